What follows belongs to an exercise in optimizing a design on an open flow for small area and a short achievable clock period; a production flow would make more cautious choices.
At most, simulation tests tie the RTL to the original design; equivalence was not proved.
The runs stand in the order in which they began. Some may have run side by side, so a run need not build on the results above it, and the first need not be the original design.
Not every run is shown, and edits may drop behaviour that the tests do not exercise.
The RTL of runs 2 and 11 was laid out without a check of its function.
Power is estimated from default activity; no workload was simulated.

$ cat flow/design.v
module zasyn_rx (
    input  wire        clk,
    input  wire        rst,           
    input  wire [1:0]  pol_mode,      
    input  wire        in_valid,
    input  wire [1:0]  in_hdr,        
    input  wire [63:0] in_data,       
    output reg         o_valid,
    output reg  [1:0]  o_kind,        
    output reg  [63:0] o_data,
    output reg  [9:0]  o_row,
    output reg  [6:0]  o_blk,
    output reg         o_hdr_err,
    output reg         o_bip_valid,
    output reg  [4:0]  o_bip_errs,
    output reg         frame_lock,
    output reg         lom,
    output reg         pol_inv,
    output reg  [6:0]  exp_mfi,
    output reg  [6:0]  exp_sfi,
    output wire [2:0]  cand_cnt,
    output reg  [15:0] cnt_missing,
    output reg  [15:0] cnt_moves,
    output reg  [15:0] cnt_ignored,
    output reg  [15:0] cnt_disagree,
    output reg  [15:0] cnt_hdr_err,
    output reg  [15:0] cnt_bip
);
    localparam [16:0] BLOCKS_PER_FRAME = 17'd97000;
    localparam [1:0]  HDR_DATA = 2'b01;
    localparam [1:0]  HDR_CTRL = 2'b10;
    localparam [7:0]  TYPE_FAB = 8'hC3;
    localparam [7:0]  TYPE_OH  = 8'h96;
    function [7:0] fab_crc;
        input [63:0] b;
        reg   [7:0]  c;
        integer      k, j;
        begin
            c = 8'hFF;
            for (k = 1; k <= 6; k = k + 1) begin
                c = c ^ b[8*k +: 8];
                for (j = 0; j < 8; j = j + 1)
                    c = c[7] ? ((c << 1) ^ 8'h2F) : (c << 1);
            end
            fab_crc = c;
        end
    endfunction
    function fab_ok;
        input [63:0] b;
        reg   [7:6]  tag_ll;
        reg   [5:4]  tag_w;
        reg          tag_ok;
        begin
            tag_ll = b[55:54];
            tag_w  = b[53:52];
            case (tag_w)
                2'b00:   tag_ok = (tag_ll == 2'd0);
                2'b01:   tag_ok = (tag_ll <  2'd2);
                2'b10:   tag_ok = 1'b1;
                default: tag_ok = 1'b0;
            endcase
            fab_ok = (b[7:0]   == TYPE_FAB) &&
                     (b[15:8]  == 8'h5B) &&
                     (b[23:16] == 8'hA6) &&
                     (b[31:24] == 8'h3C) &&
                     (b[39:32] <= 8'd127) &&
                     (b[47:40] <= 8'd124) &&
                     tag_ok &&
                     (b[63:56] == fab_crc(b));
        end
    endfunction
    function [13:0] mf_next;
        input [13:0] sm;    
        begin
            if (sm[6:0] == 7'd127)
                mf_next = {(sm[13:7] == 7'd124) ? 7'd0 : sm[13:7] + 7'd1, 7'd0};
            else
                mf_next = {sm[13:7], sm[6:0] + 7'd1};
        end
    endfunction
    reg  [57:0]  scr;                  
    wire [121:0] ext = {in_data, scr};
    wire [63:0]  dsc;
    genvar gi;
    generate
        for (gi = 0; gi < 64; gi = gi + 1) begin : g_dsc
            assign dsc[gi] = ext[58 + gi] ^ ext[19 + gi] ^ ext[gi];
        end
    endgenerate
    wire [63:0] dsc_n = ~dsc;
    wire fab_n = (in_hdr == HDR_CTRL) && fab_ok(dsc);
    wire fab_i = (in_hdr == HDR_DATA) && fab_ok(dsc_n);
    reg [16:0] bc;                     
    reg [3:0]        c_v;
    reg [3:0][16:0]  c_pos;
    reg [3:0]        c_form;           
    reg [3:0][1:0]   c_cnt;
    reg [3:0]        c_cons;           
    reg [3:0][13:0]  c_last;           
    reg [3:0]        c_miss;           
    reg [9:0]  row;                    
    reg [6:0]  blk;
    reg [1:0]  miss_run;
    reg [1:0]  dis_run;
    reg        prev_ok;                
    reg [13:0] prev_sm;
    reg [15:0] bip_acc;
    reg [15:0] bip_prev;
    reg        bip_prev_ok;
    assign cand_cnt = {2'b00, c_v[0]} + {2'b00, c_v[1]} +
                      {2'b00, c_v[2]} + {2'b00, c_v[3]};
    wire auto_pol = (pol_mode == 2'd0) || (pol_mode == 2'd3);
    wire allow_n  = (pol_mode == 2'd1) || (auto_pol && (!frame_lock || !pol_inv));
    wire allow_i  = (pol_mode == 2'd2) || (auto_pol && (!frame_lock ||  pol_inv));
    wire start_n  = fab_n && allow_n;
    wire start_i  = fab_i && allow_i;
    wire [13:0] fab_sm  = pol_inv ? {dsc_n[46:40], dsc_n[38:32]} : {dsc[46:40], dsc[38:32]};
    wire [13:0] fab_sm_n = {dsc[46:40], dsc[38:32]};
    wire [13:0] fab_sm_i = {dsc_n[46:40], dsc_n[38:32]};
    wire       blk_wrap = (blk == 7'd96);
    wire [6:0] nblk     = blk_wrap ? 7'd0 : blk + 7'd1;
    wire [9:0] nrow     = blk_wrap ? ((row == 10'd999) ? 10'd0 : row + 10'd1) : row;
    wire       at_lock  = frame_lock && (nrow == 10'd0) && (nblk == 7'd0);
    wire        lk_fab  = pol_inv ? fab_i : fab_n;
    wire [63:0] lk_data = pol_inv ? dsc_n : dsc;
    wire [1:0]  lk_hdr  = pol_inv ? ~in_hdr : in_hdr;
    reg        hit_any;
    reg [1:0]  hit_idx;
    reg        free_any;
    reg [1:0]  free_idx;
    integer    i;
    always @* begin
        hit_any  = 1'b0;
        hit_idx  = 2'd0;
        free_any = 1'b0;
        free_idx = 2'd0;
        for (i = 3; i >= 0; i = i - 1) begin
            if (c_v[i] && c_pos[i] == bc) begin
                hit_any = 1'b1;
                hit_idx = i[1:0];
            end
            if (!c_v[i]) begin
                free_any = 1'b1;
                free_idx = i[1:0];
            end
        end
    end
    wire        h_form = c_form[hit_idx];
    wire        h_ok   = h_form ? fab_i : fab_n;
    wire [13:0] h_sm   = h_form ? fab_sm_i : fab_sm_n;
    wire        h_cons = c_cons[hit_idx] && (h_sm == mf_next(c_last[hit_idx]));
    wire        h_lock = hit_any && h_ok && !frame_lock && (c_cnt[hit_idx] == 2'd2);
    wire        h_move = hit_any && h_ok &&  frame_lock && c_miss[hit_idx];
    wire        start  = (start_n || start_i) && !hit_any && !at_lock;
    wire [13:0] exp_next = mf_next({exp_sfi, exp_mfi});
    wire        agree    = (fab_sm == exp_next);
    wire        lom_clr  = prev_ok && (fab_sm == mf_next(prev_sm));
    wire        lof      = at_lock && !lk_fab && (miss_run == 2'd3);
    wire [15:0] blk_bip = {lk_data[7:0],   lk_data[15:8]}  ^
                          {lk_data[23:16], lk_data[31:24]} ^
                          {lk_data[39:32], lk_data[47:40]} ^
                          {lk_data[55:48], lk_data[63:56]};
    wire [15:0] bip_diff = bip_prev ^ {lk_data[15:8], lk_data[23:16]};
    reg  [4:0]  bip_pop;
    integer     p;
    always @* begin
        bip_pop = 5'd0;
        for (p = 0; p < 16; p = p + 1)
            bip_pop = bip_pop + {4'd0, bip_diff[p]};
    end
    wire oh_good = (lk_hdr == HDR_CTRL) && (lk_data[7:0] == TYPE_OH);
    always @(posedge clk) begin
        if (rst) begin
            scr          <= 58'd0;
            bc           <= 17'd0;
            c_v          <= 4'd0;
            c_pos        <= '0;
            c_form       <= 4'd0;
            c_cnt        <= '0;
            c_cons       <= 4'd0;
            c_last       <= '0;
            c_miss       <= 4'd0;
            row          <= 10'd0;
            blk          <= 7'd0;
            miss_run     <= 2'd0;
            dis_run      <= 2'd0;
            prev_ok      <= 1'b0;
            prev_sm      <= 14'd0;
            bip_acc      <= 16'd0;
            bip_prev     <= 16'd0;
            bip_prev_ok  <= 1'b0;
            frame_lock   <= 1'b0;
            lom          <= 1'b0;
            pol_inv      <= 1'b0;
            exp_mfi      <= 7'd0;
            exp_sfi      <= 7'd0;
            o_valid      <= 1'b0;
            o_kind       <= 2'd0;
            o_data       <= 64'd0;
            o_row        <= 10'd0;
            o_blk        <= 7'd0;
            o_hdr_err    <= 1'b0;
            o_bip_valid  <= 1'b0;
            o_bip_errs   <= 5'd0;
            cnt_missing  <= 16'd0;
            cnt_moves    <= 16'd0;
            cnt_ignored  <= 16'd0;
            cnt_disagree <= 16'd0;
            cnt_hdr_err  <= 16'd0;
            cnt_bip      <= 16'd0;
        end else begin
            o_valid     <= in_valid;
            o_bip_valid <= 1'b0;
            o_hdr_err   <= 1'b0;
            if (in_valid) begin
                scr <= in_data[63:6];
                bc  <= (bc == BLOCKS_PER_FRAME - 17'd1) ? 17'd0 : bc + 17'd1;
                if (hit_any) begin
                    if (!h_ok) begin
                        c_v[hit_idx] <= 1'b0;
                    end else begin
                        c_cnt[hit_idx]  <= (c_cnt[hit_idx] == 2'd3) ? 2'd3 : c_cnt[hit_idx] + 2'd1;
                        c_cons[hit_idx] <= h_cons;
                        c_last[hit_idx] <= h_sm;
                        c_miss[hit_idx] <= 1'b0;
                    end
                end
                if (start) begin
                    if (free_any) begin
                        c_v[free_idx]    <= 1'b1;
                        c_pos[free_idx]  <= bc;
                        c_form[free_idx] <= start_i;
                        c_cnt[free_idx]  <= 2'd1;
                        c_cons[free_idx] <= 1'b1;
                        c_last[free_idx] <= start_i ? fab_sm_i : fab_sm_n;
                        c_miss[free_idx] <= 1'b0;
                    end else begin
                        cnt_ignored <= cnt_ignored + 16'd1;
                    end
                end
                if (h_lock || h_move) begin
                    frame_lock <= 1'b1;
                    pol_inv    <= h_form;
                    row        <= 10'd0;
                    blk        <= 7'd0;
                    miss_run   <= 2'd0;
                    dis_run    <= 2'd0;
                    prev_ok    <= 1'b1;
                    prev_sm    <= h_sm;
                    {exp_sfi, exp_mfi} <= h_sm;
                    bip_acc     <= 16'd0;
                    bip_prev_ok <= 1'b0;
                    if (h_lock) begin
                        lom <= !h_cons;
                        c_v <= 4'd0;
                    end else begin
                        cnt_moves <= cnt_moves + 16'd1;
                        c_v[hit_idx] <= 1'b0;
                        c_miss <= 4'd0;
                    end
                end else if (frame_lock) begin
                    row <= nrow;
                    blk <= nblk;
                    if (at_lock) begin
                        {exp_sfi, exp_mfi} <= exp_next;
                        bip_prev    <= bip_acc;
                        bip_prev_ok <= 1'b1;
                        bip_acc     <= 16'd0;
                        if (!lk_fab) begin
                            cnt_missing <= cnt_missing + 16'd1;
                            miss_run    <= miss_run + 2'd1;
                            prev_ok     <= 1'b0;
                            c_miss      <= 4'b1111;
                            if (lof) begin
                                frame_lock <= 1'b0;
                                lom        <= 1'b0;
                                c_v        <= 4'd0;
                            end
                        end else begin
                            miss_run <= 2'd0;
                            prev_ok  <= 1'b1;
                            prev_sm  <= fab_sm;
                            if (!agree)
                                cnt_disagree <= cnt_disagree + 16'd1;
                            if (!lom) begin
                                if (agree) begin
                                    dis_run <= 2'd0;
                                end else if (dis_run == 2'd2) begin
                                    lom     <= 1'b1;
                                    dis_run <= 2'd0;
                                end else begin
                                    dis_run <= dis_run + 2'd1;
                                end
                            end else if (lom_clr) begin
                                lom     <= 1'b0;
                                dis_run <= 2'd0;
                                {exp_sfi, exp_mfi} <= fab_sm;
                            end
                        end
                    end else if (nblk != 7'd0) begin
                        bip_acc <= bip_acc ^ blk_bip;
                        if (lk_hdr != HDR_DATA)
                            cnt_hdr_err <= cnt_hdr_err + 16'd1;
                    end else if (nrow == 10'd1 && oh_good && bip_prev_ok) begin
                        cnt_bip <= cnt_bip + {11'd0, bip_pop};
                    end
                end
                if (h_lock || h_move) begin
                    o_kind  <= 2'd2;
                    o_data  <= h_form ? dsc_n : dsc;
                    o_row   <= 10'd0;
                    o_blk   <= 7'd0;
                end else if (frame_lock && !lof) begin
                    o_data  <= lk_data;
                    o_row   <= nrow;
                    o_blk   <= nblk;
                    if (nblk != 7'd0) begin
                        o_kind    <= 2'd1;
                        o_hdr_err <= (lk_hdr != HDR_DATA);
                    end else if (nrow == 10'd0) begin
                        o_kind  <= lk_fab ? 2'd2 : 2'd3;
                    end else begin
                        o_kind  <= oh_good ? 2'd2 : 2'd3;
                        if (nrow == 10'd1 && oh_good && bip_prev_ok) begin
                            o_bip_valid <= 1'b1;
                            o_bip_errs  <= bip_pop;
                        end
                    end
                end else begin
                    o_kind  <= 2'd0;
                    o_data  <= dsc;
                    o_row   <= 10'd0;
                    o_blk   <= 7'd0;
                end
            end
        end
    end
endmodule
$ cat flow/run.sh
#!/bin/bash
# synth_recipe.tcl (not shown) runs the flow's synth.tcl, then flattens the netlist and writes it again
# the make line also repeats each setting of config.mk as NAME=value (left out here)
make -C /OpenROAD-flow-scripts/flow DESIGN_CONFIG=/design/flow/config.mk WORK_HOME=/design/flow/orfs CLKGATE_MAP_FILE= SYNTH_SCRIPT=/design/flow/synth_recipe.tcl finish
$ cat flow/config.mk
export PLATFORM = sky130hd
export DESIGN_NAME = zasyn_rx
export DESIGN_NICKNAME = zasyn_rx
export VERILOG_FILES = /design/flow/design.v
export SDC_FILE = /design/flow/constraint.sdc
export NUM_CORES = 4
export LEC_CHECK = 0
export CAP_MARGIN = 20
export CORE_MARGIN = 2
export CORE_UTILIZATION = 40
export PLACE_DENSITY = 0.6
export SLEW_MARGIN = 20
$ cat flow/constraint.sdc
create_clock -name core_clock -period 10.0 [get_ports {clk}]
set_input_delay 2.0000 -clock core_clock [delete_from_list [all_inputs] [get_ports {clk}]]
set_output_delay 2.0000 -clock core_clock [all_outputs]
set_load 0.01 [all_outputs]
==> results of run 1 <==
## layout by cell type (no fill, tap or decap), types with 46 or more instances in the layout
cell	Yosys	final
buf_4	4	148
mux2i_1	202	201
a22oi_1	58	58
a21oi_1	118	118
nand2_1	253	253
xnor2_1	413	403
clkbuf_16	0	60
nand3_1	102	102
o21ai_0	118	118
xor2_1	193	192
nand4_1	70	70
nor3_1	83	81
nor2_1	449	447
xnor3_1	78	78
ha_1	46	46
dfxtp_1	496	495
a22o_1	67	67
clkdlybuf4s50_1	0	275
inv_1	53	53
## flip-flops by register name (all words and copies together) (netlist names), 10 cells and up
name,flops
scr,58
prev_sm,14
c_pos,68
bip_prev,16
cnt_moves,16
o_data,64
o_row,10
row,10
cnt_ignored,16
bc,17
bip_acc,16
cnt_hdr_err,16
cnt_missing,16
cnt_disagree,16
c_last,56
cnt_bip,16
## area by class of cell
class,count,area (um2)
fillers,7509,40500
repair buffers,428,3950
clock buffers,89,1710
multi-input cells,2792,20890
inverters,59,221.5
well taps,1050,1314
clock inverters,19,227.7
flip-flops and latches,496,9931
## layer usage
| layer | vias up | GRT usage | share of wire |
|---|---|---|---|
| li1 | 13140 | - | - |
| met5 | - | 0 | 0 |
| met4 | 0 | 0.1137 | 0.046 |
| met3 | 281 | 0.04545 | 0.072 |
| met2 | 1084 | 0.4341 | 0.46 |
| met1 | 13410 | 0.3538 | 0.43 |
## per-stage QoR
step           hold WS (ns)  area [um2]  cells
2_1_floorplan        0.4116       31700   3562
3_3_place_gp         0.4322       36270   4824
3_5_place_dp         0.4292       36290   4825
4_1_cts              0.4381       38230   4933
5_1_grt              0.4655       38240   4933
6_report             0.4374       38240   4933
## worst paths after layout
path | startpoint | endpoint | slack (ns) | cells after the start
worst max-delay path | in_data[14] | c_last[28]$_SDFFE_PP0P_ | 0.65 | 21
worst min-delay path | c_last[7]$_SDFFE_PP0P_ | c_last[7]$_SDFFE_PP0P_ | 0.44 | 2
worst max register to register | scr[15]$_SDFFE_PP0P_ | c_last[28]$_SDFFE_PP0P_ | 2.31 | 19
worst min register to register | c_last[7]$_SDFFE_PP0P_ | c_last[7]$_SDFFE_PP0P_ | 0.44 | 2
## logic make-up (layout without fill, tap and decap cells)
logic type | after synthesis | after routing | share of synthesized area
buffers and inverters | 274 | 595 | 0.03371
XOR/XNOR | 715 | 715 | 0.2441
AO/OA/AOI/OAI | 593 | 593 | 0.1308
adder cells (fa/ha/maj) | 58 | 58 | 0.02574
multiplexers | 218 | 218 | 0.06983
flip-flops | 496 | 496 | 0.3133
AND/OR/NAND/NOR | 1208 | 1208 | 0.1826
## worst register-to-register path, cell delays in order, from the launching register on
cell	delay [ns]
dfxtp_1	0.35
xnor3_1	0.40
ha_1	0.39
xnor2_2	0.26
xnor3_1	0.41
xor3_1	0.44
xnor3_1	0.40
xor3_2	0.49
xnor3_1	0.47
xor3_1	0.29
xnor3_2	0.49
xnor3_1	0.37
or3_1	0.41
a221o_1	0.41
or3_4	0.43
a21oi_1	0.26
buf_4	0.21
nand3_1	0.28
a21o_1	0.49
a31o_2	0.34
==> impl_metrics.csv, run 1 <==
group,metric,value,unit
floorplanning,initial_core_util,0.4026,
setup_path,path_buf_inv,3,
floorplanning,num_io_pins,278,
synth,synth_top_area_cell,"dfxtp_1",
setup_path,required,10.55,ns
final_layout,antenna_cells,0,
sta,setup_viol_count_final,0,
global_route,grt_pass1_wl,169.4,mm
sta,finalHoldViolations,0,
route,drtIter0Drc,2659,
route,routed_wl,113.0,mm
outcome,status,"timing/DRC/antenna clean",
sta,max_freq,106.9,MHz
sta,layout_setup_ws,0.6465,ns
setup_path,cp_max_fo,12,
clocking,cts_buffers,60,
global_route,grt.total_usage,0.2685,
sta,fin_crit_sh,0.9353,
sta,finalSetupTns,0,ns
route,post-route-drc-count,0,
synth,ys.flop_type,"dfxtp_1",
final_layout,drive_above_1_share,0.08911,
synth,syn_avg_cell_area,8.899,um2
synth,synth_area_leaders,"dfxtp_1, xnor2_1, mux2i_1",
synth,syn_area,0.03170,mm2
clocking,htree_levels,2,
placed_design,io_buffers,277,
global_route,antenna_found_initial,1,
min_path,hold_path_class,"register to register",
final_layout,post-route-util,0.4857,
setup_path,critPathLaunchType,"input port",
synth,synthArstFlopShare,0,
setup_path,crit_path_frequent_cell,"xnor3_1",
synth,synth_top_area_frac,0.3133,
route,viasPerCell,5.658,
clocking,postCtsResizedCells,0,
synth,netlist_instances,3562,
placed_design,place_ws,0.1033,ns
clocking,clock_latency,0.65,ns
clocking,path_clk_slew,0.06,ns
floorplanning,num_rows,103,
sta,fin_crit,9.353,ns
setup_path,critPathTopFamily,"XOR/XNOR gates",
clocking,clockBufferDepth,3,
synth,ys_ff_latch,496,
clocking,cts_tree,"done",
sta,clock_skew,0.04854,ns
global_route,grt_max_degree,214,
global_route,grt_pass1_vias,26810,
sta,worst_slew_pin_slew,1.218,ns
route,ant_nets,0,
floorplanning,die_y,285.5,um
setup_path,path_cells,"clkdlybuf4s50_1 > xnor3_2 > inv_1 > ha_1 > xnor2_2 > xnor3_1 > xor3_1 > xnor3_1 > xor3_2 > xnor3_1 > xor3_1 > xnor3_2 > xnor3_1 > or3_1 > a221o_1 > or3_4 > a21oi_1 > buf_4 > nand3_1 > a21o_1 > a31o_2",
route,firstDrtPassIters,7,
synth,yosysWarnings,1,
synth,synth_cell_types,98,
setup_path,endpoint_kind,"register",
route,routedWlPerCell,22.91,um
clocking,post_cts_buffers,0,
final_layout,fin_nets,3966,
floorplanning,core,0.07874,mm2
setup_path,crit_type,"input port to register",
synth,yosysSeqAreaShare,0.3133,
route,vias,27910,
clocking,root_buffer,"clkbuf_16",
placed_design,place_hpwl,83.07,mm
floorplanning,die_area,0.08151,mm2
setup_path,slowest_stage,"clkdlybuf4s50_1",
synth,synth_most_common_cell,"dfxtp_1",
clocking,hold_buffers,0,
clocking,cts_sinks,496,
floorplanning,die_w,285.5,um
setup_path,slowest_delay,0.56,ns
synth,netlist_top_cells_count,"dfxtp_1, nor2_1, xnor2_1",
global_route,grt.overflow.total,0,
sta,maxSlewViolCount,0,
sta,rsz0062_at_grt,"false",
job,maxCapViolations,0,
final_layout,syn_to_final_growth,20.64,%
synth,synth-edff-count,0,
sta,slew_headroom,0.1667,
synth,syn-num-nets,3691,
setup_path,arrival,9.90,ns
placed_design,place.gp.congestion,0.9845,
Power of run 1 is left out: the tool's default activity adds up to more than one toggle a clock period on the data nets, which glitch-free logic cannot reach.
==> run 2, diff against run 1 <==
==> flow/design.v (replaced) <==
module zasyn_rx (
    input  wire        clk,
    input  wire        rst,           
    input  wire [1:0]  pol_mode,      
    input  wire        in_valid,
    input  wire [1:0]  in_hdr,        
    input  wire [63:0] in_data,       
    output reg         o_valid,
    output reg  [1:0]  o_kind,        
    output reg  [63:0] o_data,
    output wire [9:0]  o_row,
    output wire [6:0]  o_blk,
    output reg         o_hdr_err,
    output reg         o_bip_valid,
    output reg  [4:0]  o_bip_errs,
    output reg         frame_lock,
    output reg         lom,
    output reg         pol_inv,
    output reg  [6:0]  exp_mfi,
    output reg  [6:0]  exp_sfi,
    output wire [2:0]  cand_cnt,
    output reg  [15:0] cnt_missing,
    output reg  [15:0] cnt_moves,
    output reg  [15:0] cnt_ignored,
    output reg  [15:0] cnt_disagree,
    output reg  [15:0] cnt_hdr_err,
    output wire [15:0] cnt_bip
);
    localparam [16:0] BLOCKS_PER_FRAME = 17'd97000;
    localparam [1:0]  HDR_DATA = 2'b01;
    localparam [1:0]  HDR_CTRL = 2'b10;
    localparam [7:0]  TYPE_OH  = 8'h96;
    localparam [13:0] SM_BROKEN = {7'd127, 7'd0};    
    function [7:0] crc_fab;
        input [23:0] x;
        reg   [47:0] b;
        reg   [7:0]  c;
        integer      k, j;
        begin
            b = {x, 8'h3C, 8'hA6, 8'h5B};
            c = 8'hFF;
            for (k = 0; k < 6; k = k + 1) begin
                c = c ^ b[8*k +: 8];
                for (j = 0; j < 8; j = j + 1)
                    c = {c[6:0], 1'b0} ^ ({8{c[7]}} & 8'h2F);
            end
            crc_fab = c;
        end
    endfunction
    function [13:0] mf_next;
        input [13:0] sm;    
        begin
            if (sm[6:0] == 7'd127)
                mf_next = {(sm[13:7] == 7'd124) ? 7'd0 : sm[13:7] + 7'd1, 7'd0};
            else
                mf_next = {sm[13:7], sm[6:0] + 7'd1};
        end
    endfunction
    reg  [57:0] q;
    wire [63:0] dsc;
    genvar gi;
    generate
        for (gi = 0; gi < 64; gi = gi + 1) begin : g_dsc
            if (gi < 39)
                assign dsc[gi] = in_data[gi] ^ q[gi];
            else if (gi < 58)
                assign dsc[gi] = in_data[gi] ^ in_data[gi-39] ^ q[gi];
            else
                assign dsc[gi] = in_data[gi] ^ in_data[gi-39] ^ in_data[gi-58];
        end
    endgenerate
    wire [57:0] q_nx;
    generate
        for (gi = 0; gi < 58; gi = gi + 1) begin : g_q
            if (gi < 39)
                assign q_nx[gi] = in_data[6+gi] ^ in_data[25+gi];
            else
                assign q_nx[gi] = in_data[6+gi];
        end
    endgenerate
    localparam [7:0] CRC0 = crc_fab(24'h000000);
    localparam [7:0] CRC1 = crc_fab(24'hFFFFFF);
    wire [7:0] syn = crc_fab(dsc[55:32]) ^ dsc[63:56];
    localparam [7:0] CRC_INV = CRC0 ^ CRC1 ^ 8'hFF;
    wire [7:0] tn = dsc[55:48];
    wire [7:0] ti = ~dsc[55:48];
    wire tag_ok_n = (tn[5:4] == 2'b00) ? (tn[7:6] == 2'd0) :
                    (tn[5:4] == 2'b01) ? !tn[7] : !tn[4];
    wire tag_ok_i = (ti[5:4] == 2'b00) ? (ti[7:6] == 2'd0) :
                    (ti[5:4] == 2'b01) ? !ti[7] : !ti[4];
    wire fab_n = (in_hdr == HDR_CTRL) &&
                 (dsc[31:0] == 32'h3CA65BC3) && !dsc[39] &&
                 (dsc[47:40] <= 8'd124) && tag_ok_n && (syn == 8'h00);
    wire fab_i = (in_hdr == HDR_DATA) &&
                 (dsc[31:0] == ~32'h3CA65BC3) && dsc[39] &&
                 (~dsc[47:40] <= 8'd124) && tag_ok_i && (syn == CRC_INV);
    wire [13:0] sm_n = {dsc[46:40], dsc[38:32]};
    wire [13:0] sm_i = ~sm_n;
    reg [16:0] bc;                     
    reg [3:0]        c_v;
    reg [3:0][16:0]  c_pos;
    reg [3:0]        c_form;           
    reg [3:0]        c_f;              
    reg [3:0][13:0]  c_last;           
    reg [9:0]  row;                    
    reg [6:0]  blk;
    reg [1:0]  miss_run;
    reg [1:0]  dis_run;
    reg        prev_ok;
    reg [13:0] prev_sm;
    reg [15:0] bip_acc;
    reg [15:0] bip_prev;
    reg        bip_prev_ok;
    reg [15:0] bip_cnt;
    assign o_row = row;
    assign o_blk = blk;
    assign cand_cnt = {2'b00, c_v[0]} + {2'b00, c_v[1]} +
                      {2'b00, c_v[2]} + {2'b00, c_v[3]};
    wire auto_pol = pol_mode[1] == pol_mode[0];
    wire allow_n  = (pol_mode == 2'd1) || (auto_pol && (!frame_lock || !pol_inv));
    wire allow_i  = (pol_mode == 2'd2) || (auto_pol && (!frame_lock ||  pol_inv));
    wire start_n  = fab_n && allow_n;
    wire start_i  = fab_i && allow_i;
    wire       blk_wrap = (blk == 7'd96);
    wire       row_wrap = (row == 10'd999);
    wire [6:0] nblk     = blk_wrap ? 7'd0 : blk + 7'd1;
    wire [9:0] nrow     = blk_wrap ? (row_wrap ? 10'd0 : row + 10'd1) : row;
    wire       at_lock  = frame_lock && row_wrap && blk_wrap;
    wire       at_oh    = frame_lock && blk_wrap && !row_wrap;
    wire       at_bip   = frame_lock && blk_wrap && (row == 10'd0);
    wire        lk_fab  = pol_inv ? fab_i : fab_n;
    wire [63:0] lk_data = pol_inv ? ~dsc : dsc;
    wire [1:0]  lk_hdr  = pol_inv ? ~in_hdr : in_hdr;
    reg        hit_any;
    reg [1:0]  hit_idx;
    reg        free_any;
    reg [1:0]  free_idx;
    integer    i;
    always @* begin
        hit_any  = 1'b0;
        hit_idx  = 2'd0;
        free_any = 1'b0;
        free_idx = 2'd0;
        for (i = 3; i >= 0; i = i - 1) begin
            if (c_v[i] && c_pos[i] == bc) begin
                hit_any = 1'b1;
                hit_idx = i[1:0];
            end
            if (!c_v[i]) begin
                free_any = 1'b1;
                free_idx = i[1:0];
            end
        end
    end
    wire        h_form = c_form[hit_idx];
    wire        h_f    = c_f[hit_idx];
    wire [13:0] h_nx   = mf_next(c_last[hit_idx]);
    wire        h_ok   = h_form ? fab_i : fab_n;
    wire [13:0] h_sm   = h_form ? sm_i : sm_n;
    wire        h_cons = (h_sm == h_nx);
    wire        h_take = hit_any && h_ok && h_f;        
    wire        h_lock = h_take && !frame_lock;
    wire        h_move = h_take &&  frame_lock;
    wire        start  = (start_n || start_i) && !hit_any && !at_lock;
    wire [13:0] exp_next = mf_next({exp_sfi, exp_mfi});
    wire        agree    = (sm_n ^ {14{pol_inv}}) == exp_next;
    wire        lom_clr  = prev_ok && ((sm_n ^ {14{pol_inv}}) == mf_next(prev_sm));
    wire        lof      = at_lock && !lk_fab && (miss_run == 2'd3);
    wire [15:0] blk_bip = {lk_data[7:0],   lk_data[15:8]}  ^
                          {lk_data[23:16], lk_data[31:24]} ^
                          {lk_data[39:32], lk_data[47:40]} ^
                          {lk_data[55:48], lk_data[63:56]};
    wire [15:0] bip_diff = bip_prev ^ {lk_data[15:8], lk_data[23:16]};
    reg  [4:0]  bip_pop;
    integer     p;
    always @* begin
        bip_pop = 5'd0;
        for (p = 0; p < 16; p = p + 1)
            bip_pop = bip_pop + {4'd0, bip_diff[p]};
    end
    wire oh_good = (lk_hdr == HDR_CTRL) && (lk_data[7:0] == TYPE_OH);
    assign cnt_bip = bip_cnt + {11'd0, o_bip_errs & {5{o_bip_valid}}};
    always @(posedge clk) begin
        q         <= rst ? 58'd0 : (in_valid ? q_nx : q);
        o_data    <= dsc ^ {64{frame_lock ? pol_inv : h_form}};
        o_hdr_err <= (lk_hdr != HDR_DATA);
        o_bip_errs <= bip_pop;
    end
    always @(posedge clk) begin
        if (rst) begin
            bc           <= 17'd0;
            c_v          <= 4'd0;
            frame_lock   <= 1'b0;
            lom          <= 1'b0;
            o_valid      <= 1'b0;
            o_kind       <= 2'd0;
            o_bip_valid  <= 1'b0;
            bip_cnt      <= 16'd0;
            cnt_missing  <= 16'd0;
            cnt_moves    <= 16'd0;
            cnt_ignored  <= 16'd0;
            cnt_disagree <= 16'd0;
            cnt_hdr_err  <= 16'd0;
        end else begin
            o_valid     <= in_valid;
            o_bip_valid <= 1'b0;
            bip_cnt     <= cnt_bip;
            if (in_valid) begin
                bc  <= (bc == BLOCKS_PER_FRAME - 17'd1) ? 17'd0 : bc + 17'd1;
                if (hit_any) begin
                    if (!h_ok) begin
                        c_v[hit_idx] <= 1'b0;
                    end else begin
                        c_f[hit_idx]    <= !frame_lock;
                        c_last[hit_idx] <= h_cons ? h_sm : SM_BROKEN;
                    end
                end
                if (start) begin
                    if (free_any) begin
                        c_v[free_idx]    <= 1'b1;
                        c_pos[free_idx]  <= bc;
                        c_form[free_idx] <= start_i;
                        c_f[free_idx]    <= 1'b0;
                        c_last[free_idx] <= start_i ? sm_i : sm_n;
                    end else begin
                        cnt_ignored <= cnt_ignored + 16'd1;
                    end
                end
                if (h_take) begin
                    frame_lock <= 1'b1;
                    pol_inv    <= h_form;
                    row        <= 10'd0;
                    blk        <= 7'd0;
                    miss_run   <= 2'd0;
                    dis_run    <= 2'd0;
                    prev_ok    <= 1'b1;
                    prev_sm    <= h_sm;
                    {exp_sfi, exp_mfi} <= h_sm;
                    bip_acc     <= 16'd0;
                    bip_prev_ok <= 1'b0;
                    if (h_lock) begin
                        lom <= !h_cons;
                        c_v <= 4'd0;
                    end else begin
                        cnt_moves <= cnt_moves + 16'd1;
                        c_v[hit_idx] <= 1'b0;
                        c_f <= 4'd0;
                    end
                end else if (frame_lock) begin
                    row <= nrow;
                    blk <= nblk;
                    if (at_lock) begin
                        {exp_sfi, exp_mfi} <= exp_next;
                        bip_prev    <= bip_acc;
                        bip_prev_ok <= 1'b1;
                        bip_acc     <= 16'd0;
                        if (!lk_fab) begin
                            cnt_missing <= cnt_missing + 16'd1;
                            miss_run    <= miss_run + 2'd1;
                            prev_ok     <= 1'b0;
                            c_f         <= 4'b1111;
                            if (lof) begin
                                frame_lock <= 1'b0;
                                lom        <= 1'b0;
                                c_v        <= 4'd0;
                            end
                        end else begin
                            miss_run <= 2'd0;
                            prev_ok  <= 1'b1;
                            prev_sm  <= sm_n ^ {14{pol_inv}};
                            if (!agree)
                                cnt_disagree <= cnt_disagree + 16'd1;
                            if (!lom) begin
                                if (agree) begin
                                    dis_run <= 2'd0;
                                end else if (dis_run == 2'd2) begin
                                    lom     <= 1'b1;
                                    dis_run <= 2'd0;
                                end else begin
                                    dis_run <= dis_run + 2'd1;
                                end
                            end else if (lom_clr) begin
                                lom     <= 1'b0;
                                dis_run <= 2'd0;
                                {exp_sfi, exp_mfi} <= sm_n ^ {14{pol_inv}};
                            end
                        end
                    end else if (!blk_wrap) begin
                        bip_acc <= bip_acc ^ blk_bip;
                        if (lk_hdr != HDR_DATA)
                            cnt_hdr_err <= cnt_hdr_err + 16'd1;
                    end else if (at_bip && oh_good && bip_prev_ok) begin
                        o_bip_valid <= 1'b1;
                    end
                end
                if (h_take)
                    o_kind <= 2'd2;
                else if (frame_lock && !lof) begin
                    if (!blk_wrap)
                        o_kind <= 2'd1;
                    else if (row_wrap)
                        o_kind <= lk_fab ? 2'd2 : 2'd3;
                    else
                        o_kind <= oh_good ? 2'd2 : 2'd3;
                end else
                    o_kind <= 2'd0;
            end
        end
    end
endmodule
==> run 2 against run 1 <==
  * Die area is 8.8% lower
  * Highest routed layer unchanged
  * Flip-flop and latch count is 29 lower
  * First-iteration DRC count is 1.8% higher
  * Register-to-register slack better by 0.31 ns
  * Via count is 13% lower
  * Critical path depth is 5 lower
  * Wire length is 12% lower
  * Core utilization is 0.13 points lower
  * Critical path type unchanged
  * Maximum frequency is 14% higher
==> impl_metrics.csv, run 2 <==
group,metric,value,unit
outcome,status,"timing/DRC/antenna clean",
power,p_sw_frac,0.3137,
placed_design,place_hpwl,73.64,mm
setup_path,crit_type,"input port to register",
sta,slew_headroom,0.2175,
clocking,hold_buffers,0,
sta,max_freq,121.5,MHz
sta,clock_skew,0.02936,ns
route,wl_met2,47.48,mm
power,p_int,4285,uW
clocking,cts_buffers,55,
clocking,clock_latency,0.63,ns
synth,synthArstFlopShare,0,
final_layout,largest_registers,"c_pos: 68 flops, o_data: 64 flops, q: 58 flops",
clocking,cts_tree,"done",
clocking,root_buffer,"clkbuf_16",
power,clkPwrFrac,0.331,
final_layout,syn_to_final_growth,19.89,%
floorplanning,initial_core_util,0.4040,
placed_design,place.gp.congestion,0.9877,
power,switchingPower,1959,uW
job,maxCapViolations,0,
synth,synth_top_area_cell,"edfxtp_1",
route,vias,24200,
route,drtIter0Drc,2708,
synth,netlist_instances,3092,
final_layout,final_cell_mix,"xnor2_1, nor2_1, clkdlybuf4s50_1, dfxtp_1, nand2_1",
final_layout,largest_reg_flops,68,
sta,maxSlewViolCount,0,
clocking,htree_levels,2,
global_route,grt.overflow.total,0,
synth,yosysWarnings,1,
global_route,antenna_found_initial,2,
synth,synth_area_leaders,"edfxtp_1, dfxtp_1, xnor2_1",
synth,syn_area,0.02888,mm2
sta,finalSetupTns,0,ns
sta,worst_slew_pin_slew,1.159,ns
route,dr_wl_met3,7.379,mm
floorplanning,core,0.07149,mm2
clocking,cts_sinks,467,
global_route,grt_pass1_vias,23070,
setup_path,critPathLaunchType,"input port",
floorplanning,die_y,272.7,um
power,cellPowerDensity,180.3,mW/mm2
final_layout,top_register,"c_pos",
min_path,hold_path_class,"register to register",
final_layout,fillCellCount,6695,
sta,setup_viol_count_final,0,
clocking,post_cts_buffers,0,
sta,finalHoldViolations,0,
route,highest-signal-layer,"met4",
sta,fin_crit,8.227,ns
synth,synth_top_area_frac,0.2246,
route,post-route-drc-count,0,
power,seqPwrFrac,0.341,
route,routedWlPerCell,23.00,um
route,viasPerCell,5.596,
synth,syn-num-nets,3221,
final_layout,seqCellArea,0.01151,mm2
global_route,grt_pass1_wl,148.2,mm
synth,syn_avg_cell_area,9.340,um2
power,ir_worst_vdd,0.2351,mV
synth,synth_most_common_cell,"xnor2_1",
clocking,clockBufferDepth,3,
sta,rsz0062_at_grt,"false",
sta,fin_crit_sh,0.8227,
global_route,grt.total_usage,0.2609,
setup_path,arrival,8.59,ns
power,pwr-share-comb,0.328,
final_layout,post-route-util,0.4844,
floorplanning,die_area,0.07437,mm2
synth,synth-edff-count,216,
route,ant_nets,0,
synth,ys.flop_type,"dfxtp_1",
setup_path,endpoint_kind,"register",
route,wl_met1,41.23,mm
route,firstDrtPassIters,6,
placed_design,io_buffers,277,
synth,yosysSeqAreaShare,0.3986,
final_layout,drive_above_1_share,0.06050,
setup_path,required,10.36,ns
global_route,grt_max_degree,99,
synth,synth_cell_types,85,
synth,netlist_top_cells_count,"xnor2_1, nor2_1, dfxtp_1",
power,p_leak,0.01250,uW
floorplanning,num_rows,98,
final_layout,multi_input_area,0.01633,mm2
route,routed_wl,99.43,mm
floorplanning,die_w,272.7,um
clocking,postCtsResizedCells,0,
synth,ys_ff_latch,467,
final_layout,fin_nets,3455,
clocking,path_clk_slew,0.06,ns
setup_path,cp_max_fo,16,
final_layout,layout_commonest_cell,"xnor2_1",
floorplanning,num_io_pins,278,
## run 2: changes by cell type after synthesis, sizes merged, moves of 32 or more
cell and change:
edfxtp +216, inv +75, a211oi +33, clkbuf -32, a22o -45, xnor3 -52
mux2i -145, nand2 -35, nor2 -153, o21ai +59, dfxtp -245
## run 2: critical path, cell delays in order
cell             delay, ns
clkdlybuf4s50_1       0.56
xnor2_2               0.61
xnor3_1               0.59
xnor3_1               0.50
xor3_1                0.49
xnor2_1               0.34
xnor3_1               0.44
or4_1                 0.59
nor3_1                0.20
o21ai_0               0.16
nor2_2                0.43
inv_1                 0.42
and2_1                0.33
a22oi_2               0.57
mux2i_1               0.17
a21o_1                0.19
## run 2: final cells by class
type / count / area share
clock inverters: 27 / 0.007263
well taps: 950 / 0.03433
flip-flops and latches: 467 / 0.3325
multi-input cells: 2329 / 0.4716
clock buffers: 76 / 0.04622
diodes: 2 / 0.0001445
inverters: 134 / 0.01453
repair buffers: 339 / 0.09348
## run 2: final timing paths
kind,from,to,slack [ns],cells after the start
setup reg to reg,bc[2]$_SDFFE_PP0P_,c_last[3]$_DFFE_PP_,2.62,17
hold reg to reg,bip_acc[1]$_SDFFCE_PN0P_,bip_prev[1]$_DFFE_PP_,0.47,0
setup / recovery,in_data[33],exp_sfi[6]$_DFFE_PP_,1.77,16
hold / removal,bip_acc[1]$_SDFFCE_PN0P_,bip_prev[1]$_DFFE_PP_,0.47,0
## run 2: power groups by stage
stage                     clock (uW)  combinational [uW]  sequential, uW
final                           2070                2050            2130
after global routing            2170                2200            2130
after CTS                       2100                2040            2130
after detailed placement           0                2020            2170
after global placement             0                2010            2170
after floorplan                    0                1490            2180
## run 2: routing by layer
layer,global-route usage,vias up
met5,0,-
met3,0.04341,177
met4,0.08704,0
li1,-,11360
met2,0.4349,1022
met1,0.3432,11640
## run 2: kinds of logic after synthesis
kind of cell             share of synthesized area
AND/OR/NAND/NOR                             0.1690
XOR/XNOR                                    0.2140
AO/OA/AOI/OAI                               0.1307
flip-flops                                  0.3986
buffers and inverters                      0.03899
multiplexers                               0.02054
adder cells (fa/ha/maj)                    0.02825
## run 2: per-stage QoR
stage | std cells | power [uW] | setup WS (ns) | hold WS, ns | cell area (um2)
floorplan | 3092 | 3669 | 1.091 | 0.4476 | 28890
global placement | 4219 | 4174 | 1.322 | 0.4540 | 32760
detailed placement | 4219 | 4190 | 1.184 | 0.4567 | 32760
CTS | 4322 | 6263 | 1.812 | 0.4697 | 34610
global route | 4324 | 6507 | 1.335 | 0.4723 | 34620
finish | 4324 | 6243 | 1.773 | 0.4712 | 34620
==> run 3, diff against run 2 <==
==> flow/design.v (replaced) <==
module zasyn_rx (
    input  wire        clk,
    input  wire        rst,           
    input  wire [1:0]  pol_mode,      
    input  wire        in_valid,
    input  wire [1:0]  in_hdr,        
    input  wire [63:0] in_data,       
    output reg         o_valid,
    output reg  [1:0]  o_kind,        
    output reg  [63:0] o_data,
    output wire [9:0]  o_row,
    output wire [6:0]  o_blk,
    output reg         o_hdr_err,
    output reg         o_bip_valid,
    output reg  [4:0]  o_bip_errs,
    output reg         frame_lock,
    output reg         lom,
    output reg         pol_inv,
    output reg  [6:0]  exp_mfi,
    output reg  [6:0]  exp_sfi,
    output wire [2:0]  cand_cnt,
    output reg  [15:0] cnt_missing,
    output reg  [15:0] cnt_moves,
    output reg  [15:0] cnt_ignored,
    output reg  [15:0] cnt_disagree,
    output reg  [15:0] cnt_hdr_err,
    output wire [15:0] cnt_bip
);
    localparam [13:0] SM_BROKEN = {7'd127, 7'd0};    
    localparam [63:0] MI0 = 64'h01A99FE00003533F;
    localparam [57:0] MQ0 = 58'h1A99FE000000000;
    localparam [63:0] MI1 = 64'h02FBA0210005F740;
    localparam [57:0] MQ1 = 58'h2FBA02100000000;
    localparam [63:0] MI2 = 64'h045FDEA30008BFBC;
    localparam [57:0] MQ2 = 58'h05FDEA300000000;
    localparam [63:0] MI3 = 64'h081723A700102E45;
    localparam [57:0] MQ3 = 58'h01723A700000000;
    localparam [63:0] MI4 = 64'h102E464E00205C88;
    localparam [57:0] MQ4 = 58'h02E464E00000000;
    localparam [63:0] MI5 = 64'h20F5137C0041EA2E;
    localparam [57:0] MQ5 = 58'h0F5137C00000000;
    localparam [63:0] MI6 = 64'h40EA27F80081D45F;
    localparam [57:0] MQ6 = 58'h0EA27F800000000;
    localparam [63:0] MI7 = 64'h80D44FF00101A8BF;
    localparam [57:0] MQ7 = 58'h0D44FF000000000;
    localparam [7:0]  SYN_N = 8'h8F;     
    localparam [7:0]  SYN_I = 8'hE3;     
    function [13:0] mf_next;
        input [13:0] sm;    
        begin
            if (sm[6:0] == 7'd127)
                mf_next = {(sm[13:7] == 7'd124) ? 7'd0 : sm[13:7] + 7'd1, 7'd0};
            else
                mf_next = {sm[13:7], sm[6:0] + 7'd1};
        end
    endfunction
    function tag_ok;
        input [7:0] t;
        begin
            case (t[5:4])
                2'b00:   tag_ok = (t[7:6] == 2'd0);
                2'b01:   tag_ok = !t[7];
                2'b10:   tag_ok = 1'b1;
                default: tag_ok = 1'b0;
            endcase
        end
    endfunction
    reg  [57:0] q;
    wire [63:0] dsc;
    wire [57:0] q_nx;
    genvar gi;
    generate
        for (gi = 0; gi < 64; gi = gi + 1) begin : g_dsc
            if (gi < 39)
                assign dsc[gi] = in_data[gi] ^ q[gi];
            else if (gi < 58)
                assign dsc[gi] = in_data[gi] ^ in_data[gi-39] ^ q[gi];
            else
                assign dsc[gi] = in_data[gi] ^ in_data[gi-39] ^ in_data[gi-58];
        end
        for (gi = 0; gi < 58; gi = gi + 1) begin : g_q
            if (gi < 39)
                assign q_nx[gi] = in_data[6+gi] ^ in_data[25+gi];
            else
                assign q_nx[gi] = in_data[6+gi];
        end
    endgenerate
    wire [7:0] syn = {^(in_data & MI7) ^ ^(q & MQ7),
                      ^(in_data & MI6) ^ ^(q & MQ6),
                      ^(in_data & MI5) ^ ^(q & MQ5),
                      ^(in_data & MI4) ^ ^(q & MQ4),
                      ^(in_data & MI3) ^ ^(q & MQ3),
                      ^(in_data & MI2) ^ ^(q & MQ2),
                      ^(in_data & MI1) ^ ^(q & MQ1),
                      ^(in_data & MI0) ^ ^(q & MQ0)};
    wire pat_n = (dsc[31:0] == 32'h3CA65BC3) && !dsc[39] &&
                 (dsc[47:40] <= 8'd124) && tag_ok(dsc[55:48]) && (syn == SYN_N);
    wire pat_i = (dsc[31:0] == ~32'h3CA65BC3) && dsc[39] &&
                 (~dsc[47:40] <= 8'd124) && tag_ok(~dsc[55:48]) && (syn == SYN_I);
    wire hdr_c = in_hdr == 2'b10;
    wire hdr_d = in_hdr == 2'b01;
    wire fab_n = hdr_c && pat_n;
    wire fab_i = hdr_d && pat_i;
    wire [13:0] sm_n = {dsc[46:40], dsc[38:32]};
    reg [16:0] bc;                     
    reg [3:0]  c_v;
    reg [16:0] c_pos [0:3];
    reg [3:0]  c_form;                 
    reg [3:0]  c_f;                    
    reg [13:0] c_last [0:3];           
    reg [9:0]  row;                    
    reg [6:0]  blk;
    reg [1:0]  miss_run;
    reg [1:0]  dis_run;
    reg        prev_ok;
    reg [13:0] prev_sm;
    reg [15:0] bip_acc;                
    reg [15:0] bip_prev;
    reg        bip_prev_ok;
    reg [15:0] bip_cnt;
    assign o_row = row;
    assign o_blk = blk;
    assign cand_cnt = {2'b00, c_v[0]} + {2'b00, c_v[1]} +
                      {2'b00, c_v[2]} + {2'b00, c_v[3]};
    wire auto_pol = pol_mode[1] == pol_mode[0];
    wire allow_n  = (pol_mode == 2'd1) || (auto_pol && (!frame_lock || !pol_inv));
    wire allow_i  = (pol_mode == 2'd2) || (auto_pol && (!frame_lock ||  pol_inv));
    wire       blk_wrap = (blk == 7'd96);
    wire       row_wrap = (row == 10'd999);
    wire [6:0] nblk     = blk_wrap ? 7'd0 : blk + 7'd1;
    wire [9:0] nrow     = blk_wrap ? (row_wrap ? 10'd0 : row + 10'd1) : row;
    wire       at_lock  = frame_lock && row_wrap && blk_wrap;
    wire       at_bip   = blk_wrap && (row == 10'd0);
    wire       lk_fab   = pol_inv ? fab_i : fab_n;
    wire [1:0] lk_hdr   = in_hdr ^ {2{pol_inv}};
    wire [3:0] hit;
    wire [3:0] fsel;
    wire [13:0] h_last;
    generate
        for (gi = 0; gi < 4; gi = gi + 1) begin : g_hit
            assign hit[gi] = c_v[gi] && (c_pos[gi] == bc);
        end
    endgenerate
    assign fsel = {c_v[2:0] == 3'b111 && !c_v[3], c_v[1:0] == 2'b11 && !c_v[2],
                   c_v[0] && !c_v[1], !c_v[0]};
    assign h_last = ({14{hit[0]}} & c_last[0]) | ({14{hit[1]}} & c_last[1]) |
                    ({14{hit[2]}} & c_last[2]) | ({14{hit[3]}} & c_last[3]);
    wire hit_any  = |hit;
    wire free_any = !(&c_v);
    wire h_form   = |(hit & c_form);
    wire h_f      = |(hit & c_f);
    wire h_ok     = h_form ? fab_i : fab_n;
    wire h_take   = hit_any && h_ok && h_f;           
    wire h_lock   = h_take && !frame_lock;
    wire h_move   = h_take &&  frame_lock;
    wire start    = ((fab_n && allow_n) || (fab_i && allow_i)) && !hit_any && !at_lock;
    wire        psel = frame_lock ? pol_inv : (hit_any ? h_form : in_hdr[0]);
    wire [13:0] wsm  = sm_n ^ {14{psel}};
    wire        h_cons = (wsm == mf_next(h_last));
    wire [13:0] exp_next = mf_next({exp_sfi, exp_mfi});
    wire        agree    = (wsm == exp_next);
    wire        lom_clr  = prev_ok && (wsm == mf_next(prev_sm));
    wire        lof      = at_lock && !lk_fab && (miss_run == 2'd3);
    wire        miss_evt = at_lock && !lk_fab;
    wire [15:0] blk_bip = {dsc[7:0],   dsc[15:8]}  ^ {dsc[23:16], dsc[31:24]} ^
                          {dsc[39:32], dsc[47:40]} ^ {dsc[55:48], dsc[63:56]};
    wire [15:0] bip_diff = bip_prev ^ {dsc[15:8], dsc[23:16]};
    reg  [4:0]  bip_pop;
    integer     p;
    always @* begin
        bip_pop = 5'd0;
        for (p = 0; p < 16; p = p + 1)
            bip_pop = bip_pop + {4'd0, bip_diff[p]};
    end
    wire oh_good = (lk_hdr == 2'b10) && (dsc[7:0] == (pol_inv ? 8'h69 : 8'h96));
    assign cnt_bip = bip_cnt + {11'd0, o_bip_errs & {5{o_bip_valid}}};
    always @(posedge clk) begin
        o_data     <= dsc ^ {64{psel}};
        o_hdr_err  <= (lk_hdr != 2'b01);
        o_bip_errs <= bip_pop;
        if (h_take)
            o_kind <= 2'd2;
        else if (frame_lock && !lof) begin
            if (!blk_wrap)
                o_kind <= 2'd1;
            else if (row_wrap)
                o_kind <= lk_fab ? 2'd2 : 2'd3;
            else
                o_kind <= oh_good ? 2'd2 : 2'd3;
        end else
            o_kind <= 2'd0;
    end
    integer k;
    always @(posedge clk) begin
        if (in_valid) begin
            for (k = 0; k < 4; k = k + 1) begin
                if (start && fsel[k]) begin
                    c_pos[k]  <= bc;
                    c_form[k] <= in_hdr[0];
                end
                if ((hit[k] && h_ok) || (start && fsel[k]))
                    c_last[k] <= (hit_any && !h_cons) ? SM_BROKEN : wsm;
                c_f[k] <= miss_evt || (hit[k] && h_ok && !frame_lock) ||
                          (c_f[k] && !h_move && !(start && fsel[k]));
            end
        end
    end
    always @(posedge clk) begin
        if (in_valid) begin
            if (h_take) begin
                pol_inv     <= h_form;
                row         <= 10'd0;
                blk         <= 7'd0;
                miss_run    <= 2'd0;
                dis_run     <= 2'd0;
                prev_ok     <= 1'b1;
                prev_sm     <= wsm;
                {exp_sfi, exp_mfi} <= wsm;
                bip_acc     <= {16{h_form}};
                bip_prev_ok <= 1'b0;
            end else if (frame_lock) begin
                row <= nrow;
                blk <= nblk;
                if (at_lock) begin
                    bip_prev    <= bip_acc;
                    bip_prev_ok <= 1'b1;
                    bip_acc     <= {16{pol_inv}};
                    prev_ok     <= lk_fab;
                    if (!lk_fab) begin
                        miss_run <= miss_run + 2'd1;
                        {exp_sfi, exp_mfi} <= exp_next;
                    end else begin
                        miss_run <= 2'd0;
                        prev_sm  <= wsm;
                        if (lom && lom_clr)
                            {exp_sfi, exp_mfi} <= wsm;
                        else
                            {exp_sfi, exp_mfi} <= exp_next;
                        if (!lom) begin
                            if (agree || dis_run == 2'd2)
                                dis_run <= 2'd0;
                            else
                                dis_run <= dis_run + 2'd1;
                        end else if (lom_clr) begin
                            dis_run <= 2'd0;
                        end
                    end
                end else if (!blk_wrap) begin
                    bip_acc <= bip_acc ^ blk_bip;
                end
            end
        end
    end
    always @(posedge clk) begin
        if (rst) begin
            q            <= 58'd0;
            bc           <= 17'd0;
            c_v          <= 4'd0;
            frame_lock   <= 1'b0;
            lom          <= 1'b0;
            o_valid      <= 1'b0;
            o_bip_valid  <= 1'b0;
            bip_cnt      <= 16'd0;
            cnt_missing  <= 16'd0;
            cnt_moves    <= 16'd0;
            cnt_ignored  <= 16'd0;
            cnt_disagree <= 16'd0;
            cnt_hdr_err  <= 16'd0;
        end else begin
            o_valid     <= in_valid;
            o_bip_valid <= in_valid && frame_lock && !h_take && at_bip && oh_good && bip_prev_ok;
            bip_cnt     <= cnt_bip;
            if (in_valid) begin
                q  <= q_nx;
                bc <= (bc == 17'd96999) ? 17'd0 : bc + 17'd1;
                if (h_lock || lof)
                    c_v <= 4'd0;
                else
                    for (k = 0; k < 4; k = k + 1)
                        if (hit[k])
                            c_v[k] <= h_ok && !c_f[k];
                        else if (start && fsel[k])
                            c_v[k] <= 1'b1;
                if (h_take)
                    frame_lock <= 1'b1;
                else if (lof)
                    frame_lock <= 1'b0;
                if (h_lock)
                    lom <= !h_cons;
                else if (lof)
                    lom <= 1'b0;
                else if (at_lock && lk_fab) begin
                    if (!lom && !agree && dis_run == 2'd2)
                        lom <= 1'b1;
                    else if (lom && lom_clr)
                        lom <= 1'b0;
                end
                if (miss_evt)
                    cnt_missing <= cnt_missing + 16'd1;
                if (h_move)
                    cnt_moves <= cnt_moves + 16'd1;
                if (start && !free_any)
                    cnt_ignored <= cnt_ignored + 16'd1;
                if (at_lock && lk_fab && !agree)
                    cnt_disagree <= cnt_disagree + 16'd1;
                if (frame_lock && !h_take && !blk_wrap && lk_hdr != 2'b01)
                    cnt_hdr_err <= cnt_hdr_err + 16'd1;
            end
        end
    end
endmodule
--- a/flow/config.mk
+++ b/flow/config.mk
@@ -10,3 +10,4 @@
 export CORE_UTILIZATION = 40
 export PLACE_DENSITY = 0.6
+export SETUP_SLACK_MARGIN = 5
 export SLEW_MARGIN = 20
==> run 3 against run 2 <==
  * Core utilization increased by 6.9 points
  * Total power is 4.0% lower
  * Area after synthesis is 16% lower
  * Maximum frequency grew 51%
  * Critical path depth is 2 lower
  * Worst setup slack gained 2.8 ns
  * Flip-flop and latch count is the same
  * Synthesized cell count shrank 26%
  * Via count shrank 19%
  * Clock-buffer cell count shrank 16
  * Clock power increased by 4%
==> impl_metrics.csv, run 3 <==
group,metric,value,unit
synth,synth_area_leaders,"edfxtp_1, dfxtp_1, xnor2_1",
synth,synth_top_area_cell,"edfxtp_1",
setup_path,crit_start,"in_data[48]",
sta,fin_crit,5.453,ns
setup_path,critPathLaunchType,"input port",
synth,netlist_top_cells_count,"xnor2_1, dfxtp_1, edfxtp_1",
setup_path,reg2reg_depth,10,
route,routedWlPerCell,22.42,um
clocking,root_buffer,"clkbuf_16",
synth,yosysWarnings,3,
synth,syn_avg_cell_area,10.58,um2
setup_path,cp-endpoint,"cnt_disagree[8]$_SDFFE_PP0P_",
setup_path,regToRegEndpoint,"exp_sfi[4]$_DFFE_PP_",
global_route,grt.overflow.total,0,
setup_path,r2r_start,"bc[13]$_SDFFE_PP0P_",
global_route,grt_pass1_wl,119.5,mm
clocking,cts_buffers,53,
setup_path,endpoint_kind,"register",
sta,rsz0062_at_grt,"true",
route,vias,19510,
sta,maxSlewViolCount,0,
floorplanning,die_w,250.3,um
clocking,hold_buffers,0,
synth,synth_cell_types,79,
synth,syn_area,0.02426,mm2
setup_path,path_buf_inv,3,
synth,synth_top_area_frac,0.2673,
power,total_power,5992,uW
min_path,hold_path_class,"register to register",
final_layout,drive_above_1_share,0.2179,
synth,netlist_instances,2294,
synth,synthArstFlopShare,0,
final_layout,fin_nets,2859,
clocking,cts_sinks,467,
final_layout,syn_to_final_growth,37.20,%
final_layout,top_register,"c_pos",
sta,finalSetupTns,0,ns
synth,synth-edff-count,216,
clocking,htree_levels,2,
floorplanning,num_io_pins,278,
final_layout,final_cell_mix,"xnor2_1, dfxtp_1, edfxtp_1, clkdlybuf4s50_1, nor2_1",
route,firstDrtPassIters,5,
route,routed_wl,79.92,mm
sta,layout_setup_ws,4.547,ns
setup_path,reg2reg_setup_slack,5.13,ns
global_route,grt_max_degree,96,
setup_path,crit_cells,14,
sta,clock_skew,0.02407,ns
sta,setup_viol_count_final,0,
setup_path,required,10.56,ns
route,post-route-drc-count,0,
final_layout,largest_registers,"c_pos: 68 flops, o_data: 64 flops, q: 58 flops",
synth,synth_most_common_cell,"xnor2_1",
sta,finalHoldViolations,0,
setup_path,slowest_stage,"or4_4",
outcome,status,"timing/DRC/antenna clean",
sta,max_freq,183.4,MHz
sta,slew_headroom,0.2381,
final_layout,seqCellArea,0.01155,mm2
setup_path,arrival,6.01,ns
clocking,cts_tree,"done",
clocking,clock_latency,0.64,ns
final_layout,largest_reg_flops,68,
clocking,path_clk_slew,0.06,ns
power,p_leak,0.01302,uW
final_layout,layout_commonest_cell,"xnor2_1",
route,drtIter0Drc,1470,
final_layout,fillCellCount,5150,
floorplanning,core,0.06013,mm2
floorplanning,initial_core_util,0.4035,
sta,fin_crit_sh,0.5453,
synth,ys.flop_type,"dfxtp_1",
route,ant_nets,0,
placed_design,place_ws,2.758,ns
global_route,grt_pass1_vias,19330,
sta,worst_slew_pin_slew,1.135,ns
synth,yosysSeqAreaShare,0.4744,
placed_design,io_buffers,277,
final_layout,multi_input_area,0.01391,mm2
global_route,grt.total_usage,0.2492,
placed_design,place.gp.congestion,0.9397,
floorplanning,die_y,250.3,um
clocking,clockBufferDepth,3,
job,maxCapViolations,0,
synth,syn-num-nets,2414,
floorplanning,die_area,0.06265,mm2
power,ir_worst_vdd,0.1467,mV
power,cellPowerDensity,180.0,mW/mm2
route,viasPerCell,5.474,
setup_path,crit_type,"input port to register",
global_route,antenna_found_initial,1,
floorplanning,num_rows,90,
setup_path,slowest_delay,0.49,ns
synth,ys_ff_latch,467,
placed_design,place_hpwl,55.05,mm
setup_path,path_cells,"buf_8 > xnor3_2 > xor2_2 > xnor3_1 > xor3_2 > or4_4 > or4_4 > mux2i_4 > nor3b_4 > buf_6 > nand4_1 > buf_6 > or3_1 > a21oi_1",
setup_path,cp_max_fo,5,
setup_path,critPathTopFamily,"simple AND/OR/NAND/NOR gates",
-- run 3: cell types whose count changed after synthesis, moves of 16 or more --
cell	before	now
a21oi_1	115	61
a22o_1	22	1
a22oi_1	42	9
clkbuf_1	138	80
inv_1	128	79
mux2i_1	57	35
nand2_1	218	140
nor2_1	295	196
nor2b_1	23	7
nor3_1	76	43
o21ai_0	176	60
xnor2_1	393	324
xor2_1	195	171
-- run 3: how the worst min path moves through the flow --
stage | from | endpoint | slack (ns) | cells past startpoint
floorplan | bip_acc[13]$_DFFE_PP_ | bip_prev[13]$_DFFE_PP_ | 0.45 | 0
global placement | cnt_hdr_err[15]$_SDFFE_PP0P_ | cnt_hdr_err[15]$_SDFFE_PP0P_ | 0.47 | 2
detailed placement | bip_acc[14]$_DFFE_PP_ | bip_prev[14]$_DFFE_PP_ | 0.47 | 0
CTS | bip_acc[8]$_DFFE_PP_ | bip_prev[8]$_DFFE_PP_ | 0.48 | 0
global route | bip_acc[0]$_DFFE_PP_ | bip_prev[0]$_DFFE_PP_ | 0.50 | 0
finish | bip_acc[14]$_DFFE_PP_ | bip_prev[14]$_DFFE_PP_ | 0.48 | 0
-- run 3: final cells by class --
| class | instances | area share |
|---|---|---|
| Sequential cell | 467 | 0.3470 |
| Multi-Input combinational cell | 1655 | 0.4180 |
| Clock inverter | 37 | 0.01669 |
| Antenna cell | 1 | 0.00007517 |
| Inverter | 79 | 0.009171 |
| Timing Repair Buffer | 483 | 0.1384 |
| Clock buffer | 60 | 0.04123 |
| Tap cell | 782 | 0.02939 |
-- run 3: report_power, final --
| group | leakage [uW] | switching, uW | internal [uW] |
|---|---|---|---|
| Clock | 0.000936 | 843 | 1300 |
| Combinational | 0.00803 | 852 | 846 |
| Sequential | 0.00405 | 49.4 | 2100 |
-- run 3: layer usage --
metal  track usage  wire length [um]  up-vias
li1              -                 -     9000
met1        0.3118             32400     9595
met2        0.4223             38840      703
met3       0.03907              4634      212
met4        0.1174              4041        0
met5             0                 0        -
-- run 3: through the flow --
stage	instance area, um2	instances	util	hold slack (ns)
final	33290	3564	0.5536	0.4813
after global routing	33290	3564	0.5536	0.4991
after CTS	32660	3523	0.5431	0.4843
after detailed placement	28310	3280	0.4708	0.4702
after global placement	28310	3280	0.4708	0.4709
after floorplan	24830	2294	-	0.4476
-- run 3: cell families after synthesis --
kind of cell / count (synthesis) / share of synthesized area
compound gates: 268 / 0.07405
xor+xnor: 534 / 0.2150
fa+ha+maj: 49 / 0.02898
buf+inv: 177 / 0.02805
flops: 467 / 0.4744
mux: 46 / 0.01970
simple gates: 753 / 0.1598
-- run 3: timing repair --
item / 4_1_cts / 5_1_grt
endpoints found under the setup margin: 433 / 424
setup buffers: 137 / 37
cloned: 9 / 3
pin swaps: 94 / 65
gates resized for setup: 372 / 133
==> run 4, diff against run 3 <==
==> flow/design.v (replaced) <==
module zasyn_rx (
    input  wire        clk,
    input  wire        rst,           
    input  wire [1:0]  pol_mode,      
    input  wire        in_valid,
    input  wire [1:0]  in_hdr,        
    input  wire [63:0] in_data,       
    output reg         o_valid,
    output reg  [1:0]  o_kind,        
    output reg  [63:0] o_data,
    output wire [9:0]  o_row,
    output wire [6:0]  o_blk,
    output reg         o_hdr_err,
    output reg         o_bip_valid,
    output reg  [4:0]  o_bip_errs,
    output reg         frame_lock,
    output reg         lom,
    output reg         pol_inv,
    output wire [6:0]  exp_mfi,
    output wire [6:0]  exp_sfi,
    output wire [2:0]  cand_cnt,
    output wire [15:0] cnt_missing,
    output wire [15:0] cnt_moves,
    output wire [15:0] cnt_ignored,
    output wire [15:0] cnt_disagree,
    output wire [15:0] cnt_hdr_err,
    output wire [15:0] cnt_bip
);
    localparam [13:0] SM_BROKEN = {7'd127, 7'd0};    
    localparam [31:0] FAB_HEAD  = 32'h3CA65BC3;       
    localparam [63:0] TI0 = 64'hA0215C0C00000000;
    localparam [57:0] TQ0 = 58'h0215C0C01404290;
    localparam [63:0] TI1 = 64'h34848B1100000000;
    localparam [57:0] TQ1 = 58'h0848B110069091B;
    localparam [63:0] TI2 = 64'h4143B81800000000;
    localparam [57:0] TQ2 = 58'h143B81800828760;
    localparam [63:0] TI3 = 64'h601F340400000000;
    localparam [57:0] TQ3 = 58'h01F340400C03E70;
    localparam [63:0] TI4 = 64'h6808172300000000;
    localparam [57:0] TQ4 = 58'h008172300D01034;
    localparam [63:0] TI5 = 64'hD0102E4600000000;
    localparam [57:0] TQ5 = 58'h0102E4601A02068;
    localparam [63:0] TI6 = 64'h02FBA02100000000;
    localparam [57:0] TQ6 = 58'h2FBA0210005F740;
    localparam [63:0] TI7 = 64'h06A47E0200000000;
    localparam [57:0] TQ7 = 58'h2A47E02000D48FD;
    localparam [7:0]  TK_N = 8'h58;
    localparam [7:0]  TK_I = 8'h56;
    function [13:0] mf_next;
        input [13:0] sm;    
        begin
            if (sm[6:0] == 7'd127)
                mf_next = {(sm[13:7] == 7'd124) ? 7'd0 : sm[13:7] + 7'd1, 7'd0};
            else
                mf_next = {sm[13:7], sm[6:0] + 7'd1};
        end
    endfunction
    function [2:0] pc4;
        input [3:0] x;
        begin
            case (x)
                4'b0000:                                     pc4 = 3'd0;
                4'b0001, 4'b0010, 4'b0100, 4'b1000:          pc4 = 3'd1;
                4'b0111, 4'b1011, 4'b1101, 4'b1110:          pc4 = 3'd3;
                4'b1111:                                     pc4 = 3'd4;
                default:                                     pc4 = 3'd2;
            endcase
        end
    endfunction
    function tag_ok;
        input [7:0] t;
        begin
            case (t[5:4])
                2'b00:   tag_ok = (t[7:6] == 2'd0);
                2'b01:   tag_ok = !t[7];
                2'b10:   tag_ok = 1'b1;
                default: tag_ok = 1'b0;
            endcase
        end
    endfunction
    reg  [57:0] q;
    wire [63:0] dsc;
    wire [57:0] q_nx;
    genvar gi;
    generate
        for (gi = 0; gi < 64; gi = gi + 1) begin : g_dsc
            if (gi < 39)
                assign dsc[gi] = in_data[gi] ^ q[gi];
            else if (gi < 58)
                assign dsc[gi] = in_data[gi] ^ in_data[gi-39] ^ q[gi];
            else
                assign dsc[gi] = in_data[gi] ^ in_data[gi-39] ^ in_data[gi-58];
        end
        for (gi = 0; gi < 58; gi = gi + 1) begin : g_q
            if (gi < 39)
                assign q_nx[gi] = in_data[6+gi] ^ in_data[25+gi];
            else
                assign q_nx[gi] = in_data[6+gi];
        end
    endgenerate
    wire [7:0] tsyn = {^(in_data & TI7) ^ ^(q & TQ7),
                       ^(in_data & TI6) ^ ^(q & TQ6),
                       ^(in_data & TI5) ^ ^(q & TQ5),
                       ^(in_data & TI4) ^ ^(q & TQ4),
                       ^(in_data & TI3) ^ ^(q & TQ3),
                       ^(in_data & TI2) ^ ^(q & TQ2),
                       ^(in_data & TI1) ^ ^(q & TQ1),
                       ^(in_data & TI0) ^ ^(q & TQ0)};
    wire pat_n = (dsc[31:0] == FAB_HEAD) && !dsc[39] &&
                 (dsc[47:40] <= 8'd124) && tag_ok(dsc[55:48]) && (tsyn == TK_N);
    wire pat_i = (dsc[31:0] == ~FAB_HEAD) && dsc[39] &&
                 (~dsc[47:40] <= 8'd124) && tag_ok(~dsc[55:48]) && (tsyn == TK_I);
    wire hdr_c = in_hdr == 2'b10;
    wire hdr_d = in_hdr == 2'b01;
    wire fab   = (hdr_c && pat_n) || (hdr_d && pat_i);
    wire fform = in_hdr[0];            
    reg [16:0] bc;                     
    reg [3:0]  c_v;
    reg [16:0] c_pos [0:3];
    reg [3:0]  c_form;                 
    reg [3:0]  c_f;                    
    reg [13:0] r0;
    reg [13:0] r1;
    reg [15:0] r2;
    reg [15:0] r3;
    reg [9:0]  row;                    
    reg [6:0]  blk;
    reg [1:0]  miss_run;
    reg [1:0]  dis_run;
    reg        prev_ok;
    reg        bip_prev_ok;
    reg [15:0] a_missing, a_moves, a_ignored, a_disagree, a_hdr_err, a_bip;
    reg        e_missing, e_moves, e_ignored, e_disagree;
    assign o_row = row;
    assign o_blk = blk;
    assign {exp_sfi, exp_mfi} = r0;
    assign cand_cnt = {2'b00, c_v[0]} + {2'b00, c_v[1]} +
                      {2'b00, c_v[2]} + {2'b00, c_v[3]};
    assign cnt_missing  = a_missing  + {15'd0, e_missing};
    assign cnt_moves    = a_moves    + {15'd0, e_moves};
    assign cnt_ignored  = a_ignored  + {15'd0, e_ignored};
    assign cnt_disagree = a_disagree + {15'd0, e_disagree};
    assign cnt_hdr_err  = a_hdr_err  + {15'd0, o_valid && o_kind == 2'd1 && o_hdr_err};
    assign cnt_bip      = a_bip      + {11'd0, o_bip_errs & {5{o_bip_valid}}};
    wire auto_pol = pol_mode[1] == pol_mode[0];
    wire allow    = fform ? ((pol_mode == 2'd2) || (auto_pol && (!frame_lock ||  pol_inv)))
                          : ((pol_mode == 2'd1) || (auto_pol && (!frame_lock || !pol_inv)));
    wire       blk_wrap = (blk == 7'd96);
    wire       row_wrap = (row == 10'd999);
    wire [6:0] nblk     = blk_wrap ? 7'd0 : blk + 7'd1;
    wire [9:0] nrow     = blk_wrap ? (row_wrap ? 10'd0 : row + 10'd1) : row;
    wire       at_lock  = frame_lock && row_wrap && blk_wrap;
    wire       at_bip   = blk_wrap && (row == 10'd0);
    wire       lk_fab   = fab && (fform == pol_inv);
    wire [1:0] lk_hdr   = in_hdr ^ {2{pol_inv}};
    wire [3:0] hit;
    generate
        for (gi = 0; gi < 4; gi = gi + 1) begin : g_hit
            assign hit[gi] = c_v[gi] && (c_pos[gi] == bc);
        end
    endgenerate
    wire [3:0] fsel = {c_v[2:0] == 3'b111 && !c_v[3], c_v[1:0] == 2'b11 && !c_v[2],
                       c_v[0] && !c_v[1], !c_v[0]};
    wire hit_any  = |hit;
    wire free_any = !(&c_v);
    wire h_form   = |(hit & c_form);
    wire h_f      = |(hit & c_f);
    wire h_ok     = fab && (fform == h_form);
    wire h_take   = hit_any && h_ok && h_f;           
    wire h_lock   = h_take && !frame_lock;
    wire h_move   = h_take &&  frame_lock;
    wire start    = fab && allow && !hit_any && !at_lock;
    wire        psel  = frame_lock ? pol_inv : (hit_any ? h_form : fform);
    wire [13:0] wsm   = {dsc[46:40], dsc[38:32]} ^ {14{psel}};
    wire [13:0] wnx   = mf_next(wsm);
    wire [13:0] exp_next = mf_next(r0);
    wire [13:0] cmp_a = ({14{frame_lock}} & exp_next) |
                        ({14{!frame_lock && hit[0]}} & r0) |
                        ({14{!frame_lock && hit[1]}} & r1) |
                        ({14{!frame_lock && hit[2]}} & r2[13:0]) |
                        ({14{!frame_lock && hit[3]}} & r3[13:0]);
    wire        match_a = (wsm == cmp_a);
    wire        h_cons  = match_a;
    wire        agree   = match_a;
    wire        lom_clr = prev_ok && (wsm == r1);
    wire        lof      = at_lock && !lk_fab && (miss_run == 2'd3);
    wire        miss_evt = at_lock && !lk_fab;
    wire [15:0] blk_bip = {dsc[7:0],   dsc[15:8]}  ^ {dsc[23:16], dsc[31:24]} ^
                          {dsc[39:32], dsc[47:40]} ^ {dsc[55:48], dsc[63:56]};
    wire [15:0] bip_diff = r3 ^ {dsc[15:8], dsc[23:16]};
    wire [2:0]  pc_0 = pc4(bip_diff[3:0]);
    wire [2:0]  pc_1 = pc4(bip_diff[7:4]);
    wire [2:0]  pc_2 = pc4(bip_diff[11:8]);
    wire [2:0]  pc_3 = pc4(bip_diff[15:12]);
    wire [4:0]  bip_pop = ({2'b00, pc_0} + {2'b00, pc_1}) + ({2'b00, pc_2} + {2'b00, pc_3});
    wire oh_good = (lk_hdr == 2'b10) && (dsc[7:0] == (pol_inv ? 8'h69 : 8'h96));
    wire [13:0] c_wr = (hit_any && !h_cons) ? SM_BROKEN : wnx;
    always @(posedge clk) begin
        o_data     <= dsc ^ {64{psel}};
        o_hdr_err  <= (lk_hdr != 2'b01);
        o_bip_errs <= bip_pop;
        if (h_take)
            o_kind <= 2'd2;
        else if (frame_lock && !lof) begin
            if (!blk_wrap)
                o_kind <= 2'd1;
            else if (row_wrap)
                o_kind <= lk_fab ? 2'd2 : 2'd3;
            else
                o_kind <= oh_good ? 2'd2 : 2'd3;
        end else
            o_kind <= 2'd0;
    end
    integer k;
    always @(posedge clk) begin
        if (in_valid) begin
            for (k = 0; k < 4; k = k + 1) begin
                if (!c_v[k]) begin
                    c_pos[k]  <= bc;
                    c_form[k] <= fform;
                end
                c_f[k] <= miss_evt || (hit[k] && h_ok && !frame_lock) ||
                          (c_f[k] && !h_move && !(start && fsel[k]));
            end
            row <= h_take ? 10'd0 : nrow;
            blk <= h_take ? 7'd0  : nblk;
            if (h_take) begin
                pol_inv     <= h_form;
                miss_run    <= 2'd0;
                dis_run     <= 2'd0;
                prev_ok     <= 1'b1;
                bip_prev_ok <= 1'b0;
                r0          <= wsm;
                r1          <= wnx;
                r2          <= {16{h_form}};
            end else if (frame_lock) begin
                if (at_lock) begin
                    r3          <= r2;
                    bip_prev_ok <= 1'b1;
                    r2          <= {16{pol_inv}};
                    prev_ok     <= lk_fab;
                    if (!lk_fab) begin
                        miss_run <= miss_run + 2'd1;
                        r0       <= exp_next;
                    end else begin
                        miss_run <= 2'd0;
                        r1       <= wnx;
                        if (lom && lom_clr)
                            r0 <= wsm;
                        else
                            r0 <= exp_next;
                        if (!lom) begin
                            if (agree || dis_run == 2'd2)
                                dis_run <= 2'd0;
                            else
                                dis_run <= dis_run + 2'd1;
                        end else if (lom_clr) begin
                            dis_run <= 2'd0;
                        end
                    end
                end else if (!blk_wrap) begin
                    r2 <= r2 ^ blk_bip;
                end
            end else begin
                if (!c_v[0] || hit[0]) r0       <= c_wr;
                if (!c_v[1] || hit[1]) r1       <= c_wr;
                if (!c_v[2] || hit[2]) r2[13:0] <= c_wr;
                if (!c_v[3] || hit[3]) r3[13:0] <= c_wr;
            end
        end
    end
    always @(posedge clk) begin
        if (rst) begin
            q           <= 58'd0;
            bc          <= 17'd0;
            c_v         <= 4'd0;
            frame_lock  <= 1'b0;
            lom         <= 1'b0;
            o_valid     <= 1'b0;
            o_bip_valid <= 1'b0;
            e_missing   <= 1'b0;
            e_moves     <= 1'b0;
            e_ignored   <= 1'b0;
            e_disagree  <= 1'b0;
            a_missing   <= 16'd0;
            a_moves     <= 16'd0;
            a_ignored   <= 16'd0;
            a_disagree  <= 16'd0;
            a_hdr_err   <= 16'd0;
            a_bip       <= 16'd0;
        end else begin
            o_valid     <= in_valid;
            o_bip_valid <= in_valid && frame_lock && !h_take && at_bip && oh_good && bip_prev_ok;
            e_missing   <= in_valid && miss_evt;
            e_moves     <= in_valid && h_move;
            e_ignored   <= in_valid && start && !free_any;
            e_disagree  <= in_valid && at_lock && lk_fab && !agree;
            a_missing   <= cnt_missing;
            a_moves     <= cnt_moves;
            a_ignored   <= cnt_ignored;
            a_disagree  <= cnt_disagree;
            a_hdr_err   <= cnt_hdr_err;
            a_bip       <= cnt_bip;
            if (in_valid) begin
                q  <= q_nx;
                bc <= (bc == 17'd96999) ? 17'd0 : bc + 17'd1;
                if (h_lock || lof)
                    c_v <= 4'd0;
                else
                    for (k = 0; k < 4; k = k + 1)
                        if (hit[k])
                            c_v[k] <= h_ok && !c_f[k];
                        else if (start && fsel[k])
                            c_v[k] <= 1'b1;
                if (h_take)
                    frame_lock <= 1'b1;
                else if (lof)
                    frame_lock <= 1'b0;
                if (h_lock)
                    lom <= !h_cons;
                else if (lof)
                    lom <= 1'b0;
                else if (at_lock && lk_fab) begin
                    if (!lom && !agree && dis_run == 2'd2)
                        lom <= 1'b1;
                    else if (lom && lom_clr)
                        lom <= 1'b0;
                end
            end
        end
    end
endmodule
==> flow/flow/run.sh (new file) <==
#!/bin/bash
# Layout flow: the standard flow (standard.sh, standard synthesis) with
# every port buffered by sky130_fd_sc_hd__buf_1 instead of the buffer
# buffer_ports picks by default. The make output goes to flow_make.log here;
# ORFS's own per-step logs are under orfs/logs/.
set -euo pipefail
bash standard.sh "BUFFER_PORTS_ARGS=-buffer_cell sky130_fd_sc_hd__buf_1" finish > flow_make.log 2>&1
==> flow/standard.sh (new file) <==
#!/bin/bash
# synth_recipe.tcl (not shown) runs the flow's synth.tcl, then flattens the netlist and writes it again
# the make line also repeats each setting of config.mk as NAME=value (left out here)
make -C /OpenROAD-flow-scripts/flow DESIGN_CONFIG=/design/flow/config.mk WORK_HOME=/design/flow/orfs CLKGATE_MAP_FILE= SYNTH_SCRIPT=/design/flow/synth_recipe.tcl "${@:-finish}"
removed: flow/run.sh
==> run 4 against run 3 <==
  * Still clean on timing, DRC and antenna
  * Maximum frequency increased by 8.6%
  * Worst setup slack improved by 0.43 ns
  * Total power down 10%
  * Area after synthesis is 4.6% lower
  * Largest power group unchanged
  * Highest routed layer unchanged
==> impl_metrics.csv, run 4 <==
group,metric,value,unit
outcome,status,"timing/DRC/antenna clean",
final_layout,post-route-util,0.4883,
route,vias,18610,
sta,worst_slew_pin_slew,0.9230,ns
setup_path,crit_path_frequent_cell,"buf_4",
floorplanning,initial_core_util,0.4029,
setup_path,required,10.37,ns
final_layout,seqCellArea,0.009920,mm2
floorplanning,die_area,0.05983,mm2
global_route,grt_max_degree,99,
synth,yosysWarnings,2,
placed_design,place_hpwl,58.22,mm
final_layout,multi_input_area,0.01357,mm2
global_route,grt_pass1_vias,17560,
final_layout,drive_above_1_share,0.1305,
job,maxCapViolations,0,
setup_path,slowest_stage,"xnor3_1",
floorplanning,core,0.05748,mm2
synth,synth_cell_types,85,
clocking,clockBufferDepth,3,
final_layout,final_cell_mix,"xnor2_1, dfxtp_1, buf_1, nor2_1, edfxtp_1",
clocking,cts_sinks,415,
sta,slew_headroom,0.3840,
synth,syn_area,0.02316,mm2
synth,ys_ff_latch,415,
global_route,antenna_found_initial,0,
clocking,cts_tree,"done",
floorplanning,die_w,244.6,um
synth,synth_most_common_cell,"xnor2_1",
sta,rsz0062_at_grt,"true",
route,post-route-drc-count,0,
power,cellPowerDensity,191.4,mW/mm2
global_route,grt.total_usage,0.2480,
sta,fin_crit,5.023,ns
floorplanning,num_io_pins,278,
setup_path,path_cells,"buf_2 > xor2_1 > xnor3_1 > xnor2_2 > xor3_2 > or4b_1 > o32ai_1 > nand3_1 > a41oi_4 > buf_4 > buf_4 > a31oi_1 > a21bo_1",
route,viasPerCell,5.482,
setup_path,critPathTopFamily,"XOR/XNOR gates",
final_layout,fillCellCount,5290,
synth,synthArstFlopShare,0,
synth,synth_top_area_cell,"dfxtp_1",
sta,finalHoldViolations,0,
clocking,htree_levels,2,
route,ant_nets,0,
sta,max_freq,199.1,MHz
clocking,root_buffer,"clkbuf_16",
placed_design,io_buffers,277,
final_layout,syn_to_final_growth,21.19,%
synth,netlist_instances,2293,
sta,clock_skew,0.04094,ns
route,firstDrtPassIters,8,
synth,synth_area_leaders,"dfxtp_1, edfxtp_1, xnor2_1",
setup_path,arrival,5.39,ns
setup_path,crit_type,"input port to register",
synth,yosysSeqAreaShare,0.4279,
final_layout,fin_nets,2714,
synth,syn_avg_cell_area,10.10,um2
route,routedWlPerCell,22.63,um
clocking,cts_buffers,47,
setup_path,cp_max_fo,8,
sta,fin_crit_sh,0.5023,
synth,synth_top_area_frac,0.2204,
final_layout,largest_registers,"c_pos: 68 flops, o_data: 64 flops, q: 58 flops",
global_route,grt_pass1_wl,112.1,mm
setup_path,slowest_delay,0.47,ns
route,routed_wl,76.80,mm
clocking,path_clk_slew,0.06,ns
sta,maxSlewViolCount,0,
sta,finalSetupTns,0,ns
synth,syn-num-nets,2418,
final_layout,layout_commonest_cell,"xnor2_1",
clocking,clock_latency,0.61,ns
synth,synth-edff-count,160,
placed_design,place_ws,3.190,ns
min_path,hold_path_class,"register to register",
setup_path,endpoint_kind,"register",
synth,ys.flop_type,"dfxtp_1",
final_layout,top_register,"c_pos",
power,p_leak,0.01078,uW
setup_path,critPathLaunchType,"input port",
sta,setup_viol_count_final,0,
setup_path,path_buf_inv,3,
synth,netlist_top_cells_count,"xnor2_1, dfxtp_1, nor2_1",
final_layout,largest_reg_flops,68,
sta,layout_setup_ws,4.977,ns
power,ir_worst_vdd,0.1466,mV
floorplanning,num_rows,88,
global_route,grt.overflow.total,0,
placed_design,place.gp.congestion,0.9586,
route,drtIter0Drc,1831,
floorplanning,die_y,244.6,um
==> run 4: cell families after synthesis <==
group,after synthesis,synth area share
AND/OR/NAND/NOR,779,0.1720
XOR/XNOR,587,0.2458
flip-flops,415,0.4279
AO/OA/AOI/OAI,252,0.07710
buffers and inverters,171,0.02999
adder cells (fa/ha/maj),55,0.03220
multiplexers,34,0.01502
==> run 4: power by group <==
part / switching, uW / leakage (uW) / total [uW] / internal, uW
sequential: 131 / 0.00370 / 2040 / 1910
combinational: 825 / 0.00627 / 1510 / 686
clock: 757 / 0.000805 / 1820 / 1060
total: 1710 / 0.0108 / 5370 / 3660
==> run 4: what timing repair did <==
item	4_1_cts	5_1_grt
hold buffers	0	0
endpoints found under the setup margin	173	144
pin swaps	12	28
setup buffers	15	33
resized for setup	95	75
cloned	1	1
==> run 4: metrics by stage <==
| stage | cells | area [um2] | hold slack (ns) | power (uW) |
|---|---|---|---|---|
| after floorplan | 2293 | 23370 | 0.4476 | 3010 |
| after global placement | 3255 | 25120 | 0.4887 | 3429 |
| after detailed placement | 3255 | 25120 | 0.4960 | 3442 |
| after CTS | 3359 | 27450 | 0.5040 | 5303 |
| after global routing | 3393 | 28060 | 0.5519 | 5601 |
| final | 3394 | 28060 | 0.5212 | 5371 |
==> run 4: final timing paths <==
kind                            start  depth (start not counted)            endpoint  slack, ns
setup / recovery          in_data[58]                         13     r2[7]$_DFFE_PP_       4.98
hold / removal     q[57]$_SDFFE_PP0P_                          2  q[57]$_SDFFE_PP0P_       0.52
setup reg to reg  bc[13]$_SDFFE_PP0P_                         13    r3[10]$_DFFE_PP_       5.16
hold reg to reg    q[57]$_SDFFE_PP0P_                          2  q[57]$_SDFFE_PP0P_       0.52
==> run 4: layer usage <==
layer	vias to the layer above	share of wire	GRT usage
li1	8525	-	-
met1	9065	0.44	0.3580
met2	885	0.45	0.3805
met3	132	0.090	0.04395
met4	0	0.027	0.06905
met5	-	0	0
==> run 4: area by class of cell <==
class / count / area share
multi-input combinational: 1709 / 0.4835
inverter: 64 / 0.008560
clock inverter: 18 / 0.008382
timing repair buffer: 352 / 0.06188
tap: 765 / 0.03411
clock buffer: 70 / 0.05002
sequential: 415 / 0.3535
antenna: 1 / 0.00008917
==> run 4: tightest hold or removal path, delay by kind of cell (launching register included) <==
kind             cells  cell delay (ns)
muxes                1             0.07
DFF                  1             0.34
and+or+nand+nor      1             0.07
==> run 5, diff against run 4 <==
--- a/flow/config.mk
+++ b/flow/config.mk
@@ -8,6 +8,6 @@
 export CAP_MARGIN = 20
 export CORE_MARGIN = 2
-export CORE_UTILIZATION = 40
-export PLACE_DENSITY = 0.6
+export CORE_UTILIZATION = 60
+export PLACE_DENSITY = 0.75
 export SETUP_SLACK_MARGIN = 5
 export SLEW_MARGIN = 20
==> run 5 against run 4 <==
  * Still clean
  * Clock power decreased by 4%
  * Register-to-register slack lost 0.13 ns
  * Wire length down 4.0%
  * Critical endpoint is now r0[0]$_DFFE_PP_
  * Largest power group unchanged
  * Highest routed layer is now met5
==> impl_metrics.csv, run 5 <==
group,metric,value,unit
final_layout,final_cell_mix,"xnor2_1, dfxtp_1, buf_1, nor2_1, edfxtp_1",
placed_design,place.gp.congestion,1.009,
outcome,status,"timing/DRC/antenna clean",
synth,ys_ff_latch,415,
route,highest-signal-layer,"met5",
floorplanning,num_io_pins,278,
clocking,clock_latency,0.59,ns
final_layout,top_register,"c_pos",
synth,syn-num-nets,2418,
route,dr_wl_met3,9.899,mm
clocking,path_clk_slew,0.07,ns
synth,netlist_top_cells_count,"xnor2_1, dfxtp_1, nor2_1",
global_route,grt_pass1_wl,109.7,mm
power,p_leak,0.01064,uW
setup_path,required,10.32,ns
setup_path,reg2reg_setup_slack,5.03,ns
final_layout,drive_above_1_share,0.1223,
clocking,cts_buffers,44,
final_layout,multi_input_area,0.01354,mm2
route,firstDrtPassIters,6,
setup_path,reg2reg_depth,14,
route,routedWlPerCell,23.65,um
clocking,htree_levels,2,
setup_path,crit_type,"input port to register",
sta,max_freq,200.7,MHz
min_path,worstHoldStart,"q[34]$_SDFFE_PP0P_",
final_layout,antenna_cells,0,
global_route,grt.total_usage,0.3568,
sta,maxSlewViolCount,0,
sta,slew_headroom,0.3218,
route,drtIter0Drc,2343,
synth,syn_area,0.02316,mm2
clocking,cts_sinks,415,
sta,clock_skew,0.03299,ns
global_route,antenna_found_initial,1,
synth,synth_top_area_frac,0.2204,
setup_path,cp_max_fo,11,
setup_path,regToRegEndpoint,"r3[11]$_DFFE_PP_",
synth,synthArstFlopShare,0,
sta,worst_slew_pin_slew,1.010,ns
sta,fin_crit,4.983,ns
global_route,grt_max_degree,99,
clocking,cts_tree,"done",
floorplanning,num_rows,71,
min_path,hold_depth,2,
synth,yosysWarnings,2,
sta,finalSetupTns,0,ns
final_layout,largest_registers,"c_pos: 68 flops, o_data: 64 flops, q: 58 flops",
synth,syn_avg_cell_area,10.10,um2
setup_path,arrival,5.31,ns
placed_design,place_hpwl,54.62,mm
min_path,whs_endpoint,"q[34]$_SDFFE_PP0P_",
global_route,grt_pass1_vias,17840,
setup_path,r2r_start,"frame_lock$_SDFFE_PP0P_",
power,cellPowerDensity,192.8,mW/mm2
route,wl_met2,31.27,mm
final_layout,largest_reg_flops,68,
floorplanning,core,0.03784,mm2
final_layout,fillCellCount,2816,
sta,finalHoldViolations,0,
synth,synth_most_common_cell,"xnor2_1",
final_layout,fin_nets,2698,
setup_path,critPathLaunchType,"input port",
synth,synth_cell_types,85,
clocking,clockBufferDepth,3,
final_layout,post-route-util,0.7274,
sta,fin_crit_sh,0.4983,
min_path,hold_path_class,"register to register",
placed_design,io_buffers,277,
synth,synth-edff-count,160,
sta,hold_slack,0.5280,ns
final_layout,seqCellArea,0.009922,mm2
route,wl_met1,30.20,mm
synth,synth_top_area_cell,"dfxtp_1",
floorplanning,initial_core_util,0.6119,
route,viasPerCell,6.081,
route,post-route-drc-count,0,
route,ant_nets,0,
power,ir_worst_vdd,0.1531,mV
floorplanning,die_area,0.04018,mm2
clocking,root_buffer,"clkbuf_16",
synth,yosysSeqAreaShare,0.4279,
sta,rsz0062_at_grt,"true",
route,vias,18970,
final_layout,syn_to_final_growth,18.87,%
global_route,grt.overflow.total,0,
job,maxCapViolations,0,
sta,setup_viol_count_final,0,
floorplanning,die_y,200.5,um
setup_path,endpoint_kind,"register",
synth,ys.flop_type,"dfxtp_1",
synth,netlist_instances,2293,
route,routed_wl,73.75,mm
floorplanning,die_w,200.5,um
synth,synth_area_leaders,"dfxtp_1, edfxtp_1, xnor2_1",
final_layout,layout_commonest_cell,"xnor2_1",
==> run 5: metrics by stage <==
| stage | setup slack, ns | instances | cell area [um2] | power, uW |
|---|---|---|---|---|
| global route | 4.958 | 3119 | 27530 | 5489 |
| floorplan | 4.886 | 2293 | 23370 | 3010 |
| detailed placement | 3.396 | 2996 | 24760 | 3425 |
| finish | 5.017 | 3119 | 27530 | 5308 |
| global placement | 3.500 | 2996 | 24760 | 3400 |
| CTS | 5.000 | 3093 | 26920 | 5193 |
==> run 5: area by class of cell <==
type,count,share of cell area
clock buffer,55,0.04427
clock inverter,26,0.01164
inverter,64,0.008727
multi-input combinational,1708,0.4918
sequential,415,0.3605
tap,511,0.02323
timing repair buffer,340,0.05986
==> run 5: power breakdown <==
part	total, uW	switching, uW	internal (uW)
clock network	1740	734	1010
registers	2030	125	1910
logic	1530	846	682
==> run 5: critical path: stages <==
cell     delay (ns)
buf_2          0.15
xor3_2         0.47
xnor3_1        0.41
xor3_2         0.46
or4b_1         0.48
o32ai_2        0.19
and3_1         0.36
a31oi_2        0.33
o21ai_0        0.25
o21a_1         0.14
o21ai_1        0.05
==> run 5: metal layers <==
layer	track usage	vias to the layer above
met3	0.1063	180
li1	-	8482
met1	0.5104	9100
met5	0	-
met4	0.1124	2
met2	0.5211	1204
==> run 5: logic make-up (layout without fill, tap and decap cells) <==
group / Yosys count / after routing / synth area share
AOI/OAI and AO/OA: 252 / 253 / 0.07710
xor gates and xnor gates: 587 / 587 / 0.2458
adders and majority gates: 55 / 55 / 0.03220
buffers and inverters: 171 / 485 / 0.02999
DFF: 415 / 415 / 0.4279
muxes: 34 / 34 / 0.01502
and+or+nand+nor: 779 / 779 / 0.1720
==> run 5: timing repair <==
action | CTS | global route
endpoints found under the setup margin | 169 | 154
hold buffers | 0 | 0
setup buffers | 15 | 25
pin swaps | 12 | 22
cloned | 1 | 0
gates resized for setup | 79 | 85
==> run 5: how the worst max path moves through the flow <==
stage	startpoint	to	depth (start not counted)	slack [ns]
after floorplan	in_data[61]	r0[0]$_DFFE_PP_	10	4.89
after global placement	in_data[4]	r2[9]$_DFFE_PP_	12	3.50
after detailed placement	in_data[14]	r2[8]$_DFFE_PP_	11	3.40
after CTS	in_data[46]	r0[4]$_DFFE_PP_	13	5.00
after global routing	o_bip_valid$_SDFF_PP0_	cnt_bip[12]	13	4.96
final	in_data[47]	r0[0]$_DFFE_PP_	11	5.02
==> run 6, diff against run 5 <==
--- a/flow/config.mk
+++ b/flow/config.mk
@@ -9,4 +9,6 @@
 export CORE_MARGIN = 2
 export CORE_UTILIZATION = 60
+export CTS_CLUSTER_DIAMETER = 80
+export CTS_CLUSTER_SIZE = 25
 export PLACE_DENSITY = 0.75
 export SETUP_SLACK_MARGIN = 5
==> run 6 against run 5 <==
  * Still clean on timing, DRC and antenna
  * Wire length down 2.0%
  * Clock skew up 0.0067 ns
  * Non-clock buffer count down 16
  * Flip-flop and latch count unchanged
  * Design area down 3.2%
  * Global-route usage down 0.89 points
  * Total power down 12%
  * Combinational power down 5%
==> impl_metrics.csv, run 6 <==
group,metric,value,unit
final_layout,fin_nets,2665,
min_path,hold_depth,2,
sta,clock_skew,0.03971,ns
sta,worst_slew_pin_slew,0.9965,ns
global_route,grt_max_degree,99,
floorplanning,num_io_pins,278,
sta,max_freq,197.2,MHz
sta,finalHoldViolations,0,
clocking,clock_latency,0.60,ns
sta,rsz0062_at_grt,"true",
outcome,status,"timing/DRC/antenna clean",
power,seqPwrFrac,0.433,
setup_path,cp_max_fo,4,
floorplanning,die_w,200.5,um
setup_path,crit_type,"input port to register",
route,vias,18610,
placed_design,io_buffers,277,
sta,maxSlewViolCount,0,
synth,yosysWarnings,2,
clocking,cts_sinks,415,
synth,netlist_top_cells_count,"xnor2_1, dfxtp_1, nor2_1",
floorplanning,die_y,200.5,um
final_layout,syn_to_final_growth,15.07,%
global_route,grt.total_usage,0.3479,
final_layout,antenna_cells,0,
route,post-route-drc-count,0,
power,pwr-share-comb,0.311,
synth,syn-num-nets,2418,
synth,synth_cell_types,85,
final_layout,top_register,"c_pos",
power,p_int,3088,uW
setup_path,required,10.48,ns
final_layout,layout_commonest_cell,"xnor2_1",
route,ant_nets,0,
global_route,grt.overflow.total,0,
final_layout,largest_registers,"c_pos: 68 flops, o_data: 64 flops, q: 58 flops",
placed_design,place_hpwl,54.62,mm
clocking,path_clk_slew,0.10,ns
synth,syn_avg_cell_area,10.10,um2
clocking,clockBufferDepth,3,
final_layout,drive_above_1_share,0.09769,
setup_path,reg2reg_depth,12,
synth,syn_area,0.02316,mm2
clocking,cts_tree,"done",
route,routed_wl,72.26,mm
sta,fin_crit,5.071,ns
setup_path,arrival,5.55,ns
global_route,grt_pass1_vias,17500,
power,total_power,4690,uW
job,maxCapViolations,0,
clocking,htree_levels,1,
sta,fin_crit_sh,0.5071,
floorplanning,core,0.03784,mm2
global_route,antenna_found_initial,3,
power,p_leak,0.01017,uW
sta,setup_viol_count_final,0,
synth,synthArstFlopShare,0,
floorplanning,die_area,0.04018,mm2
synth,synth-edff-count,160,
min_path,hold_path_class,"register to register",
sta,slew_headroom,0.3357,
synth,yosysSeqAreaShare,0.4279,
floorplanning,num_rows,71,
power,p_sw_frac,0.3415,
route,firstDrtPassIters,6,
synth,ys_ff_latch,415,
synth,ys.flop_type,"dfxtp_1",
synth,synth_area_leaders,"dfxtp_1, edfxtp_1, xnor2_1",
power,ir_worst_vdd,0.1528,mV
power,clkPwrFrac,0.256,
setup_path,endpoint_kind,"register",
route,routedWlPerCell,23.54,um
sta,finalSetupTns,0,ns
final_layout,post-route-util,0.7042,
power,switchingPower,1602,uW
synth,synth_top_area_cell,"dfxtp_1",
synth,synth_most_common_cell,"xnor2_1",
clocking,cts_buffers,26,
global_route,grt_pass1_wl,107.3,mm
final_layout,largest_reg_flops,68,
final_layout,final_cell_mix,"xnor2_1, dfxtp_1, buf_1, nor2_1, edfxtp_1",
floorplanning,initial_core_util,0.6119,
clocking,hold_buffers,0,
setup_path,critPathLaunchType,"input port",
power,cellPowerDensity,176.0,mW/mm2
synth,netlist_instances,2293,
placed_design,place.gp.congestion,1.009,
clocking,root_buffer,"clkbuf_16",
synth,synth_top_area_frac,0.2204,
route,drtIter0Drc,2126,
route,viasPerCell,6.063,
-- run 6: area by class of cell --
| class | instances | area [um2] |
|---|---|---|
| Tap cell | 511 | 639.4 |
| Inverter | 64 | 240.2 |
| Multi-Input combinational cell | 1709 | 13430 |
| Clock inverter | 15 | 197.7 |
| Sequential cell | 415 | 9920 |
| Fill cell | 2925 | 11200 |
| Timing Repair Buffer | 324 | 1514 |
| Clock buffer | 32 | 704.4 |
-- run 6: through the flow --
stage | setup WS, ns | instances | hold slack (ns) | cell area, um2
6_report | 4.929 | 3070 | 0.5327 | 26650
3_5_place_dp | 3.396 | 2996 | 0.4940 | 24760
5_1_grt | 4.928 | 3070 | 0.5590 | 26650
2_1_floorplan | 4.886 | 2293 | 0.4476 | 23370
4_1_cts | 4.984 | 3055 | 0.5294 | 26180
3_3_place_gp | 3.500 | 2996 | 0.4853 | 24760
-- run 6: critical path: stages --
cell      delay, ns
clkbuf_2       0.15
xnor2_2        0.20
xnor2_2        0.29
xnor3_1        0.50
xor3_2         0.45
nand2b_1       0.19
o32a_1         0.41
nor4_1         0.71
nand4_1        0.20
and2_0         0.20
o221a_1        0.25
-- run 6: repair_timing --
item,in CTS,in global routing
hold endpoints to repair,0,0
setup buffers,11,14
pin swaps,9,11
cloned,1,1
setup endpoints to repair,169,145
resized for setup,69,68
-- run 6: power groups by stage --
stage / clock network (uW) / logic (uW) / registers (uW)
after global placement: 0 / 1350 / 2050
after floorplan: 0 / 962 / 2050
after global routing: 1260 / 1560 / 2040
final: 1200 / 1460 / 2030
after detailed placement: 0 / 1370 / 2050
after CTS: 1210 / 1410 / 2020
-- run 6: final timing paths --
| kind | start | slack [ns] | end |
|---|---|---|---|
| max | in_data[40] | 4.93 | lom$_SDFFE_PP0P_ |
| min | q[37]$_SDFFE_PP0P_ | 0.53 | q[37]$_SDFFE_PP0P_ |
| max reg2reg | bc[7]$_SDFFE_PP0P_ | 5.19 | r0[3]$_DFFE_PP_ |
| min reg2reg | q[37]$_SDFFE_PP0P_ | 0.53 | q[37]$_SDFFE_PP0P_ |
-- run 6: cells by family after synthesis --
group	count (synthesis)	synth area share
AOI/OAI and AO/OA	252	0.07710
xor gates and xnor gates	587	0.2458
adders and majority gates	55	0.03220
buffers and inverters	171	0.02999
DFF	415	0.4279
muxes	34	0.01502
and+or+nand+nor	779	0.1720
-- run 6: per-layer routing --
| layer | GRT usage | wire length [um] | vias up |
|---|---|---|---|
| met5 | 0 | 34 | - |
| met4 | 0.1029 | 2353 | 6 |
| met3 | 0.1170 | 9491 | 165 |
| met2 | 0.5058 | 30390 | 1092 |
| met1 | 0.4933 | 29990 | 8943 |
| li1 | - | - | 8407 |
==> run 7, diff against run 6 <==
--- a/flow/config.mk
+++ b/flow/config.mk
@@ -12,4 +12,4 @@
 export CTS_CLUSTER_SIZE = 25
 export PLACE_DENSITY = 0.75
-export SETUP_SLACK_MARGIN = 5
+export SETUP_SLACK_MARGIN = 4.6
 export SLEW_MARGIN = 20
==> run 7 against run 6 <==
  * Register-to-register slack worse by 0.47 ns
  * Critical endpoint is now r0[3]$_DFFE_PP_
  * Critical path depth increased by 2
  * Maximum frequency down 6.4%
  * Sequential share of layout area grew 1.1 points
  * Non-clock buffer count down 15
  * Area after synthesis unchanged
  * Cell count is 0.59% lower
  * Still clean
  * Critical path type unchanged
  * First-iteration DRC count down 5.8%
  * Global-route usage shrank 0.45 points
  * Highest routed layer is now met4
==> impl_metrics.csv, run 7 <==
group,metric,value,unit
outcome,status,"timing/DRC/antenna clean",
synth,netlist_top_cells_count,"xnor2_1, dfxtp_1, nor2_1",
placed_design,place_hpwl,54.54,mm
global_route,grt_max_degree,89,
setup_path,crit_type,"input port to register",
sta,worst_slew_pin_slew,1.058,ns
synth,syn_area,0.02316,mm2
placed_design,place.gp.congestion,0.9982,
route,firstDrtPassIters,6,
synth,syn_avg_cell_area,10.10,um2
synth,synth_most_common_cell,"xnor2_1",
power,p_int,3027,uW
setup_path,slowest_stage,"or4_1",
route,routedWlPerCell,23.35,um
setup_path,required,10.36,ns
min_path,hold_path_class,"register to register",
setup_path,slowest_delay,0.52,ns
power,p_sw_frac,0.3428,
power,p_leak,0.009852,uW
sta,hold_slack,0.5046,ns
clocking,htree_levels,1,
clocking,cts_buffers,25,
setup_path,endpoint_kind,"register",
setup_path,reg2reg_depth,12,
synth,synth-edff-count,160,
setup_path,critPathTopFamily,"simple AND/OR/NAND/NOR gates",
clocking,hold_buffers,0,
power,switchingPower,1579,uW
power,ir_worst_vdd,0.1259,mV
power,cellPowerDensity,178.0,mW/mm2
placed_design,io_buffers,277,
floorplanning,num_rows,71,
floorplanning,initial_core_util,0.6119,
final_layout,top_register,"c_pos",
synth,ys.flop_type,"dfxtp_1",
global_route,grt.overflow.total,0,
global_route,grt_pass1_wl,105.9,mm
final_layout,largest_reg_flops,68,
synth,ys_ff_latch,415,
route,ant_nets,0,
route,drtIter0Drc,2003,
floorplanning,num_io_pins,278,
final_layout,post-route-util,0.6839,
min_path,hold_depth,2,
route,post-route-drc-count,0,
synth,syn-num-nets,2418,
final_layout,fillCellCount,3050,
final_layout,largest_registers,"c_pos: 68 flops, o_data: 64 flops, q: 58 flops",
final_layout,layout.cells.non_filler,3052,
setup_path,crit_cells,13,
global_route,grt.total_usage,0.3434,
setup_path,cp_max_fo,11,
final_layout,layout_commonest_cell,"xnor2_1",
synth,synth_top_area_frac,0.2204,
power,pwr-share-comb,0.310,
setup_path,path_buf_inv,2,
global_route,grt_pass1_vias,17220,
synth,synth_cell_types,85,
final_layout,antenna_cells,0,
power,seqPwrFrac,0.440,
setup_path,critPathLaunchType,"input port",
clocking,root_buffer,"clkbuf_16",
sta,fin_crit,5.419,ns
power,clkPwrFrac,0.250,
sta,slew_headroom,0.2945,
floorplanning,die_w,200.5,um
placed_design,placed_cells,3002,
clocking,clockBufferDepth,3,
synth,synthArstFlopShare,0,
final_layout,final_cell_mix,"xnor2_1, buf_1, dfxtp_1, nor2_1, edfxtp_1",
setup_path,crit_path_frequent_cell,"o32ai_1",
sta,clock_skew,0.04628,ns
sta,finalSetupTns,0,ns
synth,yosysWarnings,2,
clocking,clock_latency,0.61,ns
synth,netlist_instances,2293,
route,viasPerCell,6.025,
sta,maxSlewViolCount,0,
sta,finalHoldViolations,0,
synth,synth_area_leaders,"dfxtp_1, edfxtp_1, xnor2_1",
clocking,cts_tree,"done",
route,vias,18390,
final_layout,syn_to_final_growth,11.76,%
sta,max_freq,184.5,MHz
job,maxCapViolations,0,
sta,setup_viol_count_final,0,
floorplanning,die_area,0.04018,mm2
clocking,cts_sinks,415,
synth,yosysSeqAreaShare,0.4279,
floorplanning,core,0.03784,mm2
clocking,path_clk_slew,0.09,ns
setup_path,path_cells,"buf_1 > xnor2_1 > nand4_1 > or4_1 > nor3_1 > o211ai_1 > o32ai_1 > nand3_1 > a41oi_2 > buf_4 > a21oi_2 > nor2b_1 > o32ai_1",
route,routed_wl,71.26,mm
sta,rsz0062_at_grt,"true",
final_layout,fin_nets,2648,
floorplanning,die_y,200.5,um
global_route,antenna_found_initial,0,
sta,fin_crit_sh,0.5419,
synth,synth_top_area_cell,"dfxtp_1",
setup_path,arrival,5.78,ns
final_layout,drive_above_1_share,0.06100,
==> run 7: worst paths after layout <==
check,from,endpoint,slack (ns)
max,in_data[16],r0[3]$_DFFE_PP_,4.58
min,q[34]$_SDFFE_PP0P_,q[34]$_SDFFE_PP0P_,0.50
max reg2reg,bc[3]$_SDFFE_PP0P_,r3[10]$_DFFE_PP_,4.72
min reg2reg,q[34]$_SDFFE_PP0P_,q[34]$_SDFFE_PP0P_,0.50
==> run 7: final cells by class <==
cell class                      instances  area [um2]  area share
Timing Repair Buffer                  309        1313     0.05071
Clock inverter                         13       176.4    0.006817
Sequential cell                       415        9911      0.3829
Clock buffer                           32       651.9     0.02519
Tap cell                              511       639.4     0.02470
Inverter                               64       240.2    0.009282
Multi-Input combinational cell       1708       12950      0.5004
==> run 7: timing repair <==
action,CTS,global route
cloned,0,1
setup buffers,3,1
endpoints found under the setup margin,145,121
resized for setup,22,30
pin swaps,3,3
==> run 7: metal layers <==
layer | track usage | up-vias | routed length (um)
li1 | - | 8378 | -
met1 | 0.4954 | 8836 | 30410
met2 | 0.5099 | 1061 | 30450
met3 | 0.1031 | 112 | 8857
met4 | 0.07593 | 0 | 1541
met5 | 0 | - | 0
==> run 7: worst reg2reg max path, delay by kind of cell (launching register included) <==
kind	cells	cell delay, ns
compound gates	4	1.39
buf+inv	1	0.35
simple gates	5	2.00
mux	1	0.35
xor+xnor	1	0.19
flops	1	0.75
==> run 7: per-stage QoR <==
step	setup WS, ns	cell area [um2]	total power, uW
floorplan	4.615	23200	2996
global placement	3.204	24660	3390
detailed placement	3.170	24660	3429
CTS	4.553	25650	4578
global route	4.580	25880	4795
finish	4.581	25880	4606
==> run 7: cell families after synthesis <==
group,synth area share
and+or+nand+nor,0.1720
xor gates and xnor gates,0.2458
DFF,0.4279
AOI/OAI and AO/OA,0.07710
adders and majority gates,0.03220
buffers and inverters,0.02999
muxes,0.01502
==> run 7: power groups by stage <==
| stage | logic [uW] | registers, uW | clock network [uW] |
|---|---|---|---|
| global placement | 1340 | 2050 | 0 |
| CTS | 1400 | 2020 | 1170 |
| finish | 1430 | 2030 | 1150 |
| global route | 1530 | 2030 | 1230 |
| floorplan | 950 | 2050 | 0 |
| detailed placement | 1380 | 2050 | 0 |
==> run 8, diff against run 7 <==
--- a/flow/flow/run.sh
+++ b/flow/flow/run.sh
@@ -5,3 +5,3 @@
 # ORFS's own per-step logs are under orfs/logs/.
 set -euo pipefail
-bash standard.sh "BUFFER_PORTS_ARGS=-buffer_cell sky130_fd_sc_hd__buf_1" finish > flow_make.log 2>&1
+bash standard.sh "BUFFER_PORTS_ARGS=-buffer_cell sky130_fd_sc_hd__buf_1" SETUP_SLACK_MARGIN=5.4 finish > flow_make.log 2>&1
--- a/flow/config.mk
+++ b/flow/config.mk
@@ -12,4 +12,4 @@
 export CTS_CLUSTER_SIZE = 25
 export PLACE_DENSITY = 0.75
-export SETUP_SLACK_MARGIN = 4.6
+export SETUP_SLACK_MARGIN = 5
 export SLEW_MARGIN = 20
==> run 8 against run 7 <==
  * Worst setup slack improved by 0.39 ns
  * Flip-flop and latch count did not move
  * Cell count rose by 6.6%
  * Core utilization rose by 11 points
  * Via count rose by 9.7%
  * Non-clock buffer count rose by 196
  * Register-to-register slack improved by 0.85 ns
  * Wire length rose by 17%
  * Clock power barely moved
  * Critical path type is now register to output port
  * Critical endpoint is now cnt_bip[12]
==> impl_metrics.csv, run 8 <==
group,metric,value,unit
final_layout,fin_nets,2848,
synth,syn_avg_cell_area,10.10,um2
setup_path,arrival,3.03,ns
power,p_sw_frac,0.3515,
clocking,hold_buffers,0,
sta,clock_skew,0.02517,ns
final_layout,largest_reg_flops,68,
setup_path,crit_type,"register to output port",
global_route,grt.total_usage,0.3792,
route,drtIter0Drc,1986,
setup_path,cp_max_fo,3,
clocking,htree_levels,1,
placed_design,io_buffers,277,
synth,ys_ff_latch,415,
route,post-route-drc-count,0,
final_layout,drive_above_1_share,0.2489,
power,pwr-share-comb,0.385,
setup_path,reg2reg_depth,14,
sta,fin_crit,5.033,ns
final_layout,fillCellCount,2353,
synth,ys.flop_type,"dfxtp_1",
global_route,grt_pass1_wl,116.2,mm
route,ant_nets,0,
floorplanning,num_io_pins,278,
synth,synth_top_area_cell,"dfxtp_1",
synth,synth_top_area_frac,0.2204,
sta,maxSlewViolCount,0,
placed_design,place_hpwl,55.34,mm
power,p_leak,0.01180,uW
synth,synth_most_common_cell,"xnor2_1",
power,clkPwrFrac,0.220,
sta,setup_viol_count_final,0,
synth,synth-edff-count,160,
sta,rsz0062_at_grt,"true",
power,switchingPower,1821,uW
route,routedWlPerCell,25.58,um
setup_path,critPathLaunchType,"register",
floorplanning,die_y,200.5,um
final_layout,top_register,"c_pos",
synth,syn-num-nets,2418,
min_path,hold_depth,0,
clocking,root_buffer,"clkbuf_16",
power,seqPwrFrac,0.395,
synth,synth_cell_types,85,
final_layout,final_cell_mix,"xnor2_1, dfxtp_1, buf_1, nor2_1, buf_4",
route,viasPerCell,6.202,
placed_design,placed_cells,3001,
clocking,clockBufferDepth,3,
global_route,grt_pass1_vias,18770,
clocking,cts_buffers,25,
route,vias,20170,
sta,slew_headroom,0.2837,
synth,syn_area,0.02316,mm2
floorplanning,die_w,200.5,um
route,firstDrtPassIters,6,
floorplanning,num_rows,71,
sta,finalHoldViolations,0,
min_path,hold_path_class,"register to register",
synth,yosysSeqAreaShare,0.4279,
floorplanning,die_area,0.04018,mm2
final_layout,layout.cells.non_filler,3252,
setup_path,reg2reg_setup_slack,5.57,ns
outcome,status,"timing/DRC/antenna clean",
power,cellPowerDensity,171.6,mW/mm2
power,p_int,3361,uW
synth,netlist_top_cells_count,"xnor2_1, dfxtp_1, nor2_1",
clocking,path_clk_slew,0.10,ns
power,total_power,5182,uW
floorplanning,core,0.03784,mm2
global_route,grt.overflow.total,0,
global_route,grt_max_degree,89,
synth,synthArstFlopShare,0,
sta,max_freq,198.7,MHz
final_layout,layout_commonest_cell,"xnor2_1",
clocking,cts_sinks,415,
power,ir_worst_vdd,0.1620,mV
setup_path,required,8.00,ns
final_layout,syn_to_final_growth,30.42,%
setup_path,endpoint_kind,"output port",
job,maxCapViolations,0,
final_layout,largest_registers,"c_pos: 68 flops, o_data: 64 flops, q: 58 flops",
global_route,antenna_found_initial,1,
sta,fin_crit_sh,0.5033,
placed_design,place.gp.congestion,0.9872,
synth,netlist_instances,2293,
clocking,clock_latency,0.59,ns
clocking,cts_tree,"done",
sta,worst_slew_pin_slew,1.063,ns
synth,synth_area_leaders,"dfxtp_1, edfxtp_1, xnor2_1",
sta,finalSetupTns,0,ns
floorplanning,initial_core_util,0.6119,
route,routed_wl,83.20,mm
sta,hold_slack,0.4783,ns
synth,yosysWarnings,2,
==> run 8: repair_timing <==
item | 4_1_cts | 5_1_grt
setup buffers | 112 | 85
cloned | 6 | 3
pin swaps | 94 | 105
setup endpoints to repair | 190 | 180
resized for setup | 302 | 277
==> run 8: critical path, cell delays in order, from the launching register on <==
cell	delay (ns)
dfxtp_4	0.38
and2_4	0.15
ha_4	0.13
inv_2	0.04
fa_2	0.37
inv_2	0.07
a21oi_2	0.05
o21bai_1	0.19
a21o_1	0.28
nand2_2	0.12
nor2_4	0.17
nand2_2	0.10
xnor2_2	0.21
buf_2	0.16
==> run 8: through the flow <==
step / area (um2) / utilization / setup WS, ns
2_1_floorplan: 23650 / - / 4.886
3_3_place_gp: 24990 / 0.6604 / 3.513
3_5_place_dp: 25000 / 0.6605 / 3.421
4_1_cts: 28280 / 0.7474 / 5.096
5_1_grt: 30200 / 0.7980 / 4.867
6_report: 30200 / 0.7981 / 4.967
==> run 8: area by class of cell <==
class,instances,area (um2),area share
Tap cell,511,639.4,0.02117
Timing Repair Buffer,505,3433,0.1137
Multi-Input combinational cell,1712,15110,0.5005
Inverter,64,245.2,0.008120
Clock buffer,30,665.6,0.02204
Antenna cell,1,2.502,0.00008286
Clock inverter,14,163.9,0.005427
Sequential cell,415,9937,0.3290
==> run 8: path summary, 6_finish.rpt <==
| kind | from | endpoint |
|---|---|---|
| min reg2reg | r2[14]$_DFFE_PP_ | r3[14]$_DFFE_PP_ |
| max | o_bip_valid$_SDFF_PP0_ | cnt_bip[12] |
| max reg2reg | bc[1]$_SDFFE_PP0P_ | r3[10]$_DFFE_PP_ |
| min | r2[14]$_DFFE_PP_ | r3[14]$_DFFE_PP_ |
==> run 8: cells by family after synthesis <==
logic type	count (synthesis)	share of synthesized area
xor+xnor	587	0.2458
buf+inv	171	0.02999
simple gates	779	0.1720
compound gates	252	0.07710
flops	415	0.4279
fa+ha+maj	55	0.03220
mux	34	0.01502
==> run 8: power groups by stage <==
stage | registers [uW] | clock network, uW | logic [uW]
after floorplan | 2050 | 0 | 985
after global placement | 2050 | 0 | 1380
after detailed placement | 2050 | 0 | 1410
after CTS | 2030 | 1140 | 1660
after global routing | 2050 | 1200 | 2100
final | 2040 | 1140 | 2000
==> run 8: metal layers <==
| metal | wire [um] | GRT usage | vias to the layer above | part of all wire |
|---|---|---|---|---|
| met1 | 31020 | 0.5052 | 9708 | 0.37 |
| met3 | 8861 | 0.07029 | 326 | 0.11 |
| met2 | 38210 | 0.6101 | 1370 | 0.46 |
| li1 | - | - | 8766 | - |
| met4 | 5115 | 0.1619 | 0 | 0.061 |
| met5 | 0 | 0 | - | 0 |
==> run 9, diff against run 8 <==
--- a/flow/flow/run.sh
+++ b/flow/flow/run.sh
@@ -5,3 +5,3 @@
 # ORFS's own per-step logs are under orfs/logs/.
 set -euo pipefail
-bash standard.sh "BUFFER_PORTS_ARGS=-buffer_cell sky130_fd_sc_hd__buf_1" SETUP_SLACK_MARGIN=5.4 finish > flow_make.log 2>&1
+bash standard.sh "BUFFER_PORTS_ARGS=-buffer_cell sky130_fd_sc_hd__buf_1" finish > flow_make.log 2>&1
--- a/flow/config.mk
+++ b/flow/config.mk
@@ -8,8 +8,8 @@
 export CAP_MARGIN = 20
 export CORE_MARGIN = 2
-export CORE_UTILIZATION = 60
+export CORE_UTILIZATION = 75
 export CTS_CLUSTER_DIAMETER = 80
 export CTS_CLUSTER_SIZE = 25
-export PLACE_DENSITY = 0.75
+export PLACE_DENSITY = 0.85
 export SETUP_SLACK_MARGIN = 5
 export SLEW_MARGIN = 20
==> run 9 against run 8 <==
  * Clock power fell by 6%
  * Register-to-register slack got worse by 0.46 ns
  * Still clean
  * Largest power group unchanged
  * Clock skew rose by 0.0033 ns
  * Sequential power barely moved
  * Design area fell by 12%
==> impl_metrics.csv, run 9 <==
group,metric,value,unit
final_layout,fin_nets,2690,
floorplanning,die_w,179.7,um
synth,syn_avg_cell_area,10.10,um2
clocking,hold_buffers,0,
setup_path,critPathLaunchType,"input port",
final_layout,seqCellArea,0.009925,mm2
synth,syn_area,0.02316,mm2
power,cellPowerDensity,175.5,mW/mm2
clocking,cts_tree,"done",
final_layout,final_area,0.02671,mm2
floorplanning,num_io_pins,278,
placed_design,place_hpwl,54.11,mm
setup_path,required,10.41,ns
setup_path,crit_path_frequent_cell,"xnor3_1",
sta,fin_crit,5.087,ns
placed_design,place.gp.congestion,1.044,
power,p_int,3058,uW
sta,worst_slew_pin_slew,1.105,ns
global_route,top_usage_layer,"met2",
clocking,path_clk_slew,0.10,ns
global_route,grt_pass1_vias,19330,
clocking,root_buffer,"clkbuf_16",
sta,fin_crit_sh,0.5087,
min_path,hold_path_class,"register to register",
floorplanning,num_rows,64,
synth,yosysWarnings,2,
clocking,clock_latency,0.58,ns
sta,max_freq,196.6,MHz
synth,synth_top_area_cell,"dfxtp_1",
route,firstDrtPassIters,11,
route,vias,20040,
floorplanning,die_y,179.7,um
sta,setup_viol_count_final,0,
clocking,cts_buffers,23,
placed_design,placed_cell_area,0.02463,mm2
setup_path,slowest_stage,"xnor3_1",
power,clkPwrFrac,0.229,
synth,synth-edff-count,160,
final_layout,layout_commonest_cell,"xnor2_1",
setup_path,path_cells,"buf_2 > xor2_1 > xnor3_1 > xnor2_2 > buf_4 > xnor3_1 > mux2i_2 > nor3b_2 > o21a_2 > nand2_2 > nor4b_4 > or2_2 > o21ai_1 > a21oi_1",
global_route,grt_pass1_wl,114.4,mm
global_route,grt_use_met1,0.6084,
global_route,use_met2,0.7108,
setup_path,endpoint_kind,"register",
route,routedWlPerCell,26.07,um
synth,netlist_instances,2293,
final_layout,final_cell_mix,"xnor2_1, dfxtp_1, buf_1, nor2_1, edfxtp_1",
power,pwr-share-comb,0.335,
global_route,grt_use_met3,0.1256,
clocking,htree_levels,1,
sta,finalSetupTns,0,ns
clocking,cts_sinks,415,
clocking,clockBufferDepth,3,
synth,syn-num-nets,2418,
setup_path,path_buf_inv,2,
final_layout,syn_to_final_growth,15.36,%
setup_path,cp_max_fo,5,
global_route,grt.overflow.total,0,
setup_path,arrival,5.50,ns
synth,ys_ff_latch,415,
sta,finalHoldViolations,0,
sta,maxSlewViolCount,0,
power,ir_worst_vdd,0.2114,mV
synth,synthArstFlopShare,0,
route,drtIter0Drc,2938,
floorplanning,core,0.03051,mm2
route,routed_wl,77.57,mm
power,switchingPower,1632,uW
outcome,status,"timing/DRC/antenna clean",
job,maxCapViolations,0,
final_layout,largest_registers,"c_pos: 68 flops, o_data: 64 flops, q: 58 flops",
power,total_power,4689,uW
power,seqPwrFrac,0.436,
route,ant_nets,0,
synth,synth_area_leaders,"dfxtp_1, edfxtp_1, xnor2_1",
synth,netlist_top_cells_count,"xnor2_1, dfxtp_1, nor2_1",
synth,yosysSeqAreaShare,0.4279,
sta,rsz0062_at_grt,"true",
global_route,grt.total_usage,0.4558,
global_route,antenna_found_initial,2,
final_layout,post-route-util,0.8756,
final_layout,fillCellCount,1457,
final_layout,drive_above_1_share,0.1194,
floorplanning,die_area,0.03230,mm2
synth,synth_cell_types,85,
synth,synth_top_area_frac,0.2204,
synth,synth_most_common_cell,"xnor2_1",
sta,slew_headroom,0.2606,
final_layout,top_register,"c_pos",
placed_design,io_buffers,277,
setup_path,crit_type,"input port to register",
setup_path,slowest_delay,0.48,ns
sta,hold_slack,0.5354,ns
final_layout,antenna_cells,0,
power,p_leak,0.01034,uW
global_route,grt_max_degree,96,
power,p_sw_frac,0.3480,
final_layout,multi_input_area,0.01359,mm2
synth,ys.flop_type,"dfxtp_1",
setup_path,critPathTopFamily,"XOR/XNOR gates",
floorplanning,initial_core_util,0.7590,
final_layout,largest_reg_flops,68,
route,viasPerCell,6.734,
route,post-route-drc-count,0,
sta,clock_skew,0.02845,ns
[run 9: cells by family after synthesis]
kind of cell / count (synthesis) / synth area share
simple gates: 779 / 0.1720
xor+xnor: 587 / 0.2458
flops: 415 / 0.4279
compound gates: 252 / 0.07710
buf+inv: 171 / 0.02999
fa+ha+maj: 55 / 0.03220
mux: 34 / 0.01502
[run 9: power groups by stage]
stage | Combinational (uW) | Clock [uW] | Sequential [uW]
6_report | 1570 | 1070 | 2050
5_1_grt | 1650 | 1110 | 2050
4_1_cts | 1490 | 1050 | 2030
3_5_place_dp | 1380 | 0 | 2060
3_3_place_gp | 1330 | 0 | 2050
2_1_floorplan | 962 | 0 | 2050
[run 9: cell type report]
type / instances / area share
multi-input combinational: 1708 / 0.5086
inverter: 64 / 0.008993
clock inverter: 9 / 0.004122
timing repair buffer: 353 / 0.06491
sequential: 415 / 0.3715
clock buffer: 30 / 0.02332
tap: 396 / 0.01855
[run 9: timing repair]
item                                    in CTS  in global routing
cloned                                       1                  0
pin swaps                                   21                 26
setup buffers                               24                 28
endpoints found under the setup margin     173                151
resized for setup                          111                 72
[run 9: worst min-delay path, cell delays in order (launching register included)]
cell	delay, ns
edfxtp_1	0.37
nand4_1	0.10
nor3_1	0.04
[run 9: routing by layer]
layer,part of all wire,up-vias
met5,0.00046,-
met4,0.055,2
met3,0.15,402
met2,0.45,1797
met1,0.35,9389
li1,-,8445
[run 9: final timing paths]
kind	to	slack [ns]	from	depth (start not counted)
setup / recovery	r0[8]$_DFFE_PP_	4.91	in_data[58]	14
hold / removal	o_bip_valid$_SDFF_PP0_	0.54	bip_prev_ok$_SDFFCE_PP0P_	2
hold reg to reg	o_bip_valid$_SDFF_PP0_	0.54	bip_prev_ok$_SDFFCE_PP0P_	2
setup reg to reg	r0[3]$_DFFE_PP_	5.11	bc[5]$_SDFFE_PP0P_	13
[run 9: through the flow]
stage	setup WS [ns]	instances
detailed placement	3.306	2883
global route	4.850	2975
floorplan	4.886	2293
CTS	4.934	2947
global placement	3.339	2883
finish	4.913	2975
==> run 10, diff against run 9 <==
--- a/flow/design.v
+++ b/flow/design.v
@@ -125,13 +125,17 @@
     reg [15:0] r3;
     reg [9:0]  row;                    
-    reg [6:0]  blk;
+    reg [6:0]  blk;                    
+    reg        jt;                     
     reg [1:0]  miss_run;
     reg [1:0]  dis_run;
     reg        prev_ok;
     reg        bip_prev_ok;
-    reg [15:0] a_missing, a_moves, a_ignored, a_disagree, a_hdr_err, a_bip;
+    reg [15:0] a_missing, a_moves, a_ignored, a_disagree, a_hdr_err;
     reg        e_missing, e_moves, e_ignored, e_disagree;
-    assign o_row = row;
-    assign o_blk = blk;
+    reg [15:0] a_bip;
+    wire [9:0] e_row = row & {10{!jt}};
+    wire [6:0] e_blk = blk & {7{!jt}};
+    assign o_row = e_row;
+    assign o_blk = e_blk;
     assign {exp_sfi, exp_mfi} = r0;
     assign cand_cnt = {2'b00, c_v[0]} + {2'b00, c_v[1]} +
@@ -146,10 +150,10 @@
     wire allow    = fform ? ((pol_mode == 2'd2) || (auto_pol && (!frame_lock ||  pol_inv)))
                           : ((pol_mode == 2'd1) || (auto_pol && (!frame_lock || !pol_inv)));
-    wire       blk_wrap = (blk == 7'd96);
-    wire       row_wrap = (row == 10'd999);
-    wire [6:0] nblk     = blk_wrap ? 7'd0 : blk + 7'd1;
-    wire [9:0] nrow     = blk_wrap ? (row_wrap ? 10'd0 : row + 10'd1) : row;
+    wire       blk_wrap = (e_blk == 7'd96);
+    wire       row_wrap = (e_row == 10'd999);
+    wire [6:0] nblk     = blk_wrap ? 7'd0 : e_blk + 7'd1;
+    wire [9:0] nrow     = blk_wrap ? (row_wrap ? 10'd0 : e_row + 10'd1) : e_row;
     wire       at_lock  = frame_lock && row_wrap && blk_wrap;
-    wire       at_bip   = blk_wrap && (row == 10'd0);
+    wire       at_bip   = blk_wrap && (e_row == 10'd0);
     wire       lk_fab   = fab && (fform == pol_inv);
     wire [1:0] lk_hdr   = in_hdr ^ {2{pol_inv}};
@@ -194,4 +198,5 @@
     wire [2:0]  pc_3 = pc4(bip_diff[15:12]);
     wire [4:0]  bip_pop = ({2'b00, pc_0} + {2'b00, pc_1}) + ({2'b00, pc_2} + {2'b00, pc_3});
+    wire        bip_chk = frame_lock && !h_take && at_bip && oh_good && bip_prev_ok;
     wire oh_good = (lk_hdr == 2'b10) && (dsc[7:0] == (pol_inv ? 8'h69 : 8'h96));
     wire [13:0] c_wr = (hit_any && !h_cons) ? SM_BROKEN : wnx;
@@ -215,4 +220,7 @@
     always @(posedge clk) begin
         if (in_valid) begin
+            jt  <= h_take;
+            row <= nrow;
+            blk <= nblk;
             for (k = 0; k < 4; k = k + 1) begin
                 if (!c_v[k]) begin
@@ -223,17 +231,23 @@
                           (c_f[k] && !h_move && !(start && fsel[k]));
             end
-            row <= h_take ? 10'd0 : nrow;
-            blk <= h_take ? 7'd0  : nblk;
-            if (h_take) begin
-                pol_inv     <= h_form;
-                miss_run    <= 2'd0;
-                dis_run     <= 2'd0;
-                prev_ok     <= 1'b1;
-                bip_prev_ok <= 1'b0;
-                r0          <= wsm;
-                r1          <= wnx;
-                r2          <= {16{h_form}};
-            end else if (frame_lock) begin
-                if (at_lock) begin
+            if (h_take)
+                pol_inv <= h_form;
+            if (h_take)
+                r0 <= wsm;
+            else if (frame_lock) begin
+                if (at_lock)
+                    r0 <= (lk_fab && lom && lom_clr) ? wsm : exp_next;
+            end else if (!c_v[0] || hit[0])
+                r0 <= c_wr;
+            if (frame_lock) begin
+                if (jt) begin
+                    miss_run    <= 2'd0;
+                    dis_run     <= 2'd0;
+                    prev_ok     <= 1'b1;
+                    bip_prev_ok <= 1'b0;
+                    r1          <= exp_next;
+                    r2          <= {16{pol_inv}} ^ blk_bip;
+                end else if (at_lock) begin
+                    r1          <= wnx;           
                     r3          <= r2;
                     bip_prev_ok <= 1'b1;
@@ -242,12 +256,6 @@
                     if (!lk_fab) begin
                         miss_run <= miss_run + 2'd1;
-                        r0       <= exp_next;
                     end else begin
                         miss_run <= 2'd0;
-                        r1       <= wnx;
-                        if (lom && lom_clr)
-                            r0 <= wsm;
-                        else
-                            r0 <= exp_next;
                         if (!lom) begin
                             if (agree || dis_run == 2'd2)
@@ -263,5 +271,4 @@
                 end
             end else begin
-                if (!c_v[0] || hit[0]) r0       <= c_wr;
                 if (!c_v[1] || hit[1]) r1       <= c_wr;
                 if (!c_v[2] || hit[2]) r2[13:0] <= c_wr;
@@ -291,5 +298,5 @@
         end else begin
             o_valid     <= in_valid;
-            o_bip_valid <= in_valid && frame_lock && !h_take && at_bip && oh_good && bip_prev_ok;
+            o_bip_valid <= in_valid && bip_chk;
             e_missing   <= in_valid && miss_evt;
             e_moves     <= in_valid && h_move;
--- a/flow/config.mk
+++ b/flow/config.mk
@@ -8,8 +8,8 @@
 export CAP_MARGIN = 20
 export CORE_MARGIN = 2
-export CORE_UTILIZATION = 75
+export CORE_UTILIZATION = 60
 export CTS_CLUSTER_DIAMETER = 80
 export CTS_CLUSTER_SIZE = 25
-export PLACE_DENSITY = 0.85
+export PLACE_DENSITY = 0.75
 export SETUP_SLACK_MARGIN = 5
 export SLEW_MARGIN = 20
==> run 10 against run 9 <==
  * Still clean
  * Total power shrank 2.3%
  * Non-clock buffer count shrank 3
  * Global-route usage shrank 12 points
  * Clock skew grew 0.015 ns
  * Maximum frequency grew 3.9%
  * Register-to-register slack gained 0.09 ns
  * Worst setup slack gained 0.19 ns
  * Critical path depth grew 4
  * Critical endpoint is now r0[4]$_DFFE_PP_
  * Largest cell class unchanged
  * Largest power group unchanged
==> impl_metrics.csv, run 10 <==
group,metric,value,unit
outcome,status,"timing/DRC/antenna clean",
setup_path,required,10.32,ns
global_route,grt_max_degree,86,
global_route,grt_pass1_vias,17840,
job,maxCapViolations,0,
min_path,hold_path_class,"register to register",
sta,setup_viol_count_final,0,
global_route,grt_pass1_wl,105.1,mm
sta,rsz0062_at_grt,"true",
clocking,path_clk_slew,0.09,ns
floorplanning,die_area,0.04048,mm2
power,ir_worst_vdd,0.1407,mV
global_route,use_met2,0.5241,
power,p_leak,0.01019,uW
final_layout,layout_commonest_cell,"xnor2_1",
sta,maxSlewViolCount,0,
sta,max_freq,204.3,MHz
final_layout,post-route-util,0.6981,
final_layout,drive_above_1_share,0.1053,
final_layout,antenna_cells,0,
clocking,cts_sinks,416,
synth,synth_top_area_frac,0.2188,
synth,synth_top_area_cell,"dfxtp_1",
floorplanning,core,0.03856,mm2
synth,synth_most_common_cell,"xnor2_1",
global_route,antenna_found_initial,0,
sta,layout_setup_ws,5.105,ns
placed_design,place_ws,3.660,ns
synth,yosysSeqAreaShare,0.4260,
clocking,htree_levels,1,
sta,clock_skew,0.04308,ns
route,drtIter0Drc,2184,
global_route,top_usage_layer,"met2",
setup_path,critPathLaunchType,"input port",
floorplanning,num_io_pins,278,
route,firstDrtPassIters,6,
synth,synthArstFlopShare,0,
final_layout,fillCellCount,2993,
global_route,grt_use_met3,0.05799,
setup_path,crit_type,"input port to register",
synth,ys.flop_type,"dfxtp_1",
route,vias,19110,
setup_path,endpoint_kind,"register",
final_layout,largest_registers,"c_pos: 68 flops, o_data: 64 flops, q: 58 flops",
power,pwr-share-comb,0.321,
clocking,cts_tree,"done",
global_route,grt.total_usage,0.3321,
power,cellPowerDensity,170.3,mW/mm2
placed_design,place_hpwl,51.78,mm
route,routed_wl,70.03,mm
synth,yosysWarnings,2,
route,viasPerCell,5.998,
placed_design,io_buffers,277,
synth,netlist_top_cells_count,"xnor2_1, dfxtp_1, nor2_1",
synth,syn_avg_cell_area,9.787,um2
final_layout,syn_to_final_growth,15.36,%
route,post-route-drc-count,0,
synth,synth_cell_types,86,
clocking,root_buffer,"clkbuf_16",
synth,netlist_instances,2384,
sta,worst_slew_pin_slew,0.9935,ns
final_layout,layout.cells.non_filler,3186,
route,ant_nets,0,
floorplanning,die_y,201.2,um
global_route,grt_use_met1,0.4673,
synth,synth-edff-count,161,
power,p_int,3036,uW
synth,syn_area,0.02333,mm2
clocking,clock_latency,0.58,ns
power,clkPwrFrac,0.234,
placed_design,placed_cells,3100,
synth,syn-num-nets,2507,
placed_design,place.gp.congestion,0.9878,
synth,ys_ff_latch,416,
clocking,cts_buffers,23,
sta,finalHoldViolations,0,
global_route,grt.overflow.total,0,
final_layout,top_register,"c_pos",
power,seqPwrFrac,0.445,
sta,fin_crit,4.895,ns
setup_path,arrival,5.21,ns
synth,synth_area_leaders,"dfxtp_1, edfxtp_1, xnor2_1",
floorplanning,initial_core_util,0.6051,
final_layout,final_cell_mix,"xnor2_1, dfxtp_1, buf_1, nor2_1, edfxtp_1",
power,p_sw_frac,0.3376,
route,routedWlPerCell,21.98,um
clocking,clockBufferDepth,3,
final_layout,largest_reg_flops,68,
power,switchingPower,1547,uW
setup_path,cp_max_fo,6,
final_layout,fin_nets,2776,
sta,fin_crit_sh,0.4895,
sta,finalSetupTns,0,ns
sta,slew_headroom,0.3377,
power,total_power,4583,uW
floorplanning,num_rows,72,
floorplanning,die_w,201.2,um
## run 10: cell count changes after synthesis, sizes merged, moves of 8 or more
cell,change
and3,-14
a211oi,+9
inv,+10
and2,-85
a31oi,+9
nor2b,+101
nand2b,-8
xnor3,-10
nor2,-10
o211ai,+9
a21oi,+23
xor2,-8
nor3,+19
o21ai,+51
## run 10: final timing paths
kind              slack (ns)            endpoint  cells after the start               start
setup reg to reg        5.20     r3[1]$_DFFE_PP_                     14     r0[1]$_DFFE_PP_
hold / removal          0.51  q[38]$_SDFFE_PP0P_                      2  q[38]$_SDFFE_PP0P_
hold reg to reg         0.51  q[38]$_SDFFE_PP0P_                      2  q[38]$_SDFFE_PP0P_
setup / recovery        5.11     r0[4]$_DFFE_PP_                     18         in_data[49]
## run 10: cell type report
class / count / area (um2) / share of cell area
Clock buffer: 30 / 623.1 / 0.02315
Clock inverter: 10 / 113.9 / 0.004230
Inverter: 75 / 281.5 / 0.01046
Multi-Input combinational cell: 1787 / 13570 / 0.5043
Sequential cell: 416 / 9956 / 0.3699
Tap cell: 518 / 648.1 / 0.02408
Timing Repair Buffer: 350 / 1719 / 0.06387
## run 10: cells by family after synthesis
kind of cell | Yosys count | share of synthesized area
mux | 25 | 0.01073
flops | 416 | 0.4260
fa+ha+maj | 53 | 0.03089
compound gates | 342 | 0.09685
simple gates | 796 | 0.1742
buf+inv | 182 | 0.03137
xor+xnor | 570 | 0.2300
## run 10: per-layer routing
metal | wire length (um) | vias up | share of wire
met4 | 2748 | 0 | 0.039
met3 | 6818 | 168 | 0.097
met5 | 0 | - | 0
li1 | - | 8770 | -
met2 | 31600 | 979 | 0.45
met1 | 28870 | 9192 | 0.41
## run 10: worst max-delay path: stages
cell and delay [ns]:
buf_8 0.11, xnor2_4 0.19, xnor3_2 0.48, buf_6 0.15, xnor2_4 0.16, xnor3_1 0.29
nor3_2 0.23, o2111ai_2 0.17, a221oi_4 0.30, buf_6 0.16, buf_6 0.12, nand2_8 0.05
a31oi_4 0.20, buf_12 0.16, or2_4 0.14, o21ai_2 0.05, a22oi_1 0.16, o21ai_1 0.08
## run 10: stage by stage
step / hold slack, ns / area [um2]
2_1_floorplan: 0.4476 / 23360
3_3_place_gp: 0.4714 / 24830
3_5_place_dp: 0.4791 / 24830
4_1_cts: 0.5044 / 26220
5_1_grt: 0.5235 / 26920
6_report: 0.5055 / 26920
## run 10: timing repair
item                                    in CTS  in global routing
hold buffers                                 0                  0
endpoints found under the setup margin      70                 68
pin swaps                                   20                 40
gates resized for setup                     83                114
setup buffers                               24                 21
cloned                                       0                  1
## run 10: power groups by stage
| stage | Clock (uW) | Combinational [uW] | Sequential [uW] |
|---|---|---|---|
| final | 1070 | 1470 | 2040 |
| after global routing | 1140 | 1590 | 2050 |
| after CTS | 1090 | 1410 | 2030 |
| after detailed placement | 0 | 1310 | 2060 |
| after global placement | 0 | 1290 | 2060 |
| after floorplan | 0 | 915 | 2050 |
==> run 11, diff against run 10 <==
--- a/flow/design.v
+++ b/flow/design.v
@@ -30,21 +30,13 @@
     localparam [31:0] FAB_HEAD  = 32'h3CA65BC3;       
     localparam [63:0] TI0 = 64'hA0215C0C00000000;
-    localparam [57:0] TQ0 = 58'h0215C0C01404290;
     localparam [63:0] TI1 = 64'h34848B1100000000;
-    localparam [57:0] TQ1 = 58'h0848B110069091B;
     localparam [63:0] TI2 = 64'h4143B81800000000;
-    localparam [57:0] TQ2 = 58'h143B81800828760;
     localparam [63:0] TI3 = 64'h601F340400000000;
-    localparam [57:0] TQ3 = 58'h01F340400C03E70;
     localparam [63:0] TI4 = 64'h6808172300000000;
-    localparam [57:0] TQ4 = 58'h008172300D01034;
     localparam [63:0] TI5 = 64'hD0102E4600000000;
-    localparam [57:0] TQ5 = 58'h0102E4601A02068;
     localparam [63:0] TI6 = 64'h02FBA02100000000;
-    localparam [57:0] TQ6 = 58'h2FBA0210005F740;
     localparam [63:0] TI7 = 64'h06A47E0200000000;
-    localparam [57:0] TQ7 = 58'h2A47E02000D48FD;
-    localparam [7:0]  TK_N = 8'h58;
-    localparam [7:0]  TK_I = 8'h56;
+    localparam [7:0]  TK_N = 8'h77;
+    localparam [7:0]  TK_I = 8'h79;
     function [13:0] mf_next;
         input [13:0] sm;    
@@ -99,19 +91,27 @@
         end
     endgenerate
-    wire [7:0] tsyn = {^(in_data & TI7) ^ ^(q & TQ7),
-                       ^(in_data & TI6) ^ ^(q & TQ6),
-                       ^(in_data & TI5) ^ ^(q & TQ5),
-                       ^(in_data & TI4) ^ ^(q & TQ4),
-                       ^(in_data & TI3) ^ ^(q & TQ3),
-                       ^(in_data & TI2) ^ ^(q & TQ2),
-                       ^(in_data & TI1) ^ ^(q & TQ1),
-                       ^(in_data & TI0) ^ ^(q & TQ0)};
-    wire pat_n = (dsc[31:0] == FAB_HEAD) && !dsc[39] &&
-                 (dsc[47:40] <= 8'd124) && tag_ok(dsc[55:48]) && (tsyn == TK_N);
-    wire pat_i = (dsc[31:0] == ~FAB_HEAD) && dsc[39] &&
-                 (~dsc[47:40] <= 8'd124) && tag_ok(~dsc[55:48]) && (tsyn == TK_I);
+    wire [63:0] e;
+    generate
+        for (gi = 0; gi < 64; gi = gi + 1) begin : g_e
+            if (gi < 32 || gi == 39)
+                assign e[gi] = 1'b0;
+            else if (gi < 39)
+                assign e[gi] = in_data[gi] ^ q[gi];
+            else if (gi < 58)
+                assign e[gi] = in_data[gi] ^ q[gi] ^ q[gi-39] ^ FAB_HEAD[gi-39];
+            else
+                assign e[gi] = in_data[gi] ^ q[gi-39] ^ q[gi-58] ^
+                               FAB_HEAD[gi-39] ^ FAB_HEAD[gi-58];
+        end
+    endgenerate
+    wire [7:0] tsyn = {^(e & TI7), ^(e & TI6), ^(e & TI5), ^(e & TI4),
+                       ^(e & TI3), ^(e & TI2), ^(e & TI1), ^(e & TI0)};
+    wire fab_any = !(in_data[39] ^ q[39] ^ q[0] ^ FAB_HEAD[0]) &&
+                   (e[47:40] <= 8'd124) && tag_ok(e[55:48]);
+    wire pat_n = (dsc[31:0] == FAB_HEAD) && (tsyn == TK_N);
+    wire pat_i = (dsc[31:0] == ~FAB_HEAD) && (tsyn == TK_I);
     wire hdr_c = in_hdr == 2'b10;
     wire hdr_d = in_hdr == 2'b01;
-    wire fab   = (hdr_c && pat_n) || (hdr_d && pat_i);
+    wire fab   = fab_any && ((hdr_c && pat_n) || (hdr_d && pat_i));
     wire fform = in_hdr[0];            
     reg [16:0] bc;                     
@@ -125,17 +125,13 @@
     reg [15:0] r3;
     reg [9:0]  row;                    
-    reg [6:0]  blk;                    
-    reg        jt;                     
+    reg [6:0]  blk;
     reg [1:0]  miss_run;
     reg [1:0]  dis_run;
     reg        prev_ok;
     reg        bip_prev_ok;
-    reg [15:0] a_missing, a_moves, a_ignored, a_disagree, a_hdr_err;
+    reg [15:0] a_missing, a_moves, a_ignored, a_disagree, a_hdr_err, a_bip;
     reg        e_missing, e_moves, e_ignored, e_disagree;
-    reg [15:0] a_bip;
-    wire [9:0] e_row = row & {10{!jt}};
-    wire [6:0] e_blk = blk & {7{!jt}};
-    assign o_row = e_row;
-    assign o_blk = e_blk;
+    assign o_row = row;
+    assign o_blk = blk;
     assign {exp_sfi, exp_mfi} = r0;
     assign cand_cnt = {2'b00, c_v[0]} + {2'b00, c_v[1]} +
@@ -150,10 +146,10 @@
     wire allow    = fform ? ((pol_mode == 2'd2) || (auto_pol && (!frame_lock ||  pol_inv)))
                           : ((pol_mode == 2'd1) || (auto_pol && (!frame_lock || !pol_inv)));
-    wire       blk_wrap = (e_blk == 7'd96);
-    wire       row_wrap = (e_row == 10'd999);
-    wire [6:0] nblk     = blk_wrap ? 7'd0 : e_blk + 7'd1;
-    wire [9:0] nrow     = blk_wrap ? (row_wrap ? 10'd0 : e_row + 10'd1) : e_row;
+    wire       blk_wrap = (blk == 7'd96);
+    wire       row_wrap = (row == 10'd999);
+    wire [6:0] nblk     = blk_wrap ? 7'd0 : blk + 7'd1;
+    wire [9:0] nrow     = blk_wrap ? (row_wrap ? 10'd0 : row + 10'd1) : row;
     wire       at_lock  = frame_lock && row_wrap && blk_wrap;
-    wire       at_bip   = blk_wrap && (e_row == 10'd0);
+    wire       at_bip   = blk_wrap && (row == 10'd0);
     wire       lk_fab   = fab && (fform == pol_inv);
     wire [1:0] lk_hdr   = in_hdr ^ {2{pol_inv}};
@@ -176,5 +172,5 @@
     wire start    = fab && allow && !hit_any && !at_lock;
     wire        psel  = frame_lock ? pol_inv : (hit_any ? h_form : fform);
-    wire [13:0] wsm   = {dsc[46:40], dsc[38:32]} ^ {14{psel}};
+    wire [13:0] wsm   = {e[46:40], dsc[38:32] ^ {7{psel}}};
     wire [13:0] wnx   = mf_next(wsm);
     wire [13:0] exp_next = mf_next(r0);
@@ -198,5 +194,4 @@
     wire [2:0]  pc_3 = pc4(bip_diff[15:12]);
     wire [4:0]  bip_pop = ({2'b00, pc_0} + {2'b00, pc_1}) + ({2'b00, pc_2} + {2'b00, pc_3});
-    wire        bip_chk = frame_lock && !h_take && at_bip && oh_good && bip_prev_ok;
     wire oh_good = (lk_hdr == 2'b10) && (dsc[7:0] == (pol_inv ? 8'h69 : 8'h96));
     wire [13:0] c_wr = (hit_any && !h_cons) ? SM_BROKEN : wnx;
@@ -220,7 +215,4 @@
     always @(posedge clk) begin
         if (in_valid) begin
-            jt  <= h_take;
-            row <= nrow;
-            blk <= nblk;
             for (k = 0; k < 4; k = k + 1) begin
                 if (!c_v[k]) begin
@@ -231,23 +223,17 @@
                           (c_f[k] && !h_move && !(start && fsel[k]));
             end
-            if (h_take)
-                pol_inv <= h_form;
-            if (h_take)
-                r0 <= wsm;
-            else if (frame_lock) begin
-                if (at_lock)
-                    r0 <= (lk_fab && lom && lom_clr) ? wsm : exp_next;
-            end else if (!c_v[0] || hit[0])
-                r0 <= c_wr;
-            if (frame_lock) begin
-                if (jt) begin
-                    miss_run    <= 2'd0;
-                    dis_run     <= 2'd0;
-                    prev_ok     <= 1'b1;
-                    bip_prev_ok <= 1'b0;
-                    r1          <= exp_next;
-                    r2          <= {16{pol_inv}} ^ blk_bip;
-                end else if (at_lock) begin
-                    r1          <= wnx;           
+            row <= h_take ? 10'd0 : nrow;
+            blk <= h_take ? 7'd0  : nblk;
+            if (h_take) begin
+                pol_inv     <= h_form;
+                miss_run    <= 2'd0;
+                dis_run     <= 2'd0;
+                prev_ok     <= 1'b1;
+                bip_prev_ok <= 1'b0;
+                r0          <= wsm;
+                r1          <= wnx;
+                r2          <= {16{h_form}};
+            end else if (frame_lock) begin
+                if (at_lock) begin
                     r3          <= r2;
                     bip_prev_ok <= 1'b1;
@@ -256,6 +242,12 @@
                     if (!lk_fab) begin
                         miss_run <= miss_run + 2'd1;
+                        r0       <= exp_next;
                     end else begin
                         miss_run <= 2'd0;
+                        r1       <= wnx;
+                        if (lom && lom_clr)
+                            r0 <= wsm;
+                        else
+                            r0 <= exp_next;
                         if (!lom) begin
                             if (agree || dis_run == 2'd2)
@@ -271,4 +263,5 @@
                 end
             end else begin
+                if (!c_v[0] || hit[0]) r0       <= c_wr;
                 if (!c_v[1] || hit[1]) r1       <= c_wr;
                 if (!c_v[2] || hit[2]) r2[13:0] <= c_wr;
@@ -298,5 +291,5 @@
         end else begin
             o_valid     <= in_valid;
-            o_bip_valid <= in_valid && bip_chk;
+            o_bip_valid <= in_valid && frame_lock && !h_take && at_bip && oh_good && bip_prev_ok;
             e_missing   <= in_valid && miss_evt;
             e_moves     <= in_valid && h_move;
==> run 11 against run 10 <==
  * Global-route usage increased by 1.2 points
  * Clock power increased by about 10%
  * Wire length up 1.2%
  * Total power up 2.1%
  * Clock-buffer cell count grew 2
  * Cell count shrank 2.3%
  * Sequential power about the same
  * Critical path type unchanged
==> impl_metrics.csv, run 11 <==
group,metric,value,unit
route,drtIter0Drc,1823,
power,p_leak,0.01024,uW
setup_path,slowest_delay,0.57,ns
min_path,hold_path_class,"register to register",
synth,netlist_instances,2278,
sta,fin_crit,5.334,ns
setup_path,r2r_start,"bc[6]$_SDFFE_PP0P_",
floorplanning,num_io_pins,278,
sta,clock_skew,0.03105,ns
clocking,clock_latency,0.59,ns
floorplanning,die_w,199.9,um
synth,synth_most_common_cell,"xnor2_1",
final_layout,fillCellCount,2808,
power,ir_worst_vdd,0.1409,mV
synth,synth_cell_types,83,
route,viasPerCell,6.033,
synth,yosysSeqAreaShare,0.4305,
global_route,top_usage_layer,"met2",
placed_design,io_buffers,277,
synth,synth-edff-count,160,
sta,slew_headroom,0.1788,
route,firstDrtPassIters,6,
setup_path,reg2reg_depth,14,
route,ant_nets,0,
clocking,cts_tree,"done",
sta,setup_viol_count_final,0,
synth,ys.flop_type,"dfxtp_1",
global_route,grt_pass1_wl,103.7,mm
setup_path,endpoint_kind,"register",
route,post-route-drc-count,0,
clocking,root_buffer,"clkbuf_16",
placed_design,place.gp.congestion,1.051,
final_layout,syn_to_final_growth,18.56,%
power,cellPowerDensity,171.4,mW/mm2
global_route,grt.overflow.total,0,
final_layout,top_register,"c_pos",
power,total_power,4678,uW
job,maxCapViolations,0,
final_layout,largest_reg_flops,68,
placed_design,place_hpwl,52.67,mm
route,routed_wl,70.89,mm
min_path,worstHoldStart,"q[29]$_SDFFE_PP0P_",
synth,yosysWarnings,2,
sta,max_freq,187.5,MHz
setup_path,path_cells,"buf_1 > xor2_2 > nand4_1 > or4_1 > nor4_2 > nand4_1 > a211o_1 > buf_6 > a211o_4 > buf_12 > buf_6 > a21oi_4 > buf_12",
setup_path,arrival,5.64,ns
synth,syn_area,0.02302,mm2
clocking,clockBufferDepth,3,
synth,synthArstFlopShare,0,
setup_path,path_buf_inv,5,
outcome,status,"timing/DRC/antenna clean",
global_route,grt_use_met3,0.06821,
sta,finalHoldViolations,0,
min_path,whs_endpoint,"q[29]$_SDFFE_PP0P_",
clocking,cts_sinks,415,
final_layout,layout_commonest_cell,"xnor2_1",
synth,synth_area_leaders,"dfxtp_1, edfxtp_1, xnor2_1",
clocking,hold_buffers,0,
clocking,cts_buffers,25,
synth,synth_top_area_cell,"dfxtp_1",
route,routedWlPerCell,22.77,um
synth,syn-num-nets,2409,
setup_path,critPathLaunchType,"input port",
global_route,antenna_found_initial,4,
floorplanning,num_rows,71,
final_layout,drive_above_1_share,0.1319,
global_route,use_met2,0.5404,
global_route,grt_pass1_vias,17630,
final_layout,largest_registers,"c_pos: 68 flops, o_data: 64 flops, q: 58 flops",
synth,synth_top_area_frac,0.2218,
sta,fin_crit_sh,0.5334,
min_path,hold_depth,2,
final_layout,fin_nets,2713,
setup_path,required,10.31,ns
setup_path,crit_cells,13,
floorplanning,die_y,199.9,um
setup_path,regToRegEndpoint,"r2[0]$_DFFE_PP_",
setup_path,cp_max_fo,7,
global_route,grt_max_degree,101,
final_layout,final_cell_mix,"xnor2_1, buf_1, dfxtp_1, nor2_1, edfxtp_1",
sta,rsz0062_at_grt,"true",
clocking,path_clk_slew,0.10,ns
floorplanning,die_area,0.03994,mm2
sta,worst_slew_pin_slew,1.223,ns
global_route,grt.total_usage,0.3438,
synth,ys_ff_latch,415,
floorplanning,core,0.03776,mm2
route,vias,18780,
global_route,grt_use_met1,0.4667,
setup_path,reg2reg_setup_slack,4.99,ns
setup_path,crit_type,"input port to register",
clocking,htree_levels,1,
synth,syn_avg_cell_area,10.10,um2
sta,maxSlewViolCount,0,
setup_path,slowest_stage,"or4_1",
sta,finalSetupTns,0,ns
floorplanning,initial_core_util,0.6096,
setup_path,critPathTopFamily,"simple AND/OR/NAND/NOR gates",
synth,netlist_top_cells_count,"xnor2_1, dfxtp_1, nor2_1",
run 11: tightest hold or removal path: cells and delay by family, from the launching register on:
kind / cells / cell delay, ns
AND/OR/NAND/NOR: 1 / 0.08
AO/OA/AOI/OAI: 1 / 0.05
flip-flops: 1 / 0.33
run 11: kinds of logic (layout without fill, tap and decap cells):
family / after synthesis / in the layout / share of synthesized area
adders and majority gates: 61 / 61 / 0.03566
buffers and inverters: 172 / 491 / 0.02995
muxes: 28 / 28 / 0.01239
and+or+nand+nor: 719 / 723 / 0.1594
AOI/OAI and AO/OA: 294 / 294 / 0.08703
DFF: 415 / 415 / 0.4305
other: 0 / 1 / 0
xor gates and xnor gates: 589 / 589 / 0.2450
run 11: worst max-delay path by stage:
stage,startpoint,endpoint,slack [ns]
6_report,in_data[22],r0[3]$_DFFE_PP_,4.67
5_1_grt,in_data[48],r2[12]$_DFFE_PP_,4.62
4_1_cts,in_data[54],r0[1]$_DFFE_PP_,4.61
3_5_place_dp,in_data[40],c_f[2]$_DFFE_PP_,3.08
3_3_place_gp,in_data[40],c_f[2]$_DFFE_PP_,3.26
2_1_floorplan,in_data[42],r0[1]$_DFFE_PP_,4.19
run 11: per-layer routing:
| layer | part of all wire | up-vias |
|---|---|---|
| met5 | 0.00058 | - |
| met4 | 0.049 | 6 |
| met3 | 0.11 | 250 |
| met2 | 0.45 | 1111 |
| met1 | 0.39 | 8909 |
| li1 | - | 8505 |
run 11: power breakdown:
part           leakage, uW  total (uW)  internal (uW)  switching [uW]
sequential         0.00369        2030           1900             123
combinational      0.00613        1470            658             810
clock             0.000425        1180            537             645
run 11: through the flow:
step	hold slack (ns)	area (um2)	setup WS, ns	utilization	std cells
3_5_place_dp	0.4908	24690	3.077	0.6539	2984
5_1_grt	0.5247	27290	4.622	0.7228	3113
4_1_cts	0.5042	26540	4.614	0.7028	3081
6_report	0.5039	27290	4.666	0.7228	3113
3_3_place_gp	0.4875	24690	3.258	0.6539	2984
2_1_floorplan	0.4476	23290	4.189	-	2278
run 11: cell type report:
cell class / count / area, um2 / area share
Tap cell: 511 / 639.4 / 0.02343
Multi-Input combinational cell: 1695 / 13550 / 0.4967
Sequential cell: 415 / 9916 / 0.3634
Antenna cell: 1 / 2.502 / 0.00009170
Timing Repair Buffer: 379 / 2052 / 0.07519
Clock inverter: 14 / 200.2 / 0.007336
Clock buffer: 32 / 673.1 / 0.02467
Inverter: 66 / 251.5 / 0.009216
run 11: repair_timing:
action / 4_1_cts / 5_1_grt
gates cloned: 4 / 1
setup buffers: 47 / 30
gates resized for setup: 103 / 106
pin swaps: 35 / 46
setup endpoints to repair: 179 / 177
==> run 12, diff against run 11 <==
==> flow/design.v: back to that of run 10 <==
--- a/flow/config.mk
+++ b/flow/config.mk
@@ -6,5 +6,5 @@
 export NUM_CORES = 4
 export LEC_CHECK = 0
-export CAP_MARGIN = 20
+export CAP_MARGIN = 0
 export CORE_MARGIN = 2
 export CORE_UTILIZATION = 60
@@ -13,3 +13,3 @@
 export PLACE_DENSITY = 0.75
 export SETUP_SLACK_MARGIN = 5
-export SLEW_MARGIN = 20
+export SLEW_MARGIN = 0
==> run 12 against run 11 <==
  * Still clean on timing, DRC and antenna
  * Via count rose by 1.7%
  * Worst hold slack improved by 0.0017 ns
  * Wire length fell by 1.2%
  * Flip-flop and latch count rose by 1
  * Worst setup slack improved by 0.44 ns
  * Core utilization fell by 2.5 points
  * Global-route usage fell by 1.2 points
  * Clock skew rose by 0.012 ns
==> impl_metrics.csv, run 12 <==
group,metric,value,unit
setup_path,path_cells,"buf_8 > xnor2_4 > xnor3_2 > buf_6 > xnor2_4 > xnor3_1 > nor3_2 > o2111ai_2 > a221oi_4 > buf_6 > buf_6 > nand2_8 > a31oi_4 > buf_12 > or2_4 > o21ai_2 > a22oi_1 > o21ai_1",
route,vias,19110,
synth,netlist_top_cells_count,"xnor2_1, dfxtp_1, nor2_1",
power,cellPowerDensity,170.3,mW/mm2
final_layout,fin_nets,2776,
power,ir_worst_vdd,0.1407,mV
power,clkPwrFrac,0.234,
power,seqPwrFrac,0.445,
clocking,clock_latency,0.58,ns
synth,yosysSeqAreaShare,0.4260,
route,viasPerCell,5.998,
setup_path,reg2reg_depth,14,
clocking,cts_sinks,416,
global_route,grt.overflow.total,0,
synth,synth_top_area_cell,"dfxtp_1",
synth,synthArstFlopShare,0,
sta,clock_skew,0.04308,ns
final_layout,final_area,0.02692,mm2
route,routedWlPerCell,21.98,um
clocking,root_buffer,"clkbuf_16",
synth,ys_ff_latch,416,
floorplanning,core,0.03856,mm2
setup_path,required,10.32,ns
job,maxCapViolations,0,
floorplanning,die_w,201.2,um
final_layout,top_register,"c_pos",
clocking,cts_buffers,23,
setup_path,critPathLaunchType,"input port",
placed_design,io_buffers,277,
min_path,hold_depth,2,
synth,ys.flop_type,"dfxtp_1",
final_layout,antenna_cells,0,
synth,syn_avg_cell_area,9.787,um2
placed_design,place.gp.congestion,0.9878,
setup_path,slowest_delay,0.48,ns
min_path,hold_path_class,"register to register",
floorplanning,die_y,201.2,um
sta,rsz0062_at_grt,"true",
route,post-route-drc-count,0,
synth,synth_cell_types,86,
sta,fin_crit_sh,0.4895,
final_layout,layout.cells.non_filler,3186,
synth,syn_area,0.02333,mm2
clocking,cts_tree,"done",
synth,syn-num-nets,2507,
final_layout,fillCellCount,2993,
synth,netlist_instances,2384,
sta,finalSetupTns,0,ns
final_layout,largest_registers,"c_pos: 68 flops, o_data: 64 flops, q: 58 flops",
final_layout,final_cell_mix,"xnor2_1, dfxtp_1, buf_1, nor2_1, edfxtp_1",
final_layout,drive_above_1_share,0.1053,
floorplanning,num_io_pins,278,
setup_path,path_buf_inv,5,
sta,maxSlewViolCount,0,
sta,finalHoldViolations,0,
placed_design,place_hpwl,51.78,mm
floorplanning,initial_core_util,0.6051,
route,routed_wl,70.03,mm
synth,synth_most_common_cell,"xnor2_1",
setup_path,reg2reg_setup_slack,5.20,ns
route,firstDrtPassIters,6,
floorplanning,die_area,0.04048,mm2
clocking,clockBufferDepth,3,
placed_design,placed_cells,3100,
final_layout,layout_commonest_cell,"xnor2_1",
global_route,grt_pass1_vias,17840,
final_layout,seqCellArea,0.009956,mm2
global_route,grt_pass1_wl,105.1,mm
setup_path,crit_cells,18,
setup_path,cp_max_fo,6,
power,switchingPower,1547,uW
sta,hold_slack,0.5055,ns
setup_path,crit_path_frequent_cell,"buf_6",
clocking,htree_levels,1,
floorplanning,num_rows,72,
synth,yosysWarnings,2,
power,p_sw_frac,0.3376,
setup_path,endpoint_kind,"register",
global_route,grt_max_degree,86,
outcome,status,"timing/DRC/antenna clean",
synth,synth-edff-count,161,
setup_path,arrival,5.21,ns
sta,fin_crit,4.895,ns
final_layout,largest_reg_flops,68,
route,ant_nets,0,
global_route,antenna_found_initial,0,
global_route,grt.total_usage,0.3321,
setup_path,slowest_stage,"xnor3_2",
setup_path,critPathTopFamily,"XOR/XNOR gates",
sta,setup_viol_count_final,0,
power,p_int,3036,uW
sta,slew_headroom,0.3377,
power,pwr-share-comb,0.321,
clocking,path_clk_slew,0.09,ns
placed_design,placed_cell_area,0.02483,mm2
sta,worst_slew_pin_slew,0.9935,ns
power,p_leak,0.01019,uW
setup_path,crit_type,"input port to register",
sta,max_freq,204.3,MHz
synth,synth_top_area_frac,0.2188,
synth,synth_area_leaders,"dfxtp_1, edfxtp_1, xnor2_1",
final_layout,multi_input_area,0.01357,mm2
route,drtIter0Drc,2184,
final_layout,syn_to_final_growth,15.36,%
[run 12: changes by cell type in the layout (fill, tap and decap cells not counted), moves of 15 or more]
cell     delta
nand3_1    +15
buf_1      -23
nand2_1    +27
nor2b_1    +21
o21ai_0    +36
nor2_1     +20
a21oi_1    +27
inv_1      +17
xnor2_1    -19
[run 12: kinds of logic (layout without fill, tap and decap cells)]
family          Yosys count  count (layout)  synth area share
compound gates          342             343           0.09685
xor+xnor                570             570            0.2300
flops                   416             416            0.4260
mux                      25              25           0.01073
simple gates            796             796            0.1742
fa+ha+maj                53              53           0.03089
buf+inv                 182             465           0.03137
[run 12: final cells by class]
type,count,area share
multi-input combinational,1787,0.5043
sequential,416,0.3699
timing repair buffer,350,0.06387
tap,518,0.02408
clock buffer,30,0.02315
inverter,75,0.01046
clock inverter,10,0.004230
[run 12: power groups by stage]
stage / logic, uW / clock network [uW] / registers, uW
floorplan: 915 / 0 / 2050
detailed placement: 1310 / 0 / 2060
CTS: 1410 / 1090 / 2030
finish: 1470 / 1070 / 2040
global route: 1590 / 1140 / 2050
global placement: 1290 / 0 / 2060
[run 12: path summary, 6_finish.rpt]
check / startpoint / to
setup / recovery: in_data[49] / r0[4]$_DFFE_PP_
hold / removal: q[38]$_SDFFE_PP0P_ / q[38]$_SDFFE_PP0P_
setup reg to reg: r0[1]$_DFFE_PP_ / r3[1]$_DFFE_PP_
hold reg to reg: q[38]$_SDFFE_PP0P_ / q[38]$_SDFFE_PP0P_
[run 12: worst register-to-register path: cells and delay by family, from the launching register on]
kind / cells / cell delay (ns)
fa+ha+maj: 1 / 0.28
flops: 1 / 0.54
compound gates: 8 / 2.04
simple gates: 5 / 1.75
[run 12: stage by stage]
step,setup slack [ns],utilization,power [uW]
4_1_cts,5.009,0.6800,4528
2_1_floorplan,5.005,-,2965
6_report,5.105,0.6981,4583
5_1_grt,4.949,0.6981,4776
3_3_place_gp,3.754,0.6440,3356
3_5_place_dp,3.660,0.6440,3377
[run 12: what timing repair did]
| action | in CTS | in global routing |
|---|---|---|
| gates resized for setup | 83 | 114 |
| setup buffers | 24 | 21 |
| endpoints found under the setup margin | 70 | 68 |
| pin swaps | 20 | 40 |
| gates cloned | 0 | 1 |
| hold buffers | 0 | 0 |
[run 12: per-layer routing]
| metal | GRT usage | vias to the layer above | wire, um | part of all wire |
|---|---|---|---|---|
| li1 | - | 8770 | - | - |
| met4 | 0.1053 | 0 | 2748 | 0.039 |
| met1 | 0.4673 | 9192 | 28870 | 0.41 |
| met2 | 0.5241 | 979 | 31600 | 0.45 |
| met5 | 0 | - | 0 | 0 |
| met3 | 0.05799 | 168 | 6818 | 0.097 |

## port drivers added, routing unchanged
No port has a modelled driver above. Below, the same layouts with a new extraction and two added sets of constraints. Step 1 assumes that a clkbuf_16 drives the clock port and a buf_2 every other input. Step 2 also shifts input and output timing later by t, the mid clock arrival at the registers, as if the neighbouring blocks saw the same clock. Three values: ideal, step 1, step 2; two values: the first two.
run | t, ns | setup WS [ns] | worst register clock-pin slew, ns | pins driven straight from the clock port
run 1 | 0.700 | 0.647 / 0.693 / -0.007 | 0.07 / 0.07 | 1
run 2 | 0.678 | 1.773 / 1.777 / 1.098 | 0.07 / 0.07 | 1
run 3 | 0.690 | 4.547 / 4.563 / 3.873 | 0.07 / 0.07 | 1
run 4 | 0.649 | 4.977 / 5.013 / 4.364 | 0.07 / 0.07 | 1
run 5 | 0.633 | 5.017 / 5.030 / 4.422 | 0.07 / 0.07 | 1
run 6 | 0.641 | 4.929 / 4.964 / 4.323 | 0.11 / 0.11 | 1
run 7 | 0.651 | 4.581 / 4.612 / 3.962 | 0.10 / 0.10 | 1
run 8 | 0.635 | 4.967 / 4.910 / 4.601 | 0.10 / 0.10 | 1
run 9 | 0.621 | 4.913 / 4.882 / 4.300 | 0.11 / 0.11 | 1
run 10 | 0.619 | 5.105 / 5.084 / 4.501 | 0.10 / 0.10 | 1
run 11 | 0.631 | 4.666 / 4.685 / 4.054 | 0.11 / 0.11 | 1
run 12 | 0.619 | 5.105 / 5.084 / 4.501 | 0.10 / 0.10 | 1
Met with ideal ports but missed after step 2: setup timing in run 1. The setup slack of run 2, which loses most, moves by +0.004 ns with the drivers and by -0.675 ns with both steps.
